What follows belongs to an exercise in optimizing a design on an open flow for small area, a short achievable clock period and few clock cycles; a production flow would make more cautious choices.
RTL that was checked went through simulation tests only; none was proved equivalent to the original.
Runs are listed by start time; runs that overlapped did not see each other's results, and the first one shown may already differ from the original design.
The series may have gaps, and a smaller design here may also do less where the tests do not look.
Only the layout flow was run in runs 1 to 3, 5 to 7, 9, 12 and 13; the RTL was not checked for function there.
Power is estimated from default activity; no workload was simulated.

**design/flow/config.mk**
```make
export PLATFORM = sky130hd
export DESIGN_NAME = uc32_alu
export DESIGN_NICKNAME = uc32_alu
export VERILOG_FILES = /design/flow/design.v
export SDC_FILE = /design/flow/constraint.sdc
export NUM_CORES = 4
export LEC_CHECK = 0
export CAP_MARGIN = 20
export CORE_MARGIN = 2
export CORE_UTILIZATION = 40
export PLACE_DENSITY = 0.6
export SLEW_MARGIN = 20
```
**design/flow/constraint.sdc**
```tcl
create_clock -name core_clock -period 8.0 [get_ports {clk}]
set_input_delay 1.6000 -clock core_clock [delete_from_list [all_inputs] [get_ports {clk}]]
set_output_delay 1.6000 -clock core_clock [all_outputs]
set_load 0.01 [all_outputs]
```
**design/flow/design.v**
```verilog
`timescale 1ns/1ps
module uc32_alu (
    input  wire        clk,
    input  wire        rst,           
    input  wire        in_valid,
    output wire        in_ready,
    input  wire [10:0] in_fn,
    input  wire [31:0] in_a,
    input  wire [31:0] in_b,
    output reg         out_valid,
    output reg  [31:0] out_result,
    output reg         out_illegal
);
    localparam [10:0] FN_ADD   = 11'h000;
    localparam [10:0] FN_SUB   = 11'h001;
    localparam [10:0] FN_AND   = 11'h002;
    localparam [10:0] FN_OR    = 11'h003;
    localparam [10:0] FN_XOR   = 11'h004;
    localparam [10:0] FN_SLL   = 11'h005;
    localparam [10:0] FN_SRL   = 11'h006;
    localparam [10:0] FN_SRA   = 11'h007;
    localparam [10:0] FN_SLT   = 11'h008;
    localparam [10:0] FN_SLTU  = 11'h009;
    localparam [10:0] FN_MUL   = 11'h010;
    localparam [10:0] FN_MULH  = 11'h011;
    localparam [10:0] FN_MULHU = 11'h012;
    localparam [10:0] FN_DIV   = 11'h014;
    localparam [10:0] FN_DIVU  = 11'h015;
    localparam [10:0] FN_REM   = 11'h016;
    localparam [10:0] FN_REMU  = 11'h017;
    localparam [1:0] S_IDLE = 2'd0;
    localparam [1:0] S_MUL  = 2'd1;
    localparam [1:0] S_DIV  = 2'd2;
    reg  [1:0]  state;
    reg  [5:0]  count;
    reg  [1:0]  op_sel;       
    reg         neg_res;      
    reg  [31:0] a_orig;       
    reg  [31:0] mcand;
    reg  [31:0] prod_hi;
    reg  [31:0] prod_lo;
    reg  [31:0] divisor;
    reg  [31:0] rem;
    reg  [31:0] quo;
    reg         div_zero;
    assign in_ready = (state == S_IDLE);
    wire fire = in_valid && in_ready;
    wire [31:0] sum  = in_a + in_b;
    wire [31:0] diff = in_a - in_b;
    wire        lt_s = ($signed(in_a) < $signed(in_b));
    wire        lt_u = (in_a < in_b);
    reg  [31:0] simple_res;
    reg         simple_op;
    reg         mul_op;
    reg         div_op;
    always @(*) begin
        simple_res = 32'd0;
        simple_op  = 1'b1;
        mul_op     = 1'b0;
        div_op     = 1'b0;
        case (in_fn)
            FN_ADD:  simple_res = sum;
            FN_SUB:  simple_res = diff;
            FN_AND:  simple_res = in_a & in_b;
            FN_OR:   simple_res = in_a | in_b;
            FN_XOR:  simple_res = in_a ^ in_b;
            FN_SLL:  simple_res = in_a << in_b[4:0];
            FN_SRL:  simple_res = in_a >> in_b[4:0];
            FN_SRA:  simple_res = $unsigned($signed(in_a) >>> in_b[4:0]);
            FN_SLT:  simple_res = {31'd0, lt_s};
            FN_SLTU: simple_res = {31'd0, lt_u};
            FN_MUL, FN_MULH, FN_MULHU: begin
                simple_op = 1'b0;
                mul_op    = 1'b1;
            end
            FN_DIV, FN_DIVU, FN_REM, FN_REMU: begin
                simple_op = 1'b0;
                div_op    = 1'b1;
            end
            default: simple_op = 1'b0;    
        endcase
    end
    wire        a_signed = (in_fn == FN_MULH) || (in_fn == FN_DIV) || (in_fn == FN_REM);
    wire        b_signed = (in_fn == FN_MULH) || (in_fn == FN_DIV) || (in_fn == FN_REM);
    wire        a_neg    = a_signed && in_a[31];
    wire        b_neg    = b_signed && in_b[31];
    wire [31:0] a_mag    = a_neg ? (32'd0 - in_a) : in_a;
    wire [31:0] b_mag    = b_neg ? (32'd0 - in_b) : in_b;
    wire        is_rem   = (in_fn == FN_REM) || (in_fn == FN_REMU);
    wire        neg_next = is_rem ? a_neg : (a_neg ^ b_neg);
    wire [32:0] mul_add  = {1'b0, prod_hi} + (prod_lo[0] ? {1'b0, mcand} : 33'd0);
    wire [32:0] rem_sh   = {rem, quo[31]};
    wire [32:0] rem_try  = rem_sh - {1'b0, divisor};
    wire        rem_ok   = !rem_try[32];
    wire [63:0] prod_full = {prod_hi, prod_lo};
    wire [63:0] prod_sgn  = neg_res ? (64'd0 - prod_full) : prod_full;
    wire [31:0] quo_sgn   = neg_res ? (32'd0 - quo) : quo;
    wire [31:0] rem_sgn   = neg_res ? (32'd0 - rem) : rem;
    always @(posedge clk) begin
        if (rst) begin
            state       <= S_IDLE;
            count       <= 6'd0;
            out_valid   <= 1'b0;
            out_result  <= 32'd0;
            out_illegal <= 1'b0;
        end else begin
            out_valid <= 1'b0;
            case (state)
                S_IDLE: begin
                    if (fire) begin
                        op_sel   <= in_fn[1:0];
                        neg_res  <= neg_next;
                        a_orig   <= in_a;
                        count    <= 6'd0;
                        if (simple_op) begin
                            out_valid   <= 1'b1;
                            out_result  <= simple_res;
                            out_illegal <= 1'b0;
                        end else if (mul_op) begin
                            mcand   <= a_mag;
                            prod_hi <= 32'd0;
                            prod_lo <= b_mag;
                            state   <= S_MUL;
                        end else if (div_op) begin
                            divisor  <= b_mag;
                            rem      <= 32'd0;
                            quo      <= a_mag;
                            div_zero <= (in_b == 32'd0);
                            state    <= S_DIV;
                        end else begin
                            out_valid   <= 1'b1;
                            out_result  <= 32'd0;
                            out_illegal <= 1'b1;
                        end
                    end
                end
                S_MUL: begin
                    if (count == 6'd32) begin
                        out_valid   <= 1'b1;
                        out_illegal <= 1'b0;
                        if (op_sel == 2'b00)
                            out_result <= prod_sgn[31:0];
                        else
                            out_result <= prod_sgn[63:32];
                        state <= S_IDLE;
                    end else begin
                        {prod_hi, prod_lo} <= {mul_add, prod_lo[31:1]};
                        count <= count + 6'd1;
                    end
                end
                S_DIV: begin
                    if (count == 6'd32) begin
                        out_valid   <= 1'b1;
                        out_illegal <= 1'b0;
                        if (div_zero)
                            out_result <= op_sel[1] ? a_orig : 32'hFFFF_FFFF;
                        else
                            out_result <= op_sel[1] ? rem_sgn : quo_sgn;
                        state <= S_IDLE;
                    end else begin
                        if (rem_ok)
                            rem <= rem_try[31:0];
                        else
                            rem <= rem_sh[31:0];
                        quo   <= {quo[30:0], rem_ok};
                        count <= count + 6'd1;
                    end
                end
                default: state <= S_IDLE;
            endcase
        end
    end
endmodule
```
**design/flow/run.sh**
```bash
#!/bin/bash
# synth_recipe.tcl (not shown) runs the flow's synth.tcl, then flattens the netlist and writes it again
# the make line also repeats each setting of config.mk as NAME=value (left out here)
make -C /OpenROAD-flow-scripts/flow DESIGN_CONFIG=/design/flow/config.mk WORK_HOME=/design/flow/orfs CLKGATE_MAP_FILE= SYNTH_SCRIPT=/design/flow/synth_recipe.tcl finish
```
==> summary.txt, run 1 <==
Run status
  – Status: complete, no violations

Final layout
  – Share of cells above drive strength 1: 8.99%
  – Final #Nets: 3545
  – Register Area: 0.00769 sq mm
  – Final Non-Filler Cells: 4246
  – Filler Cells Inserted: 6910
  – Area of the multi-input gates: 0.0187 sq mm
  – Final core occ: 44.9%
  – Synth-to-Final Area Change: 11.1%

Route
  – Routed length per instance: 28.7 um
  – DRC violations left: 0
  – Initial DRC count: 4191
  – DR pass1 iterations: 6
  – Vias per cell: 6.53
  – DRT Wirelength: 122000 um
  – Vias: 27.7k
  – Post-route antenna net violation count: 0

Synth
  – Largest area contributor in the netlist: edfxtp_1
  – Synth Warn #: 1
  – Ys async rst share: 0%
  – Post-synth EDFFs: 228
  – Register area share after synthesis: 27.7%
  – Top cell type's share of synthesized area: 24.7%
  – Post-Syn Nets: 3550
  – Top cells by area, synth: edfxtp_1 25%, ha_1 7.9%, nor2_1 4.4%
  – Synth unique cells: 95
  – Top_reg_cell synth: edfxtp_1
  – FF+latch count, synth: 270
  – Post-Synthesis Cells: 3293
  – Post-synthesis cell area: 0.0278 sq mm
  – Mean post-synth cell area: 8.43 sq um

Clocking
  – Cts repair resizes: 0
  – CTS root buf: clkbuf_16
  – Postcts setup bufs: 0
  – Clk Latency, worst-skew pair: 0.57 ns
  – Clock buffer depth: 3
  – Hold Buf Count CTS: 0
  – Max H-tree Level: 2
  – Number of buffers created by CTS: 34
  – Clock transition at path regs: 0.06 ns
  – CTS tree: built
  – CTS Sinks: 270

Min path
  – Hold Path Class: flip-flop to flip-flop

Power
  – Power share of the clock group: 40.5%
  – Net Sw Frac: 31.1%
  – Sw Pwr: 1260 uW
  – Int Pwr: 2790 uW
  – Reg power frac: 38.4%
  – P_leak: 0.0113 uW
  – Worst VDD drop: 0.000124 V
  – Cell Pwr Density: 131 mW/mm^2
  – Combinational power share: 21.2%

Floorplanning
  – Initial core utilization: 40.4%
  – DIE HEIGHT: 267 um
  – Boundary Pins: 113
  – Die Wd: 267 um
  – Row count: 96
  – Full die area: 0.0715 sq mm
  – Core area: 0.0687 sq mm

Setup path
  – Crit. End Element: flip-flop
  – Crit path DAT: 5.92 ns
  – Required @ worst endpoint: 8.43 ns
  – Kind of critical path: input pin to flip-flop
  – Startpoint types: input pin
  – Critical-path maximum fanout: 39

STA
  – Final setup viols: 0
  – RSZ-0062 raised after global routing: false
  – Post-route clock period utilization: 68.6%
  – Slew @ Worst Pin: 1.26 ns
  – Final setup TNS: 0 ns
  – Max_slew headroom: 15.5%
  – Max Clock Skew: 0.0348 ns
  – Final Max Tran Viols: 0
  – Fmax: 182 MHz
  – Fin. Hold Viols: 0
  – Worst hold slack: 0.502 ns
  – Min Clock Period, post-route: 5.49 ns

Global routing
  – Initial antenna violation count: 4
  – Vias in the first global route: 25.9k
  – First-pass GRT wire length: 177000 um
  – GR Overflow Total: 0
  – Largest net degree at the start of global routing: 75
  – GRT Total Usage: 33.4%

Place
  – Placed instance count: 4183
  – DP Wirelength: 93400 um
  – GP Congestion: 1.05
  – PortBufs: 112

Run
  – Max-cap viol count: 0
## worst max-delay path, cell delays in order
cell and delay (ns):
buf_4 0.40, buf_4 0.61, mux2i_1 0.94, nand2_1 0.10
o21ai_0 0.13, o22ai_1 0.12, a21oi_1 0.54, o221ai_1 0.30
a211oi_1 0.74, o22ai_1 0.18, nor2_1 0.13, nor3_1 0.05
## final timing paths
path / start / endpoint / slack (ns) / cells past startpoint
max: in_b[0] / out_result[5] / 2.51 / 12
min: count[5] / count[5] / 0.50 / 2
max reg2reg: quo[31] / quo[0] / 3.53 / 14
min reg2reg: count[5] / count[5] / 0.50 / 2
## layout by cell type (no fill, tap or decap), types with 35 or more instances in the layout
cell type and n:
xor2_1 78, a211oi_1 52, nor2b_1 46, o21ai_0 216
dfxtp_1 42, or3_1 48, and2_1 50, mux2_2 83
nand2b_1 41, clkdlybuf4s50_1 106, o31ai_1 60, o211ai_1 51
nor3_1 80, edfxtp_1 228, a21oi_1 234, nor2_1 318
nand3_1 67, buf_4 62, nand2_1 251, a21o_1 47
xnor2_1 134, nor4_1 35, inv_1 149, mux4_2 42
mux2i_1 91, ha_1 175
## registers in the layout (all words and copies together), names as in the netlist, 2 cells and up
register,flops
a_orig,32
divisor,32
mcand,32
out_result,32
prod_hi,32
prod_lo,32
quo,32
rem,32
count,6
op_sel,2
state,2
## through the flow
step                      power [uW]  area, sq um  setup WS, ns
after floorplan                 2070        27800          1.68
after global placement          2400        29700          2.07
after detailed placement        2400        29700          2.12
after CTS                       4020        30800          2.71
after global routing            4150        30800          2.41
final                           4040        30800          2.51
## power by group through the flow
stage               combinational [uW]  sequential (uW)  clock, uW
floorplan                          496             1570          0
global placement                   822             1580          0
detailed placement                 814             1580          0
CTS                                818             1550       1650
global route                       897             1550       1700
finish                             856             1550       1640
## cell type report
type | instances | share of cell area [%]
diodes | 1 | 0.00811
clock buffers | 44 | 2.91
clock inverters | 18 | 0.779
inverters | 154 | 1.87
flip-flops and latches | 270 | 24.9
repair buffers | 172 | 5.01
well taps | 931 | 3.78
multi-input cells | 2656 | 60.7
## Yosys cell counts (all sizes together) (47+ instances only)
master,n
a211oi,52
a21o,47
nor2,327
edfxtp,228
o21ai,217
inv,150
o31ai,61
mux2i,91
o211ai,51
nor3,87
and2,51
ha,175
or3,49
xor2,78
clkbuf,169
nand2,251
a21oi,234
mux2,83
nand3,69
xnor2,134
## metal layers
metal / part of all wire [%] / vias up / wire, um / global-route usage [%]
li1: - / 12300 / - / -
met2: 43 / 1700 / 52500 / 51.2
met3: 10 / 341 / 12400 / 6.29
met5: 0.011 / - / 13 / 0
met1: 41 / 13400 / 49800 / 45.2
met4: 5.8 / 2 / 7030 / 16.3
## kinds of logic after synthesis
logic type                 synth area share (%)
and+or+nand+nor                            19.0
adders and majority gates                  8.18
buffers and inverters                      5.11
muxes                                      10.1
AOI/OAI and AO/OA                          23.3
xor gates and xnor gates                   6.69
DFF                                        27.7
==> run 2, diff against run 1 <==
==> design/flow/design.v (replaced) <==
`timescale 1ns/1ps
module uc32_alu (
    input  wire        clk,
    input  wire        rst,           
    input  wire        in_valid,
    output wire        in_ready,
    input  wire [10:0] in_fn,
    input  wire [31:0] in_a,
    input  wire [31:0] in_b,
    output reg         out_valid,
    output reg  [31:0] out_result,
    output reg         out_illegal
);
    localparam [1:0] C_SIMPLE = 2'd0;
    localparam [1:0] C_MUL    = 2'd1;
    localparam [1:0] C_DIV    = 2'd2;
    localparam [1:0] C_ILL    = 2'd3;
    localparam [1:0] P_EXEC  = 2'd0;    
    localparam [1:0] P_STEP  = 2'd1;    
    localparam [1:0] P_FINAL = 2'd2;    
    reg  [1:0] in_cls;
    always @(*) begin
        in_cls = C_ILL;
        if (in_fn[10:5] == 6'd0) begin
            if (in_fn[4] == 1'b0) begin
                if (in_fn[3:0] <= 4'd9) in_cls = C_SIMPLE;
            end else if (in_fn[3] == 1'b0) begin
                if (in_fn[2] == 1'b1)       in_cls = C_DIV;
                else if (in_fn[1:0] != 2'd3) in_cls = C_MUL;
            end
        end
    end
    function automatic [4:0] sigbits(input [31:0] x);
        reg [30:0] y;
        integer i;
        begin
            y = x[30:0] ^ {31{x[31]}};
            sigbits = 5'd0;
            for (i = 0; i < 31; i = i + 1)
                if (y[i]) sigbits = i[4:0] + 5'd1;
        end
    endfunction
    reg         v;            
    reg  [1:0]  cls;
    reg  [4:0]  op;           
    reg  [1:0]  ph;
    reg  [31:0] A;            
    reg  [33:0] B;            
    reg  [4:0]  cA, cB;
    reg         bz;           
    reg  [32:0] acc;          
    reg         mprev;        
    reg         last17;       
    reg         dneg;         
    reg         negr;         
    reg  [5:0]  cnt;          
    reg  [5:0]  sh;           
    wire done_now = v && (((ph == P_EXEC) && (cls == C_SIMPLE || cls == C_ILL)) ||
                          (ph == P_FINAL));
    assign in_ready = !v || done_now;
    wire fire = in_valid && in_ready;
    wire        sub_op = (op[3:0] != 4'd0);
    wire        cmp_sg = (op[3:0] == 4'd8);
    wire [32:0] as_x   = {cmp_sg & A[31], A};
    wire [32:0] as_y   = {cmp_sg & B[31], B[31:0]} ^ {33{sub_op}};
    wire [33:0] as_t   = {as_x, 1'b1} + {as_y, sub_op};
    wire [32:0] as_s   = as_t[33:1];
    reg  [31:0] simple_res;
    always @(*) begin
        case (op[3:0])
            4'd0, 4'd1: simple_res = as_s[31:0];
            4'd2:       simple_res = A & B[31:0];
            4'd3:       simple_res = A | B[31:0];
            4'd4:       simple_res = A ^ B[31:0];
            4'd5, 4'd6, 4'd7: simple_res = fun[31:0];
            default:    simple_res = {31'd0, as_s[32]};
        endcase
    end
    wire mul_sg  = (op[1:0] != 2'd2);           
    wire div_sg  = !op[0];                      
    wire is_rem  = op[1];
    reg  [34:0] xin;
    reg         use_a;        
    reg         a_sx;         
    reg  [2:0]  dig;          
    reg         cin_x;        
    always @(*) begin
        xin   = {{2{acc[32]}}, acc};
        use_a = 1'b0;
        a_sx  = 1'b0;
        dig   = 3'b000;
        cin_x = 1'b0;
        if (cls == C_MUL) begin
            case ({last17 ? 2'b00 : A[1:0], mprev})
                3'b001, 3'b010: dig = 3'b001;
                3'b011:         dig = 3'b010;
                3'b100:         dig = 3'b110;
                3'b101, 3'b110: dig = 3'b101;
                default:        dig = 3'b000;
            endcase
        end else begin
            case (ph)
                P_EXEC: begin             
                    xin   = 35'd0;
                    use_a = 1'b1;
                    a_sx  = div_sg;
                    dig   = (div_sg && A[31]) ? 3'b101 : 3'b001;
                end
                P_STEP: begin             
                    dig   = dneg ? 3'b001 : 3'b101;
                end
                default: begin            
                    if (is_rem) begin
                        xin   = {2'b00, acc} ^ {35{negr}};
                        cin_x = negr;
                    end else begin
                        xin   = 35'd0;
                        use_a = 1'b1;
                        dig   = negr ? 3'b101 : 3'b001;
                    end
                end
            endcase
        end
    end
    wire [33:0] msel = use_a ? {{2{a_sx & A[31]}}, A} : B;
    wire [34:0] mmul = dig[1] ? {msel, 1'b0} : (dig[0] ? {msel[33], msel} : 35'd0);
    wire [34:0] pp   = mmul ^ {35{dig[2]}};
    wire [35:0] sumt = {xin, 1'b1} + {pp, dig[2] | cin_x};
    wire [34:0] sum  = sumt[35:1];
    wire [4:0] ndA = (!mul_sg && A[31])    ? 5'd17 : ({1'b0, cA} + 6'd2) >> 1;
    wire [4:0] ndB = (!mul_sg && B[31])    ? 5'd17 : ({1'b0, cB} + 6'd2) >> 1;
    wire       mA  = ndA < ndB;             
    wire [4:0] nk  = mA ? ndA : ndB;        
    wire [31:0] mcand = mA ? B[31:0] : A;
    wire [31:0] mplr  = mA ? A : B[31:0];
    wire [31:0] prod = fun[31:0];
    wire       dnA  = div_sg && A[31];
    wire       dnB  = div_sg && B[31];
    wire [5:0] nA   = (!div_sg && A[31]) ? 6'd32 : ({1'b0, cA} + {5'd0, dnA});
    wire [5:0] nB   = (!div_sg && B[31]) ? 6'd32 : {1'b0, cB};
    wire [5:0] ds   = (bz || nA < nB) ? 6'd0 : (nA - nB);
    wire [33:0] bext = {{2{dnB}}, B[31:0]};
    wire [33:0] dsh  = fun;
    reg  [65:0] fx;
    reg  [5:0]  fs;
    always @(*) begin
        fx = 66'd0;
        fs = 6'd0;
        case (cls)
            C_MUL: begin
                fs = sh;
                if (op[1:0] == 2'd0) fx = {acc[31:0], A, 2'b00};
                else                 fx = {{32{acc[32]}}, acc[31:0], A[31:30]};
            end
            C_DIV: begin
                fs = 6'd32 - ds;
                fx = {bext, 32'd0};
            end
            default: begin
                case (op[1:0])
                    2'd1:    begin fs = {1'b0, ~B[4:0]}; fx = {3'd0, A, 31'd0}; end
                    2'd2:    begin fs = {1'b0, B[4:0]};  fx = {34'd0, A}; end
                    default: begin fs = {1'b0, B[4:0]};  fx = {{34{A[31]}}, A}; end
                endcase
            end
        endcase
    end
    wire [65:0] fsh = fx >> fs;
    wire [33:0] fun = fsh[33:0];
    always @(posedge clk) begin
        out_valid <= 1'b0;
        if (rst) begin
            v <= 1'b0;
        end else begin
            if (done_now) begin
                out_valid   <= 1'b1;
                out_illegal <= (cls == C_ILL);
                case (cls)
                    C_SIMPLE: out_result <= simple_res;
                    C_MUL:    out_result <= prod;
                    C_DIV:    out_result <= (bz && !is_rem) ? 32'hFFFF_FFFF : sum[31:0];
                    default:  out_result <= 32'd0;
                endcase
            end
            if (fire) begin
                v   <= 1'b1;
                cls <= in_cls;
                op  <= in_fn[4:0];
                ph  <= P_EXEC;
                A   <= in_a;
                B   <= {2'b00, in_b};
                cA  <= sigbits(in_a);
                cB  <= sigbits(in_b);
                bz  <= (in_b == 32'd0);
            end else if (done_now) begin
                v <= 1'b0;
            end else if (v) begin
                case (ph)
                    P_EXEC: begin
                        ph <= P_STEP;
                        if (cls == C_MUL) begin
                            A     <= mplr;
                            B     <= {{2{mul_sg & mcand[31]}}, mcand};
                            last17 <= 1'b0;
                            mprev <= 1'b0;
                            acc   <= 33'd0;
                            cnt   <= {1'b0, nk} - 6'd1;
                            sh    <= 6'd34 - {nk, 1'b0};
                        end else begin
                            acc  <= sum[32:0];
                            A    <= 32'd0;
                            B    <= dsh;
                            dneg <= dnB;
                            negr <= is_rem ? dnA : (dnA ^ dnB);
                            cnt  <= ds;
                        end
                    end
                    P_STEP: begin
                        if (cnt == 6'd0) ph <= P_FINAL;
                        cnt <= cnt - 6'd1;
                        if (cls == C_MUL) begin
                            last17 <= (cnt == 6'd1) && (sh == 6'd0);
                            acc   <= sum[34:2];
                            A     <= {sum[1:0], A[31:2]};    
                            mprev <= A[1];
                        end else begin
                            if (!sum[34]) acc <= sum[32:0];
                            A <= {A[30:0], !sum[34]};
                            B <= {B[33], B[33:1]};
                        end
                    end
                    default: ;
                endcase
            end
        end
    end
endmodule
==> run 2 against run 1 <==
Net effect:
- clock power shrank 47%
- utilization is 0.48 points higher
- maximum frequency down 24%
- worst hold slack gained 0.095 ns
- register-to-register slack worse by 2.8 ns
- critical path type is now flip-flop to flip-flop
- largest cell class unchanged
- global-route usage increased by 4.9 points
- worst setup slack got worse by 1.7 ns
- critical path depth up 12
- sequential cell count decreased by 102
- via count down 7.8%
- die area fell by 17%
- synthesized area decreased by 18%
==> summary.txt, run 2 <==
Run status
  – Status: complete, no violations (unchanged)

Route
  – DR pass1 iterations: 7 (was 6)
  – DRC violations left: 0 (unchanged)
  – Routed length per instance: 30.3 um (was 28.7 um)
  – DRT Wirelength: 117000 um (was 122000 um)
  – Post-route antenna net violation count: 0 (unchanged)
  – Vias per cell: 6.62 (was 6.53)
  – Initial DRC count: 3444 (was 4191)
  – Vias: 25.6k (was 27.7k)

STA
  – Slew @ Worst Pin: 1.16 ns (was 1.26 ns)
  – Final Max Tran Viols: 0 (unchanged)
  – Fin. Hold Viols: 0 (unchanged)
  – Min Clock Period, post-route: 7.24 ns (was 5.49 ns)
  – Post-route clock period utilization: 90.5% (was 68.6%)
  – Final setup viols: 0 (unchanged)
  – Fmax: 138 MHz (was 182 MHz)
  – RSZ-0062 raised after global routing: false (unchanged)
  – Max Clock Skew: 0.0167 ns (was 0.0348 ns)
  – Final setup TNS: 0 ns (unchanged)
  – Max_slew headroom: 22.0% (was 15.5%)
  – Worst hold slack: 0.596 ns (was 0.502 ns)

Power
  – Combinational power share: 54.6% (was 21.2%)
  – Worst VDD drop: 0.000210 V (was 0.000124 V)
  – Pwr Total: 4400 uW (was 4040 uW)
  – Sw Pwr: 2110 uW (was 1260 uW)
  – Cell Pwr Density: 172 mW/mm^2 (was 131 mW/mm^2)
  – Net Sw Frac: 48.0% (was 31.1%)
  – Int Pwr: 2290 uW (was 2790 uW)
  – Reg power frac: 25.7% (was 38.4%)
  – Power share of the clock group: 19.7% (was 40.5%)
  – P_leak: 0.0101 uW (was 0.0113 uW)

Final layout
  – Commonest non-fill, non-tap cell in the layout: nand2_1 (was nor2_1)
  – Most frequent cells in the layout: 380 x nand2_1, 353 x a21oi_1, 310 x nor2_1 (was 318 x nor2_1, 251 x nand2_1, 234 x a21oi_1)
  – Top reg by flops: B
  – Final #Nets: 3329 (was 3545)
  – Max reg flops: 34
  – Synth-to-Final Area Change: 12.0% (was 11.1%)
  – Filler Cells Inserted: 5741 (was 6910)
  – Area of the multi-input gates: 0.0166 sq mm (was 0.0187 sq mm)
  – Top Registers: B (34), acc (33)
  – Share of cells above drive strength 1: 7.48% (was 8.99%)
  – Register Area: 0.00502 sq mm (was 0.00769 sq mm)

Synth
  – Synth Warn #: 1 (unchanged)
  – Most frequent cell after synthesis: nand2_1 (was nor2_1)
  – Mean post-synth cell area: 7.43 sq um (was 8.43 sq um)
  – Synth unique cells: 90 (was 95)
  – FF+latch count, synth: 168 (was 270)
  – Post-synthesis cell area: 0.0229 sq mm (was 0.0278 sq mm)
  – Register area share after synthesis: 21.9% (was 27.7%)
  – Top_reg_cell synth: edfxtp_1 (unchanged)
  – Top cells by area, synth: edfxtp_1 22%, ha_1 8.7%, a21oi_1 7.8% (was edfxtp_1 25%, ha_1 7.9%, nor2_1 4.4%)
  – Post-Syn Nets: 3320 (was 3550)
  – Synth top cells by count: 382 x nand2_1, 357 x a21oi_1, 312 x nor2_1 (was 325 x nor2_1, 251 x nand2_1, 234 x a21oi_1)
  – Largest area contributor in the netlist: edfxtp_1 (unchanged)
  – Top cell type's share of synthesized area: 21.8% (was 24.7%)
  – Post-synth EDFFs: 166 (was 228)
  – Post-Synthesis Cells: 3080 (was 3293)
  – Ys async rst share: 0% (unchanged)

Global routing
  – Vias in the first global route: 23.6k (was 25.9k)
  – Largest net degree at the start of global routing: 72 (was 75)
  – First-pass GRT wire length: 165000 um (was 177000 um)
  – GR Overflow Total: 0 (unchanged)
  – GRT Total Usage: 38.3% (was 33.4%)
  – Initial antenna violation count: 6 (was 4)

Clocking
  – Clk Latency, worst-skew pair: 0.52 ns (was 0.57 ns)
  – Clock buffer depth: 2 (was 3)
  – CTS tree: built (unchanged)
  – Postcts setup bufs: 0 (unchanged)
  – Clock transition at path regs: 0.07 ns (was 0.06 ns)
  – Max H-tree Level: 4 (was 2)
  – CTS Sinks: 168 (was 270)
  – Hold Buf Count CTS: 0 (unchanged)
  – Cts repair resizes: 0 (unchanged)
  – Number of buffers created by CTS: 17 (was 34)
  – CTS root buf: clkbuf_16 (unchanged)

Setup path
  – Crit path DAT: 7.49 ns (was 5.92 ns)
  – Kind of critical path: flip-flop to flip-flop (was input pin to flip-flop)
  – Critical-path maximum fanout: 41 (was 39)
  – Required @ worst endpoint: 8.25 ns (was 8.43 ns)
  – Cell occurring most often along the worst timing path: ha_1
  – Worst Path Buf+Inv: 0 (was 2)
  – Largest stage delay on the critical path: 0.79 ns (was 0.94 ns)
  – CP max stage cell: a211o_2 (was mux2i_1)
  – Kind of cell adding the most delay to the critical path: compound AO/OA/AOI/OAI gates (unchanged)
  – Startpoint types: flip-flop (was input pin)
  – Worst-path cell chain: nor2_1 > ha_1 > ha_1 > xnor2_1 > a21oi_1 > ha_1 > nor2b_1 > o21ai_1 > a21boi_2 > o21ai_2 > a21oi_1 > nand2b_1 > ha_1 > nand3_1 > a2111oi_4 > a211o_2 > mux2i_1 > o221ai_1 > mux2_2 > mux2i_1 > nand2_1 > a31oi_1 > o21a_1 > nor2_1 (was buf_4 > buf_4 > mux2i_1 > nand2_1 > o21ai_0 > o22ai_1 > a21oi_1 > o221ai_1 > a211oi_1 > o22ai_1 > nor2_1 > nor3_1)
  – Crit. End Element: flip-flop (unchanged)

Run
  – Max-cap viol count: 0 (unchanged)

Floorplanning
  – Full die area: 0.0592 sq mm (was 0.0715 sq mm)
  – Die Wd: 243 um (was 267 um)
  – Core area: 0.0565 sq mm (was 0.0687 sq mm)
  – DIE HEIGHT: 243 um (was 267 um)
  – Row count: 87 (was 96)
  – Initial core utilization: 40.5% (was 40.4%)
  – Boundary Pins: 113 (unchanged)

Place
  – PortBufs: 112 (unchanged)
  – DP Wirelength: 90900 um (was 93400 um)
  – GP Congestion: 1.04 (was 1.05)

Min path
  – Hold Path Class: flip-flop to flip-flop (unchanged)
## run 2: stage by stage
step	instance area (sq um)	setup WS [ns]	cells	util, %
final	25600	0.760	3862	45.4
after CTS	25600	0.972	3855	45.3
after global placement	25000	1.07	3824	44.3
after global routing	25600	0.447	3857	45.4
after detailed placement	25000	0.996	3824	44.3
after floorplan	22900	0.841	3080	-
## run 2: worst paths after layout
path | from | endpoint | slack [ns] | depth (start not counted)
worst min register to register | B[33] | B[32] | 0.60 | 1
worst max-delay path | op[0] | out_result[5] | 0.76 | 24
worst max register to register | op[0] | out_result[5] | 0.76 | 24
worst min-delay path | B[33] | B[32] | 0.60 | 1
## run 2: final cells by class
cell class,count,share of cell area [%]
multi-input combinational,2546,64.7
sequential,168,19.6
timing repair buffer,224,7.82
tap,756,3.69
inverter,132,1.93
clock buffer,17,1.66
clock inverter,14,0.571
antenna,5,0.0488
## run 2: layer usage
metal	track usage, %	part of all wire (%)	up-vias
met4	22.2	6.2	2
li1	-	-	11300
met1	49.7	40	12400
met2	58.0	43	1557
met3	9.17	11	283
met5	0	0.0086	-
## run 2: power groups by stage
stage	clock (uW)	combinational (uW)	sequential [uW]
detailed placement	0	2290	1140
global placement	0	2280	1140
finish	867	2400	1130
floorplan	0	1430	1110
global route	897	2520	1130
CTS	867	2300	1120
## run 2: kinds of logic after synthesis
logic type	share of synthesized area [%]
fa+ha+maj	8.92
flops	21.9
compound gates	29.7
mux	9.27
buf+inv	6.27
xor+xnor	6.04
simple gates	17.9
==> run 3, diff against run 2 <==
--- a/design/flow/config.mk
+++ b/design/flow/config.mk
@@ -10,3 +10,4 @@
 export CORE_UTILIZATION = 40
 export PLACE_DENSITY = 0.6
+export SETUP_SLACK_MARGIN = 4.5
 export SLEW_MARGIN = 20
==> run 3 against run 2 <==
Net effect:
- largest cell class unchanged
- non-clock buffer count up 239
- clock skew up 0.014 ns
- worst setup slack better by 1.8 ns
- critical endpoint is now B[0]
- still clean
- synthesized area unchanged
- combinational power up 36%
- clock power up 7.4%
- sequential share of layout area down 3.6 points
- highest routed layer unchanged
==> summary.txt, run 3 <==
Global routing
  – Initial antenna violation count: 6 (unchanged)
  – Vias in the first global route: 26.0k (was 23.6k)
  – GR Overflow Total: 0 (unchanged)
  – Largest net degree at the start of global routing: 85 (was 72)
  – First-pass GRT wire length: 180000 um (was 165000 um)
  – GRT Total Usage: 41.6% (was 38.3%)

STA
  – Fmax: 183 MHz (was 138 MHz)
  – Min Clock Period, post-route: 5.47 ns (was 7.24 ns)
  – Max_slew headroom: 23.8% (was 22.0%)
  – RSZ-0062 raised after global routing: true (was false)
  – Fin. Hold Viols: 0 (unchanged)
  – Max Clock Skew: 0.0305 ns (was 0.0167 ns)
  – Final setup TNS: 0 ns (unchanged)
  – Final setup viols: 0 (unchanged)
  – Post-route clock period utilization: 68.4% (was 90.5%)
  – Slew @ Worst Pin: 1.14 ns (was 1.16 ns)
  – Final Max Tran Viols: 0 (unchanged)

Floorplanning
  – Die Wd: 243 um (unchanged)
  – DIE HEIGHT: 243 um (unchanged)
  – Row count: 87 (unchanged)
  – Initial core utilization: 40.5% (unchanged)
  – Core area: 0.0565 sq mm (unchanged)
  – Boundary Pins: 113 (unchanged)
  – Full die area: 0.0592 sq mm (unchanged)

Synth
  – Ys async rst share: 0% (unchanged)
  – FF+latch count, synth: 168 (unchanged)
  – Top_reg_cell synth: edfxtp_1 (unchanged)
  – Largest family of logic cells by synthesized area: compound AO/OA/AOI/OAI gates (unchanged)
  – Adder-Cell Fraction of Synth Area: 8.92% (unchanged)
  – Simple-gate share of the synthesized area: 17.9% (unchanged)
  – Post-Syn Nets: 3320 (unchanged)
  – Synth Warn #: 1 (unchanged)
  – Mean post-synth cell area: 7.43 sq um (unchanged)
  – Top cell type's share of synthesized area: 21.8% (unchanged)
  – Xor and xnor fraction of the mapped netlist area: 6.04% (unchanged)
  – Largest area contributor in the netlist: edfxtp_1 (unchanged)
  – Synth top cells by count: 382 x nand2_1, 357 x a21oi_1, 312 x nor2_1 (unchanged)
  – Post-synthesis mux area share: 9.27% (unchanged)
  – Synth unique cells: 90 (unchanged)
  – Register area share after synthesis: 21.9% (unchanged)
  – Post-synthesis cell area: 0.0229 sq mm (unchanged)
  – Post-synth EDFFs: 166 (unchanged)
  – Post-Synthesis Cells: 3080 (unchanged)
  – Most frequent cell after synthesis: nand2_1 (unchanged)
  – Top cells by area, synth: edfxtp_1 22%, ha_1 8.7%, a21oi_1 7.8% (unchanged)
  – Post-synthesis compound-gate area fraction: 29.7% (unchanged)

Power
  – Reg power frac: 21.5% (was 25.7%)
  – Net Sw Frac: 47.2% (was 48.0%)
  – Power share of the clock group: 17.4% (was 19.7%)
  – Int Pwr: 2830 uW (was 2290 uW)
  – Cell Pwr Density: 170 mW/mm^2 (was 172 mW/mm^2)
  – Sw Pwr: 2530 uW (was 2110 uW)
  – Combinational power share: 61.1% (was 54.6%)
  – Worst VDD drop: 0.000196 V (was 0.000210 V)
  – Pwr Total: 5350 uW (was 4400 uW)
  – P_leak: 0.0122 uW (was 0.0101 uW)

Min path
  – Worst Hold Path EP: out_valid (was B[32])
  – Worst hold path depth: 1 (unchanged)
  – Hold Path Class: flip-flop to flip-flop (unchanged)
  – HP Start: v (was B[33])

Setup path
  – Largest stage delay on the critical path: 0.50 ns (was 0.79 ns)
  – Crit. End Element: flip-flop (unchanged)
  – Critical R2R Capture: B[0] (was out_result[5])
  – Crit path DAT: 5.80 ns (was 7.49 ns)
  – CP max stage cell: edfxtp_1 (was a211o_2)
  – Reg-to-reg critical path startpoint: op[0] (unchanged)
  – Required @ worst endpoint: 8.33 ns (was 8.25 ns)
  – FF-to-FF setup slack: 2.53 ns (was 0.76 ns)
  – Critical-path maximum fanout: 6 (was 41)
  – R2R depth: 29 (was 24)
  – Startpoint types: flip-flop (unchanged)
  – Kind of critical path: flip-flop to flip-flop (unchanged)

Place
  – DP Wirelength: 86900 um (was 90900 um)
  – PortBufs: 112 (unchanged)
  – Placed instance count: 3801 (was 3824)
  – GP Congestion: 1.05 (was 1.04)

Route
  – DR pass1 iterations: 8 (was 7)
  – Post-route antenna net violation count: 0 (unchanged)
  – WL met2: 52600 um (was 50500 um)
  – Vias: 27.9k (was 25.6k)
  – DRC violations left: 0 (unchanged)
  – Initial DRC count: 3975 (was 3444)
  – Top layer in use: met5 (unchanged)
  – M1 WL: 48100 um (was 46200 um)
  – DRT Wirelength: 129000 um (was 117000 um)
  – Routed length per instance: 31.3 um (was 30.3 um)
  – Routed length on met3: 16500 um (was 12900 um)
  – Vias per cell: 6.76 (was 6.62)

Final layout
  – Commonest non-fill, non-tap cell in the layout: nand2_1 (unchanged)
  – Top Registers: B (34), acc (33) (unchanged)
  – Most frequent cells in the layout: 358 x nand2_1, 280 x nor2_1, 278 x a21oi_1 (was 380 x nand2_1, 353 x a21oi_1, 310 x nor2_1)
  – Synth-to-Final Area Change: 37.5% (was 12.0%)
  – Max reg flops: 34 (unchanged)
  – Final #Nets: 3587 (was 3329)
  – Share of cells above drive strength 1: 27.5% (was 7.48%)
  – Top reg by flops: B (unchanged)
  – Final Non-Filler Cells: 4124 (was 3862)

Run status
  – Status: complete, no violations (unchanged)

Clocking
  – Clock transition at path regs: 0.08 ns (was 0.07 ns)
  – CTS Sinks: 168 (unchanged)
  – CTS root buf: clkbuf_16 (unchanged)
  – Clock buffer depth: 2 (unchanged)
  – CTS tree: built (unchanged)
  – Number of buffers created by CTS: 17 (unchanged)
  – Hold Buf Count CTS: 0 (unchanged)
  – Clk Latency, worst-skew pair: 0.53 ns (was 0.52 ns)
  – Max H-tree Level: 4 (unchanged)

Run
  – Max-cap viol count: 0 (unchanged)
[run 3: cell type report]
type / count / area [sq um]
Clock inverter: 15 / 200
Multi-Input combinational cell: 2562 / 19700
Tap cell: 756 / 946
Fill cell: 5195 / 25000
Timing Repair inverter: 3 / 21.3
Sequential cell: 168 / 5020
Inverter: 132 / 538
Clock buffer: 17 / 425
Antenna cell: 8 / 20.0
Timing Repair Buffer: 463 / 4630
[run 3: kinds of logic after synthesis]
group / Yosys count
flip-flops: 168
AO/OA/AOI/OAI: 1076
multiplexers: 205
buffers and inverters: 366
XOR/XNOR: 158
AND/OR/NAND/NOR: 945
adder cells (fa/ha/maj): 162
[run 3: routing by layer]
layer | up-vias | GRT usage (%)
met5 | - | 0
met4 | 8 | 31.0
met3 | 558 | 13.5
met2 | 2104 | 59.6
met1 | 13300 | 51.8
li1 | 11900 | -
[run 3: worst max-delay path by stage]
stage / start / endpoint / slack, ns
global placement: cls[1] / out_result[24] / 1.25
detailed placement: cls[1] / out_result[24] / 1.22
CTS: A[31] / acc[1] / 2.72
global route: op[0] / B[0] / 2.38
floorplan: A[31] / B[27] / 3.03
finish: op[0] / B[0] / 2.53
[run 3: critical path: cells and delay by family, from the launching register on]
family / cells / cell delay [ns]
fa+ha+maj: 4 / 1.05
mux: 3 / 0.58
simple gates: 7 / 0.74
flops: 1 / 0.50
buf+inv: 4 / 0.54
compound gates: 11 / 1.84
[run 3: what timing repair did]
action,CTS,global route
cloned,25,7
setup endpoints to repair,257,214
setup buffers,191,58
resized for setup,550,220
pin swaps,167,143
[run 3: through the flow]
step	setup WS, ns	cell area [sq um]	utilization (%)	hold WS (ns)
final	2.53	31500	55.7	0.577
after detailed placement	1.22	25100	44.4	0.513
after global placement	1.25	25100	44.4	0.508
after CTS	2.72	29900	52.9	0.577
after floorplan	3.03	23500	-	0.485
after global routing	2.38	31500	55.7	0.587
[run 3: power groups by stage]
| stage | logic [uW] | clock network (uW) | registers (uW) |
|---|---|---|---|
| after detailed placement | 2250 | 0 | 1160 |
| after CTS | 2850 | 933 | 1140 |
| final | 3270 | 931 | 1150 |
| after global placement | 2230 | 0 | 1160 |
| after global routing | 3380 | 958 | 1140 |
| after floorplan | 1500 | 0 | 1110 |
==> run 4, diff against run 3 <==
==> design/flow/design.v (replaced) <==
`timescale 1ns/1ps
module uc32_alu (
    input  wire        clk,
    input  wire        rst,           
    input  wire        in_valid,
    output wire        in_ready,
    input  wire [10:0] in_fn,
    input  wire [31:0] in_a,
    input  wire [31:0] in_b,
    output reg         out_valid,
    output reg  [31:0] out_result,
    output reg         out_illegal
);
    wire in_hi0    = (in_fn[10:5] == 6'd0);
    wire in_simple = in_hi0 && !in_fn[4] && (in_fn[3:0] <= 4'd9);
    wire in_mul    = in_hi0 && (in_fn[4:2] == 3'b100) && (in_fn[1:0] != 2'd3);
    wire in_div    = in_hi0 && (in_fn[4:2] == 3'b101);
    wire in_ill    = !(in_simple || in_mul || in_div);
    wire in_bsx    = in_b[31] && ((in_fn[4] == 1'b0) ? (in_fn[3:0] == 4'd8) : !in_fn[0]);
    function automatic [4:0] sigbits(input [31:0] x);
        reg [30:0] y;
        integer i;
        begin
            y = x[30:0] ^ {31{x[31]}};
            sigbits = 5'd0;
            for (i = 0; i < 31; i = i + 1)
                if (y[i]) sigbits = i[4:0] + 5'd1;
        end
    endfunction
    reg         v;                        
    reg         c_simple, c_mul, c_div, c_ill;
    reg  [4:0]  op;                       
    reg         p_exec, p_align, p_step, p_fin;
    reg  [31:0] A;        
    reg  [33:0] B;        
    reg  [4:0]  cA, cB;
    reg         bz;                       
    reg  [32:0] acc;      
    reg         mprev;    
    reg         last17;   
    reg         dneg;     
    reg         negr;     
    reg  [5:0]  cnt;      
    reg  [5:0]  sh;       
    wire done_now = v && ((p_exec && (c_simple || c_ill)) || p_fin);
    assign in_ready = !v || done_now;
    wire fire = in_valid && in_ready;
    wire mul_sg  = (op[1:0] != 2'd2);     
    wire div_sg  = !op[0];                
    wire is_rem  = op[1];
    wire is_add  = (op[3:0] == 4'd0);
    wire is_slt  = (op[3:0] == 4'd8);
    reg         x_acc, x_a, x_inv, a_sx, m_a, cin_x;
    reg  [2:0]  dig;                      
    always @(*) begin
        x_acc = 1'b0; x_a = 1'b0; x_inv = 1'b0; a_sx = 1'b0; m_a = 1'b0; cin_x = 1'b0;
        dig   = 3'b000;
        if (c_mul) begin
            x_acc = 1'b1;
            case ({last17 ? 2'b00 : A[1:0], mprev})
                3'b001, 3'b010: dig = 3'b001;
                3'b011:         dig = 3'b010;
                3'b100:         dig = 3'b110;
                3'b101, 3'b110: dig = 3'b101;
                default:        dig = 3'b000;
            endcase
        end else if (c_div) begin
            if (p_exec) begin                 
                m_a  = 1'b1;
                a_sx = div_sg;
                dig  = (div_sg && A[31]) ? 3'b101 : 3'b001;
            end else if (p_fin) begin         
                if (is_rem) begin
                    x_acc = 1'b1;
                    x_inv = negr;
                    cin_x = negr;
                end else begin
                    m_a = 1'b1;
                    dig = negr ? 3'b101 : 3'b001;
                end
            end else begin                    
                x_acc = 1'b1;
                dig   = dneg ? 3'b001 : 3'b101;
            end
        end else begin                        
            x_a  = 1'b1;
            a_sx = is_slt;
            dig  = is_add ? 3'b001 : 3'b101;
        end
    end
    wire [34:0] xin  = (({35{x_acc}} & {{2{acc[32]}}, acc}) |
                        ({35{x_a}}   & {{3{a_sx & A[31]}}, A})) ^ {35{x_inv}};
    wire [33:0] msel = m_a ? {{2{a_sx & A[31]}}, A} : B;
    wire [34:0] mmul = dig[1] ? {msel, 1'b0} : (dig[0] ? {msel[33], msel} : 35'd0);
    wire [34:0] pp   = mmul ^ {35{dig[2]}};
    wire [35:0] sumt = {xin, 1'b1} + {pp, dig[2] | cin_x};
    wire [34:0] sum  = sumt[35:1];
    wire [4:0] ndA = (!mul_sg && A[31]) ? 5'd17 : ({1'b0, cA} + 6'd2) >> 1;
    wire [4:0] ndB = (!mul_sg && B[31]) ? 5'd17 : ({1'b0, cB} + 6'd2) >> 1;
    wire       mA  = ndA < ndB;           
    wire [4:0] nk  = mA ? ndA : ndB;      
    wire [31:0] mcand = mA ? B[31:0] : A;
    wire [31:0] mplr  = mA ? A : B[31:0];
    wire       dnA  = div_sg && A[31];
    wire       dnB  = div_sg && B[31];
    wire [5:0] nA   = (!div_sg && A[31]) ? 6'd32 : ({1'b0, cA} + {5'd0, dnA});
    wire [5:0] nB   = (!div_sg && B[31]) ? 6'd32 : {1'b0, cB};
    wire [5:0] ds   = (bz || nA < nB) ? 6'd0 : (nA - nB);
    reg  [65:0] fx;
    reg  [5:0]  fs;
    always @(*) begin
        fx = 66'd0;
        fs = sh;
        if (c_mul) begin                      
            if (op[1:0] == 2'd0) fx = {acc[31:0], A, 2'b00};
            else                 fx = {{32{acc[32]}}, acc[31:0], A[31:30]};
        end else if (c_div) begin             
            fx = {B, 32'd0};
        end else begin
            case (op[1:0])
                2'd1:    begin fs = {1'b0, ~B[4:0]}; fx = {3'd0, A, 31'd0}; end
                2'd2:    begin fs = {1'b0, B[4:0]};  fx = {34'd0, A}; end
                default: begin fs = {1'b0, B[4:0]};  fx = {{34{A[31]}}, A}; end
            endcase
        end
    end
    wire [65:0] fsh = fx >> fs;
    wire [33:0] fun = fsh[33:0];
    reg  [31:0] res;
    always @(*) begin
        res = 32'd0;
        if (c_simple) begin
            case (op[3:0])
                4'd0, 4'd1:       res = sum[31:0];
                4'd2:             res = A & B[31:0];
                4'd3:             res = A | B[31:0];
                4'd4:             res = A ^ B[31:0];
                4'd5, 4'd6, 4'd7: res = fun[31:0];
                default:          res = {31'd0, sum[34]};
            endcase
        end else if (c_mul) begin
            res = fun[31:0];
        end else if (c_div) begin
            res = (bz && !is_rem) ? 32'hFFFF_FFFF : sum[31:0];
        end
    end
    always @(posedge clk) begin
        out_valid <= 1'b0;
        if (rst) begin
            v <= 1'b0;
        end else begin
            if (done_now) begin
                out_valid   <= 1'b1;
                out_illegal <= c_ill;
                out_result  <= res;
            end
            if (fire) begin
                v        <= 1'b1;
                c_simple <= in_simple;
                c_mul    <= in_mul;
                c_div    <= in_div;
                c_ill    <= in_ill;
                op       <= in_fn[4:0];
                p_exec   <= 1'b1;
                p_align  <= 1'b0;
                p_step   <= 1'b0;
                p_fin    <= 1'b0;
                A        <= in_a;
                B        <= {{2{in_bsx}}, in_b};
                cA       <= sigbits(in_a);
                cB       <= sigbits(in_b);
                bz       <= (in_b == 32'd0);
            end else if (done_now) begin
                v <= 1'b0;
            end else if (v) begin
                if (p_exec) begin
                    p_exec <= 1'b0;
                    if (c_mul) begin
                        p_step <= 1'b1;
                        A      <= mplr;
                        B      <= {{2{mul_sg & mcand[31]}}, mcand};
                        mprev  <= 1'b0;
                        last17 <= 1'b0;
                        acc    <= 33'd0;
                        cnt    <= {1'b0, nk} - 6'd1;
                        sh     <= 6'd34 - {nk, 1'b0};
                    end else begin
                        p_align <= 1'b1;
                        acc     <= sum[32:0];
                        A       <= 32'd0;
                        dneg    <= dnB;
                        negr    <= is_rem ? dnA : (dnA ^ dnB);
                        cnt     <= ds;
                        sh      <= 6'd32 - ds;
                    end
                end
                if (p_align) begin
                    p_align <= 1'b0;
                    p_step  <= 1'b1;
                    B       <= fun;
                end
                if (p_step) begin
                    cnt <= cnt - 6'd1;
                    if (cnt == 6'd0) begin
                        p_step <= 1'b0;
                        p_fin  <= 1'b1;
                    end
                    if (c_mul) begin
                        last17 <= (cnt == 6'd1) && (sh == 6'd0);
                        acc    <= sum[34:2];
                        A      <= {sum[1:0], A[31:2]};    
                        mprev  <= A[1];
                    end else begin
                        if (!sum[34]) acc <= sum[32:0];
                        A <= {A[30:0], !sum[34]};
                        B <= {B[33], B[33:1]};
                    end
                end
            end
        end
    end
endmodule
--- a/design/flow/config.mk
+++ b/design/flow/config.mk
@@ -10,4 +10,3 @@
 export CORE_UTILIZATION = 40
 export PLACE_DENSITY = 0.6
-export SETUP_SLACK_MARGIN = 4.5
 export SLEW_MARGIN = 20
==> run 4 against run 3 <==
Net effect:
- still clean on timing, DRC and antenna
- sequential cell count is 5 higher
- power is 27% lower
- final cell count is 9.8% lower
- first-iteration DRC count is 8.9% lower
- critical path type unchanged
- largest power group unchanged
==> summary.txt, run 4 <==
Run status
  – Status: complete, no violations (unchanged)

Route
  – Vias per cell: 6.83 (was 6.76)
  – M1 WL: 48500 um (was 48100 um)
  – Routed length on met3: 13000 um (was 16500 um)
  – DRT Wirelength: 122000 um (was 129000 um)
  – Routed length per instance: 32.9 um (was 31.3 um)
  – Post-route antenna net violation count: 0 (unchanged)
  – DR pass1 iterations: 8 (unchanged)
  – DRC violations left: 0 (unchanged)
  – Initial DRC count: 3620 (was 3975)
  – WL met2: 51200 um (was 52600 um)
  – Vias: 25.4k (was 27.9k)
  – Top layer in use: met5 (unchanged)

Setup path
  – CP max stage cell: edfxtp_1 (unchanged)
  – Required @ worst endpoint: 8.26 ns (was 8.33 ns)
  – Kind of critical path: flip-flop to flip-flop (unchanged)
  – Cell occurring most often along the worst timing path: o21ai_0
  – Largest stage delay on the critical path: 0.73 ns (was 0.50 ns)
  – Worst-path cell chain: clkinv_1 > a21o_2 > buf_4 > nor2_1 > a21oi_1 > o22ai_1 > xnor2_1 > ha_1 > a21oi_1 > nor2b_1 > o21ai_0 > nand2b_1 > a311oi_1 > o21ai_0 > a21o_1 > a21o_1 > a41o_1 > xnor2_1 > o21ai_0 > a221o_1
  – Crit path DAT: 6.96 ns (was 5.80 ns)
  – Startpoint types: flip-flop (unchanged)
  – Critical-path maximum fanout: 36 (was 6)
  – Kind of cell adding the most delay to the critical path: compound AO/OA/AOI/OAI gates (unchanged)
  – Worst Path Buf+Inv: 2 (was 4)
  – Crit. End Element: flip-flop (unchanged)

Synth
  – Post-synthesis cell area: 0.0227 sq mm (was 0.0229 sq mm)
  – Synth Warn #: 1 (unchanged)
  – Post-Syn Nets: 3155 (was 3320)
  – Top_reg_cell synth: edfxtp_1 (unchanged)
  – Ys async rst share: 0% (unchanged)
  – Post-synth EDFFs: 171 (was 166)
  – Post-Synthesis Cells: 2952 (was 3080)
  – Top cell type's share of synthesized area: 22.6% (was 21.8%)
  – Most frequent cell after synthesis: nand2_1 (unchanged)
  – Register area share after synthesis: 22.8% (was 21.9%)
  – Synth unique cells: 83 (was 90)
  – FF+latch count, synth: 173 (was 168)
  – Largest area contributor in the netlist: edfxtp_1 (unchanged)
  – Synth top cells by count: 306 x nand2_1, 288 x a21oi_1, 241 x nor2_1 (was 382 x nand2_1, 357 x a21oi_1, 312 x nor2_1)
  – Top cells by area, synth: edfxtp_1 23%, mux2i_1 8.5%, ha_1 6.8% (was edfxtp_1 22%, ha_1 8.7%, a21oi_1 7.8%)
  – Mean post-synth cell area: 7.71 sq um (was 7.43 sq um)

STA
  – Final setup TNS: 0 ns (unchanged)
  – Final setup margin: 1.30 ns (was 2.53 ns)
  – Min Clock Period, post-route: 6.70 ns (was 5.47 ns)
  – Max Clock Skew: 0.0306 ns (was 0.0305 ns)
  – Slew @ Worst Pin: 1.21 ns (was 1.14 ns)
  – Max_slew headroom: 18.5% (was 23.8%)
  – Fmax: 149 MHz (was 183 MHz)
  – Post-route clock period utilization: 83.7% (was 68.4%)
  – Final setup viols: 0 (unchanged)
  – RSZ-0062 raised after global routing: false (was true)
  – Final Max Tran Viols: 0 (unchanged)
  – Fin. Hold Viols: 0 (unchanged)

Clocking
  – Clock buffer depth: 2 (unchanged)
  – CTS tree: built (unchanged)
  – Clock transition at path regs: 0.08 ns (about the same)
  – Max H-tree Level: 4 (unchanged)
  – Postcts setup bufs: 0 (was 191)
  – Number of buffers created by CTS: 17 (unchanged)
  – CTS root buf: clkbuf_16 (unchanged)
  – Hold Buf Count CTS: 0 (unchanged)
  – Cts repair resizes: 0 (was 550)
  – Clk Latency, worst-skew pair: 0.52 ns (was 0.53 ns)
  – CTS Sinks: 173 (was 168)

Global routing
  – GR Overflow Total: 0 (unchanged)
  – First-pass GRT wire length: 173000 um (was 180000 um)
  – Initial antenna violation count: 7 (was 6)
  – Largest net degree at the start of global routing: 133 (was 85)
  – GRT Total Usage: 40.5% (was 41.6%)
  – Vias in the first global route: 23.6k (was 26.0k)

Power
  – Int Pwr: 2120 uW (was 2830 uW)
  – P_leak: 0.00973 uW (was 0.0122 uW)
  – Cell Pwr Density: 154 mW/mm^2 (was 170 mW/mm^2)
  – Reg power frac: 28.4% (was 21.5%)
  – Combinational power share: 48.3% (was 61.1%)
  – Power share of the clock group: 23.3% (was 17.4%)
  – Worst VDD drop: 0.000175 V (was 0.000196 V)
  – Sw Pwr: 1800 uW (was 2530 uW)
  – Net Sw Frac: 45.9% (was 47.2%)

Final layout
  – Synth-to-Final Area Change: 12.0% (was 37.5%)
  – Top reg by flops: B (unchanged)
  – Final #Nets: 3150 (was 3587)
  – Most frequent cells in the layout: 306 x nand2_1, 283 x a21oi_1, 235 x nor2_1 (was 358 x nand2_1, 280 x nor2_1, 278 x a21oi_1)
  – Max reg flops: 34 (unchanged)
  – Final instance area: 0.0255 sq mm (was 0.0315 sq mm)
  – Top Registers: B (34), acc (33) (unchanged)
  – Share of cells above drive strength 1: 8.65% (was 27.5%)
  – Commonest non-fill, non-tap cell in the layout: nand2_1 (unchanged)

Min path
  – Hold Path Class: flip-flop to flip-flop (unchanged)

Floorplanning
  – Die Wd: 242 um (was 243 um)
  – Boundary Pins: 113 (unchanged)
  – Initial core utilization: 40.4% (was 40.5%)
  – Row count: 87 (unchanged)
  – Full die area: 0.0588 sq mm (was 0.0592 sq mm)
  – Core area: 0.0563 sq mm (was 0.0565 sq mm)
  – DIE HEIGHT: 242 um (was 243 um)

Place
  – Place WS: 1.54 ns (was 1.22 ns)
  – DP Wirelength: 90900 um (was 86900 um)
  – GP Congestion: 1.02 (was 1.05)
  – Placed Area: 0.0249 sq mm (was 0.0251 sq mm)
  – PortBufs: 112 (unchanged)

Run
  – Max-cap viol count: 0 (unchanged)
## run 4: path summary, 6_finish.rpt
| path | start | end | slack (ns) | cells after the start |
|---|---|---|---|---|
| worst max-delay path | p_exec | out_result[24] | 1.30 | 20 |
| worst min register to register | c_ill | out_illegal | 0.46 | 0 |
| worst max register to register | p_exec | out_result[24] | 1.30 | 20 |
| worst min-delay path | c_ill | out_illegal | 0.46 | 0 |
## run 4: per-stage QoR
stage / utilization, % / total power [uW] / std cells / hold WS [ns]
floorplan: - / 2180 / 2952 / 0.427
global placement: 44.2 / 2930 / 3684 / 0.438
detailed placement: 44.2 / 2940 / 3684 / 0.450
CTS: 45.3 / 3840 / 3716 / 0.467
global route: 45.3 / 4030 / 3716 / 0.472
finish: 45.3 / 3920 / 3720 / 0.465
## run 4: cells by family (layout without fill, tap and decap cells)
group | after synthesis | in the layout | synth area share (%)
flops | 173 | 173 | 22.8
simple gates | 837 | 837 | 16.5
buf+inv | 371 | 379 | 6.46
xor+xnor | 140 | 140 | 5.39
other cells | 0 | 4 | 0
compound gates | 1061 | 1061 | 30.4
mux | 245 | 245 | 11.6
fa+ha+maj | 125 | 125 | 6.94
## run 4: layout make-up
class                      instances  area (sq um)
antenna                            4          10.0
clock buffer                      17           425
clock inverter                    15           174
fill                            5702         30800
inverter                         112           422
multi-input combinational       2408         16300
sequential                       173          5170
tap                              756           946
timing repair buffer             235          2070
## run 4: metal layers
metal	track usage, %	up-vias
met5	1.55	-
met4	26.4	8
met3	10.8	399
met2	59.9	1606
met1	51.6	12300
li1	-	11100
## run 4: power by group through the flow
stage                     clock, uW  sequential (uW)  combinational, uW
final                           913             1120               1890
after global routing            944             1110               1970
after CTS                       918             1110               1810
after detailed placement          0             1130               1810
after global placement            0             1130               1800
after floorplan                   0             1120               1060
Testbench counts for the RTL of run 4, summed over its fixed seeds: cycles 16,358.
==> run 5, diff against run 4 <==
==> design/flow/design.v (replaced) <==
`timescale 1ns/1ps
module uc32_alu (
    input  wire        clk,
    input  wire        rst,           
    input  wire        in_valid,
    output wire        in_ready,
    input  wire [10:0] in_fn,
    input  wire [31:0] in_a,
    input  wire [31:0] in_b,
    output reg         out_valid,
    output reg  [31:0] out_result,
    output reg         out_illegal
);
    localparam [3:0] O_SUM = 4'd0, O_LT = 4'd1, O_AND = 4'd2, O_OR = 4'd3, O_XOR = 4'd4,
                     O_FUN = 4'd5, O_ZERO = 4'd6, O_HI = 4'd7, O_ONES = 4'd8, O_REM = 4'd9;
    localparam [2:0] D_0 = 3'b000, D_P1 = 3'b001, D_M1 = 3'b101;
    wire in_hi0    = (in_fn[10:5] == 6'd0);
    wire in_simple = in_hi0 && !in_fn[4] && (in_fn[3:0] <= 4'd9);
    wire in_mul    = in_hi0 && (in_fn[4:2] == 3'b100) && (in_fn[1:0] != 2'd3);
    wire in_div    = in_hi0 && (in_fn[4:2] == 3'b101);
    wire in_ill    = !(in_simple || in_mul || in_div);
    wire in_slt    = (in_fn[3:0] == 4'd8);
    wire in_dsg    = !in_fn[0];
    wire in_bsx    = in_b[31] && (in_fn[4] ? in_dsg : in_slt);
    reg  [3:0] in_osel;
    always @(*) begin
        in_osel = O_ZERO;
        if (in_simple) begin
            case (in_fn[3:0])
                4'd0, 4'd1:       in_osel = O_SUM;
                4'd2:             in_osel = O_AND;
                4'd3:             in_osel = O_OR;
                4'd4:             in_osel = O_XOR;
                4'd5, 4'd6, 4'd7: in_osel = O_FUN;
                default:          in_osel = O_LT;
            endcase
        end else if (in_div) begin
            in_osel = O_SUM;                  
        end
    end
    function automatic [4:0] sigbits(input [31:0] x);
        reg [31:0] w;
        reg [15:0] v1; reg [15:0] i1;
        reg [7:0]  v2; reg [15:0] i2;
        reg [3:0]  v3; reg [11:0] i3;
        reg [1:0]  v4; reg [7:0]  i4;
        integer k;
        begin
            w = {x[30:0] ^ {31{x[31]}}, 1'b0};
            for (k = 0; k < 16; k = k + 1) begin
                v1[k] = w[2*k+1] | w[2*k];
                i1[k] = w[2*k+1];
            end
            for (k = 0; k < 8; k = k + 1) begin
                v2[k] = v1[2*k+1] | v1[2*k];
                i2[2*k +: 2] = v1[2*k+1] ? {1'b1, i1[2*k+1]} : {1'b0, i1[2*k]};
            end
            for (k = 0; k < 4; k = k + 1) begin
                v3[k] = v2[2*k+1] | v2[2*k];
                i3[3*k +: 3] = v2[2*k+1] ? {1'b1, i2[2*(2*k+1) +: 2]} : {1'b0, i2[2*(2*k) +: 2]};
            end
            for (k = 0; k < 2; k = k + 1) begin
                v4[k] = v3[2*k+1] | v3[2*k];
                i4[4*k +: 4] = v3[2*k+1] ? {1'b1, i3[3*(2*k+1) +: 3]} : {1'b0, i3[3*(2*k) +: 3]};
            end
            sigbits = v4[1] ? {1'b1, i4[7:4]} : {1'b0, i4[3:0]};
        end
    endfunction
    function automatic [2:0] booth(input [2:0] t);
        case (t)
            3'b001, 3'b010: booth = 3'b001;
            3'b011:         booth = 3'b010;
            3'b100:         booth = 3'b110;
            3'b101, 3'b110: booth = 3'b101;
            default:        booth = 3'b000;
        endcase
    endfunction
    reg         v;                        
    reg         dn;                       
    reg         c_mul, c_div, c_ill;
    reg  [4:0]  op;                       
    reg         p_exec, p_step;           
    reg         lastf;                    
    reg  [31:0] A;        
    reg  [33:0] B;        
    reg  [31:0] accH;     
    reg  [4:0]  cA, cB;   
    reg         bzf;      
    reg         negr;     
    reg  [4:0]  cnt;      
    reg         x_mul, x_r, x_a, x_inv, m_a, asx, cin_x;
    reg  [2:0]  dig;
    reg  [3:0]  osel;
    assign in_ready = !v || dn;
    wire fire = in_valid && in_ready;
    wire mul_sg  = (op[1:0] != 2'd2);
    wire div_sg  = !op[0];
    wire is_rem  = op[1];
    wire mul_hi  = (op[1:0] != 2'd0);
    wire [34:0] xin  = (({35{x_mul}} & {accH[0], out_result, 2'b00}) |
                        ({35{x_r}}   & {3'b000, out_result}) |
                        ({35{x_a}}   & {{3{asx}}, A})) ^ {35{x_inv}};
    wire [33:0] msel = m_a ? {{2{asx}}, A} : B;
    wire [34:0] mmul = dig[1] ? {msel, 1'b0} : (dig[0] ? {msel[33], msel} : 35'd0);
    wire [34:0] pp   = mmul ^ {35{dig[2]}};
    wire [36:0] sumt = {1'b0, xin, 1'b1} + {1'b0, pp, dig[2] | cin_x};
    wire [34:0] sum  = sumt[35:1];
    wire        c35  = sumt[36];
    wire [28:0] up0  = accH[29:1];
    reg  [28:0] upP, upM;
    integer ui;
    always @(*) begin
        for (ui = 0; ui < 29; ui = ui + 1) begin
            upP[ui] = up0[ui] ^ ((ui == 0) ? 1'b1 : &(up0 | ~((29'd1 << ui) - 29'd1)));
            upM[ui] = up0[ui] ^ ((ui == 0) ? 1'b1 : ~|(up0 & ((29'd1 << ui) - 29'd1)));
        end
    end
    wire [28:0] upN  = (c35 == pp[34]) ? up0 : (c35 ? upP : upM);
    wire [31:0] newH = {upN, sum[34:32]};
    wire [4:0]  eA    = (!mul_sg && A[31]) ? 5'd16 : {1'b0, cA[4:1]};
    wire [4:0]  eB    = (!mul_sg && B[31]) ? 5'd16 : {1'b0, cB[4:1]};
    wire        aM    = eA < eB;          
    wire [4:0]  nk1   = aM ? eA : eB;
    wire        selA  = p_exec ? aM : 1'b1;
    wire [31:0] msrc  = selA ? A : B[31:0];
    wire [31:0] mcand = selA ? B[31:0] : A;
    wire        mfil  = mul_sg & msrc[31];
    wire [36:0] mext  = {{4{mfil}}, msrc, 1'b0};
    wire [4:0]  didx  = p_exec ? nk1 : (cnt - 5'd1);
    wire [2:0]  dnext = booth(mext[{didx, 1'b0} +: 3]);
    wire [5:0] d0 = {1'b0, cA} - {1'b0, cB};
    reg  [4:0] ds;
    always @(*) begin
        if (bzf || (!div_sg && B[31]))
            ds = 5'd0;                                    
        else if (!div_sg && A[31])
            ds = 5'd0 - cB;                               
        else if (div_sg && A[31])
            ds = d0[5] ? 5'd0 : ((d0[4:0] == 5'd31) ? 5'd31 : d0[4:0] + 5'd1);
        else
            ds = d0[5] ? 5'd0 : d0[4:0];
    end
    wire dnegn = div_sg & B[31];                          
    wire negrn = div_sg & (is_rem ? A[31] : (A[31] ^ B[31]));
    reg  [33:0] fH;
    reg  [31:0] fL;
    reg  [4:0]  ft;
    always @(*) begin
        if (c_div) begin                      
            fH = B;                       fL = 32'd0;             ft = ds;
        end else if (op[1:0] == 2'd1) begin   
            fH = {2'b00, A};              fL = 32'd0;             ft = B[4:0];
        end else begin                        
            fH = {{33{(op[1:0] == 2'd3) & A[31]}}, A[31]};
            fL = {A[30:0], 1'b0};
            ft = ~B[4:0];
        end
    end
    wire [65:0] fsh = {fH, fL} << ft;
    wire [33:0] fun = fsh[65:32];
    always @(posedge clk) begin
        out_valid <= 1'b0;
        if (rst) begin
            v  <= 1'b0;
            dn <= 1'b0;
        end else begin
            if (v && dn) begin
                out_valid   <= 1'b1;
                out_illegal <= c_ill;
            end
            if (v) begin
                case (osel)
                    O_SUM:   out_result <= sum[31:0];
                    O_LT:    out_result <= {31'd0, sum[34]};
                    O_AND:   out_result <= A & B[31:0];
                    O_OR:    out_result <= A | B[31:0];
                    O_XOR:   out_result <= A ^ B[31:0];
                    O_FUN:   out_result <= fun[31:0];
                    O_HI:    out_result <= newH;
                    O_ONES:  out_result <= 32'hFFFF_FFFF;
                    O_REM:   if (!sum[34]) out_result <= sum[31:0];
                    default: out_result <= 32'd0;
                endcase
            end
            if (fire) begin
                v      <= 1'b1;
                dn     <= in_simple || in_ill;
                c_mul  <= in_mul;
                c_div  <= in_div;
                c_ill  <= in_ill;
                op     <= in_fn[4:0];
                p_exec <= 1'b1;
                p_step <= 1'b0;
                A      <= in_a;
                B      <= {{2{in_bsx}}, in_b};
                bzf    <= (in_b == 32'd0);
                cA     <= sigbits(in_a);
                cB     <= sigbits(in_b);
                x_mul  <= 1'b0;
                x_r    <= 1'b0;
                x_a    <= in_simple;
                x_inv  <= 1'b0;
                cin_x  <= 1'b0;
                m_a    <= in_div;
                asx    <= in_a[31] && (in_div ? in_dsg : in_slt);
                dig    <= in_div ? ((in_dsg && in_a[31]) ? D_M1 : D_P1)
                                 : ((in_fn[3:0] == 4'd0) ? D_P1 : D_M1);
                osel   <= in_osel;
            end else if (dn) begin
                v  <= 1'b0;
                dn <= 1'b0;
            end else if (v) begin
                if (p_exec) begin
                    p_exec <= 1'b0;
                    p_step <= 1'b1;
                    if (c_mul) begin
                        A      <= msrc;
                        B      <= {{2{mul_sg & mcand[31]}}, mcand};
                        accH   <= 32'd0;
                        cnt    <= nk1;
                        lastf  <= (nk1 == 5'd0);
                        dn     <= (nk1 == 5'd0);
                        x_mul  <= 1'b1;
                        x_a    <= 1'b0;
                        m_a    <= 1'b0;
                        dig    <= dnext;
                        osel   <= (nk1 == 5'd0 && mul_hi) ? O_HI : O_SUM;
                    end else begin
                        A      <= 32'd0;
                        B      <= fun;
                        cnt    <= ds;
                        lastf  <= (ds == 5'd0);
                        negr   <= negrn;
                        dn     <= (ds == 5'd0) && is_rem && !negrn;
                        x_r    <= 1'b1;
                        m_a    <= 1'b0;
                        dig    <= dnegn ? D_P1 : D_M1;
                        osel   <= O_REM;
                    end
                end
                if (p_step) begin
                    cnt   <= cnt - 5'd1;
                    lastf <= (cnt == 5'd1);
                    if (c_mul) begin
                        accH <= newH;
                        dig  <= dnext;
                        dn   <= (cnt == 5'd1);
                        osel <= (cnt == 5'd1 && mul_hi) ? O_HI : O_SUM;
                    end else begin
                        A <= {A[30:0], !sum[34]};
                        B <= {B[33], B[33:1]};
                        if (lastf) begin          
                            p_step <= 1'b0;
                            dn     <= 1'b1;
                            x_r    <= is_rem;
                            x_inv  <= is_rem & negr;
                            cin_x  <= is_rem & negr;
                            m_a    <= !is_rem;
                            asx    <= 1'b0;
                            dig    <= is_rem ? D_0 : (negr ? D_M1 : D_P1);
                            osel   <= (bzf && !is_rem) ? O_ONES : O_SUM;
                        end else begin
                            dn     <= (cnt == 5'd1) && is_rem && !negr;
                        end
                    end
                end
            end
        end
    end
endmodule
--- a/design/flow/config.mk
+++ b/design/flow/config.mk
@@ -10,3 +10,4 @@
 export CORE_UTILIZATION = 40
 export PLACE_DENSITY = 0.6
+export SETUP_SLACK_MARGIN = 3.5
 export SLEW_MARGIN = 20
==> run 5 against run 4 <==
Net effect:
- clock skew down 0.0054 ns
- die area down 1.2%
- sequential power up 4%
- critical path type unchanged
- worst hold slack worse by 0.035 ns
- maximum frequency up 38%
- still clean
- utilization up 6.7 points
- design area up 13%
- power up 37%
- combinational power up 71%
==> summary.txt, run 5 <==
Place
  – Place WS: 2.14 ns (was 1.54 ns)
  – PortBufs: 112 (unchanged)
  – GP Congestion: 1.09 (was 1.02)
  – DP Wirelength: 97200 um (was 90900 um)

Route
  – Post-route antenna net violation count: 0 (unchanged)
  – DRT Wirelength: 142000 um (was 122000 um)
  – Vias per cell: 7.26 (was 6.83)
  – Initial DRC count: 4784 (was 3620)
  – DRC violations left: 0 (unchanged)
  – Routed length per instance: 35.8 um (was 32.9 um)
  – DR pass1 iterations: 10 (was 8)
  – Vias: 28.7k (was 25.4k)

Power
  – Reg power frac: 21.7% (was 28.4%)
  – Cell Pwr Density: 186 mW/mm^2 (was 154 mW/mm^2)
  – Pwr Total: 5350 uW (was 3920 uW)
  – Worst VDD drop: 0.000187 V (was 0.000175 V)
  – Sw Pwr: 2650 uW (was 1800 uW)
  – Power share of the clock group: 17.7% (was 23.3%)
  – Net Sw Frac: 49.6% (was 45.9%)
  – Int Pwr: 2700 uW (was 2120 uW)
  – P_leak: 0.0106 uW (was 0.00973 uW)
  – Combinational power share: 60.6% (was 48.3%)

Run
  – Max-cap viol count: 0 (unchanged)

STA
  – Min Clock Period, post-route: 4.87 ns (was 6.70 ns)
  – Fmax: 205 MHz (was 149 MHz)
  – Post-route clock period utilization: 60.8% (was 83.7%)
  – Worst hold slack: 0.430 ns (was 0.465 ns)
  – Final setup TNS: 0 ns (unchanged)
  – Max_slew headroom: 9.43% (was 18.5%)
  – Fin. Hold Viols: 0 (unchanged)
  – RSZ-0062 raised after global routing: true (was false)
  – Final setup margin: 3.13 ns (was 1.30 ns)
  – Final Max Tran Viols: 0 (unchanged)
  – Final setup viols: 0 (unchanged)
  – Slew @ Worst Pin: 1.34 ns (was 1.21 ns)
  – Max Clock Skew: 0.0252 ns (was 0.0306 ns)

Final layout
  – Most frequent cells in the layout: 330 x nand2_1, 257 x buf_4, 244 x o21ai_0 (was 306 x nand2_1, 283 x a21oi_1, 235 x nor2_1)
  – Top reg by flops: B (unchanged)
  – Share of cells above drive strength 1: 20.7% (was 8.65%)
  – Final #Nets: 3383 (was 3150)
  – Top Registers: B (34), A (32), out_result (32) (was B (34), acc (33))
  – Synth-to-Final Area Change: 28.0% (was 12.0%)
  – Commonest non-fill, non-tap cell in the layout: nand2_1 (unchanged)
  – Max reg flops: 34 (unchanged)

Floorplanning
  – Die Wd: 241 um (was 242 um)
  – Core area: 0.0553 sq mm (was 0.0563 sq mm)
  – Boundary Pins: 113 (unchanged)
  – Full die area: 0.0581 sq mm (was 0.0588 sq mm)
  – Row count: 86 (was 87)
  – Initial core utilization: 40.6% (was 40.4%)
  – DIE HEIGHT: 241 um (was 242 um)

Setup path
  – CP max stage cell: mux4_2 (was edfxtp_1)
  – Largest stage delay on the critical path: 0.55 ns (was 0.73 ns)
  – Kind of critical path: flip-flop to flip-flop (unchanged)
  – Critical-path maximum fanout: 16 (was 36)
  – Required @ worst endpoint: 8.26 ns (about the same)
  – Worst Path Buf+Inv: 2 (unchanged)
  – Worst-path cell chain: buf_6 > nand3b_1 > nand2_2 > ha_4 > o211ai_1 > o2111ai_2 > a21o_4 > a41oi_4 > buf_6 > nor2_2 > a211oi_2 > a21oi_1 > mux4_2 > mux2i_1 > o21ai_2 > ha_1 > nor2_2 > a21o_1 > a221oi_2 > or3_1 (was clkinv_1 > a21o_2 > buf_4 > nor2_1 > a21oi_1 > o22ai_1 > xnor2_1 > ha_1 > a21oi_1 > nor2b_1 > o21ai_0 > nand2b_1 > a311oi_1 > o21ai_0 > a21o_1 > a21o_1 > a41o_1 > xnor2_1 > o21ai_0 > a221o_1)
  – Kind of cell adding the most delay to the critical path: compound AO/OA/AOI/OAI gates (unchanged)
  – Crit path DAT: 5.13 ns (was 6.96 ns)
  – Crit. End Element: flip-flop (unchanged)
  – Startpoint types: flip-flop (unchanged)

Min path
  – Hold Path Class: flip-flop to flip-flop (unchanged)

Clocking
  – Clk Latency, worst-skew pair: 0.53 ns (was 0.52 ns)
  – CTS tree: built (unchanged)
  – Clock transition at path regs: 0.09 ns (was 0.08 ns)
  – Number of buffers created by CTS: 17 (unchanged)
  – Clock buffer depth: 2 (unchanged)
  – CTS root buf: clkbuf_16 (unchanged)
  – Hold Buf Count CTS: 0 (unchanged)
  – Max H-tree Level: 4 (unchanged)
  – CTS Sinks: 170 (was 173)

Synth
  – Most frequent cell after synthesis: nand2_1 (unchanged)
  – Synth top cells by count: 346 x nand2_1, 299 x o21ai_0, 228 x a21oi_1 (was 306 x nand2_1, 288 x a21oi_1, 241 x nor2_1)
  – Largest area contributor in the netlist: edfxtp_1 (unchanged)
  – Post-Synthesis Cells: 2993 (was 2952)
  – Post-synthesis cell area: 0.0225 sq mm (was 0.0227 sq mm)
  – Mean post-synth cell area: 7.51 sq um (was 7.71 sq um)
  – Post-Syn Nets: 3189 (was 3155)
  – Top_reg_cell synth: edfxtp_1 (unchanged)
  – Ys async rst share: 0% (unchanged)
  – Post-synth EDFFs: 167 (was 171)
  – FF+latch count, synth: 170 (was 173)
  – Synth Warn #: 1 (unchanged)
  – Synth unique cells: 90 (was 83)
  – Register area share after synthesis: 22.6% (was 22.8%)
  – Top cells by area, synth: edfxtp_1 22%, o21ai_0 6.7%, ha_1 6.5% (was edfxtp_1 23%, mux2i_1 8.5%, ha_1 6.8%)
  – Top cell type's share of synthesized area: 22.3% (was 22.6%)

Global routing
  – Vias in the first global route: 25.7k (was 23.6k)
  – Initial antenna violation count: 10 (was 7)
  – GRT Total Usage: 46.7% (was 40.5%)
  – First-pass GRT wire length: 193000 um (was 173000 um)
  – Largest net degree at the start of global routing: 73 (was 133)
  – GR Overflow Total: 0 (unchanged)

Run status
  – Status: complete, no violations (unchanged)
[run 5: kinds of logic after synthesis]
kind of cell | synth area share, %
and+or+nand+nor | 17.8
xor gates and xnor gates | 5.53
DFF | 22.6
muxes | 4.62
adders and majority gates | 6.68
buffers and inverters | 6.66
AOI/OAI and AO/OA | 36.1
[run 5: repair_timing]
item                       4_1_cts  5_1_grt
pin swaps                       59      101
setup endpoints to repair      132      130
resized for setup              196      220
gates cloned                     8        7
setup buffers                  105       89
[run 5: metrics by stage]
stage               instance area (sq um)  util [%]  instances
floorplan                           22500         -       2993
global placement                    24400      44.1       3703
detailed placement                  24500      44.2       3707
CTS                                 26900      48.6       3852
global route                        28800      52.0       3948
finish                              28800      52.0       3954
[run 5: final cells by class]
type | count | area (sq um)
multi-input combinational | 2442 | 17800
inverter | 137 | 529
fill | 5444 | 26500
clock inverter | 15 | 193
tap | 748 | 936
clock buffer | 17 | 425
antenna | 6 | 15.0
sequential | 170 | 5070
timing repair buffer | 419 | 3840
[run 5: routing by layer]
layer	track usage [%]	wire [um]	vias to the layer above
li1	-	-	11900
met1	60.8	52500	13700
met2	64.2	55300	2432
met3	15.6	20700	616
met4	33.4	13000	6
met5	0	88	-
[run 5: worst paths after layout]
kind              start          end  slack (ns)  cells after the start
hold / removal    c_ill  out_illegal        0.43                      0
hold reg to reg   c_ill  out_illegal        0.43                      0
setup / recovery  op[1]       dig[0]        3.13                     20
setup reg to reg  op[1]       dig[0]        3.13                     20
[run 5: power by group through the flow]
| stage | clock, uW | sequential [uW] | combinational (uW) |
|---|---|---|---|
| after floorplan | 0 | 1150 | 1500 |
| after global routing | 973 | 1160 | 3320 |
| after CTS | 944 | 1150 | 2740 |
| after detailed placement | 0 | 1200 | 2410 |
| final | 949 | 1160 | 3240 |
| after global placement | 0 | 1200 | 2400 |
==> run 6, diff against run 5 <==
--- a/design/flow/design.v
+++ b/design/flow/design.v
@@ -125,8 +125,12 @@
     wire [31:0] msrc  = selA ? A : B[31:0];
     wire [31:0] mcand = selA ? B[31:0] : A;
-    wire        mfil  = mul_sg & msrc[31];
-    wire [36:0] mext  = {{4{mfil}}, msrc, 1'b0};
-    wire [4:0]  didx  = p_exec ? nk1 : (cnt - 5'd1);
-    wire [2:0]  dnext = booth(mext[{didx, 1'b0} +: 3]);
+    wire        fA    = mul_sg & A[31];
+    wire        fB    = mul_sg & B[31];
+    wire [36:0] aext  = {{4{fA}}, A, 1'b0};
+    wire [36:0] bext  = {{4{fB}}, B[31:0], 1'b0};
+    wire [4:0]  aidx  = p_exec ? eA : (cnt - 5'd1);
+    wire [2:0]  dA    = aext[{aidx, 1'b0} +: 3];
+    wire [2:0]  dB    = bext[{eB, 1'b0} +: 3];
+    wire [2:0]  dnext = booth(selA ? dA : dB);
     wire [5:0] d0 = {1'b0, cA} - {1'b0, cB};
     reg  [4:0] ds;
==> run 6 against run 5 <==
Net effect:
- die area up 0.55%
- critical path depth shrank 5
- worst setup slack improved by 0.15 ns
- critical endpoint is now out_result[31]
==> summary.txt, run 6 <==
Clocking
  – Hold Buf Count CTS: 0 (unchanged)
  – Number of buffers created by CTS: 17 (unchanged)
  – CTS Sinks: 170 (unchanged)
  – CTS root buf: clkbuf_16 (unchanged)
  – CTS tree: built (unchanged)
  – Clock buffer depth: 2 (unchanged)
  – Max H-tree Level: 4 (unchanged)
  – Clock transition at path regs: 0.08 ns (was 0.09 ns)
  – Clk Latency, worst-skew pair: 0.51 ns (was 0.53 ns)

Synth
  – Register area share after synthesis: 22.5% (was 22.6%)
  – Simple-gate share of the synthesized area: 17.9% (was 17.8%)
  – Ys async rst share: 0% (unchanged)
  – Post-Syn Nets: 3158 (was 3189)
  – Most frequent cell after synthesis: nand2_1 (unchanged)
  – Top cell type's share of synthesized area: 22.2% (was 22.3%)
  – Post-synth EDFFs: 167 (unchanged)
  – Synth unique cells: 97 (was 90)
  – Synth top cells by count: 336 x nand2_1, 287 x o21ai_0, 243 x a21oi_1 (was 346 x nand2_1, 299 x o21ai_0, 228 x a21oi_1)
  – FF+latch count, synth: 170 (unchanged)
  – Post-synthesis cell area: 0.0226 sq mm (was 0.0225 sq mm)
  – Largest family of logic cells by synthesized area: compound AO/OA/AOI/OAI gates (unchanged)
  – Post-synthesis compound-gate area fraction: 33.5% (was 36.1%)
  – Synth Warn #: 1 (unchanged)
  – Post-synthesis mux area share: 6.75% (was 4.62%)
  – Post-Synthesis Cells: 2961 (was 2993)
  – Largest area contributor in the netlist: edfxtp_1 (unchanged)
  – Top_reg_cell synth: edfxtp_1 (unchanged)
  – Adder-Cell Fraction of Synth Area: 6.70% (was 6.68%)
  – Xor and xnor fraction of the mapped netlist area: 5.69% (was 5.53%)
  – Top cells by area, synth: edfxtp_1 22%, ha_1 6.5%, o21ai_0 6.4% (was edfxtp_1 22%, o21ai_0 6.7%, ha_1 6.5%)
  – Mean post-synth cell area: 7.63 sq um (was 7.51 sq um)

Global routing
  – Vias in the first global route: 25.4k (was 25.7k)
  – Met3 Use GR: 14.4% (was 15.6%)
  – GR Overflow Total: 0 (unchanged)
  – Met2 Use GR: 66.2% (was 64.2%)
  – Initial antenna violation count: 10 (unchanged)
  – Largest net degree at the start of global routing: 84 (was 73)
  – First-pass GRT wire length: 188000 um (was 193000 um)
  – GR peak layer: met2 (unchanged)
  – Met1 capacity usage during global routing: 55.6% (was 60.8%)
  – GRT Total Usage: 44.6% (was 46.7%)

Setup path
  – Crit. End Element: flip-flop (unchanged)
  – R2R depth: 15 (was 20)
  – Crit path depth: 15 (was 20)
  – FF-to-FF setup slack: 3.29 ns (was 3.13 ns)
  – Kind of critical path: flip-flop to flip-flop (unchanged)
  – Worst-path cell chain: inv_1 > o21ai_0 > a22oi_1 > xnor2_1 > ha_1 > nand4_1 > or2_2 > o221ai_2 > or4b_4 > or3_4 > nor4_4 > mux2i_2 > nor2_2 > xor2_1 > a211o_1 (was buf_6 > nand3b_1 > nand2_2 > ha_4 > o211ai_1 > o2111ai_2 > a21o_4 > a41oi_4 > buf_6 > nor2_2 > a211oi_2 > a21oi_1 > mux4_2 > mux2i_1 > o21ai_2 > ha_1 > nor2_2 > a21o_1 > a221oi_2 > or3_1)
  – Critical R2R Capture: out_result[31] (was dig[0])
  – Kind of cell adding the most delay to the critical path: simple AND/OR/NAND/NOR gates (was compound AO/OA/AOI/OAI gates)
  – Startpoint types: flip-flop (unchanged)
  – Critical-path maximum fanout: 6 (was 16)
  – CP max stage cell: edfxtp_1 (was mux4_2)
  – Worst Path Buf+Inv: 1 (was 2)
  – Required @ worst endpoint: 8.25 ns (was 8.26 ns)
  – Crit path DAT: 4.97 ns (was 5.13 ns)
  – CP endpoint: out_result[31] (was dig[0])
  – Reg-to-reg critical path startpoint: B[29] (was op[1])
  – CP startpoint: B[29] (was op[1])
  – Largest stage delay on the critical path: 0.64 ns (was 0.55 ns)

Floorplanning
  – Row count: 87 (was 86)
  – Die Wd: 242 um (was 241 um)
  – Core area: 0.0562 sq mm (was 0.0553 sq mm)
  – Full die area: 0.0584 sq mm (was 0.0581 sq mm)
  – Boundary Pins: 113 (unchanged)
  – DIE HEIGHT: 242 um (was 241 um)
  – Initial core utilization: 40.2% (was 40.6%)

STA
  – Max_slew headroom: 22.9% (was 9.43%)
  – Final setup TNS: 0 ns (unchanged)
  – Final Max Tran Viols: 0 (unchanged)
  – Slew @ Worst Pin: 1.14 ns (was 1.34 ns)
  – Fin. Hold Viols: 0 (unchanged)
  – RSZ-0062 raised after global routing: true (unchanged)
  – Max Clock Skew: 0.0167 ns (was 0.0252 ns)
  – Fmax: 212 MHz (was 205 MHz)
  – Post-route clock period utilization: 58.9% (was 60.8%)
  – Min Clock Period, post-route: 4.71 ns (was 4.87 ns)
  – Final setup viols: 0 (unchanged)

Final layout
  – Most frequent cells in the layout: 326 x nand2_1, 264 x buf_4, 225 x o21ai_0 (was 330 x nand2_1, 257 x buf_4, 244 x o21ai_0)
  – Commonest non-fill, non-tap cell in the layout: nand2_1 (unchanged)
  – Max reg flops: 34 (unchanged)
  – Final #Nets: 3350 (was 3383)
  – Top Registers: B (34), A (32), out_result (32) (unchanged)
  – Synth-to-Final Area Change: 29.2% (was 28.0%)
  – Share of cells above drive strength 1: 22.9% (was 20.7%)
  – Top reg by flops: B (unchanged)

Min path
  – Hold Path Class: flip-flop to flip-flop (unchanged)

Route
  – Routed length per instance: 35.1 um (was 35.8 um)
  – Post-route antenna net violation count: 0 (unchanged)
  – Vias per cell: 7.08 (was 7.26)
  – DRC violations left: 0 (unchanged)
  – Initial DRC count: 4223 (was 4784)
  – DR pass1 iterations: 10 (unchanged)
  – DRT Wirelength: 138000 um (was 142000 um)
  – Vias: 27.8k (was 28.7k)

Power
  – P_leak: 0.0109 uW (was 0.0106 uW)
  – Cell Pwr Density: 176 mW/mm^2 (was 186 mW/mm^2)
  – Pwr Total: 5150 uW (was 5350 uW)
  – Worst VDD drop: 0.000180 V (was 0.000187 V)

Place
  – PortBufs: 112 (unchanged)
  – GP Congestion: 1.09 (about the same)
  – DP Wirelength: 98200 um (was 97200 um)

Run
  – Max-cap viol count: 0 (unchanged)

Run status
  – Status: complete, no violations (unchanged)
-- run 6: power by group --
group	internal [uW]	switching (uW)	leakage, uW
Clock	466	453	0.000290
Sequential	1070	91.1	0.00160
Combinational	1160	1910	0.00904
Total	2690	2460	0.0109
-- run 6: per-layer routing --
| layer | wire, um | vias to the layer above |
|---|---|---|
| met5 | 147 | - |
| met2 | 57500 | 2176 |
| met3 | 18300 | 562 |
| li1 | - | 11600 |
| met4 | 11300 | 8 |
| met1 | 50600 | 13500 |
-- run 6: stage by stage --
stage	setup WS, ns	util, %	instance area [sq um]	instances	hold WS [ns]
2_1_floorplan	3.36	-	22700	2961	0.400
3_3_place_gp	2.00	43.7	24500	3659	0.418
3_5_place_dp	1.90	43.7	24500	3659	0.406
4_1_cts	3.34	48.1	27000	3825	0.425
5_1_grt	3.18	52.0	29200	3923	0.433
6_report	3.29	52.0	29200	3928	0.426
-- run 6: how the worst min path moves through the flow --
stage | slack [ns] | endpoint | start | cells after the start
2_1_floorplan | 0.40 | out_illegal | c_ill | 0
6_report | 0.43 | out_illegal | c_ill | 0
5_1_grt | 0.43 | out_illegal | c_ill | 0
4_1_cts | 0.43 | out_illegal | c_ill | 0
3_3_place_gp | 0.42 | out_illegal | c_ill | 0
3_5_place_dp | 0.41 | out_illegal | c_ill | 0
-- run 6: area by class of cell --
cell class                 instances  area [sq um]
clock inverter                    15           163
sequential                       170          5070
inverter                         128           498
fill                            5379         27000
tap                              756           946
antenna                            6          15.0
clock buffer                      17           425
timing repair buffer             445          4180
multi-input combinational       2391         17900
-- run 6: timing repair --
action / 4_1_cts / 5_1_grt
setup buffers: 129 / 93
setup endpoints to repair: 130 / 130
pin swaps: 69 / 105
gates resized for setup: 199 / 283
cloned: 5 / 4
-- run 6: logic make-up (layout without fill, tap and decap cells) --
kind of cell / after synthesis / in the layout
compound gates: 1129 / 1130
simple gates: 866 / 868
buf+inv: 403 / 605
flops: 170 / 170
xor+xnor: 146 / 146
mux: 127 / 127
fa+ha+maj: 120 / 120
other cells: 0 / 6
==> run 7, diff against run 6 <==
--- a/design/flow/design.v
+++ b/design/flow/design.v
@@ -89,5 +89,5 @@
     reg         negr;     
     reg  [4:0]  cnt;      
-    reg         x_mul, x_r, x_a, x_inv, m_a, asx, cin_x;
+    reg         x_mul, x_r, x_a, x_inv, asx, cin_x;
     reg  [2:0]  dig;
     reg  [3:0]  osel;
@@ -101,6 +101,5 @@
                         ({35{x_r}}   & {3'b000, out_result}) |
                         ({35{x_a}}   & {{3{asx}}, A})) ^ {35{x_inv}};
-    wire [33:0] msel = m_a ? {{2{asx}}, A} : B;
-    wire [34:0] mmul = dig[1] ? {msel, 1'b0} : (dig[0] ? {msel[33], msel} : 35'd0);
+    wire [34:0] mmul = dig[1] ? {B, 1'b0} : (dig[0] ? {B[33], B} : 35'd0);
     wire [34:0] pp   = mmul ^ {35{dig[2]}};
     wire [36:0] sumt = {1'b0, xin, 1'b1} + {1'b0, pp, dig[2] | cin_x};
@@ -161,6 +160,10 @@
         end
     end
-    wire [65:0] fsh = {fH, fL} << ft;
-    wire [33:0] fun = fsh[65:32];
+    wire [65:0] fx  = {fH, fL};
+    wire [48:0] fs4 = ft[4] ? fx[49:1]   : fx[65:17];    
+    wire [40:0] fs3 = ft[3] ? fs4[40:0]  : fs4[48:8];
+    wire [36:0] fs2 = ft[2] ? fs3[36:0]  : fs3[40:4];
+    wire [34:0] fs1 = ft[1] ? fs2[34:0]  : fs2[36:2];
+    wire [33:0] fun = ft[0] ? fs1[33:0]  : fs1[34:1];
     always @(posedge clk) begin
         out_valid <= 1'b0;
@@ -169,9 +172,10 @@
             dn <= 1'b0;
         end else begin
+            accH <= (p_exec || !c_mul) ? 32'd0 : newH;
             if (v && dn) begin
                 out_valid   <= 1'b1;
                 out_illegal <= c_ill;
             end
-            if (v) begin
+            begin
                 case (osel)
                     O_SUM:   out_result <= sum[31:0];
@@ -187,6 +191,8 @@
                 endcase
             end
-            if (fire) begin
-                v      <= 1'b1;
+            cA <= sigbits(in_a);
+            cB <= sigbits(in_b);
+            if (in_ready) begin
+                v      <= in_valid;
                 dn     <= in_simple || in_ill;
                 c_mul  <= in_mul;
@@ -199,20 +205,13 @@
                 B      <= {{2{in_bsx}}, in_b};
                 bzf    <= (in_b == 32'd0);
-                cA     <= sigbits(in_a);
-                cB     <= sigbits(in_b);
                 x_mul  <= 1'b0;
                 x_r    <= 1'b0;
-                x_a    <= in_simple;
-                x_inv  <= 1'b0;
-                cin_x  <= 1'b0;
-                m_a    <= in_div;
+                x_a    <= 1'b1;                  
+                x_inv  <= in_div && in_dsg && in_a[31];
+                cin_x  <= in_div && in_dsg && in_a[31];
                 asx    <= in_a[31] && (in_div ? in_dsg : in_slt);
-                dig    <= in_div ? ((in_dsg && in_a[31]) ? D_M1 : D_P1)
-                                 : ((in_fn[3:0] == 4'd0) ? D_P1 : D_M1);
+                dig    <= in_div ? D_0 : ((in_fn[3:0] == 4'd0) ? D_P1 : D_M1);
                 osel   <= in_osel;
-            end else if (dn) begin
-                v  <= 1'b0;
-                dn <= 1'b0;
-            end else if (v) begin
+            end else begin
                 if (p_exec) begin
                     p_exec <= 1'b0;
@@ -221,5 +220,4 @@
                         A      <= msrc;
                         B      <= {{2{mul_sg & mcand[31]}}, mcand};
-                        accH   <= 32'd0;
                         cnt    <= nk1;
                         lastf  <= (nk1 == 5'd0);
@@ -227,5 +225,6 @@
                         x_mul  <= 1'b1;
                         x_a    <= 1'b0;
-                        m_a    <= 1'b0;
+                        x_inv  <= 1'b0;
+                        cin_x  <= 1'b0;
                         dig    <= dnext;
                         osel   <= (nk1 == 5'd0 && mul_hi) ? O_HI : O_SUM;
@@ -238,5 +237,7 @@
                         dn     <= (ds == 5'd0) && is_rem && !negrn;
                         x_r    <= 1'b1;
-                        m_a    <= 1'b0;
+                        x_a    <= 1'b0;
+                        x_inv  <= 1'b0;
+                        cin_x  <= 1'b0;
                         dig    <= dnegn ? D_P1 : D_M1;
                         osel   <= O_REM;
@@ -247,5 +248,4 @@
                     lastf <= (cnt == 5'd1);
                     if (c_mul) begin
-                        accH <= newH;
                         dig  <= dnext;
                         dn   <= (cnt == 5'd1);
@@ -258,9 +258,9 @@
                             dn     <= 1'b1;
                             x_r    <= is_rem;
-                            x_inv  <= is_rem & negr;
-                            cin_x  <= is_rem & negr;
-                            m_a    <= !is_rem;
+                            x_a    <= !is_rem;      
+                            x_inv  <= negr;
+                            cin_x  <= negr;
                             asx    <= 1'b0;
-                            dig    <= is_rem ? D_0 : (negr ? D_M1 : D_P1);
+                            dig    <= D_0;
                             osel   <= (bzf && !is_rem) ? O_ONES : O_SUM;
                         end else begin
--- a/design/flow/config.mk
+++ b/design/flow/config.mk
@@ -6,8 +6,9 @@
 export NUM_CORES = 4
 export LEC_CHECK = 0
+export ABC_AREA = 1
 export CAP_MARGIN = 20
 export CORE_MARGIN = 2
-export CORE_UTILIZATION = 40
-export PLACE_DENSITY = 0.6
-export SETUP_SLACK_MARGIN = 3.5
+export CORE_UTILIZATION = 50
+export PLACE_DENSITY = 0.65
+export SETUP_SLACK_MARGIN = 4.0
 export SLEW_MARGIN = 20
==> run 7 against run 6 <==
Net effect:
- critical path depth up 5
- die area shrank 22%
- largest cell class unchanged
- synthesized cell count increased by 16%
- register-to-register slack gained 0.64 ns
- still clean on timing, DRC and antenna
- non-clock buffer count decreased by 160
- worst hold slack improved by 0.035 ns
- clock power fell by 6.2%
- global-route usage increased by 3.7 points
- first-iteration DRC count rose by 25%
- highest routed layer unchanged
- combinational power down 4%
- sequential cell count unchanged
==> summary.txt, run 7 <==
STA
  – Final setup TNS: 0 ns (unchanged)
  – Slew @ Worst Pin: 1.13 ns (was 1.14 ns)
  – RSZ-0062 raised after global routing: true (unchanged)
  – Max_slew headroom: 25.0% (was 22.9%)
  – Fin. Hold Viols: 0 (unchanged)
  – Final setup margin: 3.92 ns (was 3.29 ns)
  – Worst hold slack: 0.461 ns (was 0.426 ns)
  – Fmax: 245 MHz (was 212 MHz)
  – Final Max Tran Viols: 0 (unchanged)
  – Min Clock Period, post-route: 4.08 ns (was 4.71 ns)
  – Final setup viols: 0 (unchanged)
  – Max Clock Skew: 0.0294 ns (was 0.0167 ns)
  – Post-route clock period utilization: 50.9% (was 58.9%)

Final layout
  – Filler Cells Inserted: 4035 (was 5379)
  – Share of cells above drive strength 1: 15.9% (was 22.9%)
  – Most frequent cells in the layout: 800 x nand2_1, 329 x nand3_1, 294 x inv_1 (was 326 x nand2_1, 264 x buf_4, 225 x o21ai_0)
  – Commonest non-fill, non-tap cell in the layout: nand2_1 (unchanged)
  – Area of the multi-input gates: 0.0162 sq mm (was 0.0179 sq mm)
  – Register Area: 0.00507 sq mm (unchanged)
  – Final #Nets: 3738 (was 3350)
  – Final Non-Filler Cells: 4148 (was 3928)
  – Top Registers: B (34), A (32), out_result (32) (unchanged)
  – Top reg by flops: B (unchanged)
  – Max reg flops: 34 (unchanged)
  – Synth-to-Final Area Change: 22.7% (was 29.2%)

Setup path
  – Crit. End Element: flip-flop (unchanged)
  – Reg-to-reg critical path startpoint: cB[0] (was B[29])
  – Crit path DAT: 4.30 ns (was 4.97 ns)
  – CP startpoint: cB[0] (was B[29])
  – Kind of critical path: flip-flop to flip-flop (unchanged)
  – Required @ worst endpoint: 8.23 ns (was 8.25 ns)
  – Critical-path maximum fanout: 8 (was 6)
  – Startpoint types: flip-flop (unchanged)

Place
  – PortBufs: 112 (unchanged)
  – GP Congestion: 1.09 (about the same)
  – Placed instance count: 3965 (was 3659)
  – DP Wirelength: 80100 um (was 98200 um)
  – Place WS: 2.26 ns (was 1.90 ns)

Clocking
  – CTS root buf: clkbuf_16 (unchanged)
  – Number of buffers created by CTS: 17 (unchanged)
  – Clk Latency, worst-skew pair: 0.54 ns (was 0.51 ns)
  – Max H-tree Level: 4 (unchanged)
  – Clock transition at path regs: 0.08 ns (about the same)
  – Clock buffer depth: 2 (unchanged)
  – Hold Buf Count CTS: 0 (unchanged)
  – CTS tree: built (unchanged)
  – CTS Sinks: 170 (unchanged)

Synth
  – FF+latch count, synth: 170 (unchanged)
  – Largest area contributor in the netlist: edfxtp_1 (unchanged)
  – Register area share after synthesis: 23.2% (was 22.5%)
  – Mean post-synth cell area: 6.40 sq um (was 7.63 sq um)
  – Synth unique cells: 61 (was 97)
  – Top_reg_cell synth: edfxtp_1 (unchanged)
  – Post-synth EDFFs: 167 (unchanged)
  – Post-Synthesis Cells: 3421 (was 2961)
  – Ys async rst share: 0% (unchanged)
  – Synth top cells by count: 854 x nand2_1, 426 x nand3_1, 324 x inv_1 (was 336 x nand2_1, 287 x o21ai_0, 243 x a21oi_1)
  – Top cells by area, synth: edfxtp_1 23%, nand2_1 15%, nand3_1 9.7% (was edfxtp_1 22%, ha_1 6.5%, o21ai_0 6.4%)
  – Post-synthesis cell area: 0.0219 sq mm (was 0.0226 sq mm)
  – Top cell type's share of synthesized area: 22.9% (was 22.2%)
  – Post-Syn Nets: 3614 (was 3158)
  – Most frequent cell after synthesis: nand2_1 (unchanged)
  – Synth Warn #: 1 (unchanged)

Route
  – Vias per cell: 6.83 (was 7.08)
  – DRT Wirelength: 115000 um (was 138000 um)
  – DRC violations left: 0 (unchanged)
  – Routed length per instance: 27.7 um (was 35.1 um)
  – DR pass1 iterations: 12 (was 10)
  – Post-route antenna net violation count: 0 (unchanged)
  – Vias: 28.3k (was 27.8k)
  – Initial DRC count: 5291 (was 4223)

Global routing
  – GRT Total Usage: 48.3% (was 44.6%)
  – First-pass GRT wire length: 160000 um (was 188000 um)
  – GR Overflow Total: 0 (unchanged)
  – Initial antenna violation count: 6 (was 10)
  – Largest net degree at the start of global routing: 115 (was 84)
  – Vias in the first global route: 25.1k (was 25.4k)

Floorplanning
  – Row count: 76 (was 87)
  – Full die area: 0.0455 sq mm (was 0.0584 sq mm)
  – DIE HEIGHT: 213 um (was 242 um)
  – Core area: 0.0432 sq mm (was 0.0562 sq mm)
  – Die Wd: 213 um (was 242 um)
  – Boundary Pins: 113 (unchanged)
  – Initial core utilization: 50.7% (was 40.2%)

Power
  – Pwr Total: 5010 uW (was 5150 uW)
  – Worst VDD drop: 0.000188 V (was 0.000180 V)
  – P_leak: 0.0115 uW (was 0.0109 uW)
  – Cell Pwr Density: 187 mW/mm^2 (was 176 mW/mm^2)

Min path
  – HP Start: c_ill (unchanged)
  – Hold Path Class: flip-flop to flip-flop (unchanged)

Run status
  – Status: complete, no violations (unchanged)

Run
  – Max-cap viol count: 0 (unchanged)
run 7: cell types whose count changed after synthesis, moves of 88 or more:
cell	previous run	this run
xor2_1	31	119
nand2_1	336	854
mux2i_1	94	0
clkbuf_1	211	106
inv_1	127	324
nand3_1	85	426
xnor2_1	114	17
run 7: layer usage:
metal / up-vias / global-route usage (%) / wire, um
li1: 12100 / - / -
met1: 13000 / 58.9 / 39500
met2: 2476 / 71.3 / 46900
met3: 713 / 16.3 / 17000
met4: 4 / 33.8 / 11500
met5: - / 0 / 25
run 7: timing repair:
item / 4_1_cts / 5_1_grt
setup buffers: 69 / 57
pin swaps: 14 / 70
endpoints found under the setup margin: 133 / 129
cloned: 6 / 14
gates resized for setup: 103 / 313
run 7: worst max-delay path, cell delays in order (launching register included):
cell and delay, ns:
edfxtp_1 0.55, ha_2 0.23, inv_1 0.07, fa_2 0.61
ha_4 0.16, nand3_4 0.08, nor2_4 0.13, nand3_1 0.08
nand2_1 0.08, nand2_2 0.06, nand2_4 0.11, nand3_4 0.26
buf_6 0.27, nand3_1 0.08, nand2_2 0.10, nand2_1 0.10
nand3_1 0.14, nand3_1 0.17, nand3_1 0.14, nand3_2 0.17
nand4_1 0.16
run 7: final cells by class:
type	count	area share, %
multi-input cells	2714	60.3
flip-flops and latches	170	18.9
repair buffers	285	10.5
inverters	354	5.35
well taps	585	2.73
clock buffers	19	1.61
clock inverters	13	0.443
repair inverters	3	0.0839
diodes	5	0.0466
run 7: power breakdown:
group	switching [uW]	leakage, uW	internal (uW)
clock network	433	0.000262	429
registers	126	0.00169	1080
logic	1970	0.00959	977
total	2530	0.0115	2480
run 7: final timing paths:
check        slack [ns]  cells after the start        endpoint
min                0.46                      0     out_illegal
max                3.92                     20  out_result[21]
max reg2reg        3.92                     20  out_result[21]
min reg2reg        0.46                      0     out_illegal
run 7: cells by family (layout without fill, tap and decap cells):
group | count (synthesis) | in the layout | share of synthesized area (%)
AO/OA/AOI/OAI | 824 | 824 | 22.5
adder cells (fa/ha/maj) | 115 | 115 | 6.64
AND/OR/NAND/NOR | 1629 | 1639 | 32.2
XOR/XNOR | 136 | 136 | 5.44
other | 0 | 5 | 0
buffers and inverters | 547 | 674 | 10.0
flip-flops | 170 | 170 | 23.2
run 7: through the flow:
stage	area (sq um)	utilization (%)
2_1_floorplan	21900	-
3_3_place_gp	23200	53.8
3_5_place_dp	23200	53.8
4_1_cts	24800	57.4
5_1_grt	26800	62.2
6_report	26900	62.2
==> run 8, diff against run 7 <==
--- a/design/flow/design.v
+++ b/design/flow/design.v
@@ -172,10 +172,9 @@
             dn <= 1'b0;
         end else begin
-            accH <= (p_exec || !c_mul) ? 32'd0 : newH;
             if (v && dn) begin
                 out_valid   <= 1'b1;
                 out_illegal <= c_ill;
             end
-            begin
+            if (v) begin
                 case (osel)
                     O_SUM:   out_result <= sum[31:0];
@@ -191,8 +190,6 @@
                 endcase
             end
-            cA <= sigbits(in_a);
-            cB <= sigbits(in_b);
-            if (in_ready) begin
-                v      <= in_valid;
+            if (fire) begin
+                v      <= 1'b1;
                 dn     <= in_simple || in_ill;
                 c_mul  <= in_mul;
@@ -205,4 +202,6 @@
                 B      <= {{2{in_bsx}}, in_b};
                 bzf    <= (in_b == 32'd0);
+                cA     <= sigbits(in_a);
+                cB     <= sigbits(in_b);
                 x_mul  <= 1'b0;
                 x_r    <= 1'b0;
@@ -213,5 +212,8 @@
                 dig    <= in_div ? D_0 : ((in_fn[3:0] == 4'd0) ? D_P1 : D_M1);
                 osel   <= in_osel;
-            end else begin
+            end else if (dn) begin
+                v  <= 1'b0;
+                dn <= 1'b0;
+            end else if (v) begin
                 if (p_exec) begin
                     p_exec <= 1'b0;
@@ -220,4 +222,5 @@
                         A      <= msrc;
                         B      <= {{2{mul_sg & mcand[31]}}, mcand};
+                        accH   <= 32'd0;
                         cnt    <= nk1;
                         lastf  <= (nk1 == 5'd0);
@@ -248,4 +251,5 @@
                     lastf <= (cnt == 5'd1);
                     if (c_mul) begin
+                        accH <= newH;
                         dig  <= dnext;
                         dn   <= (cnt == 5'd1);
==> run 8 against run 7 <==
Net effect:
- worst setup slack improved by 0.011 ns
- still clean
- sequential cell count is the same
- combinational power down 17%
- synthesized area increased by 0.98%
- clock power increased by 8.4%
- critical endpoint is now out_result[22]
- worst hold slack got worse by 0.0074 ns
- non-clock buffer count shrank 23
- power decreased by 9.3%
- die area up 0.96%
- sequential share of layout area is 0.49 points higher
- global-route usage fell by 4.0 points
==> summary.txt, run 8 <==
Final layout
  – Top reg by flops: B (unchanged)
  – Top Registers: B (34), A (32), out_result (32) (unchanged)
  – Final instance area: 0.0262 sq mm (was 0.0269 sq mm)
  – ANT cells: 0 (was 5)
  – Max reg flops: 34 (unchanged)
  – Commonest non-fill, non-tap cell in the layout: nand2_1 (unchanged)
  – Final #Nets: 3707 (was 3738)
  – Most frequent cells in the layout: 743 x nand2_1, 443 x nand3_1, 325 x o21ai_0 (was 800 x nand2_1, 329 x nand3_1, 294 x inv_1)
  – Share of cells above drive strength 1: 12.6% (was 15.9%)
  – Synth-to-Final Area Change: 18.5% (was 22.7%)

Power
  – Worst VDD drop: 0.000209 V (was 0.000188 V)
  – Cell Pwr Density: 174 mW/mm^2 (was 187 mW/mm^2)
  – P_leak: 0.0110 uW (was 0.0115 uW)

Synth
  – Synth unique cells: 62 (was 61)
  – Top cell type's share of synthesized area: 22.7% (was 22.9%)
  – Synth Warn #: 1 (unchanged)
  – Top_reg_cell synth: edfxtp_1 (unchanged)
  – Top cells by area, synth: edfxtp_1 23%, nand2_1 13%, nand3_1 10% (was edfxtp_1 23%, nand2_1 15%, nand3_1 9.7%)
  – Largest area contributor in the netlist: edfxtp_1 (unchanged)
  – Register area share after synthesis: 23.0% (was 23.2%)
  – Post-synth EDFFs: 167 (unchanged)
  – Post-synthesis cell area: 0.0221 sq mm (was 0.0219 sq mm)
  – Mean post-synth cell area: 6.46 sq um (was 6.40 sq um)
  – Synth top cells by count: 772 x nand2_1, 462 x nand3_1, 340 x o21ai_0 (was 854 x nand2_1, 426 x nand3_1, 324 x inv_1)
  – Post-Syn Nets: 3614 (unchanged)
  – Ys async rst share: 0% (unchanged)
  – Most frequent cell after synthesis: nand2_1 (unchanged)
  – Post-Synthesis Cells: 3420 (was 3421)
  – FF+latch count, synth: 170 (unchanged)

Global routing
  – First-pass GRT wire length: 153000 um (was 160000 um)
  – Largest net degree at the start of global routing: 105 (was 115)
  – GR Overflow Total: 0 (unchanged)
  – Vias in the first global route: 24.6k (was 25.1k)
  – GRT Total Usage: 44.3% (was 48.3%)
  – Initial antenna violation count: 4 (was 6)

Setup path
  – CP startpoint: dig[1] (was cB[0])
  – Worst-path cell chain: nor2_4 > clkinvlp_4 > buf_12 > o22ai_4 > xor2_1 > ha_2 > a21o_1 > a21oi_2 > o221ai_2 > a21oi_4 > nand3_4 > nand2_8 > clkinvlp_4 > buf_6 > buf_6 > nand2_1 > o21ai_2 > xor2_1 > buf_4 > nand2_1 > nand4_1 (was ha_2 > inv_1 > fa_2 > ha_4 > nand3_4 > nor2_4 > nand3_1 > nand2_1 > nand2_2 > nand2_4 > nand3_4 > buf_6 > nand3_1 > nand2_2 > nand2_1 > nand3_1 > nand3_1 > nand3_1 > nand3_2 > nand4_1)
  – Critical-path maximum fanout: 17 (was 8)
  – Critical R2R Capture: out_result[22] (was out_result[21])
  – Worst Path Buf+Inv: 6 (was 2)
  – Crit path DAT: 4.31 ns (was 4.30 ns)
  – Kind of cell adding the most delay to the critical path: compound AO/OA/AOI/OAI gates (was simple AND/OR/NAND/NOR gates)
  – CP max stage cell: edfxtp_1 (was fa_2)
  – Kind of critical path: flip-flop to flip-flop (unchanged)
  – Reg-to-reg critical path startpoint: dig[1] (was cB[0])
  – Crit. End Element: flip-flop (unchanged)
  – R2R depth: 21 (was 20)
  – Startpoint types: flip-flop (unchanged)
  – FF-to-FF setup slack: 3.94 ns (was 3.92 ns)
  – Largest stage delay on the critical path: 0.47 ns (was 0.61 ns)
  – Required @ worst endpoint: 8.25 ns (was 8.23 ns)

Clocking
  – CTS tree: built (unchanged)
  – Max H-tree Level: 4 (unchanged)
  – Number of buffers created by CTS: 17 (unchanged)
  – Clock transition at path regs: 0.09 ns (was 0.08 ns)
  – Hold Buf Count CTS: 0 (unchanged)
  – Clk Latency, worst-skew pair: 0.52 ns (was 0.54 ns)
  – CTS Sinks: 170 (unchanged)
  – Clock buffer depth: 2 (unchanged)
  – CTS root buf: clkbuf_16 (unchanged)

Floorplanning
  – Initial core utilization: 50.3% (was 50.7%)
  – Row count: 77 (was 76)
  – DIE HEIGHT: 214 um (was 213 um)
  – Die Wd: 214 um (was 213 um)
  – Core area: 0.0439 sq mm (was 0.0432 sq mm)
  – Full die area: 0.0459 sq mm (was 0.0455 sq mm)
  – Boundary Pins: 113 (unchanged)

Place
  – DP Wirelength: 79600 um (was 80100 um)
  – GP Congestion: 1.11 (was 1.09)
  – Placed Area: 0.0234 sq mm (was 0.0232 sq mm)
  – PortBufs: 112 (unchanged)

STA
  – Post-route clock period utilization: 50.8% (was 50.9%)
  – Fmax: 246 MHz (was 245 MHz)
  – Final Max Tran Viols: 0 (unchanged)
  – Final setup TNS: 0 ns (unchanged)
  – RSZ-0062 raised after global routing: true (unchanged)
  – Slew @ Worst Pin: 1.11 ns (was 1.13 ns)
  – Max Clock Skew: 0.0184 ns (was 0.0294 ns)
  – Fin. Hold Viols: 0 (unchanged)
  – Min Clock Period, post-route: 4.06 ns (was 4.08 ns)
  – Max_slew headroom: 24.9% (was 25.0%)
  – Final setup viols: 0 (unchanged)

Min path
  – Worst hold path depth: 0 (unchanged)
  – Hold Path Class: flip-flop to flip-flop (unchanged)
  – Worst Hold Path EP: out_illegal (unchanged)
  – HP Start: c_ill (unchanged)

Route
  – DRT Wirelength: 108000 um (was 115000 um)
  – Vias per cell: 6.68 (was 6.83)
  – Vias: 27.5k (was 28.3k)
  – Post-route antenna net violation count: 0 (unchanged)
  – Initial DRC count: 5276 (was 5291)
  – DRC violations left: 0 (unchanged)
  – Routed length per instance: 26.2 um (was 27.7 um)
  – DR pass1 iterations: 9 (was 12)

Run
  – Max-cap viol count: 0 (unchanged)

Run status
  – Status: complete, no violations (unchanged)
run 8: area by class of cell:
cell class | count | area (sq um)
well taps | 592 | 741
multi-input cells | 2703 | 15800
clock buffers | 19 | 453
repair buffers | 262 | 2490
fillers | 4212 | 17800
flip-flops and latches | 170 | 5070
inverters | 355 | 1410
repair inverters | 4 | 31.3
clock inverters | 13 | 171
run 8: how the worst max path moves through the flow:
stage	to	cells past startpoint	slack, ns
final	out_result[22]	21	3.94
after global placement	accH[6]	17	2.29
after CTS	out_result[27]	17	3.89
after floorplan	out_result[0]	20	4.04
after detailed placement	out_result[17]	16	2.14
after global routing	out_result[22]	20	3.80
run 8: power by group:
group	internal, uW	total, uW	switching [uW]
registers	1070	1150	81.9
clock network	491	934	443
logic	840	2460	1620
run 8: logic make-up after synthesis:
kind of cell / Yosys count / share of synthesized area (%)
adder cells (fa/ha/maj): 116 / 6.64
AND/OR/NAND/NOR: 1606 / 32.4
XOR/XNOR: 146 / 5.79
flip-flops: 170 / 23.0
buffers and inverters: 555 / 9.99
AO/OA/AOI/OAI: 827 / 22.2
run 8: what timing repair did:
action                     4_1_cts  5_1_grt
pin swaps                        8       57
setup endpoints to repair      165      135
gates resized for setup         69      197
gates cloned                     6        7
setup buffers                   40       74
run 8: per-stage QoR:
stage          total power, uW  instances  util (%)  hold slack (ns)  setup WS (ns)
3_5_place_dp              3070       3959      53.2            0.435           2.14
5_1_grt                   4710       4118      59.6            0.455           3.80
2_1_floorplan             2440       3420         -            0.400           4.04
4_1_cts                   4120       4037      56.3            0.452           3.89
3_3_place_gp              3060       3959      53.2            0.408           2.29
6_report                  4550       4118      59.6            0.454           3.94
run 8: metal layers:
layer,track usage [%],share of wire (%)
met2,68.3,43
met5,0,0.041
met3,10.4,13
met1,55.2,36
met4,29.5,8.6
Testbench counts for the RTL of run 8, summed over its fixed seeds: cycles 14,436.
==> run 9, diff against run 8 <==
--- a/design/flow/design.v
+++ b/design/flow/design.v
@@ -172,9 +172,10 @@
             dn <= 1'b0;
         end else begin
+            accH <= (p_exec || !c_mul) ? 32'd0 : newH;
             if (v && dn) begin
                 out_valid   <= 1'b1;
                 out_illegal <= c_ill;
             end
-            if (v) begin
+            begin
                 case (osel)
                     O_SUM:   out_result <= sum[31:0];
@@ -190,6 +191,8 @@
                 endcase
             end
-            if (fire) begin
-                v      <= 1'b1;
+            cA <= sigbits(in_a);
+            cB <= sigbits(in_b);
+            if (in_ready) begin
+                v      <= in_valid;
                 dn     <= in_simple || in_ill;
                 c_mul  <= in_mul;
@@ -202,6 +205,4 @@
                 B      <= {{2{in_bsx}}, in_b};
                 bzf    <= (in_b == 32'd0);
-                cA     <= sigbits(in_a);
-                cB     <= sigbits(in_b);
                 x_mul  <= 1'b0;
                 x_r    <= 1'b0;
@@ -212,8 +213,5 @@
                 dig    <= in_div ? D_0 : ((in_fn[3:0] == 4'd0) ? D_P1 : D_M1);
                 osel   <= in_osel;
-            end else if (dn) begin
-                v  <= 1'b0;
-                dn <= 1'b0;
-            end else if (v) begin
+            end else begin
                 if (p_exec) begin
                     p_exec <= 1'b0;
@@ -222,5 +220,4 @@
                         A      <= msrc;
                         B      <= {{2{mul_sg & mcand[31]}}, mcand};
-                        accH   <= 32'd0;
                         cnt    <= nk1;
                         lastf  <= (nk1 == 5'd0);
@@ -251,5 +248,4 @@
                     lastf <= (cnt == 5'd1);
                     if (c_mul) begin
-                        accH <= newH;
                         dig  <= dnext;
                         dn   <= (cnt == 5'd1);
==> design/flow/flow/run.sh (new file) <==
#!/bin/bash
# The standard layout (standard.sh, unchanged synthesis and steps), with one change:
# the buffers that ORFS puts on every input and output port are sky130_fd_sc_hd__buf_1
# instead of the cell buffer_ports picks by default (a delay buffer, clkdlybuf4s50_1).
# The make output goes to run_make.log; each ORFS step keeps its own log under orfs/logs/.
set -euo pipefail
export BUFFER_PORTS_ARGS="-buffer_cell sky130_fd_sc_hd__buf_1"
bash standard.sh > run_make.log 2>&1
==> design/flow/standard.sh (new file) <==
#!/bin/bash
# synth_recipe.tcl (not shown) runs the flow's synth.tcl, then flattens the netlist and writes it again
# the make line also repeats each setting of config.mk as NAME=value (left out here)
make -C /OpenROAD-flow-scripts/flow DESIGN_CONFIG=/design/flow/config.mk WORK_HOME=/design/flow/orfs CLKGATE_MAP_FILE= SYNTH_SCRIPT=/design/flow/synth_recipe.tcl "${@:-finish}"
removed: design/flow/run.sh
==> run 9 against run 8 <==
Net effect:
- combinational power increased by about 20%
- worst hold slack gained 0.0026 ns
- worst setup slack worse by 0.061 ns
- still clean on timing, DRC and antenna
- sequential cell count stayed put
- largest power group unchanged
==> summary.txt, run 9 <==
Route
  – Vias: 27.9k (was 27.5k)
  – Vias per cell: 6.73 (was 6.68)
  – Initial DRC count: 4709 (was 5276)
  – DRC violations left: 0 (unchanged)
  – DR pass1 iterations: 10 (was 9)
  – Post-route antenna net violation count: 0 (unchanged)
  – Routed length per instance: 27.8 um (was 26.2 um)
  – DRT Wirelength: 115000 um (was 108000 um)

STA
  – Max Clock Skew: 0.0184 ns (about the same)
  – Fmax: 242 MHz (was 246 MHz)
  – Min Clock Period, post-route: 4.12 ns (was 4.06 ns)
  – RSZ-0062 raised after global routing: true (unchanged)
  – Fin. Hold Viols: 0 (unchanged)
  – Final Max Tran Viols: 0 (unchanged)
  – Max_slew headroom: 25.1% (was 24.9%)
  – Post-route clock period utilization: 51.6% (was 50.8%)
  – Slew @ Worst Pin: 1.12 ns (was 1.11 ns)
  – Final setup TNS: 0 ns (unchanged)
  – Final setup viols: 0 (unchanged)

Synth
  – FF+latch count, synth: 170 (unchanged)
  – Post-synthesis cell area: 0.0219 sq mm (was 0.0221 sq mm)
  – Most frequent cell after synthesis: nand2_1 (unchanged)
  – Mean post-synth cell area: 6.40 sq um (was 6.46 sq um)
  – Synth Warn #: 1 (unchanged)
  – Ys async rst share: 0% (unchanged)
  – Top_reg_cell synth: edfxtp_1 (unchanged)
  – Synth unique cells: 61 (was 62)
  – Top cell type's share of synthesized area: 22.9% (was 22.7%)
  – Post-synth EDFFs: 167 (unchanged)
  – Post-Syn Nets: 3614 (unchanged)
  – Top cells by area, synth: edfxtp_1 23%, nand2_1 15%, nand3_1 9.7% (was edfxtp_1 23%, nand2_1 13%, nand3_1 10%)
  – Synth top cells by count: 854 x nand2_1, 426 x nand3_1, 324 x inv_1 (was 772 x nand2_1, 462 x nand3_1, 340 x o21ai_0)
  – Register area share after synthesis: 23.2% (was 23.0%)
  – Largest area contributor in the netlist: edfxtp_1 (unchanged)
  – Post-Synthesis Cells: 3421 (was 3420)

Final layout
  – Filler Cells Inserted: 4141 (was 4212)
  – Top Registers: B (34), A (32), out_result (32) (unchanged)
  – Commonest non-fill, non-tap cell in the layout: nand2_1 (unchanged)
  – Final Non-Filler Cells: 4148 (was 4118)
  – Max reg flops: 34 (unchanged)
  – Top reg by flops: B (unchanged)
  – Final #Nets: 3739 (was 3707)
  – Synth-to-Final Area Change: 18.3% (was 18.5%)
  – Share of cells above drive strength 1: 14.5% (was 12.6%)
  – Most frequent cells in the layout: 828 x nand2_1, 383 x nand3_1, 285 x inv_1 (was 743 x nand2_1, 443 x nand3_1, 325 x o21ai_0)

Run
  – Max-cap viol count: 0 (unchanged)

Setup path
  – Kind of critical path: flip-flop to flip-flop (unchanged)
  – Crit path DAT: 4.38 ns (was 4.31 ns)
  – Startpoint types: flip-flop (unchanged)
  – FF-to-FF setup slack: 3.88 ns (was 3.94 ns)
  – Critical-path maximum fanout: 7 (was 17)
  – Required @ worst endpoint: 8.25 ns (about the same)
  – Critical R2R Capture: out_result[19] (was out_result[22])
  – Crit. End Element: flip-flop (unchanged)
  – Reg-to-reg critical path startpoint: dig[1] (unchanged)
  – R2R depth: 20 (was 21)

Global routing
  – Initial antenna violation count: 6 (was 4)
  – GR Overflow Total: 0 (unchanged)
  – First-pass GRT wire length: 161000 um (was 153000 um)
  – GRT Total Usage: 49.2% (was 44.3%)
  – Largest net degree at the start of global routing: 112 (was 105)
  – Vias in the first global route: 25.0k (was 24.6k)

Clocking
  – Number of buffers created by CTS: 17 (unchanged)
  – Clock transition at path regs: 0.08 ns (was 0.09 ns)
  – CTS root buf: clkbuf_16 (unchanged)
  – CTS Sinks: 170 (unchanged)
  – Clk Latency, worst-skew pair: 0.52 ns (about the same)
  – Clock buffer depth: 2 (unchanged)
  – Max H-tree Level: 4 (unchanged)
  – CTS tree: built (unchanged)

Min path
  – HP Start: c_ill (unchanged)
  – Worst hold path depth: 0 (unchanged)
  – Hold Path Class: flip-flop to flip-flop (unchanged)
  – Worst Hold Path EP: out_illegal (unchanged)

Power
  – Combinational power share: 58.9% (was 54.2%)
  – Reg power frac: 24.0% (was 25.3%)
  – P_leak: 0.0111 uW (was 0.0110 uW)
  – Worst VDD drop: 0.000135 V (was 0.000209 V)
  – Net Sw Frac: 51.1% (was 47.2%)
  – Cell Pwr Density: 193 mW/mm^2 (was 174 mW/mm^2)
  – Power share of the clock group: 17.0% (was 20.5%)
  – Int Pwr: 2450 uW (was 2400 uW)
  – Sw Pwr: 2560 uW (was 2150 uW)

Floorplanning
  – DIE HEIGHT: 213 um (was 214 um)
  – Full die area: 0.0455 sq mm (was 0.0459 sq mm)
  – Die Wd: 213 um (was 214 um)
  – Initial core utilization: 50.7% (was 50.3%)
  – Row count: 76 (was 77)
  – Boundary Pins: 113 (unchanged)
  – Core area: 0.0432 sq mm (was 0.0439 sq mm)

Place
  – Placed instance count: 3959 (unchanged)
  – PortBufs: 112 (unchanged)
  – GP Congestion: 1.11 (about the same)
  – DP Wirelength: 81600 um (was 79600 um)

Run status
  – Status: complete, no violations (unchanged)
[run 9: metal layers]
layer / global-route usage [%] / wire [um] / up-vias / part of all wire [%]
met1: 58.9 / 39700 / 12800 / 34
met3: 18.5 / 17100 / 646 / 15
li1: - / - / 12100 / -
met2: 70.1 / 46200 / 2296 / 40
met4: 40.1 / 12000 / 12 / 10
met5: 2.00 / 178 / - / 0.15
[run 9: power groups by stage]
| stage | logic [uW] | registers, uW | clock network [uW] |
|---|---|---|---|
| after floorplan | 1500 | 1150 | 0 |
| after global routing | 3090 | 1200 | 880 |
| final | 2950 | 1200 | 854 |
| after CTS | 2400 | 1190 | 851 |
| after detailed placement | 2160 | 1230 | 0 |
| after global placement | 2140 | 1230 | 0 |
[run 9: critical path: stages (launching register included)]
cell	delay [ns]
edfxtp_1	0.48
nor2_4	0.20
clkinvlp_4	0.21
buf_12	0.20
o22ai_2	0.13
xor2_1	0.12
ha_2	0.40
buf_6	0.12
nand2_1	0.08
nor2_1	0.12
inv_2	0.08
nor3_4	0.23
o21ai_1	0.10
and3_4	0.19
nand2_8	0.13
clkinvlp_4	0.22
nand2_8	0.19
o22ai_1	0.10
or2_2	0.29
nand3_1	0.12
nand4_1	0.10
[run 9: how the worst max path moves through the flow]
| stage | slack, ns | to | start |
|---|---|---|---|
| after global placement | 2.33 | out_result[31] | dig[0] |
| after detailed placement | 2.18 | out_result[4] | x_r |
| final | 3.88 | out_result[19] | dig[1] |
| after floorplan | 3.65 | out_result[0] | rst |
| after global routing | 3.71 | out_result[7] | A[9] |
| after CTS | 3.98 | out_result[4] | B[16] |
[run 9: cells by family after synthesis]
family,share of synthesized area [%]
simple gates,32.2
flops,23.2
xor+xnor,5.44
fa+ha+maj,6.64
compound gates,22.5
buf+inv,10.0
[run 9: cell type report]
type,count,area [sq um],area share [%]
Clock buffer,19,443,1.71
Antenna cell,4,10.0,0.0387
Timing Repair inverter,4,27.5,0.106
Tap cell,585,732,2.83
Multi-Input combinational cell,2713,15900,61.4
Sequential cell,170,5070,19.6
Timing Repair Buffer,286,2120,8.17
Inverter,354,1450,5.62
Clock inverter,13,126,0.488
[run 9: repair_timing]
item                                    in CTS  in global routing
endpoints found under the setup margin     131                135
pin swaps                                   20                 57
cloned                                       9                 10
hold buffers                                 0                  0
gates resized for setup                    128                222
setup buffers                               70                 64
[run 9: stage by stage]
| step | power, uW | hold WS [ns] | worst slack, ns | cell area [sq um] | utilization (%) |
|---|---|---|---|---|---|
| 2_1_floorplan | 2660 | 0.400 | 3.65 | 21900 | - |
| 3_3_place_gp | 3370 | 0.406 | 2.33 | 22500 | 52.1 |
| 3_5_place_dp | 3390 | 0.420 | 2.18 | 22500 | 52.1 |
| 4_1_cts | 4440 | 0.449 | 3.98 | 24200 | 56.1 |
| 5_1_grt | 5180 | 0.469 | 3.71 | 25900 | 59.9 |
| 6_report | 5010 | 0.456 | 3.88 | 25900 | 60.0 |
==> run 10, diff against run 9 <==
--- a/design/flow/design.v
+++ b/design/flow/design.v
@@ -76,4 +76,7 @@
         endcase
     endfunction
+    function automatic [4:0] bsel(input [2:0] d);
+        bsel = {d[2], d[1] & d[2], d[1] & !d[2], d[0] & d[2], d[0] & !d[2]};
+    endfunction
     reg         v;                        
     reg         dn;                       
@@ -89,6 +92,7 @@
     reg         negr;     
     reg  [4:0]  cnt;      
-    reg         x_mul, x_r, x_a, x_inv, asx, cin_x;
-    reg  [2:0]  dig;
+    reg         x_mul, x_r, x_rn, x_a, x_an, asx, cin_x;
+    reg  [3:0]  bs;       
+    reg         bneg;     
     reg  [3:0]  osel;
     assign in_ready = !v || dn;
@@ -100,8 +104,10 @@
     wire [34:0] xin  = (({35{x_mul}} & {accH[0], out_result, 2'b00}) |
                         ({35{x_r}}   & {3'b000, out_result}) |
-                        ({35{x_a}}   & {{3{asx}}, A})) ^ {35{x_inv}};
-    wire [34:0] mmul = dig[1] ? {B, 1'b0} : (dig[0] ? {B[33], B} : 35'd0);
-    wire [34:0] pp   = mmul ^ {35{dig[2]}};
-    wire [36:0] sumt = {1'b0, xin, 1'b1} + {1'b0, pp, dig[2] | cin_x};
+                        ({35{x_rn}}  & {3'b111, ~out_result}) |
+                        ({35{x_a}}   & {{3{asx}}, A}) |
+                        ({35{x_an}}  & ~{{3{asx}}, A}));
+    wire [34:0] pp   = ({35{bs[0]}} & {B[33], B}) | ({35{bs[1]}} & ~{B[33], B}) |
+                       ({35{bs[2]}} & {B, 1'b0})  | ({35{bs[3]}} & ~{B, 1'b0});
+    wire [36:0] sumt = {1'b0, xin, 1'b1} + {1'b0, pp, bneg | cin_x};
     wire [34:0] sum  = sumt[35:1];
     wire        c35  = sumt[36];
@@ -167,14 +173,8 @@
     wire [33:0] fun = ft[0] ? fs1[33:0]  : fs1[34:1];
     always @(posedge clk) begin
-        out_valid <= 1'b0;
-        if (rst) begin
-            v  <= 1'b0;
-            dn <= 1'b0;
-        end else begin
-            accH <= (p_exec || !c_mul) ? 32'd0 : newH;
-            if (v && dn) begin
-                out_valid   <= 1'b1;
-                out_illegal <= c_ill;
-            end
+        begin
+            accH        <= (p_exec || !c_mul) ? 32'd0 : newH;
+            out_valid   <= v && dn;
+            out_illegal <= c_ill;
             begin
                 case (osel)
@@ -207,9 +207,10 @@
                 x_mul  <= 1'b0;
                 x_r    <= 1'b0;
-                x_a    <= 1'b1;                  
-                x_inv  <= in_div && in_dsg && in_a[31];
+                x_a    <= !(in_div && in_dsg && in_a[31]);    
+                x_an   <= in_div && in_dsg && in_a[31];
+                x_rn   <= 1'b0;
                 cin_x  <= in_div && in_dsg && in_a[31];
                 asx    <= in_a[31] && (in_div ? in_dsg : in_slt);
-                dig    <= in_div ? D_0 : ((in_fn[3:0] == 4'd0) ? D_P1 : D_M1);
+                {bneg, bs}    <= bsel(in_div ? D_0 : ((in_fn[3:0] == 4'd0) ? D_P1 : D_M1));
                 osel   <= in_osel;
             end else begin
@@ -225,7 +226,7 @@
                         x_mul  <= 1'b1;
                         x_a    <= 1'b0;
-                        x_inv  <= 1'b0;
+                        x_an   <= 1'b0;
                         cin_x  <= 1'b0;
-                        dig    <= dnext;
+                        {bneg, bs}    <= bsel(dnext);
                         osel   <= (nk1 == 5'd0 && mul_hi) ? O_HI : O_SUM;
                     end else begin
@@ -238,7 +239,7 @@
                         x_r    <= 1'b1;
                         x_a    <= 1'b0;
-                        x_inv  <= 1'b0;
+                        x_an   <= 1'b0;
                         cin_x  <= 1'b0;
-                        dig    <= dnegn ? D_P1 : D_M1;
+                        {bneg, bs}    <= bsel(dnegn ? D_P1 : D_M1);
                         osel   <= O_REM;
                     end
@@ -248,5 +249,5 @@
                     lastf <= (cnt == 5'd1);
                     if (c_mul) begin
-                        dig  <= dnext;
+                        {bneg, bs}  <= bsel(dnext);
                         dn   <= (cnt == 5'd1);
                         osel <= (cnt == 5'd1 && mul_hi) ? O_HI : O_SUM;
@@ -257,10 +258,11 @@
                             p_step <= 1'b0;
                             dn     <= 1'b1;
-                            x_r    <= is_rem;
-                            x_a    <= !is_rem;      
-                            x_inv  <= negr;
+                            x_r    <= is_rem & !negr;
+                            x_rn   <= is_rem & negr;
+                            x_a    <= !is_rem & !negr;      
+                            x_an   <= !is_rem & negr;
                             cin_x  <= negr;
                             asx    <= 1'b0;
-                            dig    <= D_0;
+                            {bneg, bs}    <= bsel(D_0);
                             osel   <= (bzf && !is_rem) ? O_ONES : O_SUM;
                         end else begin
@@ -271,4 +273,9 @@
             end
         end
+        if (rst) begin
+            v         <= 1'b0;
+            dn        <= 1'b0;
+            out_valid <= 1'b0;
+        end
     end
 endmodule
==> run 10 against run 9 <==
Net effect:
- still clean
- sequential cell count grew 3
- power is 5.2% lower
- synthesized area is 5.7% lower
- clock power increased by 7.6%
- combinational power decreased by about 10%
- utilization down 3.8 points
- final cell count is 3.4% lower
- wire length fell by 8.7%
- non-clock buffer count down 69
- via count is 2.7% lower
- die area down 5.6%
- clock skew grew 0.0088 ns
- critical path type is now input pin to flip-flop
- largest power group unchanged
- highest routed layer unchanged
==> summary.txt, run 10 <==
Synth
  – Post-synth EDFFs: 47 (was 167)
  – FF+latch count, synth: 173 (was 170)
  – Top cell type's share of synthesized area: 14.1% (was 22.9%)
  – Register area share after synthesis: 19.1% (was 23.2%)
  – Most frequent cell after synthesis: nand2_1 (unchanged)
  – Synth unique cells: 56 (was 61)
  – Post-Syn Nets: 3627 (was 3614)
  – Synth top cells by count: 776 x nand2_1, 456 x nand3_1, 346 x inv_1 (was 854 x nand2_1, 426 x nand3_1, 324 x inv_1)
  – Post-synthesis cell area: 0.0206 sq mm (was 0.0219 sq mm)
  – Top cells by area, synth: nand2_1 14%, dfxtp_1 12%, nand3_1 11% (was edfxtp_1 23%, nand2_1 15%, nand3_1 9.7%)
  – Largest area contributor in the netlist: nand2_1 (was edfxtp_1)
  – Post-Synthesis Cells: 3434 (was 3421)
  – Ys async rst share: 0% (unchanged)
  – Top_reg_cell synth: dfxtp_1 (was edfxtp_1)
  – Synth Warn #: 1 (unchanged)
  – Mean post-synth cell area: 6.01 sq um (was 6.40 sq um)

Power
  – Sw Pwr: 2520 uW (was 2560 uW)
  – Int Pwr: 2220 uW (was 2450 uW)
  – P_leak: 0.0103 uW (was 0.0111 uW)
  – Worst VDD drop: 0.000212 V (was 0.000135 V)
  – Combinational power share: 55.7% (was 58.9%)
  – Reg power frac: 24.9% (was 24.0%)
  – Cell Pwr Density: 207 mW/mm^2 (was 193 mW/mm^2)
  – Pwr Total: 4750 uW (was 5010 uW)
  – Power share of the clock group: 19.4% (was 17.0%)
  – Net Sw Frac: 53.2% (was 51.1%)

Final layout
  – Max reg flops: 34 (unchanged)
  – Commonest non-fill, non-tap cell in the layout: nand2_1 (unchanged)
  – Share of cells above drive strength 1: 8.41% (was 14.5%)
  – Most frequent cells in the layout: 767 x nand2_1, 454 x nand3_1, 322 x inv_1 (was 828 x nand2_1, 383 x nand3_1, 285 x inv_1)
  – Area of the multi-input gates: 0.0148 sq mm (was 0.0159 sq mm)
  – Final core occ: 56.1% (was 60.0%)
  – Final #Nets: 3650 (was 3739)
  – Synth-to-Final Area Change: 11.0% (was 18.3%)
  – Top reg by flops: B (unchanged)
  – Register Area: 0.00398 sq mm (was 0.00507 sq mm)
  – Final instance area: 0.0229 sq mm (was 0.0259 sq mm)
  – Top Registers: B (34), A (32), out_result (32) (unchanged)
  – Filler Cells Inserted: 4070 (was 4141)
  – Final Non-Filler Cells: 4006 (was 4148)

Place
  – DP Wirelength: 78100 um (was 81600 um)
  – PortBufs: 112 (unchanged)
  – Placed Area: 0.0212 sq mm (was 0.0225 sq mm)
  – Placed instance count: 3903 (was 3959)
  – GP Congestion: 1.10 (was 1.11)

Setup path
  – Crit. End Element: flip-flop (unchanged)
  – Critical-path maximum fanout: 34 (was 7)
  – Kind of cell adding the most delay to the critical path: simple AND/OR/NAND/NOR gates (unchanged)
  – Required @ worst endpoint: 8.36 ns (was 8.25 ns)
  – CP max stage cell: o221ai_1 (was edfxtp_1)
  – Crit path DAT: 4.33 ns (was 4.38 ns)
  – Worst Path Buf+Inv: 3 (was 5)
  – Worst-path cell chain: clkbuf_2 > buf_4 > xnor2_1 > inv_1 > nor2_1 > nand3_1 > nor2_1 > nand4_1 > o221ai_1 (was nor2_4 > clkinvlp_4 > buf_12 > o22ai_2 > xor2_1 > ha_2 > buf_6 > nand2_1 > nor2_1 > inv_2 > nor3_4 > o21ai_1 > and3_4 > nand2_8 > clkinvlp_4 > nand2_8 > o22ai_1 > or2_2 > nand3_1 > nand4_1)
  – Startpoint types: input pin (was flip-flop)
  – Largest stage delay on the critical path: 0.71 ns (was 0.48 ns)
  – Kind of critical path: input pin to flip-flop (was flip-flop to flip-flop)
  – Cell occurring most often along the worst timing path: nor2_1

Clocking
  – Clk Latency, worst-skew pair: 0.55 ns (was 0.52 ns)
  – CTS root buf: clkbuf_16 (unchanged)
  – Clock transition at path regs: 0.07 ns (was 0.08 ns)
  – CTS tree: built (unchanged)
  – Max H-tree Level: 4 (unchanged)
  – Clock buffer depth: 2 (unchanged)
  – CTS Sinks: 173 (was 170)
  – Hold Buf Count CTS: 0 (unchanged)
  – Number of buffers created by CTS: 17 (unchanged)

Floorplanning
  – Die Wd: 207 um (was 213 um)
  – DIE HEIGHT: 207 um (was 213 um)
  – Initial core utilization: 50.6% (was 50.7%)
  – Core area: 0.0408 sq mm (was 0.0432 sq mm)
  – Row count: 74 (was 76)
  – Full die area: 0.0429 sq mm (was 0.0455 sq mm)
  – Boundary Pins: 113 (unchanged)

Global routing
  – Largest net degree at the start of global routing: 130 (was 112)
  – GR Overflow Total: 0 (unchanged)
  – Vias in the first global route: 24.5k (was 25.0k)
  – First-pass GRT wire length: 153000 um (was 161000 um)
  – GRT Total Usage: 46.8% (was 49.2%)
  – Initial antenna violation count: 6 (unchanged)

Route
  – Routed length per instance: 26.3 um (was 27.8 um)
  – DRC violations left: 0 (unchanged)
  – Post-route antenna net violation count: 0 (unchanged)
  – DRT Wirelength: 105000 um (was 115000 um)
  – Vias per cell: 6.78 (was 6.73)
  – Initial DRC count: 4417 (was 4709)
  – DR pass1 iterations: 9 (was 10)
  – Vias: 27.2k (was 27.9k)

STA
  – Slew @ Worst Pin: 1.08 ns (was 1.12 ns)
  – RSZ-0062 raised after global routing: true (unchanged)
  – Post-route clock period utilization: 49.6% (was 51.6%)
  – Final setup TNS: 0 ns (unchanged)
  – Min Clock Period, post-route: 3.97 ns (was 4.12 ns)
  – Max_slew headroom: 27.9% (was 25.1%)
  – Final setup viols: 0 (unchanged)
  – Fin. Hold Viols: 0 (unchanged)
  – Max Clock Skew: 0.0272 ns (was 0.0184 ns)
  – Fmax: 252 MHz (was 242 MHz)
  – Final Max Tran Viols: 0 (unchanged)

Run
  – Max-cap viol count: 0 (unchanged)

Run status
  – Status: complete, no violations (unchanged)

Min path
  – Hold Path Class: flip-flop to flip-flop (unchanged)
## run 10: cell count changes after synthesis, sizes merged, moves of 28 or more
cell,before,now
dfxtp,3,126
buf,87,59
a21oi,194,264
o221ai,28,62
xor2,119,45
edfxtp,167,47
nand2,865,782
clkbuf,106,160
## run 10: cells by family after synthesis
| family | Yosys count | share of synthesized area [%] |
|---|---|---|
| AOI/OAI and AO/OA | 931 | 27.2 |
| xor gates and xnor gates | 65 | 2.76 |
| adders and majority gates | 115 | 7.04 |
| buffers and inverters | 583 | 11.1 |
| DFF | 173 | 19.1 |
| and+or+nand+nor | 1567 | 32.9 |
## run 10: area by class of cell
| class | count | share of cell area [%] |
|---|---|---|
| Sequential cell | 173 | 17.4 |
| Antenna cell | 4 | 0.0437 |
| Inverter | 364 | 6.46 |
| Multi-Input combinational cell | 2679 | 64.4 |
| Timing Repair Buffer | 217 | 6.01 |
| Clock buffer | 17 | 1.86 |
| Timing Repair inverter | 5 | 0.142 |
| Clock inverter | 15 | 0.835 |
| Tap cell | 532 | 2.90 |
## run 10: per-stage QoR
stage / setup slack [ns] / hold WS, ns
2_1_floorplan: 4.21 / 0.323
3_3_place_gp: 2.60 / 0.338
3_5_place_dp: 2.55 / 0.342
4_1_cts: 4.01 / 0.367
5_1_grt: 3.98 / 0.381
6_report: 4.03 / 0.366
## run 10: what timing repair did
action                                  in CTS  in global routing
cloned                                       4                  3
endpoints found under the setup margin     142                121
hold endpoints to repair                     0                  0
setup buffers                               27                 33
resized for setup                           81                 79
pin swaps                                    4                 11
## run 10: worst reg2reg max path, stage by stage, from the launching register on
cell      delay [ns]
dfxtp_2         0.46
ha_1            0.19
inv_1           0.06
fa_1            0.54
ha_1            0.18
inv_1           0.05
nor2_1          0.22
nand3_1         0.16
nand2_1         0.10
o211ai_1        0.09
a21o_1          0.20
a21oi_2         0.18
clkbuf_8        0.32
inv_4           0.26
nand3_1         0.22
nand3_1         0.11
nand3_1         0.19
nand4_1         0.14
## run 10: path summary, 6_finish.rpt
| kind | from | to | slack (ns) | cells after the start |
|---|---|---|---|---|
| worst max-delay path | in_a[31] | cA[2] | 4.03 | 9 |
| worst min-delay path | c_ill | out_illegal | 0.37 | 0 |
| worst max register to register | cB[0] | out_result[5] | 4.07 | 17 |
| worst min register to register | c_ill | out_illegal | 0.37 | 0 |
## run 10: per-layer routing
layer	vias up	part of all wire, %	GRT usage [%]
met5	-	0.011	0
met3	566	13	12.9
li1	12000	-	-
met4	2	9.3	36.3
met2	2154	41	67.7
met1	12400	37	58.6
## run 10: power by group through the flow
stage	logic [uW]	registers, uW	clock network (uW)
4_1_cts	2410	1170	919
2_1_floorplan	1650	1100	0
6_report	2650	1180	919
5_1_grt	2850	1180	946
3_3_place_gp	2310	1180	0
3_5_place_dp	2340	1180	0
Testbench counts for the RTL of run 10, summed over its fixed seeds: cycles 14,436.
==> run 11, diff against run 10 <==
--- a/design/flow/config.mk
+++ b/design/flow/config.mk
@@ -11,4 +11,4 @@
 export CORE_UTILIZATION = 50
 export PLACE_DENSITY = 0.65
-export SETUP_SLACK_MARGIN = 4.0
+export SETUP_SLACK_MARGIN = 4.5
 export SLEW_MARGIN = 20
==> run 11 against run 10 <==
Net effect:
- via count rose by 3.4%
- worst hold slack got worse by 0.0049 ns
- clock power fell by 1%
- global-route usage up 1.4 points
- die area did not move
- critical path depth is 9 higher
- count of clock-buffer cells in the layout up 4
- clock skew decreased by 0.0082 ns
- synthesized cell count unchanged
- wire length increased by 5.3%
- highest routed layer unchanged
==> summary.txt, run 11 <==
Global routing
  – Initial antenna violation count: 2 (was 6)
  – Largest net degree at the start of global routing: 86 (was 130)
  – First-pass GRT wire length: 157000 um (was 153000 um)
  – GR Overflow Total: 0 (unchanged)
  – GRT Total Usage: 48.2% (was 46.8%)
  – Vias in the first global route: 24.8k (was 24.5k)

STA
  – Post-route clock period utilization: 46.4% (was 49.6%)
  – Slew @ Worst Pin: 1.01 ns (was 1.08 ns)
  – Max Clock Skew: 0.0190 ns (was 0.0272 ns)
  – Final Max Tran Viols: 0 (unchanged)
  – Min Clock Period, post-route: 3.71 ns (was 3.97 ns)
  – RSZ-0062 raised after global routing: true (unchanged)
  – Fin. Hold Viols: 0 (unchanged)
  – Fmax: 269 MHz (was 252 MHz)
  – Final setup margin: 4.29 ns (was 4.03 ns)
  – Final setup TNS: 0 ns (unchanged)
  – Max_slew headroom: 32.8% (was 27.9%)
  – Final setup viols: 0 (unchanged)

Power
  – Worst VDD drop: 0.000184 V (was 0.000212 V)
  – Sw Pwr: 2730 uW (was 2520 uW)
  – P_leak: 0.0110 uW (was 0.0103 uW)
  – Net Sw Frac: 52.3% (was 53.2%)
  – Int Pwr: 2490 uW (was 2220 uW)
  – Cell Pwr Density: 209 mW/mm^2 (was 207 mW/mm^2)
  – Combinational power share: 60.0% (was 55.7%)
  – Reg power frac: 22.6% (was 24.9%)
  – Power share of the clock group: 17.4% (was 19.4%)

Final layout
  – Max reg flops: 34 (unchanged)
  – Top reg by flops: B (unchanged)
  – Register Area: 0.00400 sq mm (was 0.00398 sq mm)
  – Synth-to-Final Area Change: 20.6% (was 11.0%)
  – Most frequent cells in the layout: 715 x nand2_1, 368 x nand3_1, 314 x inv_1 (was 767 x nand2_1, 454 x nand3_1, 322 x inv_1)
  – Share of cells above drive strength 1: 16.3% (was 8.41%)
  – Top Registers: B (34), A (32), out_result (32) (unchanged)
  – Area of the multi-input gates: 0.0159 sq mm (was 0.0148 sq mm)
  – ANT cells: 0 (was 4)
  – Final #Nets: 3722 (was 3650)
  – Commonest non-fill, non-tap cell in the layout: nand2_1 (unchanged)
  – Filler Cells Inserted: 3940 (was 4070)

Clocking
  – CTS tree: built (unchanged)
  – CTS Sinks: 173 (unchanged)
  – Max H-tree Level: 4 (unchanged)
  – Number of buffers created by CTS: 17 (unchanged)
  – Clock transition at path regs: 0.08 ns (was 0.07 ns)
  – Hold Buf Count CTS: 0 (unchanged)
  – CTS root buf: clkbuf_16 (unchanged)
  – Clock buffer depth: 2 (unchanged)
  – Clk Latency, worst-skew pair: 0.53 ns (was 0.55 ns)

Floorplanning
  – Initial core utilization: 50.6% (unchanged)
  – DIE HEIGHT: 207 um (unchanged)
  – Full die area: 0.0429 sq mm (unchanged)
  – Core area: 0.0408 sq mm (unchanged)
  – Boundary Pins: 113 (unchanged)
  – Row count: 74 (unchanged)
  – Die Wd: 207 um (unchanged)

Synth
  – Post-Syn Nets: 3627 (unchanged)
  – Post-synthesis cell area: 0.0206 sq mm (unchanged)
  – Mean post-synth cell area: 6.01 sq um (unchanged)
  – Post-synth EDFFs: 47 (unchanged)
  – FF+latch count, synth: 173 (unchanged)
  – Ys async rst share: 0% (unchanged)
  – Post-Synthesis Cells: 3434 (unchanged)
  – Top_reg_cell synth: dfxtp_1 (unchanged)
  – Top cell type's share of synthesized area: 14.1% (unchanged)
  – Synth Warn #: 1 (unchanged)
  – Synth top cells by count: 776 x nand2_1, 456 x nand3_1, 346 x inv_1 (unchanged)
  – Largest area contributor in the netlist: nand2_1 (unchanged)
  – Synth unique cells: 56 (unchanged)
  – Register area share after synthesis: 19.1% (unchanged)
  – Most frequent cell after synthesis: nand2_1 (unchanged)
  – Top cells by area, synth: nand2_1 14%, dfxtp_1 12%, nand3_1 11% (unchanged)

Setup path
  – Crit. End Element: flip-flop (unchanged)
  – R2R depth: 18 (was 17)
  – Kind of critical path: flip-flop to flip-flop (was input pin to flip-flop)
  – Critical-path maximum fanout: 16 (was 34)
  – Required @ worst endpoint: 8.22 ns (was 8.36 ns)
  – Critical R2R Capture: out_result[20] (was out_result[5])
  – Crit path DAT: 3.94 ns (was 4.33 ns)
  – Reg-to-reg critical path startpoint: B[17] (was cB[0])
  – FF-to-FF setup slack: 4.29 ns (was 4.07 ns)
  – Startpoint types: flip-flop (was input pin)

Route
  – Initial DRC count: 4986 (was 4417)
  – DRT Wirelength: 111000 um (was 105000 um)
  – DR pass1 iterations: 7 (was 9)
  – Vias per cell: 6.90 (was 6.78)
  – Vias: 28.1k (was 27.2k)
  – Post-route antenna net violation count: 0 (unchanged)
  – Routed length per instance: 27.2 um (was 26.3 um)
  – DRC violations left: 0 (unchanged)

Place
  – GP Congestion: 1.09 (was 1.10)
  – Place WS: 2.65 ns (was 2.55 ns)
  – DP Wirelength: 77400 um (was 78100 um)
  – PortBufs: 112 (unchanged)

Min path
  – Worst hold path depth: 0 (unchanged)
  – Hold Path Class: flip-flop to flip-flop (unchanged)
  – Worst Hold Path EP: out_illegal (unchanged)
  – HP Start: c_ill (unchanged)

Run
  – Max-cap viol count: 0 (unchanged)

Run status
  – Status: complete, no violations (unchanged)
-- run 11: cell counts after synthesis --
No cell type changed its count.
-- run 11: metrics by stage --
stage / instances / hold slack [ns] / area [sq um] / utilization [%] / total power, uW
finish: 4074 / 0.361 / 24900 / 61.0 / 5210
global route: 4074 / 0.368 / 24900 / 61.0 / 5410
CTS: 4019 / 0.362 / 23300 / 57.0 / 4700
detailed placement: 3905 / 0.339 / 21200 / 52.0 / 3510
global placement: 3904 / 0.339 / 21200 / 51.9 / 3480
floorplan: 3434 / 0.323 / 20600 / - / 2750
-- run 11: kinds of logic (layout without fill, tap and decap cells) --
family | Yosys count | after routing | share of synthesized area (%)
buffers and inverters | 583 | 685 | 11.1
flip-flops | 173 | 173 | 19.1
AO/OA/AOI/OAI | 931 | 932 | 27.2
XOR/XNOR | 65 | 65 | 2.76
AND/OR/NAND/NOR | 1567 | 1572 | 32.9
adder cells (fa/ha/maj) | 115 | 115 | 7.04
-- run 11: area by class of cell --
cell class / count / share of cell area, %
inverters: 364 / 6.15
well taps: 532 / 2.67
multi-input cells: 2684 / 64.0
clock inverters: 11 / 0.508
flip-flops and latches: 173 / 16.1
clock buffers: 21 / 1.85
repair inverters: 5 / 0.156
repair buffers: 284 / 8.61
-- run 11: routing by layer --
layer  track usage [%]  wire, um
met3              13.6     16200
met5                 0         8
met1              61.1     40100
met4              36.4     10600
met2              69.1     43800
-- run 11: worst max path at each step --
stage	end	slack (ns)	cells after the start	from
2_1_floorplan	out_result[0]	4.55	16	x_mul
3_3_place_gp	out_result[13]	2.72	17	bs[3]
3_5_place_dp	out_result[22]	2.65	18	bs[3]
4_1_cts	out_result[14]	4.44	20	x_mul
5_1_grt	out_result[24]	4.13	21	B[17]
6_report	out_result[20]	4.29	18	B[17]
-- run 11: repair_timing --
item / in CTS / in global routing
gates cloned: 11 / 11
gates resized for setup: 211 / 262
setup endpoints to repair: 175 / 157
pin swaps: 32 / 77
setup buffers: 71 / 44
-- run 11: power groups by stage --
stage	clock network (uW)	registers, uW	logic (uW)
6_report	908	1180	3130
5_1_grt	925	1180	3310
4_1_cts	901	1160	2640
3_5_place_dp	0	1180	2340
3_3_place_gp	0	1170	2300
2_1_floorplan	0	1100	1650
-- run 11: worst max-delay path, cell delays in order (launching register included) --
cell,delay [ns]
dfxtp_2,0.46
clkinvlp_4,0.18
a22oi_1,0.22
o221ai_1,0.24
ha_1,0.42
buf_4,0.13
buf_4,0.10
nand2_1,0.07
nor2_2,0.14
inv_2,0.08
nor4_4,0.26
nand3_1,0.10
nand3_1,0.13
nand3_1,0.10
nand2_1,0.12
xnor2_2,0.16
buf_6,0.18
nand2b_4,0.14
buf_12,0.19
==> run 12, diff against run 11 <==
--- a/design/flow/design.v
+++ b/design/flow/design.v
@@ -13,5 +13,6 @@
 );
     localparam [3:0] O_SUM = 4'd0, O_LT = 4'd1, O_AND = 4'd2, O_OR = 4'd3, O_XOR = 4'd4,
-                     O_FUN = 4'd5, O_ZERO = 4'd6, O_HI = 4'd7, O_ONES = 4'd8, O_REM = 4'd9;
+                     O_FUN = 4'd5, O_ZERO = 4'd6, O_HI = 4'd7, O_ONES = 4'd8, O_REM = 4'd9,
+                     O_QUO = 4'd10;
     localparam [2:0] D_0 = 3'b000, D_P1 = 3'b001, D_M1 = 3'b101;
     wire in_hi0    = (in_fn[10:5] == 6'd0);
@@ -188,4 +189,5 @@
                     O_ONES:  out_result <= 32'hFFFF_FFFF;
                     O_REM:   if (!sum[34]) out_result <= sum[31:0];
+                    O_QUO:   out_result <= {A[30:0], !sum[34]};
                     default: out_result <= 32'd0;
                 endcase
@@ -236,5 +238,5 @@
                         lastf  <= (ds == 5'd0);
                         negr   <= negrn;
-                        dn     <= (ds == 5'd0) && is_rem && !negrn;
+                        dn     <= (ds == 5'd0) && (is_rem ? !negrn : (!negrn || bzf));
                         x_r    <= 1'b1;
                         x_a    <= 1'b0;
@@ -242,5 +244,5 @@
                         cin_x  <= 1'b0;
                         {bneg, bs}    <= bsel(dnegn ? D_P1 : D_M1);
-                        osel   <= O_REM;
+                        osel   <= (ds == 5'd0 && !is_rem) ? (bzf ? O_ONES : O_QUO) : O_REM;
                     end
                 end
@@ -267,5 +269,6 @@
                             osel   <= (bzf && !is_rem) ? O_ONES : O_SUM;
                         end else begin
-                            dn     <= (cnt == 5'd1) && is_rem && !negr;
+                            dn     <= (cnt == 5'd1) && !negr;
+                            osel   <= (cnt == 5'd1 && !is_rem) ? O_QUO : O_REM;
                         end
                     end
--- a/design/flow/config.mk
+++ b/design/flow/config.mk
@@ -11,4 +11,4 @@
 export CORE_UTILIZATION = 50
 export PLACE_DENSITY = 0.65
-export SETUP_SLACK_MARGIN = 4.5
+export SETUP_SLACK_MARGIN = 4.0
 export SLEW_MARGIN = 20
==> run 12 against run 11 <==
Net effect:
- sequential power grew 7%
- power is 1.3% higher
- wire length rose by 5.7%
- clock power down 6.3%
- final cell count about the same
- synthesized area increased by 2.6%
- largest cell class unchanged
==> summary.txt, run 12 <==
STA
  – Fin. Hold Viols: 0 (unchanged)
  – Final setup viols: 0 (unchanged)
  – Slew @ Worst Pin: 1.04 ns (was 1.01 ns)
  – Final setup margin: 3.92 ns (was 4.29 ns)
  – Final Max Tran Viols: 0 (unchanged)
  – Max Clock Skew: 0.0268 ns (was 0.0190 ns)
  – Post-route clock period utilization: 51.0% (was 46.4%)
  – RSZ-0062 raised after global routing: true (unchanged)
  – Fmax: 245 MHz (was 269 MHz)
  – Final setup TNS: 0 ns (unchanged)
  – Max_slew headroom: 29.1% (was 32.8%)
  – Min Clock Period, post-route: 4.08 ns (was 3.71 ns)

Route
  – DRC violations left: 0 (unchanged)
  – Vias per cell: 6.96 (was 6.90)
  – Initial DRC count: 5543 (was 4986)
  – Post-route antenna net violation count: 0 (unchanged)
  – DR pass1 iterations: 12 (was 7)
  – Vias: 28.4k (was 28.1k)
  – DRT Wirelength: 117000 um (was 111000 um)
  – Routed length per instance: 28.7 um (was 27.2 um)

Final layout
  – Share of cells above drive strength 1: 9.50% (was 16.3%)
  – Most frequent cells in the layout: 811 x nand2_1, 436 x nand3_1, 332 x inv_1 (was 715 x nand2_1, 368 x nand3_1, 314 x inv_1)
  – Synth-to-Final Area Change: 10.5% (was 20.6%)
  – Commonest non-fill, non-tap cell in the layout: nand2_1 (unchanged)
  – Final #Nets: 3708 (was 3722)
  – Top Registers: B (34), A (32), out_result (32) (unchanged)
  – Max reg flops: 34 (unchanged)
  – Top reg by flops: B (unchanged)

Clocking
  – Clock transition at path regs: 0.07 ns (was 0.08 ns)
  – CTS tree: built (unchanged)
  – Clk Latency, worst-skew pair: 0.53 ns (about the same)
  – Max H-tree Level: 4 (unchanged)
  – CTS root buf: clkbuf_16 (unchanged)
  – CTS Sinks: 173 (unchanged)
  – Number of buffers created by CTS: 17 (unchanged)
  – Clock buffer depth: 2 (unchanged)

Synth
  – Synth unique cells: 59 (was 56)
  – Synth top cells by count: 833 x nand2_1, 466 x nand3_1, 343 x inv_1 (was 776 x nand2_1, 456 x nand3_1, 346 x inv_1)
  – Mean post-synth cell area: 6.05 sq um (was 6.01 sq um)
  – Top cells by area, synth: nand2_1 15%, dfxtp_1 12%, nand3_1 11% (was nand2_1 14%, dfxtp_1 12%, nand3_1 11%)
  – Most frequent cell after synthesis: nand2_1 (unchanged)
  – Post-synthesis cell area: 0.0212 sq mm (was 0.0206 sq mm)
  – Post-Synthesis Cells: 3504 (was 3434)
  – Register area share after synthesis: 18.8% (was 19.1%)
  – Post-Syn Nets: 3697 (was 3627)
  – Top_reg_cell synth: dfxtp_1 (unchanged)
  – Ys async rst share: 0% (unchanged)
  – FF+latch count, synth: 173 (unchanged)
  – Top cell type's share of synthesized area: 14.8% (was 14.1%)
  – Largest area contributor in the netlist: nand2_1 (unchanged)
  – Post-synth EDFFs: 51 (was 47)
  – Synth Warn #: 1 (unchanged)

Min path
  – Worst hold path depth: 0 (unchanged)
  – Hold Path Class: flip-flop to flip-flop (unchanged)

Power
  – Worst VDD drop: 0.000153 V (was 0.000184 V)
  – P_leak: 0.0105 uW (was 0.0110 uW)
  – Cell Pwr Density: 226 mW/mm^2 (was 209 mW/mm^2)

Setup path
  – Critical R2R Capture: out_result[5] (was out_result[20])
  – Critical-path maximum fanout: 14 (was 16)
  – Crit path DAT: 4.31 ns (was 3.94 ns)
  – CP endpoint: out_result[5] (was out_result[20])
  – Kind of critical path: flip-flop to flip-flop (unchanged)
  – Largest stage delay on the critical path: 0.93 ns (was 0.46 ns)
  – Reg-to-reg critical path startpoint: A[25] (was B[17])
  – FF-to-FF setup slack: 3.92 ns (was 4.29 ns)
  – Startpoint types: flip-flop (unchanged)
  – Required @ worst endpoint: 8.23 ns (was 8.22 ns)
  – R2R depth: 17 (was 18)
  – Crit. End Element: flip-flop (unchanged)
  – CP max stage cell: dfxtp_1 (was dfxtp_2)
  – Cell occurring most often along the worst timing path: o21ai_0 (was nand3_1)
  – CP startpoint: A[25] (was B[17])
  – Worst-path cell chain: o221ai_1 > ha_1 > nand2_1 > nor2_1 > inv_1 > o21ai_0 > inv_1 > o21ai_0 > a21oi_4 > nand2_8 > nor2_4 > buf_6 > nand2_1 > o21ai_0 > or2_2 > nand3_1 > nand4_1 (was clkinvlp_4 > a22oi_1 > o221ai_1 > ha_1 > buf_4 > buf_4 > nand2_1 > nor2_2 > inv_2 > nor4_4 > nand3_1 > nand3_1 > nand3_1 > nand2_1 > xnor2_2 > buf_6 > nand2b_4 > buf_12)

Global routing
  – First-pass GRT wire length: 166000 um (was 157000 um)
  – Initial antenna violation count: 6 (was 2)
  – Largest net degree at the start of global routing: 103 (was 86)
  – GRT Total Usage: 51.5% (was 48.2%)
  – Vias in the first global route: 24.9k (was 24.8k)
  – GR Overflow Total: 0 (unchanged)

Run status
  – Status: complete, no violations (unchanged)

Floorplanning
  – Core area: 0.0419 sq mm (was 0.0408 sq mm)
  – Boundary Pins: 113 (unchanged)
  – Full die area: 0.0440 sq mm (was 0.0429 sq mm)
  – DIE HEIGHT: 210 um (was 207 um)
  – Row count: 75 (was 74)
  – Die Wd: 210 um (was 207 um)
  – Initial core utilization: 50.6% (about the same)

Place
  – DP Wirelength: 85200 um (was 77400 um)
  – Place WS: 2.28 ns (was 2.65 ns)
  – GP Congestion: 1.08 (was 1.09)
  – PortBufs: 112 (unchanged)

Run
  – Max-cap viol count: 0 (unchanged)
-- run 12: cell count changes after synthesis, sizes merged, moves of 18 or more --
cell / delta
a21oi: -64
nand2: +61
o211ai: -33
o221ai: +32
a31oi: +27
nor2: +24
a221oi: +22
a211oi: -18
-- run 12: power by group --
part,internal [uW],switching [uW]
clock network,411,440
registers,1010,245
logic,884,2290
-- run 12: what timing repair did --
action                                  CTS  global route
hold buffers                              0             0
pin swaps                                 2            10
endpoints found under the setup margin  132           127
setup buffers                            20            17
gates cloned                              5             5
gates resized for setup                  88           137
-- run 12: worst min path at each step --
stage          slack [ns]  start          end
3_3_place_gp         0.33  c_ill  out_illegal
3_5_place_dp         0.33  c_ill  out_illegal
5_1_grt              0.36  c_ill  out_illegal
2_1_floorplan        0.32  c_ill  out_illegal
6_report             0.35  c_ill  out_illegal
4_1_cts              0.35  c_ill  out_illegal
-- run 12: worst max-delay path: cells and delay by family, from the launching register on --
kind,cells,cell delay (ns)
fa+ha+maj,1,0.43
simple gates,8,1.08
buf+inv,3,0.27
flops,1,0.93
compound gates,5,1.06
-- run 12: cell families (layout without fill, tap and decap cells) --
logic type / Yosys count / after routing / synth area share, %
AO/OA/AOI/OAI: 905 / 906 / 26.6
AND/OR/NAND/NOR: 1648 / 1653 / 33.7
XOR/XNOR: 70 / 70 / 2.89
adder cells (fa/ha/maj): 115 / 115 / 6.86
buffers and inverters: 593 / 611 / 11.2
other: 0 / 8 / 0
flip-flops: 173 / 173 / 18.8
-- run 12: cell type report --
type | instances | area (sq um)
clock buffers | 19 | 443
clock inverters | 13 | 108
flip-flops and latches | 173 | 4030
repair inverters | 3 | 22.5
diodes | 8 | 20.0
well taps | 539 | 674
repair buffers | 202 | 1200
fillers | 4277 | 18400
multi-input cells | 2744 | 15400
inverters | 374 | 1510
-- run 12: metal layers --
layer | vias up | GRT usage, % | part of all wire (%)
met5 | - | 0 | 0.070
met3 | 626 | 23.7 | 17
met4 | 4 | 33.8 | 8.6
met1 | 13000 | 64.7 | 36
met2 | 2433 | 70.2 | 38
li1 | 12300 | - | -
-- run 12: per-stage QoR --
step	power (uW)	util (%)	instance area [sq um]	std cells	hold slack [ns]
after detailed placement	3970	51.9	21700	3987	0.333
after global routing	5440	55.9	23400	4067	0.363
after CTS	4870	54.3	22700	4044	0.349
after global placement	3950	51.9	21700	3987	0.330
after floorplan	2970	-	21200	3504	0.323
final	5280	56.0	23400	4075	0.350
==> run 13, diff against run 12 <==
--- a/design/flow/config.mk
+++ b/design/flow/config.mk
@@ -11,4 +11,4 @@
 export CORE_UTILIZATION = 50
 export PLACE_DENSITY = 0.65
-export SETUP_SLACK_MARGIN = 4.0
+export SETUP_SLACK_MARGIN = 4.25
 export SLEW_MARGIN = 20
==> run 13 against run 12 <==
Net effect:
- still clean
- design area grew 7.6%
- power is 9.0% higher
- first-iteration DRC count is 9.5% higher
- sequential cell count did not move
- combinational power is 14% higher
- non-clock buffer count rose by 75
- via count up 3.6%
- maximum frequency rose by 5.0%
- critical endpoint unchanged
- highest routed layer unchanged
==> summary.txt, run 13 <==
Run status
  – Status: complete, no violations (unchanged)

Synth
  – Post-Synthesis Cells: 3504 (unchanged)
  – Most frequent cell after synthesis: nand2_1 (unchanged)
  – Post-Syn Nets: 3697 (unchanged)
  – Top cells by area, synth: nand2_1 15%, dfxtp_1 12%, nand3_1 11% (unchanged)
  – Synth unique cells: 59 (unchanged)
  – FF+latch count, synth: 173 (unchanged)
  – Ys async rst share: 0% (unchanged)
  – Top cell type's share of synthesized area: 14.8% (unchanged)
  – Post-synth EDFFs: 51 (unchanged)
  – Register area share after synthesis: 18.8% (unchanged)
  – Largest area contributor in the netlist: nand2_1 (unchanged)
  – Synth Warn #: 1 (unchanged)
  – Top_reg_cell synth: dfxtp_1 (unchanged)
  – Synth top cells by count: 833 x nand2_1, 466 x nand3_1, 343 x inv_1 (unchanged)
  – Mean post-synth cell area: 6.05 sq um (unchanged)
  – Post-synthesis cell area: 0.0212 sq mm (unchanged)

Setup path
  – FF-to-FF setup slack: 4.11 ns (was 3.92 ns)
  – CP startpoint: B[31] (was A[25])
  – Critical-path maximum fanout: 10 (was 14)
  – Largest stage delay on the critical path: 0.48 ns (was 0.93 ns)
  – Crit. End Element: flip-flop (unchanged)
  – R2R depth: 17 (unchanged)
  – Startpoint types: flip-flop (unchanged)
  – CP max stage cell: dfxtp_4 (was dfxtp_1)
  – Critical R2R Capture: out_result[5] (unchanged)
  – Required @ worst endpoint: 8.22 ns (was 8.23 ns)
  – Cell occurring most often along the worst timing path: nand2_1 (was o21ai_0)
  – Worst-path cell chain: clkinvlp_4 > a22oi_1 > o221ai_1 > ha_1 > nand2_1 > nor2_1 > nand2_1 > nor2_4 > nand3_4 > nand2_4 > nor2_4 > buf_6 > nand2_1 > o21ai_0 > or2_2 > nand3_1 > nand4_1 (was o221ai_1 > ha_1 > nand2_1 > nor2_1 > inv_1 > o21ai_0 > inv_1 > o21ai_0 > a21oi_4 > nand2_8 > nor2_4 > buf_6 > nand2_1 > o21ai_0 > or2_2 > nand3_1 > nand4_1)
  – Crit path DAT: 4.11 ns (was 4.31 ns)
  – Kind of cell adding the most delay to the critical path: simple AND/OR/NAND/NOR gates (unchanged)
  – Reg-to-reg critical path startpoint: B[31] (was A[25])
  – Kind of critical path: flip-flop to flip-flop (unchanged)
  – Worst Path Buf+Inv: 2 (was 3)

STA
  – Post-route clock period utilization: 48.6% (was 51.0%)
  – Final Max Tran Viols: 0 (unchanged)
  – Max_slew headroom: 15.4% (was 29.1%)
  – RSZ-0062 raised after global routing: true (unchanged)
  – Max Clock Skew: 0.0305 ns (was 0.0268 ns)
  – Min Clock Period, post-route: 3.89 ns (was 4.08 ns)
  – Final setup TNS: 0 ns (unchanged)
  – Fmax: 257 MHz (was 245 MHz)
  – Final setup viols: 0 (unchanged)
  – Slew @ Worst Pin: 1.27 ns (was 1.04 ns)
  – Worst hold slack: 0.355 ns (was 0.350 ns)
  – Fin. Hold Viols: 0 (unchanged)

Floorplanning
  – Initial core utilization: 50.6% (unchanged)
  – Die Wd: 210 um (unchanged)
  – Row count: 75 (unchanged)
  – Core area: 0.0419 sq mm (unchanged)
  – Full die area: 0.0440 sq mm (unchanged)
  – Boundary Pins: 113 (unchanged)
  – DIE HEIGHT: 210 um (unchanged)

Final layout
  – Synth-to-Final Area Change: 18.9% (was 10.5%)
  – Max reg flops: 34 (unchanged)
  – Final core occ: 60.2% (was 56.0%)
  – Area of the multi-input gates: 0.0162 sq mm (was 0.0154 sq mm)
  – Final #Nets: 3785 (was 3708)
  – Most frequent cells in the layout: 787 x nand2_1, 387 x nand3_1, 326 x inv_1 (was 811 x nand2_1, 436 x nand3_1, 332 x inv_1)
  – Final Non-Filler Cells: 4152 (was 4075)
  – Register Area: 0.00405 sq mm (was 0.00403 sq mm)
  – Filler Cells Inserted: 4050 (was 4277)
  – Top reg by flops: B (unchanged)
  – Share of cells above drive strength 1: 15.3% (was 9.50%)
  – Top Registers: B (34), A (32), out_result (32) (unchanged)
  – Commonest non-fill, non-tap cell in the layout: nand2_1 (unchanged)

Min path
  – Hold Path Class: flip-flop to flip-flop (unchanged)
  – Worst Hold Path EP: out_illegal (unchanged)
  – Worst hold path depth: 0 (unchanged)
  – HP Start: c_ill (unchanged)

Place
  – GP Congestion: 1.11 (was 1.08)
  – DP Wirelength: 83300 um (was 85200 um)
  – PortBufs: 112 (unchanged)
  – Placed instance count: 3992 (was 3987)

Global routing
  – Met2 Use GR: 69.8% (was 70.2%)
  – First-pass GRT wire length: 164000 um (was 166000 um)
  – GR peak layer: met2 (unchanged)
  – Met3 Use GR: 21.9% (was 23.7%)
  – Largest net degree at the start of global routing: 102 (was 103)
  – GR Overflow Total: 0 (unchanged)
  – Met1 capacity usage during global routing: 64.2% (was 64.7%)
  – Initial antenna violation count: 9 (was 6)
  – Vias in the first global route: 24.9k (about the same)
  – GRT Total Usage: 50.8% (was 51.5%)

Power
  – Net Sw Frac: 55.1% (was 56.3%)
  – Reg power frac: 21.4% (was 23.8%)
  – Combinational power share: 62.6% (was 60.1%)
  – Int Pwr: 2590 uW (was 2310 uW)
  – Worst VDD drop: 0.000188 V (was 0.000153 V)
  – Power share of the clock group: 16.0% (was 16.1%)
  – Sw Pwr: 3170 uW (was 2970 uW)
  – P_leak: 0.0112 uW (was 0.0105 uW)
  – Cell Pwr Density: 229 mW/mm^2 (was 226 mW/mm^2)

Route
  – Routed length per instance: 28.7 um (about the same)
  – DR pass1 iterations: 13 (was 12)
  – DRC violations left: 0 (unchanged)
  – Initial DRC count: 6071 (was 5543)
  – Vias: 29.4k (was 28.4k)
  – DRT Wirelength: 119000 um (was 117000 um)
  – Vias per cell: 7.07 (was 6.96)
  – Post-route antenna net violation count: 0 (unchanged)

Clocking
  – CTS root buf: clkbuf_16 (unchanged)
  – Clock transition at path regs: 0.08 ns (was 0.07 ns)
  – Clk Latency, worst-skew pair: 0.52 ns (was 0.53 ns)
  – Number of buffers created by CTS: 17 (unchanged)
  – Max H-tree Level: 4 (unchanged)
  – CTS Sinks: 173 (unchanged)
  – Hold Buf Count CTS: 0 (unchanged)
  – CTS tree: built (unchanged)
  – Clock buffer depth: 2 (unchanged)

Run
  – Max-cap viol count: 0 (unchanged)
run 13: cell counts after synthesis:
No cell type changed its count.
run 13: worst reg2reg max path, stage by stage (launching register included):
cell	delay (ns)
dfxtp_4	0.48
clkinvlp_4	0.30
a22oi_1	0.28
o221ai_1	0.27
ha_1	0.38
nand2_1	0.10
nor2_1	0.15
nand2_1	0.12
nor2_4	0.16
nand3_4	0.15
nand2_4	0.20
nor2_4	0.10
buf_6	0.14
nand2_1	0.05
o21ai_0	0.14
or2_2	0.32
nand3_1	0.14
nand4_1	0.11
run 13: final cells by class:
cell class	count	area share, %
clock inverters	13	0.626
repair buffers	277	7.83
inverters	374	6.38
clock buffers	19	1.76
diodes	8	0.0795
multi-input cells	2746	64.5
flip-flops and latches	173	16.1
well taps	539	2.68
repair inverters	3	0.0894
run 13: how the worst max path moves through the flow:
stage / endpoint / cells past startpoint
finish: out_result[5] / 17
global route: out_result[22] / 21
CTS: out_result[18] / 17
detailed placement: out_result[13] / 19
global placement: out_result[13] / 18
floorplan: out_result[0] / 15
run 13: power groups by stage:
stage	registers, uW	logic (uW)	clock network, uW
after floorplan	1130	1850	0
after global placement	1220	2700	0
after detailed placement	1220	2740	0
after CTS	1200	2890	916
after global routing	1220	3730	947
final	1230	3600	921
run 13: what timing repair did:
action | CTS | global route
setup buffers | 37 | 67
gates resized for setup | 156 | 287
cloned | 5 | 10
pin swaps | 13 | 64
endpoints found under the setup margin | 139 | 129
run 13: kinds of logic after synthesis:
group / count (synthesis) / share of synthesized area [%]
XOR/XNOR: 70 / 2.89
buffers and inverters: 593 / 11.2
adder cells (fa/ha/maj): 115 / 6.86
AO/OA/AOI/OAI: 905 / 26.6
flip-flops: 173 / 18.8
AND/OR/NAND/NOR: 1648 / 33.7
run 13: layer usage:
metal	wire, um	vias up
met4	11200	16
met3	20900	807
met1	41800	13300
met2	45000	2842
met5	395	-
li1	-	12400
run 13: stage by stage:
step	cell area (sq um)	setup slack, ns	total power (uW)
6_report	25200	4.11	5760
5_1_grt	25200	4.10	5900
4_1_cts	23200	4.21	5010
3_5_place_dp	21800	2.36	3950
3_3_place_gp	21800	2.44	3920
2_1_floorplan	21200	4.26	2970
==> run 14, diff against run 13 <==
--- a/design/flow/design.v
+++ b/design/flow/design.v
@@ -13,6 +13,5 @@
 );
     localparam [3:0] O_SUM = 4'd0, O_LT = 4'd1, O_AND = 4'd2, O_OR = 4'd3, O_XOR = 4'd4,
-                     O_FUN = 4'd5, O_ZERO = 4'd6, O_HI = 4'd7, O_ONES = 4'd8, O_REM = 4'd9,
-                     O_QUO = 4'd10;
+                     O_FUN = 4'd5, O_ZERO = 4'd6, O_HI = 4'd7, O_ONES = 4'd8, O_REM = 4'd9;
     localparam [2:0] D_0 = 3'b000, D_P1 = 3'b001, D_M1 = 3'b101;
     wire in_hi0    = (in_fn[10:5] == 6'd0);
@@ -189,5 +188,4 @@
                     O_ONES:  out_result <= 32'hFFFF_FFFF;
                     O_REM:   if (!sum[34]) out_result <= sum[31:0];
-                    O_QUO:   out_result <= {A[30:0], !sum[34]};
                     default: out_result <= 32'd0;
                 endcase
@@ -238,5 +236,5 @@
                         lastf  <= (ds == 5'd0);
                         negr   <= negrn;
-                        dn     <= (ds == 5'd0) && (is_rem ? !negrn : (!negrn || bzf));
+                        dn     <= (ds == 5'd0) && is_rem && !negrn;
                         x_r    <= 1'b1;
                         x_a    <= 1'b0;
@@ -244,5 +242,5 @@
                         cin_x  <= 1'b0;
                         {bneg, bs}    <= bsel(dnegn ? D_P1 : D_M1);
-                        osel   <= (ds == 5'd0 && !is_rem) ? (bzf ? O_ONES : O_QUO) : O_REM;
+                        osel   <= O_REM;
                     end
                 end
@@ -269,6 +267,5 @@
                             osel   <= (bzf && !is_rem) ? O_ONES : O_SUM;
                         end else begin
-                            dn     <= (cnt == 5'd1) && !negr;
-                            osel   <= (cnt == 5'd1 && !is_rem) ? O_QUO : O_REM;
+                            dn     <= (cnt == 5'd1) && is_rem && !negr;
                         end
                     end
==> run 14 against run 13 <==
Net effect:
- count of clock-buffer cells in the layout is 2 higher
- worst hold slack better by 0.0064 ns
- critical path type unchanged
- sequential power is 5% lower
- worst setup slack better by 0.11 ns
- largest cell class unchanged
- still clean on timing, DRC and antenna
- die area is 2.5% lower
- non-clock buffer count is 35 lower
==> summary.txt, run 14 <==
Run status
  – Status: complete, no violations (unchanged)

Place
  – PortBufs: 112 (unchanged)
  – GP Congestion: 1.09 (was 1.11)
  – DP Wirelength: 77400 um (was 83300 um)

Floorplanning
  – Core area: 0.0408 sq mm (was 0.0419 sq mm)
  – Row count: 74 (was 75)
  – Die Wd: 207 um (was 210 um)
  – Full die area: 0.0429 sq mm (was 0.0440 sq mm)
  – Boundary Pins: 113 (unchanged)
  – Initial core utilization: 50.6% (about the same)
  – DIE HEIGHT: 207 um (was 210 um)

Synth
  – Largest area contributor in the netlist: nand2_1 (unchanged)
  – Post-synth EDFFs: 47 (was 51)
  – Top_reg_cell synth: dfxtp_1 (unchanged)
  – Most frequent cell after synthesis: nand2_1 (unchanged)
  – Register area share after synthesis: 19.1% (was 18.8%)
  – Mean post-synth cell area: 6.01 sq um (was 6.05 sq um)
  – FF+latch count, synth: 173 (unchanged)
  – Synth unique cells: 56 (was 59)
  – Ys async rst share: 0% (unchanged)
  – Post-Synthesis Cells: 3434 (was 3504)
  – Synth top cells by count: 776 x nand2_1, 456 x nand3_1, 346 x inv_1 (was 833 x nand2_1, 466 x nand3_1, 343 x inv_1)
  – Synth Warn #: 1 (unchanged)
  – Top cell type's share of synthesized area: 14.1% (was 14.8%)
  – Post-synthesis cell area: 0.0206 sq mm (was 0.0212 sq mm)
  – Top cells by area, synth: nand2_1 14%, dfxtp_1 12%, nand3_1 11% (was nand2_1 15%, dfxtp_1 12%, nand3_1 11%)
  – Post-Syn Nets: 3627 (was 3697)

Global routing
  – GRT Total Usage: 46.5% (was 50.8%)
  – First-pass GRT wire length: 152000 um (was 164000 um)
  – GR Overflow Total: 0 (unchanged)
  – Initial antenna violation count: 2 (was 9)
  – Largest net degree at the start of global routing: 86 (was 102)
  – Vias in the first global route: 24.2k (was 24.9k)

Setup path
  – Worst-path cell chain: clkinvlp_4 > buf_6 > o22ai_1 > a21oi_1 > o221ai_1 > ha_1 > a21oi_2 > inv_1 > nor2_2 > o21ai_1 > or2_1 > a21oi_2 > nand2_4 > nand2_8 > buf_4 > o22ai_1 > or2_2 > nand3_1 > nand4_1 (was clkinvlp_4 > a22oi_1 > o221ai_1 > ha_1 > nand2_1 > nor2_1 > nand2_1 > nor2_4 > nand3_4 > nand2_4 > nor2_4 > buf_6 > nand2_1 > o21ai_0 > or2_2 > nand3_1 > nand4_1)
  – CP endpoint: out_result[17] (was out_result[5])
  – R2R depth: 19 (was 17)
  – Reg-to-reg critical path startpoint: x_mul (was B[31])
  – Worst Path Buf+Inv: 4 (was 2)
  – Startpoint types: flip-flop (unchanged)
  – Crit. End Element: flip-flop (unchanged)
  – CP max stage cell: dfxtp_4 (unchanged)
  – Critical R2R Capture: out_result[17] (was out_result[5])
  – Critical-path maximum fanout: 7 (was 10)
  – CP startpoint: x_mul (was B[31])
  – Crit path depth: 19 (was 17)
  – FF-to-FF setup slack: 4.22 ns (was 4.11 ns)
  – Required @ worst endpoint: 8.27 ns (was 8.22 ns)
  – Kind of cell adding the most delay to the critical path: simple AND/OR/NAND/NOR gates (unchanged)
  – Largest stage delay on the critical path: 0.40 ns (was 0.48 ns)
  – Kind of critical path: flip-flop to flip-flop (unchanged)
  – Crit path DAT: 4.04 ns (was 4.11 ns)

Power
  – Worst VDD drop: 0.000197 V (was 0.000188 V)
  – Cell Pwr Density: 208 mW/mm^2 (was 229 mW/mm^2)
  – P_leak: 0.0106 uW (was 0.0112 uW)

Final layout
  – Synth-to-Final Area Change: 14.7% (was 18.9%)
  – Max reg flops: 34 (unchanged)
  – Commonest non-fill, non-tap cell in the layout: nand2_1 (unchanged)
  – Register Area: 0.00399 sq mm (was 0.00405 sq mm)
  – Top reg by flops: B (unchanged)
  – Final #Nets: 3676 (was 3785)
  – Most frequent cells in the layout: 750 x nand2_1, 428 x nand3_1, 318 x inv_1 (was 787 x nand2_1, 387 x nand3_1, 326 x inv_1)
  – Share of cells above drive strength 1: 11.4% (was 15.3%)
  – Area of the multi-input gates: 0.0152 sq mm (was 0.0162 sq mm)
  – Filler Cells Inserted: 4122 (was 4050)
  – Top Registers: B (34), A (32), out_result (32) (unchanged)
  – Final core occ: 58.0% (was 60.2%)

Clocking
  – Hold Buf Count CTS: 0 (unchanged)
  – Clock transition at path regs: 0.08 ns (about the same)
  – Clk Latency, worst-skew pair: 0.53 ns (was 0.52 ns)
  – CTS root buf: clkbuf_16 (unchanged)
  – CTS Sinks: 173 (unchanged)
  – Number of buffers created by CTS: 17 (unchanged)
  – CTS tree: built (unchanged)
  – Clock buffer depth: 2 (unchanged)
  – Max H-tree Level: 4 (unchanged)

STA
  – Fin. Hold Viols: 0 (unchanged)
  – Max_slew headroom: 25.7% (was 15.4%)
  – Post-route clock period utilization: 47.2% (was 48.6%)
  – Fmax: 265 MHz (was 257 MHz)
  – Slew @ Worst Pin: 1.10 ns (was 1.27 ns)
  – Max Clock Skew: 0.0168 ns (was 0.0305 ns)
  – RSZ-0062 raised after global routing: true (unchanged)
  – Final setup viols: 0 (unchanged)
  – Min Clock Period, post-route: 3.78 ns (was 3.89 ns)
  – Final Max Tran Viols: 0 (unchanged)
  – Final setup TNS: 0 ns (unchanged)

Run
  – Max-cap viol count: 0 (unchanged)

Route
  – Post-route antenna net violation count: 0 (unchanged)
  – DRC violations left: 0 (unchanged)
  – Initial DRC count: 4591 (was 6071)
  – DRT Wirelength: 107000 um (was 119000 um)
  – Routed length per instance: 26.5 um (was 28.7 um)
  – Vias per cell: 6.77 (was 7.07)
  – Vias: 27.3k (was 29.4k)
  – DR pass1 iterations: 10 (was 13)

Min path
  – Hold Path Class: flip-flop to flip-flop (unchanged)
-- run 14: cell types whose count changed after synthesis, moves of 16 or more --
| cell | previous run | this run |
|---|---|---|
| a211oi_1 | 7 | 25 |
| a2111oi_0 | 16 | 0 |
| a31oi_1 | 42 | 15 |
| a221oi_1 | 27 | 5 |
| nor2_1 | 215 | 196 |
| nand2_1 | 833 | 776 |
| o221ai_1 | 94 | 62 |
| o211ai_1 | 105 | 138 |
| a21oi_1 | 193 | 260 |
-- run 14: power by group --
part,leakage [uW],total (uW),internal (uW),switching (uW)
clock network,0.000278,902,454,448
registers,0.00158,1170,997,177
logic,0.00872,2860,900,1960
total,0.0106,4930,2350,2580
-- run 14: worst reg2reg max path, cell delays in order (launching register included) --
cell	delay [ns]
dfxtp_4	0.40
clkinvlp_4	0.25
buf_6	0.21
o22ai_1	0.15
a21oi_1	0.06
o221ai_1	0.10
ha_1	0.34
a21oi_2	0.16
inv_1	0.08
nor2_2	0.14
o21ai_1	0.07
or2_1	0.24
a21oi_2	0.19
nand2_4	0.13
nand2_8	0.13
buf_4	0.14
o22ai_1	0.08
or2_2	0.29
nand3_1	0.24
nand4_1	0.12
-- run 14: worst min-delay path by stage --
stage	start	end	cells after the start	slack [ns]
4_1_cts	c_ill	out_illegal	0	0.36
3_3_place_gp	c_ill	out_illegal	0	0.34
6_report	c_ill	out_illegal	0	0.36
2_1_floorplan	c_ill	out_illegal	0	0.32
5_1_grt	c_ill	out_illegal	0	0.37
3_5_place_dp	c_ill	out_illegal	0	0.34
-- run 14: per-layer routing --
metal  global-route usage [%]  wire [um]
met1                     59.4      40100
met2                     67.1      42700
met3                     11.5      14200
met4                     35.6       9880
met5                        0         13
-- run 14: cells by family (layout without fill, tap and decap cells) --
| logic type | Yosys count | in the layout | share of synthesized area, % |
|---|---|---|---|
| and+or+nand+nor | 1567 | 1571 | 32.9 |
| AOI/OAI and AO/OA | 931 | 932 | 27.2 |
| buffers and inverters | 583 | 640 | 11.1 |
| DFF | 173 | 173 | 19.1 |
| adders and majority gates | 115 | 115 | 7.04 |
| xor gates and xnor gates | 65 | 65 | 2.76 |
| other | 0 | 1 | 0 |
-- run 14: final cells by class --
type	instances	share of cell area (%)
multi-input combinational	2683	64.2
sequential	173	16.8
timing repair buffer	242	7.26
inverter	364	6.34
tap	532	2.81
clock buffer	21	1.94
clock inverter	11	0.534
timing repair inverter	2	0.0528
antenna	1	0.0106
-- run 14: through the flow --
step / hold WS [ns] / setup WS [ns] / area (sq um) / power, uW / std cells
6_report: 0.361 / 4.22 / 23700 / 4930 / 4029
4_1_cts: 0.362 / 4.25 / 22400 / 4500 / 3976
5_1_grt: 0.368 / 4.05 / 23700 / 5140 / 4028
3_3_place_gp: 0.339 / 2.72 / 21200 / 3480 / 3904
2_1_floorplan: 0.323 / 4.55 / 20600 / 2750 / 3434
3_5_place_dp: 0.339 / 2.65 / 21200 / 3510 / 3905
-- run 14: repair_timing --
item	in CTS	in global routing
endpoints found under the hold margin	0	0
gates cloned	3	10
resized for setup	89	207
setup buffers	36	42
endpoints found under the setup margin	171	134
pin swaps	8	41
Testbench counts for the RTL of run 14, summed over its fixed seeds: cycles 14,436.
==> run 15, diff against run 14 <==
--- a/design/flow/config.mk
+++ b/design/flow/config.mk
@@ -13,2 +13,3 @@
 export SETUP_SLACK_MARGIN = 4.25
 export SLEW_MARGIN = 20
+export TNS_END_PERCENT = 10
==> run 15 against run 14 <==
Net effect:
- via count grew 1.0%
- wire length shrank 0.14%
- power down 0.37%
- final cell count up 0.15%
- worst hold slack got worse by 0.00082 ns
- worst setup slack worse by 0.078 ns
- non-clock buffer count increased by 6
- largest power group unchanged
- combinational power barely moved
- first-iteration DRC count increased by 0.70%
- largest cell class unchanged
- count of clock-buffer cells in the layout stayed put
- utilization decreased by 0.19 points
==> summary.txt, run 15 <==
Setup path
  – Startpoint types: flip-flop (unchanged)
  – CP max stage cell: dfxtp_4 (unchanged)
  – Crit. End Element: flip-flop (unchanged)
  – Worst Path Buf+Inv: 5 (was 4)
  – Kind of cell adding the most delay to the critical path: compound AO/OA/AOI/OAI gates (was simple AND/OR/NAND/NOR gates)
  – Largest stage delay on the critical path: 0.37 ns (was 0.40 ns)
  – Critical-path maximum fanout: 16 (was 7)
  – FF-to-FF setup slack: 4.15 ns (was 4.22 ns)
  – Kind of critical path: flip-flop to flip-flop (unchanged)
  – Reg-to-reg critical path startpoint: x_mul (unchanged)
  – Crit path DAT: 4.07 ns (was 4.04 ns)
  – R2R depth: 18 (was 19)
  – Worst-path cell chain: clkinvlp_4 > buf_6 > o22ai_1 > a21oi_1 > o221ai_1 > ha_2 > inv_1 > o21ai_0 > a21oi_1 > o221ai_1 > a21oi_1 > nand3_1 > nand3_1 > nand2_1 > xnor2_2 > buf_4 > nand2b_4 > buf_12 (was clkinvlp_4 > buf_6 > o22ai_1 > a21oi_1 > o221ai_1 > ha_1 > a21oi_2 > inv_1 > nor2_2 > o21ai_1 > or2_1 > a21oi_2 > nand2_4 > nand2_8 > buf_4 > o22ai_1 > or2_2 > nand3_1 > nand4_1)
  – Required @ worst endpoint: 8.22 ns (was 8.27 ns)
  – Critical R2R Capture: out_result[20] (was out_result[17])
  – Cell occurring most often along the worst timing path: a21oi_1

STA
  – RSZ-0062 raised after global routing: true (unchanged)
  – Max_slew headroom: 24.3% (was 25.7%)
  – Min Clock Period, post-route: 3.85 ns (was 3.78 ns)
  – Final setup margin: 4.15 ns (was 4.22 ns)
  – Final setup viols: 0 (unchanged)
  – Post-route clock period utilization: 48.2% (was 47.2%)
  – Final Max Tran Viols: 0 (unchanged)
  – Slew @ Worst Pin: 1.12 ns (was 1.10 ns)
  – Final setup TNS: 0 ns (unchanged)
  – Fmax: 260 MHz (was 265 MHz)
  – Max Clock Skew: 0.0189 ns (was 0.0168 ns)
  – Fin. Hold Viols: 0 (unchanged)

Final layout
  – Final core occ: 57.8% (was 58.0%)
  – Top Registers: B (34), A (32), out_result (32) (unchanged)
  – Synth-to-Final Area Change: 14.4% (was 14.7%)
  – Final #Nets: 3682 (was 3676)
  – Filler Cells Inserted: 4125 (was 4122)
  – Commonest non-fill, non-tap cell in the layout: nand2_1 (unchanged)
  – Most frequent cells in the layout: 752 x nand2_1, 442 x nand3_1, 322 x inv_1 (was 750 x nand2_1, 428 x nand3_1, 318 x inv_1)
  – Max reg flops: 34 (unchanged)
  – Top reg by flops: B (unchanged)
  – Share of cells above drive strength 1: 10.6% (was 11.4%)

Global routing
  – GRT Total Usage: 46.5% (about the same)
  – Initial antenna violation count: 3 (was 2)
  – GR Overflow Total: 0 (unchanged)
  – First-pass GRT wire length: 152000 um (about the same)
  – Vias in the first global route: 24.2k (about the same)
  – Largest net degree at the start of global routing: 86 (unchanged)

Synth
  – Largest area contributor in the netlist: nand2_1 (unchanged)
  – Synth Warn #: 1 (unchanged)
  – Synth top cells by count: 776 x nand2_1, 456 x nand3_1, 346 x inv_1 (unchanged)
  – FF+latch count, synth: 173 (unchanged)
  – Register area share after synthesis: 19.1% (unchanged)
  – Top cells by area, synth: nand2_1 14%, dfxtp_1 12%, nand3_1 11% (unchanged)
  – Post-Syn Nets: 3627 (unchanged)
  – Mean post-synth cell area: 6.01 sq um (unchanged)
  – Top cell type's share of synthesized area: 14.1% (unchanged)
  – Post-synthesis cell area: 0.0206 sq mm (unchanged)
  – Ys async rst share: 0% (unchanged)
  – Synth unique cells: 56 (unchanged)
  – Top_reg_cell synth: dfxtp_1 (unchanged)
  – Post-Synthesis Cells: 3434 (unchanged)
  – Post-synth EDFFs: 47 (unchanged)
  – Most frequent cell after synthesis: nand2_1 (unchanged)

Floorplanning
  – Row count: 74 (unchanged)
  – Boundary Pins: 113 (unchanged)
  – DIE HEIGHT: 207 um (unchanged)
  – Die Wd: 207 um (unchanged)
  – Initial core utilization: 50.6% (unchanged)
  – Full die area: 0.0429 sq mm (unchanged)
  – Core area: 0.0408 sq mm (unchanged)

Clocking
  – Hold Buf Count CTS: 0 (unchanged)
  – CTS Sinks: 173 (unchanged)
  – Clock buffer depth: 2 (unchanged)
  – CTS root buf: clkbuf_16 (unchanged)
  – Number of buffers created by CTS: 17 (unchanged)
  – Max H-tree Level: 4 (unchanged)
  – Clk Latency, worst-skew pair: 0.53 ns (about the same)
  – CTS tree: built (unchanged)
  – Clock transition at path regs: 0.08 ns (about the same)

Route
  – DRT Wirelength: 107000 um (about the same)
  – Routed length per instance: 26.4 um (was 26.5 um)
  – Initial DRC count: 4623 (was 4591)
  – DRC violations left: 0 (unchanged)
  – Vias per cell: 6.83 (was 6.77)
  – DR pass1 iterations: 10 (unchanged)
  – Post-route antenna net violation count: 0 (unchanged)
  – Vias: 27.6k (was 27.3k)

Power
  – P_leak: 0.0106 uW (about the same)
  – Cell Pwr Density: 208 mW/mm^2 (about the same)
  – Worst VDD drop: 0.000195 V (was 0.000197 V)

Min path
  – Hold Path Class: flip-flop to flip-flop (unchanged)
  – Worst Hold Path EP: out_illegal (unchanged)
  – HP Start: c_ill (unchanged)
  – Worst hold path depth: 0 (unchanged)

Run
  – Max-cap viol count: 0 (unchanged)

Place
  – PortBufs: 112 (unchanged)
  – DP Wirelength: 77400 um (unchanged)
  – Place WS: 2.65 ns (unchanged)
  – GP Congestion: 1.09 (unchanged)

Run status
  – Status: complete, no violations (unchanged)
run 15: cell counts after synthesis:
Identical to the previous run, type by type.
run 15: stage by stage:
stage	cell area, sq um	instances	hold WS, ns	total power (uW)
after global routing	23600	4034	0.368	5120
after global placement	21200	3904	0.339	3480
after detailed placement	21200	3905	0.339	3510
after CTS	22400	3973	0.362	4490
final	23600	4035	0.361	4910
after floorplan	20600	3434	0.323	2750
run 15: repair_timing:
item                                    CTS  global route
resized for setup                        84           165
gates cloned                              3             9
endpoints found under the setup margin  171           136
pin swaps                                 7            34
setup buffers                            33            52
run 15: worst max path at each step:
stage	startpoint	end	slack (ns)	cells after the start
after global routing	x_mul	out_result[20]	4.02	18
after CTS	A[31]	dn	4.19	21
after detailed placement	bs[3]	out_result[22]	2.65	18
final	x_mul	out_result[20]	4.15	18
after floorplan	x_mul	out_result[0]	4.55	16
after global placement	bs[3]	out_result[13]	2.72	17
run 15: report_power, final:
part	switching [uW]	internal [uW]	total (uW)
logic	1940	900	2840
registers	175	997	1170
clock network	451	454	905
run 15: cell type report:
class / count / area, sq um / area share [%]
clock inverter: 11 / 126 / 0.535
clock buffer: 21 / 460 / 1.95
inverter: 364 / 1510 / 6.38
multi-input combinational: 2683 / 15100 / 63.9
timing repair buffer: 248 / 1760 / 7.45
timing repair inverter: 2 / 12.5 / 0.0530
antenna: 1 / 2.50 / 0.0106
sequential: 173 / 3980 / 16.9
tap: 532 / 666 / 2.82
run 15: layer usage:
metal / global-route usage, % / share of wire (%)
met1: 59.7 / 37
met2: 67.1 / 40
met3: 11.0 / 13
met5: 0 / 0.012
met4: 35.3 / 9.1
run 15: kinds of logic after synthesis:
kind of cell / synth area share, %
and+or+nand+nor: 32.9
AOI/OAI and AO/OA: 27.2
buffers and inverters: 11.1
DFF: 19.1
adders and majority gates: 7.04
xor gates and xnor gates: 2.76
==> run 16, diff against run 15 <==
--- a/design/flow/config.mk
+++ b/design/flow/config.mk
@@ -11,5 +11,4 @@
 export CORE_UTILIZATION = 50
 export PLACE_DENSITY = 0.65
-export SETUP_SLACK_MARGIN = 4.25
+export SETUP_SLACK_MARGIN = 4.15
 export SLEW_MARGIN = 20
-export TNS_END_PERCENT = 10
==> run 16 against run 15 <==
Net effect:
- final cell count did not move
- non-clock buffer count fell by 3
- combinational power fell by 3%
- sequential cell count did not move
- synthesized area did not move
- power fell by 1.3%
- die area did not move
- global-route usage rose by 0.56 points
- worst hold slack improved by 0.0062 ns
- worst setup slack improved by 0.036 ns
- via count fell by 0.25%
- wire length barely moved
- largest power group unchanged
- highest routed layer is now met4
==> summary.txt, run 16 <==
Run status
  – Status: complete, no violations (unchanged)

Setup path
  – Startpoint types: flip-flop (unchanged)
  – R2R depth: 15 (was 18)
  – FF-to-FF setup slack: 4.18 ns (was 4.15 ns)
  – Critical R2R Capture: out_result[9] (was out_result[20])
  – CP startpoint: op[1] (was x_mul)
  – Crit path DAT: 4.21 ns (was 4.07 ns)
  – Crit. End Element: flip-flop (unchanged)
  – Critical-path maximum fanout: 46 (was 16)
  – Kind of critical path: flip-flop to flip-flop (unchanged)
  – Required @ worst endpoint: 8.39 ns (was 8.22 ns)
  – Reg-to-reg critical path startpoint: op[1] (was x_mul)
  – CP endpoint: out_result[9] (was out_result[20])

Clocking
  – Number of buffers created by CTS: 17 (unchanged)
  – Clock buffer depth: 2 (unchanged)
  – Clock transition at path regs: 0.08 ns (about the same)
  – CTS tree: built (unchanged)
  – Max H-tree Level: 4 (unchanged)
  – Clk Latency, worst-skew pair: 0.55 ns (was 0.53 ns)
  – CTS root buf: clkbuf_16 (unchanged)
  – Hold Buf Count CTS: 0 (unchanged)
  – CTS Sinks: 173 (unchanged)

STA
  – Post-route clock period utilization: 47.7% (was 48.2%)
  – Final Max Tran Viols: 0 (unchanged)
  – Fmax: 262 MHz (was 260 MHz)
  – Worst hold slack: 0.367 ns (was 0.361 ns)
  – Min Clock Period, post-route: 3.82 ns (was 3.85 ns)
  – RSZ-0062 raised after global routing: true (unchanged)
  – Final setup viols: 0 (unchanged)
  – Final setup margin: 4.18 ns (was 4.15 ns)
  – Max Clock Skew: 0.0291 ns (was 0.0189 ns)
  – Final setup TNS: 0 ns (unchanged)
  – Slew @ Worst Pin: 1.08 ns (was 1.12 ns)
  – Max_slew headroom: 27.9% (was 24.3%)
  – Fin. Hold Viols: 0 (unchanged)

Final layout
  – Max reg flops: 34 (unchanged)
  – Share of cells above drive strength 1: 10.5% (was 10.6%)
  – Top Registers: B (34), A (32), out_result (32) (unchanged)
  – Top reg by flops: B (unchanged)
  – Most frequent cells in the layout: 758 x nand2_1, 448 x nand3_1, 319 x inv_1 (was 752 x nand2_1, 442 x nand3_1, 322 x inv_1)
  – Commonest non-fill, non-tap cell in the layout: nand2_1 (unchanged)
  – Synth-to-Final Area Change: 13.9% (was 14.4%)
  – Final #Nets: 3680 (was 3682)

Route
  – DRC violations left: 0 (unchanged)
  – Routed length per instance: 26.4 um (about the same)
  – Vias: 27.5k (was 27.6k)
  – DRT Wirelength: 107000 um (about the same)
  – DR pass1 iterations: 8 (was 10)
  – Post-route antenna net violation count: 0 (unchanged)
  – Vias per cell: 6.81 (was 6.83)
  – Initial DRC count: 4547 (was 4623)

Place
  – Place WS: 2.55 ns (was 2.65 ns)
  – PortBufs: 112 (unchanged)
  – GP Congestion: 1.10 (was 1.09)
  – DP Wirelength: 78100 um (was 77400 um)

Synth
  – Top cell type's share of synthesized area: 14.1% (unchanged)
  – Mean post-synth cell area: 6.01 sq um (unchanged)
  – Top cells by area, synth: nand2_1 14%, dfxtp_1 12%, nand3_1 11% (unchanged)
  – Post-synth EDFFs: 47 (unchanged)
  – Post-Synthesis Cells: 3434 (unchanged)
  – Largest area contributor in the netlist: nand2_1 (unchanged)
  – Post-synthesis cell area: 0.0206 sq mm (unchanged)
  – FF+latch count, synth: 173 (unchanged)
  – Ys async rst share: 0% (unchanged)
  – Most frequent cell after synthesis: nand2_1 (unchanged)
  – Post-Syn Nets: 3627 (unchanged)
  – Top_reg_cell synth: dfxtp_1 (unchanged)
  – Synth top cells by count: 776 x nand2_1, 456 x nand3_1, 346 x inv_1 (unchanged)
  – Register area share after synthesis: 19.1% (unchanged)
  – Synth Warn #: 1 (unchanged)
  – Synth unique cells: 56 (unchanged)

Global routing
  – Initial antenna violation count: 3 (unchanged)
  – GR Overflow Total: 0 (unchanged)
  – Largest net degree at the start of global routing: 130 (was 86)
  – Vias in the first global route: 24.6k (was 24.2k)
  – First-pass GRT wire length: 154000 um (was 152000 um)
  – GRT Total Usage: 47.0% (was 46.5%)

Power
  – Worst VDD drop: 0.000212 V (was 0.000195 V)
  – Cell Pwr Density: 206 mW/mm^2 (was 208 mW/mm^2)
  – P_leak: 0.0105 uW (was 0.0106 uW)
  – Pwr Total: 4850 uW (was 4910 uW)

Floorplanning
  – Die Wd: 207 um (unchanged)
  – Full die area: 0.0429 sq mm (unchanged)
  – Initial core utilization: 50.6% (unchanged)
  – Boundary Pins: 113 (unchanged)
  – Core area: 0.0408 sq mm (unchanged)
  – Row count: 74 (unchanged)
  – DIE HEIGHT: 207 um (unchanged)

Run
  – Max-cap viol count: 0 (unchanged)

Min path
  – Hold Path Class: flip-flop to flip-flop (unchanged)
==> run 16: changes by cell type in the layout (fill, tap and decap cells not counted), moves of 4 or more <==
cell        change
a21oi_2         +4
inv_2           -6
clkinvlp_4      +8
dfxtp_1         -8
clkinv_8        +6
nand2_1         +6
dfxtp_2         +8
nand3_1         +6
nand2_2         -7
a21oi_1         -4
==> run 16: stage by stage <==
stage | std cells | utilization, % | cell area, sq um
2_1_floorplan | 3434 | - | 20600
3_3_place_gp | 3903 | 51.9 | 21200
3_5_place_dp | 3903 | 51.9 | 21200
4_1_cts | 3972 | 55.0 | 22500
5_1_grt | 4032 | 57.6 | 23500
6_report | 4035 | 57.6 | 23500
==> run 16: per-layer routing <==
layer / vias to the layer above / wire (um) / GRT usage [%]
met5: - / 0 / 0
met4: 0 / 10100 / 36.4
met3: 586 / 14100 / 12.3
met2: 2203 / 43000 / 67.8
met1: 12600 / 39400 / 59.5
li1: 12100 / - / -
==> run 16: worst max-delay path, stage by stage, from the launching register on <==
cell and delay, ns:
edfxtp_1 0.58, buf_4 0.23, nor2_4 0.24, inv_4 0.25, a21oi_2 0.17, buf_4 0.29, inv_1 0.20, o22ai_1 0.50
nand3_1 0.16, nand2_1 0.19, nand2_1 0.12, nand3_1 0.14, nand3_1 0.11, nand3_1 0.14, nand3_1 0.17, nand4_1 0.15
==> run 16: logic make-up (layout without fill, tap and decap cells) <==
logic type	count (synthesis)	after routing	synth area share [%]
buffers and inverters	583	646	11.1
AND/OR/NAND/NOR	1567	1569	32.9
flip-flops	173	173	19.1
other	0	3	0
XOR/XNOR	65	65	2.76
adder cells (fa/ha/maj)	115	115	7.04
AO/OA/AOI/OAI	931	932	27.2
==> run 16: area by class of cell <==
cell class,count,area [sq um]
fill,4036,17300
multi-input combinational,2681,15000
sequential,173,3990
timing repair buffer,245,1690
inverter,364,1530
tap,532,666
clock buffer,17,425
clock inverter,15,191
timing repair inverter,5,32.5
antenna,3,7.51
==> run 16: worst min-delay path by stage <==
| stage | from | to | slack (ns) | cells after the start |
|---|---|---|---|---|
| CTS | c_ill | out_illegal | 0.37 | 0 |
| detailed placement | c_ill | out_illegal | 0.34 | 0 |
| finish | c_ill | out_illegal | 0.37 | 0 |
| global placement | c_ill | out_illegal | 0.34 | 0 |
| global route | c_ill | out_illegal | 0.38 | 0 |
| floorplan | c_ill | out_illegal | 0.32 | 0 |
==> run 16: timing repair <==
action,4_1_cts,5_1_grt
pin swaps,5,24
cloned,5,8
endpoints found under the setup margin,169,125
setup buffers,32,52
gates resized for setup,96,143
==> run 16: power breakdown <==
group / switching, uW / internal (uW)
combinational: 1890 / 856
sequential: 187 / 998
clock: 494 / 425
total: 2570 / 2280
==> run 17, diff against run 16 <==
--- a/design/flow/config.mk
+++ b/design/flow/config.mk
@@ -11,4 +11,4 @@
 export CORE_UTILIZATION = 50
 export PLACE_DENSITY = 0.65
-export SETUP_SLACK_MARGIN = 4.15
+export SETUP_SLACK_MARGIN = 4.35
 export SLEW_MARGIN = 20
==> run 17 against run 16 <==
Net effect:
- combinational power up 6%
- via count increased by 0.41%
- die area stayed put
- count of clock-buffer cells in the layout rose by 4
- synthesized area unchanged
- largest cell class unchanged
- sequential share of layout area decreased by 0.32 points
- worst setup slack gained 0.030 ns
- critical endpoint is now out_result[17]
- still clean on timing, DRC and antenna
- clock power decreased by 2%
- sequential cell count did not move
- maximum frequency rose by 0.79%
==> summary.txt, run 17 <==
Clocking
  – Number of buffers created by CTS: 17 (unchanged)
  – CTS root buf: clkbuf_16 (unchanged)
  – CTS Sinks: 173 (unchanged)
  – Hold Buf Count CTS: 0 (unchanged)
  – Clock buffer depth: 2 (unchanged)
  – Max H-tree Level: 4 (unchanged)
  – CTS tree: built (unchanged)
  – Clock transition at path regs: 0.08 ns (about the same)
  – Clk Latency, worst-skew pair: 0.53 ns (was 0.55 ns)

STA
  – Max Clock Skew: 0.0182 ns (was 0.0291 ns)
  – Slew @ Worst Pin: 1.08 ns (about the same)
  – Max_slew headroom: 27.5% (was 27.9%)
  – Fmax: 264 MHz (was 262 MHz)
  – Final setup viols: 0 (unchanged)
  – Min Clock Period, post-route: 3.79 ns (was 3.82 ns)
  – Final setup TNS: 0 ns (unchanged)
  – Fin. Hold Viols: 0 (unchanged)
  – Final Max Tran Viols: 0 (unchanged)
  – Post-route clock period utilization: 47.3% (was 47.7%)
  – Worst hold slack: 0.362 ns (was 0.367 ns)
  – RSZ-0062 raised after global routing: true (unchanged)

Route
  – Vias: 27.6k (was 27.5k)
  – Post-route antenna net violation count: 0 (unchanged)
  – Initial DRC count: 4625 (was 4547)
  – Vias per cell: 6.84 (was 6.81)
  – Routed length per instance: 26.8 um (was 26.4 um)
  – DRT Wirelength: 108000 um (was 107000 um)
  – DR pass1 iterations: 10 (was 8)
  – DRC violations left: 0 (unchanged)

Synth
  – Post-Syn Nets: 3627 (unchanged)
  – Mean post-synth cell area: 6.01 sq um (unchanged)
  – Top_reg_cell synth: dfxtp_1 (unchanged)
  – Top cells by area, synth: nand2_1 14%, dfxtp_1 12%, nand3_1 11% (unchanged)
  – Register area share after synthesis: 19.1% (unchanged)
  – Largest area contributor in the netlist: nand2_1 (unchanged)
  – Post-Synthesis Cells: 3434 (unchanged)
  – Post-synthesis cell area: 0.0206 sq mm (unchanged)
  – Post-synth EDFFs: 47 (unchanged)
  – Synth Warn #: 1 (unchanged)
  – Ys async rst share: 0% (unchanged)
  – Synth unique cells: 56 (unchanged)
  – FF+latch count, synth: 173 (unchanged)
  – Top cell type's share of synthesized area: 14.1% (unchanged)
  – Synth top cells by count: 776 x nand2_1, 456 x nand3_1, 346 x inv_1 (unchanged)
  – Most frequent cell after synthesis: nand2_1 (unchanged)

Setup path
  – Critical-path maximum fanout: 7 (was 46)
  – Largest stage delay on the critical path: 0.40 ns (was 0.58 ns)
  – Kind of critical path: flip-flop to flip-flop (unchanged)
  – Cell occurring most often along the worst timing path: a21oi_2 (was nand3_1)
  – Crit path DAT: 4.06 ns (was 4.21 ns)
  – Startpoint types: flip-flop (unchanged)
  – FF-to-FF setup slack: 4.21 ns (was 4.18 ns)
  – Kind of cell adding the most delay to the critical path: simple AND/OR/NAND/NOR gates (unchanged)
  – Required @ worst endpoint: 8.27 ns (was 8.39 ns)
  – Worst Path Buf+Inv: 3 (was 4)
  – Crit. End Element: flip-flop (unchanged)
  – CP max stage cell: dfxtp_4 (was edfxtp_1)
  – Worst-path cell chain: clkinvlp_4 > buf_8 > o22ai_2 > a21oi_1 > o221ai_1 > ha_1 > a21oi_2 > o21ai_2 > nand2_1 > a21oi_2 > or2_1 > a21oi_2 > nand2_4 > nand2_8 > buf_4 > o22ai_1 > or2_2 > nand3_1 > nand4_1 (was buf_4 > nor2_4 > inv_4 > a21oi_2 > buf_4 > inv_1 > o22ai_1 > nand3_1 > nand2_1 > nand2_1 > nand3_1 > nand3_1 > nand3_1 > nand3_1 > nand4_1)

Power
  – Cell Pwr Density: 209 mW/mm^2 (was 206 mW/mm^2)
  – Power share of the clock group: 18.1% (was 18.9%)
  – Sw Pwr: 2620 uW (was 2570 uW)
  – P_leak: 0.0107 uW (was 0.0105 uW)
  – Int Pwr: 2380 uW (was 2280 uW)
  – Reg power frac: 23.5% (was 24.4%)
  – Worst VDD drop: 0.000200 V (was 0.000212 V)
  – Combinational power share: 58.4% (was 56.6%)
  – Net Sw Frac: 52.4% (was 53.0%)

Floorplanning
  – DIE HEIGHT: 207 um (unchanged)
  – Initial core utilization: 50.6% (unchanged)
  – Full die area: 0.0429 sq mm (unchanged)
  – Die Wd: 207 um (unchanged)
  – Row count: 74 (unchanged)
  – Core area: 0.0408 sq mm (unchanged)
  – Boundary Pins: 113 (unchanged)

Final layout
  – Final #Nets: 3684 (was 3680)
  – Final instance area: 0.0240 sq mm (was 0.0235 sq mm)
  – Register Area: 0.00399 sq mm (unchanged)
  – Max reg flops: 34 (unchanged)
  – Area of the multi-input gates: 0.0154 sq mm (was 0.0150 sq mm)
  – Final core occ: 58.7% (was 57.6%)
  – Commonest non-fill, non-tap cell in the layout: nand2_1 (unchanged)
  – Top Registers: B (34), A (32), out_result (32) (unchanged)
  – Synth-to-Final Area Change: 16.1% (was 13.9%)
  – Most frequent cells in the layout: 740 x nand2_1, 420 x nand3_1, 318 x inv_1 (was 758 x nand2_1, 448 x nand3_1, 319 x inv_1)
  – Filler Cells Inserted: 4062 (was 4036)
  – Share of cells above drive strength 1: 12.5% (was 10.5%)
  – Top reg by flops: B (unchanged)

Global routing
  – First-pass GRT wire length: 153000 um (was 154000 um)
  – Largest net degree at the start of global routing: 86 (was 130)
  – Vias in the first global route: 24.4k (was 24.6k)
  – Initial antenna violation count: 3 (unchanged)
  – GRT Total Usage: 47.0% (about the same)
  – GR Overflow Total: 0 (unchanged)

Place
  – Placed Area: 0.0212 sq mm (about the same)
  – GP Congestion: 1.09 (was 1.10)
  – DP Wirelength: 77400 um (was 78100 um)
  – PortBufs: 112 (unchanged)

Run
  – Max-cap viol count: 0 (unchanged)

Min path
  – Hold Path Class: flip-flop to flip-flop (unchanged)

Run status
  – Status: complete, no violations (unchanged)
-- run 17: cell counts after synthesis --
No cell type changed its count.
-- run 17: stage by stage --
stage,setup WS (ns),power [uW],cells
final,4.21,5010,4038
after global routing,4.09,5210,4036
after CTS,4.31,4560,3982
after detailed placement,2.65,3510,3905
after global placement,2.72,3480,3904
after floorplan,4.55,2750,3434
-- run 17: area by class of cell --
type	instances	area share, %
Antenna cell	2	0.0209
Clock buffer	21	1.92
Clock inverter	11	0.527
Inverter	364	6.28
Multi-Input combinational cell	2683	64.3
Sequential cell	173	16.7
Tap cell	532	2.78
Timing Repair Buffer	249	7.45
Timing Repair inverter	3	0.0887
-- run 17: worst register-to-register path, cell delays in order (launching register included) --
cell,delay [ns]
dfxtp_4,0.40
clkinvlp_4,0.24
buf_8,0.23
o22ai_2,0.16
a21oi_1,0.06
o221ai_1,0.10
ha_1,0.29
a21oi_2,0.19
o21ai_2,0.10
nand2_1,0.10
a21oi_2,0.07
or2_1,0.25
a21oi_2,0.19
nand2_4,0.13
nand2_8,0.13
buf_4,0.14
o22ai_1,0.08
or2_2,0.29
nand3_1,0.26
nand4_1,0.12
-- run 17: final timing paths --
kind / from / end / cells past startpoint
setup / recovery: x_mul / out_result[17] / 19
setup reg to reg: x_mul / out_result[17] / 19
hold / removal: c_ill / out_illegal / 0
hold reg to reg: c_ill / out_illegal / 0
-- run 17: cells by family after synthesis --
family	Yosys count	synth area share (%)
simple gates	1567	32.9
compound gates	931	27.2
buf+inv	583	11.1
flops	173	19.1
fa+ha+maj	115	7.04
xor+xnor	65	2.76
-- run 17: routing by layer --
metal,track usage (%),wire length [um],vias up
met5,0,15,-
met4,36.1,9970,2
met3,13.2,15100,581
met2,67.8,43400,2304
met1,59.2,39600,12600
li1,-,-,12100
-- run 17: repair_timing --
| action | 4_1_cts | 5_1_grt |
|---|---|---|
| gates cloned | 5 | 11 |
| setup buffers | 40 | 43 |
| gates resized for setup | 128 | 207 |
| setup endpoints to repair | 173 | 141 |
| pin swaps | 16 | 68 |
-- run 17: power by group through the flow --
stage                     clock network [uW]  logic [uW]  registers, uW
after floorplan                            0        1650           1100
after global placement                     0        2300           1170
after detailed placement                   0        2340           1180
after CTS                                901        2500           1160
after global routing                     926        3110           1180
final                                    905        2920           1180

-- afterwards: timing with drivers on the ports --
The results above use ideal ports. As a check the final layouts listed here were re-extracted and re-timed, cells and wires unchanged.
Step 1 (the two cells are an assumption about what drives the block):
set clk [get_ports {clk}]
set_driving_cell -lib_cell sky130_fd_sc_hd__clkbuf_16 $clk
set_driving_cell -lib_cell sky130_fd_sc_hd__buf_2 [delete_from_list [all_inputs] $clk]
Step 2 moves the port delays by t, midway between the first and last clock arrival at a register: inputs arrive t later, outputs are due t later. That takes back most of the time a late clock gives input paths.
a / b / c = ideal ports / drivers / drivers and shift; a / b = the first two.
run	t (ns)	setup WS [ns]	worst hold slack (ns)	worst setup path at the end
run 1	0.605	2.509 / 2.537 / 1.932	0.502 / 0.502 / 0.502	input to register
run 2	0.577	0.760 / 0.760 / 0.760	0.596 / 0.596 / 0.596	register to register
run 3	0.577	2.526 / 2.526 / 2.526	0.577 / 0.577 / 0.577	register to register
run 4	0.549	1.301 / 1.301 / 1.301	0.465 / 0.465 / 0.465	register to register
run 5	0.575	3.132 / 3.132 / 3.006	0.430 / 0.430 / 0.430	input to register
run 6	0.561	3.287 / 3.287 / 3.074	0.426 / 0.426 / 0.426	input to register
run 7	0.588	3.925 / 3.925 / 3.795	0.461 / 0.461 / 0.461	input to register
run 8	0.575	3.936 / 3.936 / 3.660	0.454 / 0.454 / 0.454	input to register
run 9	0.572	3.875 / 3.875 / 3.670	0.456 / 0.456 / 0.456	input to register
run 10	0.599	4.028 / 4.064 / 3.465	0.366 / 0.366 / 0.366	input to register
run 11	0.589	4.288 / 4.288 / 4.154	0.361 / 0.361 / 0.361	input to register
run 12	0.581	3.919 / 3.919 / 3.919	0.350 / 0.350 / 0.350	register to register
run 13	0.570	4.114 / 4.114 / 4.043	0.355 / 0.355 / 0.355	input to register
run 14	0.585	4.225 / 4.225 / 3.875	0.361 / 0.361 / 0.361	input to register
run 15	0.585	4.147 / 4.147 / 3.781	0.361 / 0.361 / 0.361	input to register
run 16	0.600	4.183 / 4.183 / 3.881	0.367 / 0.367 / 0.367	input to register
run 17	0.589	4.213 / 4.213 / 3.979	0.362 / 0.362 / 0.362	input to register
After both steps setup and hold are still met in every run listed. The setup slack of run 1, which loses most, moves by +0.028 ns with the drivers and by -0.577 ns with both steps.
